Context: an optimization exercise on an open-source flow, tuned for small area. The choices shown serve that exercise and are no tape-out recipe. RTL that was checked went through simulation tests only; none was proved equivalent to the original. Order is by start time. A run may have started before the one above it ended, and the first run may already hold edits. Not every run is shown, and edits may drop behaviour that the tests do not exercise. Function not checked in runs 1, 3, 4, 8 to 11 and 17 to 19: the RTL went through the layout flow alone. Power is estimated from default activity; no workload was simulated.

`flow/config.mk`:
```
export PLATFORM = sky130hd
export DESIGN_NAME = treadle_law
export DESIGN_NICKNAME = treadle_law
export VERILOG_FILES = /design/flow/design.v
export SDC_FILE = /design/flow/constraint.sdc
export NUM_CORES = 4
export LEC_CHECK = 0
export CAP_MARGIN = 20
export CORE_MARGIN = 2
export CORE_UTILIZATION = 40
export SLEW_MARGIN = 20
```
`flow/design.v`:
```
module treadle_law (
    input  wire               clk,
    input  wire               rst,       
    input  wire               sample,    
    input  wire               first,     
    input  wire               bias,      
    input  wire signed [31:0] r,
    input  wire signed [31:0] y,
    input  wire signed [23:0] kp,
    input  wire signed [23:0] ki,
    input  wire signed [23:0] kd,
    input  wire signed [23:0] kf,
    input  wire        [4:0]  shift,
    input  wire        [15:0] u0,
    input  wire        [15:0] umin,
    input  wire        [15:0] umax,
    output reg         [15:0] u,
    output reg                upd,       
    output reg                sat,
    output reg                hold
);
    localparam signed [32:0] E_MAX = 33'sd2147483647;
    localparam signed [56:0] I_MAX = 57'sd140737488355327;    
    localparam signed [31:0] BIAS_LIMIT = 32'sd35000;
    localparam [6:0] LATENCY = 7'd64;
    reg signed [47:0] integ;      
    reg signed [31:0] y_prev;
    reg               started;    
    reg               busy;
    reg        [6:0]  cnt;
    reg signed [31:0] r_q, y_q, yp_q;
    reg signed [23:0] kp_q, ki_q, kd_q, kf_q;
    reg        [4:0]  shift_q;
    reg        [15:0] u0_q, umin_q, umax_q;
    reg               bias_q;
    reg signed [47:0] i_q;
    wire signed [32:0] e_full  = {r_q[31], r_q} - {y_q[31], y_q};
    wire signed [32:0] dy_full = {y_q[31], y_q} - {yp_q[31], yp_q};
    wire signed [31:0] e_sat   = (e_full  >  E_MAX) ? E_MAX[31:0] :
                                 (e_full  < -E_MAX) ? -E_MAX[31:0] : e_full[31:0];
    wire signed [31:0] dy_sat  = (dy_full >  E_MAX) ? E_MAX[31:0] :
                                 (dy_full < -E_MAX) ? -E_MAX[31:0] : dy_full[31:0];
    reg  signed [31:0] e_s1, dy_s1;
    reg  signed [55:0] p_kp, p_ki, p_kd, p_kf;
    wire signed [56:0] i_sum = {{9{i_q[47]}}, i_q} + {p_ki[55], p_ki};
    wire signed [47:0] i_sat = (i_sum >  I_MAX) ? I_MAX[47:0] :
                               (i_sum < -I_MAX) ? -I_MAX[47:0] : i_sum[47:0];
    reg  signed [47:0] i_try;
    wire signed [63:0] acc_sum = {{8{p_kp[55]}}, p_kp} + {{16{i_try[47]}}, i_try}
                               + {{8{p_kd[55]}}, p_kd} + {{8{p_kf[55]}}, p_kf};
    reg  signed [63:0] acc;
    wire signed [63:0] v      = (acc >>> shift_q) + $signed({48'd0, u0_q});
    wire               v_hi   = v > $signed({48'd0, umax_q});
    wire               v_lo   = v < $signed({48'd0, umin_q});
    wire               e_pos  = e_s1 > 32'sd0;
    wire               e_neg  = e_s1 < 32'sd0;
    wire               cutoff = bias_q && (y_q > BIAS_LIMIT);
    reg        [15:0] u_res;
    reg               sat_res, hold_res;
    always @(posedge clk) begin
        if (rst) begin
            busy     <= 1'b0;
            cnt      <= 7'd0;
            started  <= 1'b0;
            integ    <= 48'sd0;
            y_prev   <= 32'sd0;
            u        <= 16'd0;
            upd      <= 1'b0;
            sat      <= 1'b0;
            hold     <= 1'b0;
        end else begin
            upd <= 1'b0;
            if (sample && !busy) begin
                busy    <= 1'b1;
                cnt     <= 7'd1;
                started <= 1'b1;
                r_q     <= r;
                y_q     <= y;
                kp_q    <= kp;
                ki_q    <= ki;
                kd_q    <= kd;
                kf_q    <= kf;
                shift_q <= shift;
                u0_q    <= u0;
                umin_q  <= umin;
                umax_q  <= umax;
                bias_q  <= bias;
                if (first || !started) begin
                    i_q  <= 48'sd0;
                    yp_q <= y;
                end else begin
                    i_q  <= integ;
                    yp_q <= y_prev;
                end
            end else if (busy) begin
                cnt <= cnt + 7'd1;
                case (cnt)
                    7'd1: begin
                        e_s1  <= e_sat;
                        dy_s1 <= dy_sat;
                    end
                    7'd2: begin
                        p_kp <= kp_q * e_s1;
                        p_ki <= ki_q * e_s1;
                        p_kd <= kd_q * dy_s1;
                        p_kf <= kf_q * r_q;
                    end
                    7'd3: begin
                        i_try <= i_sat;
                    end
                    7'd4: begin
                        acc <= acc_sum;
                    end
                    7'd5: begin
                        if (cutoff) begin
                            u_res    <= 16'd0;
                            sat_res  <= 1'b1;
                            hold_res <= e_pos;
                        end else if (v_hi) begin
                            u_res    <= umax_q;
                            sat_res  <= 1'b1;
                            hold_res <= e_pos;
                        end else if (v_lo) begin
                            u_res    <= umin_q;
                            sat_res  <= 1'b1;
                            hold_res <= e_neg;
                        end else begin
                            u_res    <= v[15:0];
                            sat_res  <= 1'b0;
                            hold_res <= 1'b0;
                        end
                    end
                    7'd6: begin
                        integ  <= hold_res ? i_q : i_try;
                        y_prev <= y_q;
                    end
                    default: ;
                endcase
                if (cnt == LATENCY - 7'd1) begin
                    busy <= 1'b0;
                    u    <= u_res;
                    sat  <= sat_res;
                    hold <= hold_res;
                    upd  <= 1'b1;
                end
            end
        end
    end
endmodule
```
`flow/constraint.sdc`:
```
create_clock -name core_clock -period 10.0 [get_ports {clk}]
set_input_delay 2.0000 -clock core_clock [delete_from_list [all_inputs] [get_ports {clk}]]
set_output_delay 2.0000 -clock core_clock [all_outputs]
set_load 0.01 [all_outputs]
```
`flow/run.sh`:
```
#!/bin/bash
# synth_recipe.tcl (not shown) runs the flow's synth.tcl, then flattens the netlist and writes it again
# the make line also repeats each setting of config.mk as NAME=value (left out here)
make -C /OpenROAD-flow-scripts/flow DESIGN_CONFIG=/design/flow/config.mk WORK_HOME=/design/flow/orfs CLKGATE_MAP_FILE= SYNTH_SCRIPT=/design/flow/synth_recipe.tcl finish
```
==> flow_summary.toml, run 1 <==
[outcome]
outcome = "complete, no violations"

[synth]
yosys_warnings = 1
synth_top_area_share_pct = 41.9
yosysMostFrequentCell = "inv_1"
ys_seq_area_share_pct = 15.1
postSynthCellCount = 15800
synth_fp_nets = 20100
synth_edf_count = 707
synth_ff_type = "edfxtp_1"
synthTopCellsByCount = "3279 x inv_1, 3249 x fa_1, 1919 x nand2_1"
yosysUniqueCellTypes = 101
synthArstFlopShare_pct = 0
ys_ff_latch = 815
syn_area_um2 = 155000
syn_avg_cell_area_um2 = 9.80
synth_top_area_cell = "fa_1"
yosys-top-cells-area = "fa_1 42%, edfxtp_1 14%, inv_1 7.9%"

[min_path]
hp-class = "flop to flop"

[place]
gp_congestion = 0.939
post_dp_cell_area_um2 = 164000
port_buffers = 236
dp.final_hpwl_mm = 378

[cts]
cts_resized = 0
cts_buffers = 109
htree_levels = 3
cts_sinks = 815
clk_pin_slew_ns = 0.06
worstSkewPairLatency_ns = 0.94
clock_path_buffers = 4
hold_buffers = 0
cts_root_buffer = "clkbuf_16"
cts_tree = "built"
postCtsSetupBuffers = 0

[critical_path]
endpoint = "p_kd[55]$_DFFE_PP_"
startpoint_type = "flop"
cpPeakStageDelay_ns = 1.11
cp.arrival_ns = 9.84
critical_path_required_ns = 10.65
r2r_cells = 26
critPathLaunch = "dy_s1[12]$_SDFFCE_PP1P_"
rrSetupSlack_ns = 0.80
critPathCaptureType = "flop"
cpLargestDelayFamily = "adder cells"
reg2reg_to = "p_kd[55]$_DFFE_PP_"
path_buf_inv = 3
cp_max_fo = 24
criticalPathCategory = "flop to flop"
reg2reg_from = "dy_s1[12]$_SDFFCE_PP1P_"
cp_common_cell = "fa_1"
cp_slowest_cell = "edfxtp_1"
cp.depth = 26

[sta]
maxSlewViolCount = 0
rsz0062_at_grt = "no"
tns_ns = 0
slew_headroom_pct = 18.2
worst_slew_pin_slew_ns = 1.23
hold_viol = 0
setup_viol = 0
clock_skew_ns = 0.122
fin_crit_sh_pct = 92.0
fmax_mhz = 109
fin_crit_ns = 9.20

[detailed_routing]
drcViolationCount = 0
via_count = 110000
drt_iter0_markers = 7873
totalWireLength_mm = 463
routedWlPerCell_um = 22.0
dr.pass1.iters = 8
ant_nets = 0
viasPerCell = 5.22

[finish]
fin_area_um2 = 168000
area_growth_pct = 7.94
fillers = 37300
final_core_util_pct = 43.4
drive_gt1_share_pct = 4.54
nets = 20000

[grt]
grt_pass1_wl_mm = 719
grtUsageTotal_pct = 24.1
grt_max_degree = 89
grt-ovfl-total = 0
antenna_found_initial = 25
grt_pass1_vias = 117000

[floorplan]
fp.dieH_um = 627
dieWidth_um = 627
num_rows = 228
ios = 237
core_area_um2 = 386000
die_area_um2 = 393000
initial_core_util_pct = 40.2

[run]
max-cap-violations = 0
==> worst min path at each step <==
stage	end	from	depth (start not counted)
after detailed placement	y_prev[15]$_SDFFE_PP0P_	y_prev[15]$_SDFFE_PP0P_	2
final	y_prev[0]$_SDFFE_PP0P_	y_prev[0]$_SDFFE_PP0P_	2
after floorplan	started$_SDFFE_PP0P_	started$_SDFFE_PP0P_	2
after global routing	y_prev[15]$_SDFFE_PP0P_	y_prev[15]$_SDFFE_PP0P_	2
after CTS	y_prev[15]$_SDFFE_PP0P_	y_prev[15]$_SDFFE_PP0P_	2
after global placement	y_prev[2]$_SDFFE_PP0P_	y_prev[2]$_SDFFE_PP0P_	2
==> area by class of cell <==
| class | instances | area [µm²] | share of cell area (%) |
|---|---|---|---|
| multi-input combinational | 11000 | 117000 | 69.5 |
| sequential | 815 | 23400 | 14.0 |
| antenna | 20 | 50.0 | 0.0299 |
| inverter | 3284 | 12300 | 7.36 |
| tap | 5175 | 6470 | 3.86 |
| clock inverter | 74 | 835 | 0.498 |
| clock buffer | 125 | 2840 | 1.69 |
| timing repair buffer | 557 | 5150 | 3.07 |
==> flip-flops by register name, indices dropped and copies added (netlist names), 32 cells and up <==
| name | flops |
|---|---|
| p_ki | 56 |
| integ | 48 |
| i_try | 48 |
| dy_s1 | 32 |
| y_prev | 32 |
| y_q | 32 |
| i_q | 48 |
| p_kp | 56 |
| yp_q | 32 |
| acc | 59 |
| p_kf | 56 |
| e_s1 | 32 |
| r_q | 32 |
| p_kd | 56 |
==> through the flow <==
step / setup slack (ns) / hold WS [ns] / cells
floorplan: 1.89 / 0.432 / 15800
global placement: 0.955 / 0.439 / 20800
detailed placement: 0.962 / 0.444 / 20800
CTS: 0.893 / 0.454 / 21000
global route: 0.356 / 0.469 / 21000
finish: 0.803 / 0.452 / 21000
==> cell families after synthesis <==
family,Yosys count,share of synthesized area [%]
simple gates,4570,14.6
flops,815,15.1
fa+ha+maj,4118,48.8
xor+xnor,409,2.31
mux,298,2.51
compound gates,1580,6.76
buf+inv,4058,9.93
==> routing by layer <==
metal | vias to the layer above | wire (µm) | GRT usage (%)
met5 | - | 30 | 0
met4 | 4 | 24500 | 10.7
met3 | 716 | 27600 | 2.70
met2 | 3502 | 218000 | 39.5
met1 | 57000 | 193000 | 32.3
li1 | 48500 | - | -
==> worst register-to-register path: stages, from the launching register on <==
cell       delay, ns
edfxtp_1        1.11
nand2_1         0.20
fa_1            0.52
fa_1            0.54
inv_1           0.05
fa_1            0.48
fa_1            0.59
fa_1            0.44
fa_1            0.50
inv_1           0.05
fa_1            0.47
inv_1           0.06
ha_1            0.34
a21o_1          0.17
a21o_1          0.20
a21o_1          0.20
a21o_1          0.19
a2111oi_0       0.54
a211oi_1        0.30
o21ai_0         0.43
a21oi_1         0.13
a2111oi_0       0.59
o41a_1          0.31
o21a_1          0.17
o21ai_0         0.10
a21oi_1         0.18
xnor2_1         0.08
==> cells in the final DEF, fill, tap and decap left out, types with 99 or more instances in the layout <==
master	Yosys	layout
a211oi_1	120	120
a21o_1	205	205
a21oi_1	448	447
and2_1	1528	1525
buf_4	11	288
clkbuf_16	0	109
clkdlybuf4s50_1	0	235
dfxtp_1	108	108
edfxtp_1	707	707
fa_1	3249	3249
ha_1	829	829
inv_1	3279	3279
mux2i_1	142	142
nand2_1	1919	1919
nand2b_1	101	101
nand3_1	119	118
nor2_1	420	418
nor2b_1	116	116
nor3_1	100	99
o21ai_0	248	248
xnor2_1	290	290
xor2_1	119	118
Power of run 1 is not shown: default switching activity piles up to over one toggle a cycle in this logic, so the estimate is an artifact.
==> run 2, diff against run 1 <==
==> flow/design.v (replaced) <==
module treadle_law (
    input  wire               clk,
    input  wire               rst,       
    input  wire               sample,    
    input  wire               first,     
    input  wire               bias,      
    input  wire signed [31:0] r,
    input  wire signed [31:0] y,
    input  wire signed [23:0] kp,
    input  wire signed [23:0] ki,
    input  wire signed [23:0] kd,
    input  wire signed [23:0] kf,
    input  wire        [4:0]  shift,
    input  wire        [15:0] u0,
    input  wire        [15:0] umin,
    input  wire        [15:0] umax,
    output reg         [15:0] u,
    output reg                upd,       
    output reg                sat,
    output reg                hold
);
    localparam HW = 51;           
    reg        [47:0] integ;      
    reg        [31:0] y_q;        
    reg        [31:0] yp_q;       
    reg        [31:0] r_q;
    reg        [31:0] x_q;        
    reg        [71:0] chain;      
    reg        [23:0] ki_q;       
    reg      [HW-1:0] h;          
    reg               ovf;        
    reg               ovf_s;      
    reg        [17:0] u0_q;       
    reg        [15:0] umin_q, umax_q;
    reg        [3:0]  skip;       
    reg               sh0;        
    reg        [3:0]  ncol;       
    reg               bias_q;
    reg               started;
    reg               busy;
    reg        [6:0]  cnt;
    reg        [1:0]  ph;         
    reg               cy;         
    reg               unz;        
    wire first_eff = first | ~started;
    wire [71:0] chain_ld;
    genvar gj;
    generate
        for (gj = 0; gj < 12; gj = gj + 1) begin : g_ld
            assign chain_ld[2*((3*gj+14)%36) +: 2] = kp[2*gj +: 2];
            assign chain_ld[2*((3*gj+15)%36) +: 2] = kd[2*gj +: 2];
            assign chain_ld[2*((3*gj+16)%36) +: 2] = kf[2*gj +: 2];
        end
    endgenerate
    wire in_v1   = (cnt >= 7'd2)  && (cnt <= 7'd13);
    wire in_v2   = (cnt >= 7'd74) && (cnt <= 7'd85);
    wire horner  = in_v1 | in_v2;
    wire v_last  = (cnt == 7'd13) | (cnt == 7'd85);
    wire in_s    = (cnt >= 7'd15) && (cnt <= 7'd50);
    wire s_first = (cnt <= 7'd17);
    wire in_fl   = (cnt >= 7'd51) && (cnt <= 7'd62);
    wire lsb     = (in_s && ph == 2'd2) | in_fl;
    wire preload = (cnt == 7'd1) | (cnt == 7'd73);
    wire satchk  = (cnt == 7'd14) | (cnt == 7'd86);
    wire sel_dy = in_s && ph == 2'd0;     
    wire sel_r  = in_s && ph == 2'd1;     
    wire [31:0] pa = sel_dy ? y_q : r_q;
    wire [31:0] pb = sel_r ? 32'd0 : (sel_dy ? yp_q : y_q);
    wire [32:0] pd;
    tl_cia #(.N(33), .B1(11), .B2(22)) u_sub (
        .a({pa[31], pa}), .b(~{pb[31], pb}), .ci(1'b1), .s(pd), .co());
    wire        p_ovh = ~pd[32] & pd[31];
    wire        p_ovl = pd[32] & (~pd[31] | ~|pd[30:0]);
    wire [31:0] px = sel_r ? pa :
                     p_ovh ? 32'h7FFFFFFF :
                     p_ovl ? 32'h80000001 : pd[31:0];
    wire b2 = horner ? ki_q[23] : chain[1];
    wire b1 = horner ? ki_q[22] : chain[0];
    wire b0 = horner ? (ki_q[21] & ~v_last) : (chain[67] & ~s_first);
    wire bz = in_fl | ~(horner | in_s);
    wire b_one = ~bz & (b1 ^ b0);
    wire b_two = ~bz & ((b2 & ~b1 & ~b0) | (~b2 & b1 & b0));
    wire b_neg = ~bz & b2;
    wire [33:0] xs  = {{2{x_q[31]}}, x_q};
    wire [33:0] mag = b_one ? xs : (b_two ? {xs[32:0], 1'b0} : 34'd0);
    wire [33:0] tt  = mag ^ {34{b_neg}};
    wire [HW-1:0] opa = horner ? {h[HW-3:0], integ[23:22]} : h;
    wire [33:0] sum_lo;
    wire        c34;
    tl_cia #(.N(34), .B1(12), .B2(23)) u_add (
        .a(opa[33:0]), .b(tt), .ci(b_neg), .s(sum_lo), .co(c34));
    localparam UW = HW - 34;
    wire          up_inc = c34 & ~tt[33];
    wire          up_dec = ~c34 & tt[33];
    wire [UW-1:0] up_one, up_zero;
    assign up_one[0]  = 1'b1;
    assign up_zero[0] = 1'b1;
    genvar gk;
    generate
        for (gk = 1; gk < UW; gk = gk + 1) begin : g_up
            assign up_one[gk]  = up_one[gk-1] & opa[33+gk];
            assign up_zero[gk] = up_zero[gk-1] & ~opa[33+gk];
        end
    endgenerate
    wire [UW-1:0] sum_hi = opa[HW-1:34] ^
                           (({UW{up_inc}} & up_one) | ({UW{up_dec}} & up_zero));
    wire [HW-1:0] sum = {sum_hi, sum_lo};
    wire          sum_ovf = ~(&sum[HW-1:47]) & (|sum[HW-1:47]);
    wire          v_min = (&h[HW-1:47]) & ~|h[46:0];    
    wire          satv  = ovf | v_min;
    wire          sgn   = ovf ? ovf_s : h[HW-1];
    wire [HW-1:0] satc  = sgn ? {{(HW-47){1'b1}}, 46'd0, 1'b1}
                              : {{(HW-47){1'b0}}, {47{1'b1}}};
    wire [HW-1:0] ld    = preload ? {{(HW-24){integ[47]}}, integ[47:24]} : satc;
    wire          load  = preload | (satchk & satv);
    wire        col  = (skip == 4'd0) & (ncol != 4'd9);
    wire        upp  = (ncol == 4'd9);
    wire [2:0]  ssum = {1'b0, sum[1:0]} + (col ? {1'b0, u0_q[1:0]} : 3'd0) + {2'b0, cy};
    wire        h_z  = ~|h[8:0];
    wire        h_m1 = &h[8:0];
    wire        top_zero = (h_z & ~cy) | (h_m1 & cy);
    wire        top_neg  = h[8] & ~(h_m1 & cy);
    wire        unz_t    = unz | u0_q[17] | (~sh0 & u0_q[16]);
    wire [15:0] w        = sh0 ? u0_q[16:1] : u0_q[15:0];
    wire        vbig     = ~top_neg & (~top_zero | unz_t);
    wire        w_gt_max, w_lt_min;
    tl_gt #(.N(16)) u_gt (.a(w), .b(umax_q), .gt(w_gt_max));
    tl_gt #(.N(16)) u_lt (.a(umin_q), .b(w), .gt(w_lt_min));
    wire        v_hi     = vbig | (~top_neg & w_gt_max);
    wire        v_lo     = top_neg | (~vbig & w_lt_min);
    wire        cutoff   = bias_q & ($signed(y_q) > 32'sd35000);
    wire        e_pos    = ~x_q[31] & |x_q;
    wire        e_neg    = x_q[31];
    always @(posedge clk) begin
        x_q   <= px;
        ki_q  <= {ki_q[21:0], ki_q[23:22]};
        chain <= {chain[1:0], chain[71:2]};
        ph    <= (ph == 2'd2) ? 2'd0 : ph + 2'd1;
        cnt   <= cnt + 7'd1;
        upd   <= 1'b0;
        if (load)
            h <= ld;
        else if (lsb)
            h <= {{2{sum[HW-1]}}, sum[HW-1:2]};
        else
            h <= sum;
        if (preload)
            ovf <= 1'b0;
        else if (horner & sum_ovf & ~ovf) begin
            ovf   <= 1'b1;
            ovf_s <= sum[HW-1];
        end
        if (rst) begin
            busy    <= 1'b0;
            started <= 1'b0;
            u       <= 16'd0;
            sat     <= 1'b0;
            hold    <= 1'b0;
        end else if (sample && !busy) begin
            busy    <= 1'b1;
            started <= 1'b1;
            cnt     <= 7'd1;
            ph      <= 2'd1;
            ncol    <= 4'd0;
            cy      <= 1'b0;
            unz     <= 1'b0;
            r_q     <= r;
            y_q     <= y;
            yp_q    <= first_eff ? y : y_q;
            if (first_eff) integ <= 48'd0;
            ki_q    <= {ki[1:0], ki[23:2]};
            chain   <= chain_ld;
            u0_q    <= shift[0] ? {1'b0, u0, 1'b0} : {2'b0, u0};
            umin_q  <= umin;
            umax_q  <= umax;
            skip    <= shift[4:1];
            sh0     <= shift[0];
            bias_q  <= bias;
        end else if (busy) begin
            if (horner)
                integ[23:0] <= {integ[21:0], integ[23:22]};
            if (cnt == 7'd87 && !hold)
                integ <= h[47:0];
            if (lsb) begin
                if (skip != 4'd0)
                    skip <= skip - 4'd1;
                else
                    cy <= ssum[2];
                if (col) begin
                    u0_q <= {ssum[1:0], u0_q[17:2]};
                    ncol <= ncol + 4'd1;
                end
                if (upp)
                    unz <= unz | ssum[1] | ssum[0];
            end
            if (cnt == 7'd63) begin
                upd <= 1'b1;
                if (cutoff) begin
                    u    <= 16'd0;
                    sat  <= 1'b1;
                    hold <= e_pos;
                end else if (v_hi) begin
                    u    <= umax_q;
                    sat  <= 1'b1;
                    hold <= e_pos;
                end else if (v_lo) begin
                    u    <= umin_q;
                    sat  <= 1'b1;
                    hold <= e_neg;
                end else begin
                    u    <= w;
                    sat  <= 1'b0;
                    hold <= 1'b0;
                end
            end
            if (cnt == 7'd87)
                busy <= 1'b0;
        end
    end
endmodule
module tl_cia #(parameter N = 34, parameter B1 = 12, parameter B2 = 23) (
    input  wire [N-1:0] a,
    input  wire [N-1:0] b,
    input  wire         ci,
    output wire [N-1:0] s,
    output wire         co
);
    wire [N:0]   c;
    wire [N-1:0] s0;
    wire [N-1:0] pre;     
    genvar i;
    generate
        for (i = 0; i < N; i = i + 1) begin : g
            wire cin = (i == 0) ? ci : ((i == B1 || i == B2) ? 1'b0 : c[i]);
            assign s0[i]  = a[i] ^ b[i] ^ cin;
            assign c[i+1] = (a[i] & b[i]) | (a[i] & cin) | (b[i] & cin);
            if (i == B1 || i == B2 || i == 0)
                assign pre[i] = 1'b1;
            else
                assign pre[i] = pre[i-1] & s0[i-1];
        end
    endgenerate
    wire cb1 = c[B1];
    wire p1  = pre[B2-1] & s0[B2-1];
    wire cb2 = c[B2] | (p1 & cb1);
    wire p2  = pre[N-1] & s0[N-1];
    assign co = c[N] | (p2 & cb2);
    generate
        for (i = 0; i < N; i = i + 1) begin : g2
            if (i < B1)
                assign s[i] = s0[i];
            else if (i < B2)
                assign s[i] = s0[i] ^ (cb1 & pre[i]);
            else
                assign s[i] = s0[i] ^ (cb2 & pre[i]);
        end
    endgenerate
endmodule
module tl_gt #(parameter N = 16) (
    input  wire [N-1:0] a,
    input  wire [N-1:0] b,
    output wire         gt
);
    wire [N:0] g;
    assign g[0] = 1'b0;
    genvar i;
    generate
        for (i = 0; i < N; i = i + 1) begin : g_c
            assign g[i+1] = (a[i] & ~b[i]) | (~(a[i] ^ b[i]) & g[i]);
        end
    endgenerate
    assign gt = g[N];
endmodule
==> run 2 against run 1 <==
Now fails the layout checks on negative setup slack. Hold slack worse by 0.0049 ns. Clock-buffer cell count decreased by 66. Final area decreased by 83%. Fmax shrank 10%. Clock skew shrank 0.098 ns. Flip-flop and latch count decreased by 398. Via count is 84% lower. Register-to-register slack lost 1.0 ns. Sequential share of layout area up 23 points. Critical path depth up 12. Synthesized area decreased by 85%. Critical path type unchanged. Largest cell class unchanged.
==> flow_summary.toml, run 2 <==
[min_path]
min-delay-start = "cnt[0]$_DFF_P_"
hp-class = "flop to flop"

[cts]
worstSkewPairLatency_ns = 0.58
htree_levels = 2
clk_pin_slew_ns = 0.06
cts_sinks = 417
hold_buffers = 0
cts_tree = "built"
cts_root_buffer = "clkbuf_16"
clock_path_buffers = 3
cts_buffers = 46

[critical_path]
cp_max_fo = 4
criticalPathCategory = "flop to flop"
critPathCaptureType = "flop"
critical_path_required_ns = 10.33
critPathLaunch = "cnt[0]$_DFF_P_"
cp_slowest_cell = "mux4_2"
cp.arrival_ns = 10.57
cp_common_cell = "fa_2"
cpPeakStageDelay_ns = 0.53
startpoint_type = "flop"
reg2reg_from = "cnt[0]$_DFF_P_"

[grt]
antenna_found_initial = 1
grt_max_degree = 158
grtUsageTotal_pct = 20.2
grt_pass1_wl_mm = 95.1
grt_pass1_vias = 17200
grt-ovfl-total = 0

[sta]
slew_headroom_pct = 33.4
rsz0062_at_grt = "yes"
fin_crit_sh_pct = 102
fin_crit_ns = 10.24
maxSlewViolCount = 0
hold_viol = 0
fmax_mhz = 97.7
clock_skew_ns = 0.0244
setup_viol = 6
layout_setup_ws_ns = -0.239
worst_slew_pin_slew_ns = 0.999

[run]
max-cap-violations = 0

[synth]
postSynthCellCount = 2175
yosys_warnings = 1
synth_edf_count = 207
syn_area_um2 = 22800
yosysUniqueCellTypes = 95
synth_top_area_cell = "edfxtp_1"
yosys-top-cells-area = "edfxtp_1 27%, dfxtp_1 18%, mux2_2 7.4%"
synth_fp_nets = 2502
ys_seq_area_share_pct = 45.7
synth_comb_area_leader = "simple AND/OR/NAND/NOR gates"
synth_top_area_share_pct = 27.3
synthTopCellsByCount = "268 x nand2_1, 210 x dfxtp_1, 207 x edfxtp_1"
synth_simple_gate_area_share_pct = 13.8
synthArstFlopShare_pct = 0
yosys.area_share.adder_pct = 8.02
synthMuxAreaShare_pct = 13.2
synth_compound_area_share_pct = 12.0
yosysMostFrequentCell = "nand2_1"
syn_avg_cell_area_um2 = 10.5
ys_ff_latch = 417
synthXorXnorAreaFrac_pct = 3.37
synth_ff_type = "dfxtp_1"

[finish]
largest_register = "chain"
drive_gt1_share_pct = 17.2
nets = 2757
final_core_util_pct = 50.3
mostFrequentLayoutCell = "nand2_1"
top_regs = "chain: 72 flops, h: 51 flops, integ: 48 flops"
area_growth_pct = 24.4
final_cell_mix = "266 x nand2_1, 236 x clkdlybuf4s50_1, 208 x dfxtp_1, 207 x edfxtp_1, 150 x mux2_2"
largest_reg_flops = 72

[floorplan]
die_area_um2 = 58900
core_area_um2 = 56400
fp.dieH_um = 243
initial_core_util_pct = 40.4
num_rows = 87
dieWidth_um = 243
ios = 237

[detailed_routing]
drcViolationCount = 0
totalWireLength_mm = 60.9
viasPerCell = 5.35
ant_nets = 0
dr.pass1.iters = 5
drt_iter0_markers = 1091
routedWlPerCell_um = 18.9
via_count = 17200

[place]
port_buffers = 236
gp_congestion = 0.897
dp.final_hpwl_mm = 44.4

[outcome]
so_faults = "negative setup slack"
outcome = "complete, but fails checks"
-- run 2: what timing repair did --
action	4_1_cts	5_1_grt
resized for setup	21	33
hold endpoints to repair	0	0
setup buffers	5	6
pin swaps	13	14
endpoints found under the setup margin	14	21
-- run 2: stage by stage --
stage / cells / cell area (µm²) / hold WS (ns) / setup slack, ns / TNS [ns]
floorplan: 2175 / 23000 / 0.434 / -0.501 / -1.65
detailed placement: 3127 / 26500 / 0.431 / -0.523 / -2.87
CTS: 3218 / 28200 / 0.451 / -0.337 / -1.39
global route: 3225 / 28400 / 0.459 / -0.601 / -3.76
finish: 3225 / 28400 / 0.447 / -0.239 / -0.929
global placement: 3127 / 26500 / 0.413 / -0.331 / -1.22
-- run 2: critical path: cells and delay by family (launching register included) --
family	cells	cell delay [ns]
AO/OA/AOI/OAI	5	0.97
adder cells (fa/ha/maj)	13	4.18
AND/OR/NAND/NOR	11	2.71
buffers and inverters	4	0.40
flip-flops	1	0.35
XOR/XNOR	3	0.53
multiplexers	2	0.84
-- run 2: worst paths after layout --
check                                  endpoint  slack (ns)  depth (start not counted)
worst min-delay path             cnt[0]$_DFF_P_        0.45                          1
worst min register to register   cnt[0]$_DFF_P_        0.45                          1
worst max-delay path            ovf_s$_DFFE_PP_       -0.24                         38
worst max register to register  ovf_s$_DFFE_PP_       -0.24                         38
-- run 2: layer usage --
layer | track usage (%) | wire length (µm) | vias to the layer above
met2 | 33.4 | 29300 | 421
met1 | 26.9 | 27200 | 8369
met4 | 6.41 | 1650 | 0
li1 | - | - | 8362
met5 | 0 | 0 | -
met3 | 3.34 | 2780 | 90
-- run 2: kinds of logic after synthesis --
logic type	Yosys count
compound gates	406
buf+inv	225
xor+xnor	87
simple gates	652
mux	279
fa+ha+maj	109
flops	417
-- run 2: cell type report --
class | instances | area [µm²]
Multi-Input combinational cell | 1533 | 11900
Clock buffer | 59 | 1300
Timing Repair Buffer | 339 | 3240
Sequential cell | 417 | 10400
Inverter | 93 | 349
Fill cell | 5199 | 28000
Tap cell | 756 | 946
Clock inverter | 27 | 239
Antenna cell | 1 | 2.50
Power of run 2 is left out for the same reason.
==> run 3, diff against run 2 <==
--- a/flow/design.v
+++ b/flow/design.v
@@ -52,16 +52,14 @@
             assign chain_ld[2*((3*gj+16)%36) +: 2] = kf[2*gj +: 2];
         end
     endgenerate
-    wire in_v1   = (cnt >= 7'd2)  && (cnt <= 7'd13);
-    wire in_v2   = (cnt >= 7'd74) && (cnt <= 7'd85);
-    wire horner  = in_v1 | in_v2;
-    wire v_last  = (cnt == 7'd13) | (cnt == 7'd85);
-    wire in_s    = (cnt >= 7'd15) && (cnt <= 7'd50);
-    wire s_first = (cnt <= 7'd17);
-    wire in_fl   = (cnt >= 7'd51) && (cnt <= 7'd62);
-    wire lsb     = (in_s && ph == 2'd2) | in_fl;
-    wire preload = (cnt == 7'd1) | (cnt == 7'd73);
-    wire satchk  = (cnt == 7'd14) | (cnt == 7'd86);
+    reg horner;                   
+    reg v_last;                   
+    reg in_s;                     
+    reg s_first;                  
+    reg in_fl;                    
+    reg preload;                  
+    reg satchk;                   
+    wire lsb = (in_s & ph == 2'd2) | in_fl;
     wire sel_dy = in_s && ph == 2'd0;     
     wire sel_r  = in_s && ph == 2'd1;     
     wire [31:0] pa = sel_dy ? y_q : r_q;
@@ -105,9 +103,9 @@
     wire [UW-1:0] sum_hi = opa[HW-1:34] ^
                            (({UW{up_inc}} & up_one) | ({UW{up_dec}} & up_zero));
     wire [HW-1:0] sum = {sum_hi, sum_lo};
-    wire          sum_ovf = ~(&sum[HW-1:47]) & (|sum[HW-1:47]);
     wire          v_min = (&h[HW-1:47]) & ~|h[46:0];    
-    wire          satv  = ovf | v_min;
+    wire          h_ovf = ~(&h[HW-1:47]) & (|h[HW-1:47]);
+    wire          satv  = ovf | h_ovf | v_min;
     wire          sgn   = ovf ? ovf_s : h[HW-1];
     wire [HW-1:0] satc  = sgn ? {{(HW-47){1'b1}}, 46'd0, 1'b1}
                               : {{(HW-47){1'b0}}, {47{1'b1}}};
@@ -136,6 +134,13 @@
         ki_q  <= {ki_q[21:0], ki_q[23:22]};
         chain <= {chain[1:0], chain[71:2]};
         ph    <= (ph == 2'd2) ? 2'd0 : ph + 2'd1;
+        horner  <= busy & ((cnt >= 7'd1 && cnt <= 7'd12) | (cnt >= 7'd73 && cnt <= 7'd84));
+        v_last  <= busy & ((cnt == 7'd12) | (cnt == 7'd84));
+        in_s    <= busy & (cnt >= 7'd14 && cnt <= 7'd49);
+        s_first <= busy & (cnt >= 7'd14 && cnt <= 7'd16);
+        in_fl   <= busy & (cnt >= 7'd50 && cnt <= 7'd61);
+        preload <= busy & (cnt == 7'd72);
+        satchk  <= busy & ((cnt == 7'd13) | (cnt == 7'd85));
         cnt   <= cnt + 7'd1;
         upd   <= 1'b0;
         if (load)
@@ -146,12 +151,17 @@
             h <= sum;
         if (preload)
             ovf <= 1'b0;
-        else if (horner & sum_ovf & ~ovf) begin
+        else if ((horner | satchk) & h_ovf & ~ovf) begin
             ovf   <= 1'b1;
-            ovf_s <= sum[HW-1];
+            ovf_s <= h[HW-1];
         end
         if (rst) begin
             busy    <= 1'b0;
+            horner  <= 1'b0;
+            in_s    <= 1'b0;
+            in_fl   <= 1'b0;
+            preload <= 1'b0;
+            satchk  <= 1'b0;
             started <= 1'b0;
             u       <= 16'd0;
             sat     <= 1'b0;
@@ -160,6 +170,7 @@
             busy    <= 1'b1;
             started <= 1'b1;
             cnt     <= 7'd1;
+            preload <= 1'b1;
             ph      <= 2'd1;
             ncol    <= 4'd0;
             cy      <= 1'b0;
==> run 3 against run 2 <==
Now clean on timing, DRC and antenna. Synthesized area fell by 1.1%. Clock-buffer cell count rose by 9. Hold slack improved by 0.0068 ns. Worst setup slack improved by 0.64 ns. Critical path type unchanged. Critical path depth fell by 3. Synthesized cell count fell by 2.7%. Routed wire length fell by 3.8%. Critical endpoint is now h[46]$_DFF_P_. Core utilization fell by 1.4 points. Global-route usage fell by 0.44 points. Register-to-register slack improved by 0.64 ns. Non-clock buffer count fell by 65.
==> flow_summary.toml, run 3 <==
[place]
dp.final_hpwl_mm = 43.0
place_ws_ns = 0.486
dp_cells = 3010
port_buffers = 236
post_dp_cell_area_um2 = 25700
gp_congestion = 0.854

[synth]
synth_top_area_share_pct = 27.5
yosys_warnings = 1
postSynthCellCount = 2116
yosysMostFrequentCell = "dfxtp_1"
syn_area_um2 = 22600
synthTopCellsByCount = "217 x dfxtp_1, 207 x edfxtp_1, 207 x nand2_1"
yosys-top-cells-area = "edfxtp_1 28%, dfxtp_1 19%, mux2_2 9.0%"
synthArstFlopShare_pct = 0
ys_seq_area_share_pct = 46.8
synth_edf_count = 207
syn_avg_cell_area_um2 = 10.7
ys_ff_latch = 424
synth_top_area_cell = "edfxtp_1"
synth_fp_nets = 2444
yosysUniqueCellTypes = 77
synth_ff_type = "dfxtp_1"

[sta]
fin_crit_ns = 9.60
fmax_mhz = 104
clock_skew_ns = 0.0286
setup_viol = 0
slew_headroom_pct = 30.8
maxSlewViolCount = 0
hold_viol = 0
fin_crit_sh_pct = 96.0
worst_slew_pin_slew_ns = 1.04
layout_setup_ws_ns = 0.402

[critical_path]
cp_slowest_cell = "or4_1"
critical_path_required_ns = 10.49
criticalPathCategory = "flop to flop"
cp.arrival_ns = 10.08
cp_max_fo = 31
startpoint_type = "flop"
rrSetupSlack_ns = 0.40
cpPeakStageDelay_ns = 0.71
cp_common_cell = "fa_1"
critPathCaptureType = "flop"

[finish]
largest_register = "chain"
final_cell_mix = "236 x clkdlybuf4s50_1, 216 x dfxtp_1, 207 x nand2_1, 207 x edfxtp_1, 180 x mux2_2"
top_regs = "chain: 72 flops, h: 51 flops, integ: 48 flops"
area_growth_pct = 21.6
nets = 2639
final-instance-count-excl-fill = 3114
largest_reg_flops = 72
final_core_util_pct = 48.9
fin_area_um2 = 27400
mostFrequentLayoutCell = "clkdlybuf4s50_1"
drive_gt1_share_pct = 14.0

[cts]
cts_root_buffer = "clkbuf_16"
clock_path_buffers = 3
clk_pin_slew_ns = 0.06
cts_buffers = 49
cts_sinks = 424
cts_tree = "built"
htree_levels = 2
worstSkewPairLatency_ns = 0.60

[detailed_routing]
totalWireLength_mm = 58.6
drt_iter0_markers = 1298
dr.pass1.iters = 5
viasPerCell = 5.36
ant_nets = 0
routedWlPerCell_um = 18.8
via_count = 16700
drcViolationCount = 0

[pwr]
power_frac_clock_pct = 28.1
p_switching_uw = 2220
max-vdd-ir-drop_uv = 134
total_power_uw = 6400
sw_frac_of_total_pct = 34.7
p_per_area_nw_per_um2 = 233
power.internal_uw = 4180
sequentialPowerShare_pct = 38.6
p_leak_uw = 0.0100
power.share.combinational_pct = 33.2

[floorplan]
initial_core_util_pct = 40.2
core_area_um2 = 56100
ios = 237
dieWidth_um = 242
num_rows = 87
fp.dieH_um = 242
die_area_um2 = 58300

[grt]
antenna_found_initial = 9
grt_pass1_vias = 16600
grtUsageTotal_pct = 19.7
grt_max_degree = 210
grt-ovfl-total = 0
grt_pass1_wl_mm = 92.7

[min_path]
hp-class = "flop to flop"

[run]
max-cap-violations = 0

[outcome]
outcome = "complete, no violations"
==> run 3: changes by cell type after synthesis, moves of 21 or more <==
cell / change
inv_1: -26
mux2_2: +30
nand2_1: -61
nand3_1: -40
o211ai_1: -21
o21ai_0: +42
==> run 3: layout make-up <==
class	count	area (µm²)
multi-input cells	1496	11300
diodes	6	15.0
flip-flops and latches	424	10600
repair buffers	274	2680
clock inverters	24	225
well taps	756	946
inverters	66	248
clock buffers	68	1430
fillers	5102	28600
==> run 3: timing repair <==
action / in CTS / in global routing
endpoints found under the setup margin: 0 / 9
setup buffers: 0 / 4
resized for setup: 0 / 1
hold buffers: 0 / 0
==> run 3: metrics by stage <==
stage	setup TNS (ns)	hold slack, ns
floorplan	0	0.434
global placement	0	0.439
detailed placement	0	0.442
CTS	0	0.457
global route	-0.0368	0.459
finish	0	0.454
==> run 3: worst paths after layout <==
| path | start | endpoint | cells after the start |
|---|---|---|---|
| worst max-delay path | ki_q[21]$_DFF_P_ | h[46]$_DFF_P_ | 35 |
| worst min-delay path | chain[5]$_DFF_P_ | chain[3]$_DFF_P_ | 1 |
| worst max register to register | ki_q[21]$_DFF_P_ | h[46]$_DFF_P_ | 35 |
| worst min register to register | chain[5]$_DFF_P_ | chain[3]$_DFF_P_ | 1 |
==> run 3: kinds of logic after synthesis <==
| family | Yosys count | synth area share, % |
|---|---|---|
| AND/OR/NAND/NOR | 587 | 12.6 |
| flip-flops | 424 | 46.8 |
| AO/OA/AOI/OAI | 416 | 11.4 |
| multiplexers | 301 | 14.4 |
| buffers and inverters | 196 | 3.49 |
| adder cells (fa/ha/maj) | 110 | 8.16 |
| XOR/XNOR | 82 | 3.18 |
==> run 3: worst max-delay path: cells and delay by family, from the launching register on <==
| kind | cells | cell delay [ns] |
|---|---|---|
| fa+ha+maj | 12 | 4.43 |
| simple gates | 12 | 3.04 |
| compound gates | 6 | 0.90 |
| buf+inv | 4 | 0.58 |
| flops | 1 | 0.31 |
| xor+xnor | 1 | 0.21 |
==> run 3: power groups by stage <==
stage	registers [µW]	clock network, µW	logic, µW
2_1_floorplan	2340	0	1620
3_3_place_gp	2500	0	2060
3_5_place_dp	2500	0	2100
4_1_cts	2470	1850	2110
5_1_grt	2510	1910	2370
6_report	2470	1800	2130
==> run 3: per-layer routing <==
layer  GRT usage, %  part of all wire, %  up-vias
met2           31.6                   46      454
met4           5.94                  2.3        6
li1               -                    -     8081
met5              0                0.056        -
met1           26.7                   45     8069
met3           4.28                  5.7       78
==> run 4, diff against run 3 <==
--- a/flow/config.mk
+++ b/flow/config.mk
@@ -7,5 +7,6 @@
 export LEC_CHECK = 0
 export CAP_MARGIN = 20
 export CORE_MARGIN = 2
-export CORE_UTILIZATION = 40
+export CORE_UTILIZATION = 60
+export PLACE_DENSITY = 0.7
 export SLEW_MARGIN = 20
==> run 4 against run 3 <==
Final area down 2.1%. Global-route usage is 8.3 points higher. Hold slack worse by 0.0042 ns. Die area is 33% lower. Clock-buffer cell count is 7 lower. Core utilization increased by 23 points. Register-to-register slack better by 0.20 ns. First-iteration DRC count is 2.2% lower. Combinational power hardly changed. Flip-flop and latch count is the same. Clock skew decreased by 0.0020 ns.
==> flow_summary.toml, run 4 <==
[sta]
maxSlewViolCount = 0
setup_viol = 0
fin_crit_ns = 9.40
worst_slew_pin_slew_ns = 1.18
slew_headroom_pct = 21.2
clock_skew_ns = 0.0266
fin_crit_sh_pct = 94.0
tns_ns = 0
hold_viol = 0
fmax_mhz = 106
rsz0062_at_grt = "no"
layout_setup_ws_ns = 0.602

[synth]
postSynthCellCount = 2116
ys_seq_area_share_pct = 46.8
syn_avg_cell_area_um2 = 10.7
yosys-top-cells-area = "edfxtp_1 28%, dfxtp_1 19%, mux2_2 9.0%"
synthTopCellsByCount = "217 x dfxtp_1, 207 x edfxtp_1, 207 x nand2_1"
synth_top_area_cell = "edfxtp_1"
synth_ff_type = "dfxtp_1"
yosys_warnings = 1
synth_comb_area_leader = "multiplexers"
synthArstFlopShare_pct = 0
ys_ff_latch = 424
syn_area_um2 = 22600
synth_edf_count = 207
synthMuxAreaShare_pct = 14.4
synth_simple_gate_area_share_pct = 12.6
yosysMostFrequentCell = "dfxtp_1"
synth_fp_nets = 2444
yosysUniqueCellTypes = 77
yosys.area_share.adder_pct = 8.16
synthXorXnorAreaFrac_pct = 3.18
synth_compound_area_share_pct = 11.4
synth_top_area_share_pct = 27.5

[floorplan]
die_area_um2 = 39200
initial_core_util_pct = 60.5
dieWidth_um = 198
ios = 237
core_area_um2 = 37300
fp.dieH_um = 198
num_rows = 71

[critical_path]
cp_slowest_cell = "or4_4"
cpPeakStageDelay_ns = 0.60
critical_path_required_ns = 10.48
critPathCaptureType = "flop"
cp_common_cell = "fa_1"
r2r_cells = 35
critPathLaunch = "chain[67]$_DFF_P_"
cp_max_fo = 11
cp.arrival_ns = 9.87
startpoint_type = "flop"
criticalPathCategory = "flop to flop"
reg2reg_from = "chain[67]$_DFF_P_"

[cts]
cts_root_buffer = "clkbuf_16"
htree_levels = 2
worstSkewPairLatency_ns = 0.60
hold_buffers = 0
clock_path_buffers = 3
cts_sinks = 424
clk_pin_slew_ns = 0.07
cts_buffers = 44
cts_tree = "built"

[finish]
top_regs = "chain: 72 flops, h: 51 flops, integ: 48 flops"
final_core_util_pct = 71.9
largest_register = "chain"
mostFrequentLayoutCell = "clkdlybuf4s50_1"
drive_gt1_share_pct = 13.2
nets = 2628
area_growth_pct = 19.0
final_cell_mix = "236 x clkdlybuf4s50_1, 216 x dfxtp_1, 207 x nand2_1, 207 x edfxtp_1, 180 x mux2_2"
final-instance-count-excl-fill = 2810
largest_reg_flops = 72

[grt]
grt-ovfl-total = 0
grtUsageTotal_pct = 28.1
grt_max_degree = 203
grt_pass1_wl_mm = 87.0
grt_pass1_vias = 16300
antenna_found_initial = 2

[min_path]
min-delay-start = "chain[39]$_DFF_P_"
hp-class = "flop to flop"
whs_path_depth = 1

[detailed_routing]
via_count = 16600
dr.pass1.iters = 8
viasPerCell = 5.92
routedWlPerCell_um = 19.4
totalWireLength_mm = 54.6
drcViolationCount = 0
ant_nets = 0
drt_iter0_markers = 1270

[place]
dp.final_hpwl_mm = 39.3
dp_cells = 2725
gp_congestion = 0.883
port_buffers = 236
place_ws_ns = 0.251

[pwr]
power.internal_uw = 4090
p_leak_uw = 0.00993
p_switching_uw = 2190
power_frac_clock_pct = 27.0
sequentialPowerShare_pct = 39.7
max-vdd-ir-drop_uv = 206
sw_frac_of_total_pct = 34.9
power.share.combinational_pct = 33.4
total_power_uw = 6280
p_per_area_nw_per_um2 = 234

[outcome]
outcome = "complete, no violations"

[run]
max-cap-violations = 0
==> run 4: area by class of cell <==
| type | instances | area (µm²) |
|---|---|---|
| antenna | 2 | 5.00 |
| clock buffer | 61 | 1240 |
| clock inverter | 19 | 260 |
| fill | 2771 | 10500 |
| inverter | 66 | 248 |
| multi-input combinational | 1496 | 11300 |
| sequential | 424 | 10600 |
| tap | 474 | 593 |
| timing repair buffer | 268 | 2620 |
==> run 4: cells by family (layout without fill, tap and decap cells) <==
group                    Yosys count  after routing
AND/OR/NAND/NOR                  587            587
XOR/XNOR                          82             82
other                              0              2
AO/OA/AOI/OAI                    416            416
adder cells (fa/ha/maj)          110            110
flip-flops                       424            424
buffers and inverters            196            414
multiplexers                     301            301
==> run 4: path summary, 6_finish.rpt <==
path / to / slack [ns]
max: h[46]$_DFF_P_ / 0.60
min: chain[37]$_DFF_P_ / 0.45
max reg2reg: h[46]$_DFF_P_ / 0.60
min reg2reg: chain[37]$_DFF_P_ / 0.45
==> run 4: stage by stage <==
stage / hold slack (ns) / cell area, µm²
after floorplan: 0.434 / 22600
after global placement: 0.436 / 25300
after detailed placement: 0.440 / 25300
after CTS: 0.451 / 26800
after global routing: 0.461 / 26800
final: 0.450 / 26800
==> run 4: power groups by stage <==
| stage | Sequential (µW) | Combinational (µW) | Clock [µW] |
|---|---|---|---|
| 2_1_floorplan | 2340 | 1620 | 0 |
| 3_3_place_gp | 2520 | 2010 | 0 |
| 3_5_place_dp | 2520 | 2050 | 0 |
| 4_1_cts | 2480 | 2070 | 1720 |
| 5_1_grt | 2520 | 2350 | 1780 |
| 6_report | 2490 | 2100 | 1690 |
==> run 4: worst max-delay path, delay by kind of cell, from the launching register on <==
kind	cells	cell delay, ns
buf+inv	4	0.56
mux	1	0.22
flops	1	0.32
xor+xnor	2	0.38
simple gates	10	2.40
compound gates	6	1.01
fa+ha+maj	12	4.36
==> run 4: routing by layer <==
metal,part of all wire (%),global-route usage [%],vias to the layer above
met2,48,46.1,505
met4,2.1,7.77,2
met3,5.9,4.72,74
met1,44,38.6,8002
li1,-,-,8054
met5,0.029,0,-
==> run 4: timing repair <==
action / CTS / global route
setup buffers: 0 / 3
endpoints found under the setup margin: 0 / 11
gates resized for setup: 0 / 4
==> run 5, diff against run 4 <==
--- a/flow/design.v
+++ b/flow/design.v
@@ -23,6 +23,7 @@
     reg        [47:0] integ;      
     reg        [31:0] y_q;        
     reg        [31:0] yp_q;       
+    reg               dyz;        
     reg        [31:0] r_q;
     reg        [31:0] x_q;        
     reg        [71:0] chain;      
@@ -31,6 +32,7 @@
     reg               ovf;        
     reg               ovf_s;      
     reg        [17:0] u0_q;       
+    reg               u0_hi;      
     reg        [15:0] umin_q, umax_q;
     reg        [3:0]  skip;       
     reg               sh0;        
@@ -63,14 +65,13 @@
     wire sel_dy = in_s && ph == 2'd0;     
     wire sel_r  = in_s && ph == 2'd1;     
     wire [31:0] pa = sel_dy ? y_q : r_q;
-    wire [31:0] pb = sel_r ? 32'd0 : (sel_dy ? yp_q : y_q);
+    wire [31:0] pb = sel_r ? 32'd0 : ((sel_dy & ~dyz) ? yp_q : y_q);
     wire [32:0] pd;
     tl_cia #(.N(33), .B1(11), .B2(22)) u_sub (
         .a({pa[31], pa}), .b(~{pb[31], pb}), .ci(1'b1), .s(pd), .co());
-    wire        p_ovh = ~pd[32] & pd[31];
-    wire        p_ovl = pd[32] & (~pd[31] | ~|pd[30:0]);
-    wire [31:0] px = sel_r ? pa :
-                     p_ovh ? 32'h7FFFFFFF :
+    wire        p_ovh = ~sel_r & ~pd[32] & pd[31];
+    wire        p_ovl = ~sel_r & pd[32] & (~pd[31] | ~|pd[30:0]);
+    wire [31:0] px = p_ovh ? 32'h7FFFFFFF :
                      p_ovl ? 32'h80000001 : pd[31:0];
     wire b2 = horner ? ki_q[23] : chain[1];
     wire b1 = horner ? ki_q[22] : chain[0];
@@ -113,7 +114,8 @@
     wire          load  = preload | (satchk & satv);
     wire        col  = (skip == 4'd0) & (ncol != 4'd9);
     wire        upp  = (ncol == 4'd9);
-    wire [2:0]  ssum = {1'b0, sum[1:0]} + (col ? {1'b0, u0_q[1:0]} : 3'd0) + {2'b0, cy};
+    wire [1:0]  u0p  = sh0 ? {u0_q[0], u0_hi} : u0_q[1:0];    
+    wire [2:0]  ssum = {1'b0, sum[1:0]} + (col ? {1'b0, u0p} : 3'd0) + {2'b0, cy};
     wire        h_z  = ~|h[8:0];
     wire        h_m1 = &h[8:0];
     wire        top_zero = (h_z & ~cy) | (h_m1 & cy);
@@ -177,11 +179,13 @@
             unz     <= 1'b0;
             r_q     <= r;
             y_q     <= y;
-            yp_q    <= first_eff ? y : y_q;
+            yp_q    <= y_q;
+            dyz     <= first_eff;
             if (first_eff) integ <= 48'd0;
             ki_q    <= {ki[1:0], ki[23:2]};
             chain   <= chain_ld;
-            u0_q    <= shift[0] ? {1'b0, u0, 1'b0} : {2'b0, u0};
+            u0_q    <= {2'b0, u0};
+            u0_hi   <= 1'b0;
             umin_q  <= umin;
             umax_q  <= umax;
             skip    <= shift[4:1];
@@ -199,6 +203,7 @@
                     cy <= ssum[2];
                 if (col) begin
                     u0_q <= {ssum[1:0], u0_q[17:2]};
+                    u0_hi <= u0_q[1];
                     ncol <= ncol + 4'd1;
                 end
                 if (upp)
--- a/flow/config.mk
+++ b/flow/config.mk
@@ -7,6 +7,7 @@
 export LEC_CHECK = 0
 export CAP_MARGIN = 20
 export CORE_MARGIN = 2
-export CORE_UTILIZATION = 60
-export PLACE_DENSITY = 0.7
+export CORE_UTILIZATION = 70
+export CTS_BUF_LIST = sky130_fd_sc_hd__clkbuf_4 sky130_fd_sc_hd__clkbuf_8
+export PLACE_DENSITY = 0.8
 export SLEW_MARGIN = 20
==> run 5 against run 4 <==
Core utilization up 13 points. Global-route usage is 5.6 points higher. Synthesized area down 3.6%. Power shrank 7.6%. Critical path type unchanged. Largest cell class is now sequential cells. Largest power group unchanged.
==> flow_summary.toml, run 5 <==
[outcome]
outcome = "complete, no violations"

[sta]
clock_skew_ns = 0.0388
fin_crit_sh_pct = 93.1
fmax_mhz = 107
worst_slew_pin_slew_ns = 1.07
fin_crit_ns = 9.31
tns_ns = 0
holdWs_ns = 0.418
hold_viol = 0
setup_viol = 0
maxSlewViolCount = 0
rsz0062_at_grt = "no"
slew_headroom_pct = 28.9

[cts]
clk_pin_slew_ns = 0.06
cts_sinks = 426
clock_path_buffers = 3
cts_root_buffer = "clkbuf_8"
cts_tree = "built"
hold_buffers = 0
cts_buffers = 69
worstSkewPairLatency_ns = 0.61
htree_levels = 3

[critical_path]
cp_common_cell = "fa_1"
criticalPathCategory = "flop to flop"
cp_slowest_cell = "or4_1"
cp.arrival_ns = 9.83
critical_path_required_ns = 10.52
cp_max_fo = 27
startpoint_type = "flop"
cpPeakStageDelay_ns = 0.55
critPathCaptureType = "flop"

[synth]
synth_top_area_share_pct = 28.9
postSynthCellCount = 2218
synthXorXnorAreaFrac_pct = 3.38
synthArstFlopShare_pct = 0
synthMuxAreaShare_pct = 7.95
synth_fp_nets = 2546
ys_seq_area_share_pct = 48.8
ys_ff_latch = 426
yosysUniqueCellTypes = 77
synth_compound_area_share_pct = 9.26
yosys.area_share.adder_pct = 8.47
synth_comb_area_leader = "simple AND/OR/NAND/NOR gates"
yosys-top-cells-area = "edfxtp_1 29%, dfxtp_1 20%, nand2_1 11%"
synthTopCellsByCount = "618 x nand2_1, 217 x dfxtp_1, 209 x edfxtp_1"
yosysMostFrequentCell = "nand2_1"
syn_area_um2 = 21700
yosys_warnings = 1
syn_avg_cell_area_um2 = 9.80
synth_edf_count = 209
synth_top_area_cell = "edfxtp_1"
synth_simple_gate_area_share_pct = 18.6
synth_ff_type = "dfxtp_1"

[finish]
diodes = 0
nets = 2760
mostFrequentLayoutCell = "nand2_1"
top_regs = "chain: 72 flops, h: 51 flops, integ: 48 flops"
final-instance-count-excl-fill = 2884
drive_gt1_share_pct = 9.45
final_core_util_pct = 84.5
largest_reg_flops = 72
final_cell_mix = "618 x nand2_1, 236 x clkdlybuf4s50_1, 216 x dfxtp_1, 209 x edfxtp_1, 113 x mux2i_1"
largest_register = "chain"
area_growth_pct = 18.8

[floorplan]
dieWidth_um = 180
die_area_um2 = 32500
ios = 237
num_rows = 64
fp.dieH_um = 180
initial_core_util_pct = 71.1
core_area_um2 = 30600

[detailed_routing]
viasPerCell = 6.04
via_count = 17400
routedWlPerCell_um = 19.2
drt_iter0_markers = 1693
totalWireLength_mm = 55.5
dr.pass1.iters = 5
ant_nets = 0
drcViolationCount = 0

[grt]
grt_pass1_vias = 17500
grt_max_degree = 156
grt-ovfl-total = 0
antenna_found_initial = 0
grtUsageTotal_pct = 33.6
grt_pass1_wl_mm = 88.8

[place]
gp_congestion = 0.980
dp.final_hpwl_mm = 37.8
port_buffers = 236
dp_cells = 2755

[pwr]
p_per_area_nw_per_um2 = 225
p_leak_uw = 0.0105
max-vdd-ir-drop_uv = 134

[min_path]
hp-class = "flop to flop"

[run]
max-cap-violations = 0
[run 5: changes by cell type after synthesis, sizes merged, moves of 10 or more]
cell / change
nand2: +410
mux2: -127
o21ai: -79
nor2: -40
and3: -21
a211oi: -18
a21o: +16
a311oi: +10
o31ai: -10
or3: -10
[run 5: stage by stage]
stage	instance area (µm²)	setup WS, ns	power, µW
5_1_grt	25800	0.123	6100
3_5_place_dp	24400	0.628	4190
4_1_cts	25800	0.630	5770
6_report	25800	0.694	5800
3_3_place_gp	24400	0.969	4110
2_1_floorplan	21700	0.830	3680
[run 5: area by class of cell]
class | instances | area, µm²
Multi-Input combinational cell | 1601 | 10500
Clock inverter | 22 | 176
Inverter | 72 | 278
Clock buffer | 105 | 1260
Timing Repair Buffer | 262 | 2560
Fill cell | 1716 | 4750
Tap cell | 396 | 495
Sequential cell | 426 | 10600
[run 5: kinds of logic (layout without fill, tap and decap cells)]
kind of cell	Yosys count	after routing
and+or+nand+nor	930	930
DFF	426	426
AOI/OAI and AO/OA	311	311
buffers and inverters	191	461
muxes	166	166
adders and majority gates	110	110
xor gates and xnor gates	84	84
[run 5: timing repair]
action                     4_1_cts  5_1_grt
setup buffers                    0        0
resized for setup                0        1
setup endpoints to repair        0        2
hold endpoints to repair         0        0
[run 5: metal layers]
layer / up-vias / share of wire, % / wire length (µm) / GRT usage (%)
met5: - / 0 / 0 / 0
met3: 116 / 7.5 / 4190 / 6.18
li1: 8105 / - / - / -
met2: 834 / 50 / 27500 / 57.4
met4: 0 / 2.6 / 1430 / 11.4
met1: 8351 / 40 / 22400 / 43.5
[run 5: final timing paths]
path / startpoint / endpoint / slack (ns) / cells past startpoint
worst max-delay path: chain[67]$_DFF_P_ / h[44]$_DFF_P_ / 0.69 / 33
worst max register to register: chain[67]$_DFF_P_ / h[44]$_DFF_P_ / 0.69 / 33
worst min-delay path: ki_q[13]$_DFF_P_ / ki_q[15]$_DFF_P_ / 0.42 / 2
worst min register to register: ki_q[13]$_DFF_P_ / ki_q[15]$_DFF_P_ / 0.42 / 2
[run 5: critical path, delay by kind of cell (launching register included)]
| kind | cells | cell delay, ns |
|---|---|---|
| fa+ha+maj | 12 | 4.43 |
| simple gates | 7 | 1.90 |
| compound gates | 5 | 0.86 |
| mux | 3 | 0.58 |
| buf+inv | 3 | 0.57 |
| xor+xnor | 3 | 0.54 |
| flops | 1 | 0.33 |
[run 5: power breakdown]
part           internal [µW]  switching (µW)  leakage, µW
sequential              2140             298      0.00376
clock                    846             727     0.000775
combinational            812             979      0.00596
total                   3800            2000       0.0105
==> run 6, diff against run 5 <==
--- a/flow/config.mk
+++ b/flow/config.mk
@@ -7,7 +7,8 @@
 export LEC_CHECK = 0
 export CAP_MARGIN = 20
 export CORE_MARGIN = 2
-export CORE_UTILIZATION = 70
-export CTS_BUF_LIST = sky130_fd_sc_hd__clkbuf_4 sky130_fd_sc_hd__clkbuf_8
-export PLACE_DENSITY = 0.8
+export CORE_UTILIZATION = 60
+export CTS_BUF_LIST = sky130_fd_sc_hd__clkbuf_2 sky130_fd_sc_hd__clkbuf_4
+export CTS_CLUSTER_SIZE = 20
+export PLACE_DENSITY = 0.7
 export SLEW_MARGIN = 20
==> run 6 against run 5 <==
Combinational power fell by 2%. Worst setup slack improved by 0.10 ns. Largest cell class unchanged. Still clean on timing, DRC and antenna. Final area rose by 0.37%.
==> flow_summary.toml, run 6 <==
[synth]
synth_edf_count = 209
synthTopCellsByCount = "618 x nand2_1, 217 x dfxtp_1, 209 x edfxtp_1"
ys_ff_latch = 426
yosysMostFrequentCell = "nand2_1"
synth_top_area_cell = "edfxtp_1"
postSynthCellCount = 2218
ys_seq_area_share_pct = 48.8
synth_top_area_share_pct = 28.9
syn_avg_cell_area_um2 = 9.80
syn_area_um2 = 21700
synthArstFlopShare_pct = 0
yosys-top-cells-area = "edfxtp_1 29%, dfxtp_1 20%, nand2_1 11%"
yosys_warnings = 1
synth_ff_type = "dfxtp_1"
synth_fp_nets = 2546
yosysUniqueCellTypes = 77

[sta]
holdWs_ns = 0.415
worst_slew_pin_slew_ns = 1.07
tns_ns = 0
fin_crit_ns = 9.20
rsz0062_at_grt = "no"
fin_crit_sh_pct = 92.0
clock_skew_ns = 0.0441
fmax_mhz = 109
slew_headroom_pct = 28.2
setup_viol = 0
hold_viol = 0
maxSlewViolCount = 0

[detailed_routing]
via_count = 16900
viasPerCell = 5.59
routedWlPerCell_um = 17.4
drcViolationCount = 0
drt_iter0_markers = 1301
ant_nets = 0
dr.pass1.iters = 23
totalWireLength_mm = 52.5

[grt]
antenna_found_initial = 3
grt-ovfl-total = 0
grt_max_degree = 153
grt_pass1_vias = 17000
grtUsageTotal_pct = 28.1
grt_pass1_wl_mm = 86.1

[finish]
drive_gt1_share_pct = 11.0
largest_register = "chain"
top_regs = "chain: 72 flops, h: 51 flops, integ: 48 flops"
area_growth_pct = 19.3
final_cell_mix = "618 x nand2_1, 236 x clkdlybuf4s50_1, 216 x dfxtp_1, 209 x edfxtp_1, 160 x clkbuf_4"
nets = 2802
fillers = 2718
largest_reg_flops = 72
mostFrequentLayoutCell = "nand2_1"

[floorplan]
fp.dieH_um = 194
ios = 237
core_area_um2 = 35700
num_rows = 69
die_area_um2 = 37800
dieWidth_um = 194
initial_core_util_pct = 61.0

[cts]
cts_resized = 0
cts_tree = "built"
clk_pin_slew_ns = 0.06
postCtsSetupBuffers = 0
cts_root_buffer = "clkbuf_4"
clock_path_buffers = 3
worstSkewPairLatency_ns = 0.84
cts_buffers = 111
htree_levels = 3
hold_buffers = 0
cts_sinks = 426

[critical_path]
cp.arrival_ns = 9.91
startpoint_type = "flop"
criticalPathCategory = "flop to flop"
cp_common_cell = "fa_1"
critPathCaptureType = "flop"
cp_slowest_cell = "fa_1"
critical_path_required_ns = 10.70
cp_max_fo = 7
cpPeakStageDelay_ns = 0.53

[place]
gp_congestion = 0.916
dp.final_hpwl_mm = 36.8
port_buffers = 236

[pwr]
p_leak_uw = 0.0106
p_per_area_nw_per_um2 = 220
max-vdd-ir-drop_uv = 117

[run]
max-cap-violations = 0

[outcome]
outcome = "complete, no violations"

[min_path]
hp-class = "flop to flop"
==> run 6: cell counts after synthesis <==
Identical to the previous run, type by type.
==> run 6: layout make-up <==
class / instances / area [µm²] / area share, %
flip-flops and latches: 426 / 10600 / 41.0
multi-input cells: 1601 / 10400 / 40.3
repair buffers: 262 / 2580 / 9.94
clock buffers: 160 / 1200 / 4.63
well taps: 461 / 577 / 2.22
inverters: 72 / 278 / 1.07
clock inverters: 39 / 221 / 0.854
diodes: 5 / 12.5 / 0.0482
==> run 6: final timing paths <==
path,startpoint,end,slack (ns),depth (start not counted)
max,chain[67]$_DFF_P_,h[49]$_DFF_P_,0.80,32
min,chain[48]$_DFF_P_,chain[46]$_DFF_P_,0.42,2
max reg2reg,chain[67]$_DFF_P_,h[49]$_DFF_P_,0.80,32
min reg2reg,chain[48]$_DFF_P_,chain[46]$_DFF_P_,0.42,2
==> run 6: cell families (layout without fill, tap and decap cells) <==
kind of cell,after synthesis,count (layout),share of synthesized area (%)
mux,166,166,7.95
compound gates,311,311,9.26
buf+inv,191,533,3.46
xor+xnor,84,84,3.38
flops,426,426,48.8
simple gates,930,930,18.6
fa+ha+maj,110,110,8.47
other cells,0,5,0
==> run 6: critical path: cells and delay by family (launching register included) <==
family	cells	cell delay, ns
fa+ha+maj	12	4.45
compound gates	7	1.70
flops	1	0.32
xor+xnor	3	0.52
simple gates	7	1.78
buf+inv	2	0.13
mux	1	0.19
==> run 6: report_power, final <==
| group | leakage, µW | internal, µW | total, µW | switching (µW) |
|---|---|---|---|---|
| sequential | 0.00376 | 2140 | 2440 | 304 |
| clock | 0.000850 | 788 | 1500 | 715 |
| combinational | 0.00597 | 812 | 1750 | 941 |
| total | 0.0106 | 3740 | 5700 | 1960 |
==> run 6: routing by layer <==
| layer | GRT usage (%) | wire (µm) | vias to the layer above |
|---|---|---|---|
| li1 | - | - | 8252 |
| met4 | 9.83 | 1280 | 0 |
| met5 | 0 | 0 | - |
| met2 | 45.3 | 24700 | 554 |
| met1 | 37.2 | 23100 | 8011 |
| met3 | 6.99 | 3490 | 99 |
==> run 6: stage by stage <==
step	utilization, %	std cells	cell area (µm²)	power (µW)	setup slack, ns
final	72.7	3026	25900	5700	0.797
after global routing	72.7	3026	25900	6080	0.123
after CTS	72.6	3020	25900	5720	0.684
after detailed placement	68.6	2821	24500	4200	0.710
after global placement	68.6	2821	24500	4150	0.951
after floorplan	-	2218	21700	3680	0.830
==> run 7, diff against run 6 <==
==> flow/flow/run.sh (new file) <==
#!/bin/bash
# Standard layout, with buf_1 cells as the port buffers.
set -euo pipefail
bash standard.sh 'BUFFER_PORTS_ARGS=-buffer_cell sky130_fd_sc_hd__buf_1' finish > standard_make.log 2>&1
==> flow/standard.sh (new file) <==
#!/bin/bash
# synth_recipe.tcl (not shown) runs the flow's synth.tcl, then flattens the netlist and writes it again
# the make line also repeats each setting of config.mk as NAME=value (left out here)
make -C /OpenROAD-flow-scripts/flow DESIGN_CONFIG=/design/flow/config.mk WORK_HOME=/design/flow/orfs CLKGATE_MAP_FILE= SYNTH_SCRIPT=/design/flow/synth_recipe.tcl "${@:-finish}"
--- a/flow/config.mk
+++ b/flow/config.mk
@@ -8,7 +8,5 @@
 export CAP_MARGIN = 20
 export CORE_MARGIN = 2
 export CORE_UTILIZATION = 60
-export CTS_BUF_LIST = sky130_fd_sc_hd__clkbuf_2 sky130_fd_sc_hd__clkbuf_4
-export CTS_CLUSTER_SIZE = 20
 export PLACE_DENSITY = 0.7
 export SLEW_MARGIN = 20
removed: flow/run.sh
==> run 7 against run 6 <==
Still clean. Combinational power down 3%. Hold slack better by 0.0012 ns. Sequential power about the same. Synthesized area unchanged. Sequential share of layout area grew 2.6 points. Die area stayed put. Largest cell class unchanged.
==> flow_summary.toml, run 7 <==
[sta]
setup_viol = 0
fin_crit_sh_pct = 94.5
fin_crit_ns = 9.45
slew_headroom_pct = 30.6
hold_viol = 0
fmax_mhz = 106
maxSlewViolCount = 0
clock_skew_ns = 0.0228
tns_ns = 0
worst_slew_pin_slew_ns = 1.04
layout_setup_ws_ns = 0.549
rsz0062_at_grt = "no"

[critical_path]
critical_path_required_ns = 10.46
startpoint_type = "flop"
critPathLaunch = "chain[67]$_DFF_P_"
r2r_cells = 32
rrSetupSlack_ns = 0.55
reg2reg_from = "chain[67]$_DFF_P_"
cpPeakStageDelay_ns = 0.53
cp_common_cell = "fa_1"
critPathCaptureType = "flop"
criticalPathCategory = "flop to flop"
cp.arrival_ns = 9.91
cp_max_fo = 7
reg2reg_to = "h[49]$_DFF_P_"
cp_slowest_cell = "fa_1"

[detailed_routing]
wl_met1_mm = 22.8
totalWireLength_mm = 51.2
via_count = 16400
drt_iter0_markers = 1246
routedWlPerCell_um = 17.6
dr.pass1.iters = 21
route.met2.wl_mm = 24.3
ant_nets = 0
drcViolationCount = 0
viasPerCell = 5.66
top_layer_used = "met4"
met3_length_mm = 2.99

[grt]
grt_max_degree = 164
grtUsageTotal_pct = 27.3
grt-ovfl-total = 0
antenna_found_initial = 1
grt_pass1_vias = 16100
grt_pass1_wl_mm = 83.2

[cts]
hold_buffers = 0
clk_pin_slew_ns = 0.06
cts_root_buffer = "clkbuf_16"
clock_path_buffers = 3
cts_tree = "built"
worstSkewPairLatency_ns = 0.58
htree_levels = 2
cts_sinks = 426
cts_resized = 0
postCtsSetupBuffers = 0
cts_buffers = 45

[synth]
synthMuxAreaShare_pct = 7.95
synthTopCellsByCount = "618 x nand2_1, 217 x dfxtp_1, 209 x edfxtp_1"
syn_avg_cell_area_um2 = 9.80
postSynthCellCount = 2218
yosysMostFrequentCell = "nand2_1"
synth_fp_nets = 2546
syn_area_um2 = 21700
synthArstFlopShare_pct = 0
synth_simple_gate_area_share_pct = 18.6
ys_ff_latch = 426
yosys.area_share.adder_pct = 8.47
synth_edf_count = 209
synthXorXnorAreaFrac_pct = 3.38
yosys-top-cells-area = "edfxtp_1 29%, dfxtp_1 20%, nand2_1 11%"
yosys_warnings = 1
synth_comb_area_leader = "simple AND/OR/NAND/NOR gates"
synth_top_area_share_pct = 28.9
synth_top_area_cell = "edfxtp_1"
synth_ff_type = "dfxtp_1"
yosysUniqueCellTypes = 77
ys_seq_area_share_pct = 48.8
synth_compound_area_share_pct = 9.26

[finish]
nets = 2735
drive_gt1_share_pct = 6.84
top_regs = "chain: 72 flops, h: 51 flops, integ: 48 flops"
fillers = 2918
final_cell_mix = "618 x nand2_1, 236 x buf_1, 216 x dfxtp_1, 209 x edfxtp_1, 113 x mux2i_1"
area_growth_pct = 12.1
largest_reg_flops = 72
final_core_util_pct = 68.3
mostFrequentLayoutCell = "nand2_1"
largest_register = "chain"

[floorplan]
die_area_um2 = 37800
fp.dieH_um = 194
num_rows = 69
initial_core_util_pct = 61.0
ios = 237
dieWidth_um = 194
core_area_um2 = 35700

[place]
port_buffers = 236
dp.final_hpwl_mm = 36.2
gp_congestion = 0.904
place_ws_ns = 0.628

[pwr]
power.share.combinational_pct = 29.8
sw_frac_of_total_pct = 33.4
p_switching_uw = 1910
sequentialPowerShare_pct = 42.7
p_per_area_nw_per_um2 = 234
power_frac_clock_pct = 27.5
max-vdd-ir-drop_uv = 183
p_leak_uw = 0.00973
power.internal_uw = 3800

[min_path]
whs_path_depth = 2
hp-class = "flop to flop"
whs_endpoint = "chain[9]$_DFF_P_"
min-delay-start = "chain[11]$_DFF_P_"

[run]
max-cap-violations = 0

[outcome]
outcome = "complete, no violations"
## run 7: changes by cell type in the layout (fill, tap and decap cells not counted), moves of 2 or more
cell	delta
clkbuf_16	+46
buf_1	+236
inv_2	-2
clkbuf_4	-160
clkbuf_1	+18
clkinv_4	-2
clkinv_1	-19
clkdlybuf4s50_1	-236
diode_2	-3
## run 7: cell families (layout without fill, tap and decap cells)
| kind of cell | after synthesis | after routing |
|---|---|---|
| adders and majority gates | 110 | 110 |
| and+or+nand+nor | 930 | 930 |
| xor gates and xnor gates | 84 | 84 |
| other | 0 | 2 |
| buffers and inverters | 191 | 414 |
| muxes | 166 | 166 |
| AOI/OAI and AO/OA | 311 | 311 |
| DFF | 426 | 426 |
## run 7: power groups by stage
| stage | clock network [µW] | registers, µW | logic, µW |
|---|---|---|---|
| final | 1570 | 2440 | 1700 |
| after global routing | 1670 | 2470 | 1910 |
| after CTS | 1590 | 2430 | 1690 |
| after detailed placement | 0 | 2460 | 1680 |
| after global placement | 0 | 2460 | 1640 |
| after floorplan | 0 | 2320 | 1360 |
## run 7: per-layer routing
metal	GRT usage, %	up-vias
li1	-	8045
met5	0	-
met4	7.32	0
met2	44.8	462
met3	4.58	78
met1	37.7	7862
## run 7: area by class of cell
class	instances	area, µm²	area share, %
antenna	2	5.00	0.0205
clock buffer	65	1230	5.06
clock inverter	16	133	0.544
inverter	72	278	1.14
multi-input combinational	1601	10400	42.9
sequential	426	10600	43.6
tap	461	577	2.37
timing repair buffer	261	1070	4.41
## run 7: worst max-delay path by stage
| stage | to | slack (ns) |
|---|---|---|
| finish | h[49]$_DFF_P_ | 0.55 |
| global route | h[49]$_DFF_P_ | 0.01 |
| CTS | h[49]$_DFF_P_ | 0.58 |
| detailed placement | h[49]$_DFF_P_ | 0.63 |
| global placement | h[48]$_DFF_P_ | 0.95 |
| floorplan | h[49]$_DFF_P_ | 0.83 |
## run 7: critical path, delay by kind of cell, from the launching register on
kind                       cells  cell delay (ns)
and+or+nand+nor                7             1.84
adders and majority gates     12             4.53
buffers and inverters          2             0.11
DFF                            1             0.32
muxes                          1             0.20
xor gates and xnor gates       3             0.54
AOI/OAI and AO/OA              7             1.78
## run 7: per-stage QoR
step / power, µW / hold slack [ns] / cell area [µm²] / std cells
after floorplan: 3680 / 0.399 / 21700 / 2218
after global placement: 4100 / 0.402 / 23000 / 2821
after detailed placement: 4140 / 0.408 / 23000 / 2821
after CTS: 5720 / 0.422 / 24400 / 2902
after global routing: 6040 / 0.431 / 24400 / 2903
final: 5710 / 0.417 / 24400 / 2904
==> run 8, diff against run 7 <==
--- a/flow/design.v
+++ b/flow/design.v
@@ -31,10 +31,11 @@
     reg      [HW-1:0] h;          
     reg               ovf;        
     reg               ovf_s;      
-    reg        [17:0] u0_q;       
-    reg               u0_hi;      
+    reg        [15:0] u0_q;       
     reg        [15:0] umin_q, umax_q;
-    reg        [3:0]  skip;       
+    reg        [4:0]  skip;       
+    reg               dly;        
+    reg               iz;         
     reg               sh0;        
     reg        [3:0]  ncol;       
     reg               bias_q;
@@ -76,14 +77,14 @@
     wire b2 = horner ? ki_q[23] : chain[1];
     wire b1 = horner ? ki_q[22] : chain[0];
     wire b0 = horner ? (ki_q[21] & ~v_last) : (chain[67] & ~s_first);
-    wire bz = in_fl | ~(horner | in_s);
+    wire bz = in_fl | ~(horner | in_s) | (horner & cnt[6] & hold & iz);
     wire b_one = ~bz & (b1 ^ b0);
     wire b_two = ~bz & ((b2 & ~b1 & ~b0) | (~b2 & b1 & b0));
     wire b_neg = ~bz & b2;
     wire [33:0] xs  = {{2{x_q[31]}}, x_q};
     wire [33:0] mag = b_one ? xs : (b_two ? {xs[32:0], 1'b0} : 34'd0);
     wire [33:0] tt  = mag ^ {34{b_neg}};
-    wire [HW-1:0] opa = horner ? {h[HW-3:0], integ[23:22]} : h;
+    wire [HW-1:0] opa = horner ? {h[HW-3:0], integ[23:22] & {2{~iz}}} : h;
     wire [33:0] sum_lo;
     wire        c34;
     tl_cia #(.N(34), .B1(12), .B2(23)) u_add (
@@ -110,19 +111,18 @@
     wire          sgn   = ovf ? ovf_s : h[HW-1];
     wire [HW-1:0] satc  = sgn ? {{(HW-47){1'b1}}, 46'd0, 1'b1}
                               : {{(HW-47){1'b0}}, {47{1'b1}}};
-    wire [HW-1:0] ld    = preload ? {{(HW-24){integ[47]}}, integ[47:24]} : satc;
+    wire [HW-1:0] ld    = preload ? ({{(HW-24){integ[47]}}, integ[47:24]} & {HW{~iz}}) : satc;
     wire          load  = preload | (satchk & satv);
-    wire        col  = (skip == 4'd0) & (ncol != 4'd9);
-    wire        upp  = (ncol == 4'd9);
-    wire [1:0]  u0p  = sh0 ? {u0_q[0], u0_hi} : u0_q[1:0];    
-    wire [2:0]  ssum = {1'b0, sum[1:0]} + (col ? {1'b0, u0p} : 3'd0) + {2'b0, cy};
-    wire        h_z  = ~|h[8:0];
-    wire        h_m1 = &h[8:0];
+    wire [1:0]  sp   = sh0 ? {sum[0], dly} : sum[1:0];
+    wire        col  = (skip == 5'd0) & (ncol != 4'd8);
+    wire        upp  = (ncol == 4'd8);
+    wire [2:0]  ssum = {1'b0, sp} + (col ? {1'b0, u0_q[1:0]} : 3'd0) + {2'b0, cy};
+    wire        h_z  = ~|h[8:0] & ~(sh0 & dly);
+    wire        h_m1 = &h[8:0] & (~sh0 | dly);
     wire        top_zero = (h_z & ~cy) | (h_m1 & cy);
     wire        top_neg  = h[8] & ~(h_m1 & cy);
-    wire        unz_t    = unz | u0_q[17] | (~sh0 & u0_q[16]);
-    wire [15:0] w        = sh0 ? u0_q[16:1] : u0_q[15:0];
-    wire        vbig     = ~top_neg & (~top_zero | unz_t);
+    wire [15:0] w        = u0_q;
+    wire        vbig     = ~top_neg & (~top_zero | unz);
     wire        w_gt_max, w_lt_min;
     tl_gt #(.N(16)) u_gt (.a(w), .b(umax_q), .gt(w_gt_max));
     tl_gt #(.N(16)) u_lt (.a(umin_q), .b(w), .gt(w_lt_min));
@@ -181,29 +181,29 @@
             y_q     <= y;
             yp_q    <= y_q;
             dyz     <= first_eff;
-            if (first_eff) integ <= 48'd0;
+            iz      <= first_eff;
             ki_q    <= {ki[1:0], ki[23:2]};
             chain   <= chain_ld;
-            u0_q    <= {2'b0, u0};
-            u0_hi   <= 1'b0;
+            u0_q    <= u0;
+            dly     <= 1'b0;
             umin_q  <= umin;
             umax_q  <= umax;
-            skip    <= shift[4:1];
+            skip    <= {1'b0, shift[4:1]} + {4'd0, shift[0]};
             sh0     <= shift[0];
             bias_q  <= bias;
         end else if (busy) begin
             if (horner)
                 integ[23:0] <= {integ[21:0], integ[23:22]};
-            if (cnt == 7'd87 && !hold)
+            if (cnt == 7'd87 && (!hold || iz))
                 integ <= h[47:0];
             if (lsb) begin
-                if (skip != 4'd0)
-                    skip <= skip - 4'd1;
+                dly <= sum[1];
+                if (skip != 5'd0)
+                    skip <= skip - 5'd1;
                 else
                     cy <= ssum[2];
                 if (col) begin
-                    u0_q <= {ssum[1:0], u0_q[17:2]};
-                    u0_hi <= u0_q[1];
+                    u0_q <= {ssum[1:0], u0_q[15:2]};
                     ncol <= ncol + 4'd1;
                 end
                 if (upp)
--- a/flow/config.mk
+++ b/flow/config.mk
@@ -7,6 +7,9 @@
 export LEC_CHECK = 0
 export CAP_MARGIN = 20
 export CORE_MARGIN = 2
-export CORE_UTILIZATION = 60
-export PLACE_DENSITY = 0.7
+export CORE_UTILIZATION = 70
+export CTS_BUF_LIST = sky130_fd_sc_hd__clkbuf_16
+export CTS_CLUSTER_DIAMETER = 100
+export CTS_CLUSTER_SIZE = 30
+export PLACE_DENSITY = 0.8
 export SLEW_MARGIN = 20
==> run 8 against run 7 <==
Highest routed layer unchanged. Clock-buffer cell count down 47. Largest cell class unchanged. Global-route usage up 3.7 points. Combinational power up 26%. Sequential share of layout area up 1.9 points. First-iteration DRC count up 21%. Routed wire length down 0.19%. Hold slack better by 0.011 ns. Core utilization up 8.2 points. Sequential power about the same. Register-to-register slack worse by 0.14 ns. Die area down 15%.
==> flow_summary.toml, run 8 <==
[outcome]
outcome = "complete, no violations"

[synth]
synth_top_area_share_pct = 29.1
synthTopCellsByCount = "558 x nand2_1, 217 x dfxtp_1, 208 x edfxtp_1"
syn_avg_cell_area_um2 = 9.91
synth_top_area_cell = "edfxtp_1"
synth_ff_type = "dfxtp_1"
postSynthCellCount = 2170
yosys-top-cells-area = "edfxtp_1 29%, dfxtp_1 20%, nand2_1 9.7%"
ys_seq_area_share_pct = 49.3
synthArstFlopShare_pct = 0
ys_ff_latch = 425
syn_area_um2 = 21500
yosysUniqueCellTypes = 81
yosysMostFrequentCell = "nand2_1"
synth_edf_count = 208
yosys_warnings = 1
synth_fp_nets = 2500

[cts]
cts_buffers = 18
clk_pin_slew_ns = 0.12
hold_buffers = 0
worstSkewPairLatency_ns = 0.55
clock_path_buffers = 3
cts_root_buffer = "clkbuf_16"
cts_tree = "built"
htree_levels = 1
cts_sinks = 425

[place]
gp_congestion = 0.908
dp_cells = 2709
dp.final_hpwl_mm = 36.5
post_dp_cell_area_um2 = 22700
port_buffers = 236

[sta]
worst_slew_pin_slew_ns = 1.09
fin_crit_ns = 9.59
slew_headroom_pct = 27.1
tns_ns = 0
fin_crit_sh_pct = 95.9
clock_skew_ns = 0.0279
fmax_mhz = 104
setup_viol = 0
hold_viol = 0
maxSlewViolCount = 0

[detailed_routing]
via_count = 16600
dr.pass1.iters = 7
routedWlPerCell_um = 18.6
ant_nets = 0
drcViolationCount = 0
viasPerCell = 6.05
drt_iter0_markers = 1507
totalWireLength_mm = 51.1

[finish]
fin_area_um2 = 23300
drive_gt1_share_pct = 6.44
final_cell_mix = "558 x nand2_1, 236 x buf_1, 216 x dfxtp_1, 208 x edfxtp_1, 125 x a21oi_1"
largest_register = "chain"
area_growth_pct = 8.33
top_regs = "chain: 72 flops, h: 51 flops, integ: 48 flops"
nets = 2666
largest_reg_flops = 72
mostFrequentLayoutCell = "nand2_1"
final-instance-count-excl-fill = 2743
final_core_util_pct = 76.5

[critical_path]
criticalPathCategory = "flop to flop"
critPathCaptureType = "flop"
critPathLaunch = "horner$_SDFF_PP0_"
cp.arrival_ns = 9.99
cp_max_fo = 30
startpoint_type = "flop"
cp_common_cell = "fa_1"
cp_slowest_cell = "fa_1"
critical_path_required_ns = 10.41
reg2reg_from = "horner$_SDFF_PP0_"
cpPeakStageDelay_ns = 0.57

[floorplan]
die_area_um2 = 32100
core_area_um2 = 30400
dieWidth_um = 179
num_rows = 64
ios = 237
fp.dieH_um = 179
initial_core_util_pct = 70.7

[run]
max-cap-violations = 0

[pwr]
max-vdd-ir-drop_uv = 159
total_power_uw = 5510
p_per_area_nw_per_um2 = 236
p_leak_uw = 0.00898

[min_path]
min-delay-start = "chain[11]$_DFF_P_"
hp-class = "flop to flop"

[grt]
grt-ovfl-total = 0
grtUsageTotal_pct = 30.9
grt_pass1_wl_mm = 78.4
grt_max_degree = 145
grt_pass1_vias = 15200
antenna_found_initial = 1
-- run 8: cell types whose count changed in the layout (fill, tap and decap cells not counted), moves of 18 or more --
cell       previous run  this run
clkbuf_1             18         0
clkbuf_16            46        18
nand3_1              31        54
mux2i_1             113        81
nand2_1             618       558
and2_1               33        14
-- run 8: final cells by class --
| class | count | area [µm²] |
|---|---|---|
| fillers | 2149 | 7140 |
| repair buffers | 265 | 1120 |
| well taps | 396 | 495 |
| diodes | 1 | 2.50 |
| clock inverters | 12 | 96.3 |
| inverters | 59 | 229 |
| flip-flops and latches | 425 | 10600 |
| clock buffers | 18 | 450 |
| multi-input cells | 1567 | 10300 |
-- run 8: power breakdown --
part	switching, µW	internal (µW)
Clock	538	366
Combinational	1250	894
Sequential	309	2150
Total	2100	3410
-- run 8: kinds of logic (layout without fill, tap and decap cells) --
family	after synthesis	after routing	synth area share (%)
AND/OR/NAND/NOR	881	881	18.2
buffers and inverters	178	354	3.24
adder cells (fa/ha/maj)	112	112	8.68
AO/OA/AOI/OAI	344	344	10.0
multiplexers	143	143	7.09
other	0	1	0
flip-flops	425	425	49.3
XOR/XNOR	87	87	3.54
-- run 8: final timing paths --
kind                           end  slack, ns  cells after the start
hold reg to reg   chain[9]$_DFF_P_       0.43                      2
setup / recovery     h[49]$_DFF_P_       0.41                     32
hold / removal    chain[9]$_DFF_P_       0.43                      2
setup reg to reg     h[49]$_DFF_P_       0.41                     32
-- run 8: through the flow --
| step | hold WS [ns] | setup slack (ns) |
|---|---|---|
| after floorplan | 0.399 | 0.801 |
| after global placement | 0.400 | 0.829 |
| after detailed placement | 0.408 | 0.513 |
| after CTS | 0.418 | 0.423 |
| after global routing | 0.436 | -0.00557 |
| final | 0.427 | 0.413 |
-- run 8: worst max-delay path: cells and delay by family (launching register included) --
family	cells	cell delay (ns)
flops	1	0.37
compound gates	6	1.31
buf+inv	4	0.99
xor+xnor	2	0.42
fa+ha+maj	10	4.06
simple gates	10	2.30
-- run 8: metal layers --
metal | GRT usage, % | up-vias | wire length (µm) | part of all wire [%]
li1 | - | 7902 | - | -
met2 | 51.3 | 670 | 24600 | 48
met4 | 11.2 | 0 | 2040 | 4.0
met1 | 41.9 | 7899 | 21100 | 41
met3 | 3.86 | 116 | 3330 | 6.5
met5 | 0 | - | 0 | 0
-- run 8: timing repair --
action | CTS | global route
setup buffers | 0 | 2
resized for setup | 0 | 2
setup endpoints to repair | 0 | 5
==> run 9, diff against run 8 <==
--- a/flow/config.mk
+++ b/flow/config.mk
@@ -8,8 +8,8 @@
 export CAP_MARGIN = 20
 export CORE_MARGIN = 2
 export CORE_UTILIZATION = 70
-export CTS_BUF_LIST = sky130_fd_sc_hd__clkbuf_16
-export CTS_CLUSTER_DIAMETER = 100
-export CTS_CLUSTER_SIZE = 30
+export CTS_BUF_LIST = sky130_fd_sc_hd__clkbuf_8
+export CTS_CLUSTER_DIAMETER = 80
+export CTS_CLUSTER_SIZE = 16
 export PLACE_DENSITY = 0.8
 export SLEW_MARGIN = 20
==> run 9 against run 8 <==
Worst setup slack improved by 0.073 ns. Clock-buffer cell count rose by 12. Sequential power barely moved. Clock skew decreased by 0.0022 ns. First-iteration DRC count grew 0.20%. Flip-flop and latch count unchanged. Synthesized area is the same. Sequential share of layout area about the same. Fmax grew 0.77%. Via count shrank 0.22%. Combinational power hardly changed.
==> flow_summary.toml, run 9 <==
[outcome]
outcome = "complete, no violations"

[min_path]
hp-class = "flop to flop"
whs_path_depth = 2

[detailed_routing]
dr.pass1.iters = 7
totalWireLength_mm = 50.9
via_count = 16600
ant_nets = 0
drcViolationCount = 0
routedWlPerCell_um = 18.4
drt_iter0_markers = 1510
viasPerCell = 5.98

[floorplan]
die_area_um2 = 32100
initial_core_util_pct = 70.7
ios = 237
dieWidth_um = 179
num_rows = 64
core_area_um2 = 30400
fp.dieH_um = 179

[critical_path]
cpPeakStageDelay_ns = 0.57
startpoint_type = "flop"
cp.arrival_ns = 10.04
cp_max_fo = 30
r2r_cells = 32
critical_path_required_ns = 10.52
critPathCaptureType = "flop"
criticalPathCategory = "flop to flop"
cp_slowest_cell = "fa_1"
cp_common_cell = "fa_1"

[sta]
worst_slew_pin_slew_ns = 1.07
layout_setup_ws_ns = 0.486
maxSlewViolCount = 0
fin_crit_sh_pct = 95.1
slew_headroom_pct = 28.4
fmax_mhz = 105
fin_crit_ns = 9.51
setup_viol = 0
hold_viol = 0
tns_ns = 0
clock_skew_ns = 0.0257

[pwr]
max-vdd-ir-drop_uv = 149
p_per_area_nw_per_um2 = 233
p_leak_uw = 0.00904

[synth]
synthMuxAreaShare_pct = 7.09
synth_simple_gate_area_share_pct = 18.2
synth_ff_type = "dfxtp_1"
synth_edf_count = 208
yosysMostFrequentCell = "nand2_1"
yosysUniqueCellTypes = 81
synth_compound_area_share_pct = 10.0
synth_fp_nets = 2500
syn_avg_cell_area_um2 = 9.91
syn_area_um2 = 21500
synth_top_area_share_pct = 29.1
yosys-top-cells-area = "edfxtp_1 29%, dfxtp_1 20%, nand2_1 9.7%"
synthTopCellsByCount = "558 x nand2_1, 217 x dfxtp_1, 208 x edfxtp_1"
ys_ff_latch = 425
ys_seq_area_share_pct = 49.3
synthArstFlopShare_pct = 0
synthXorXnorAreaFrac_pct = 3.54
postSynthCellCount = 2170
yosys.area_share.adder_pct = 8.68
synth_top_area_cell = "edfxtp_1"
yosys_warnings = 1
synth_comb_area_leader = "simple AND/OR/NAND/NOR gates"

[finish]
largest_register = "chain"
mostFrequentLayoutCell = "nand2_1"
drive_gt1_share_pct = 6.84
area_growth_pct = 8.34
nets = 2679
largest_reg_flops = 72
fillers = 2162
final-instance-count-excl-fill = 2767
top_regs = "chain: 72 flops, h: 51 flops, integ: 48 flops"
final_cell_mix = "558 x nand2_1, 236 x buf_1, 216 x dfxtp_1, 208 x edfxtp_1, 125 x a21oi_1"

[cts]
clock_path_buffers = 3
cts_buffers = 30
cts_tree = "built"
cts_root_buffer = "clkbuf_8"
worstSkewPairLatency_ns = 0.66
cts_sinks = 425
hold_buffers = 0
clk_pin_slew_ns = 0.11
htree_levels = 1

[grt]
grtUsageTotal_pct = 30.8
antenna_found_initial = 1
grt-ovfl-total = 0
grt_pass1_vias = 15300
grt_max_degree = 145
grt_pass1_wl_mm = 78.2

[place]
port_buffers = 236
gp_congestion = 0.908
dp_cells = 2709
dp.final_hpwl_mm = 36.5
place_ws_ns = 0.513

[run]
max-cap-violations = 0
==> run 9: cell counts after synthesis <==
Identical to the previous run, type by type.
==> run 9: path summary, 6_finish.rpt <==
check | slack, ns | endpoint | from
worst max register to register | 0.49 | h[49]$_DFF_P_ | horner$_SDFF_PP0_
worst min register to register | 0.42 | chain[9]$_DFF_P_ | chain[11]$_DFF_P_
worst min-delay path | 0.42 | chain[9]$_DFF_P_ | chain[11]$_DFF_P_
worst max-delay path | 0.49 | h[49]$_DFF_P_ | horner$_SDFF_PP0_
==> run 9: cell families after synthesis <==
family	Yosys count
AOI/OAI and AO/OA	344
xor gates and xnor gates	87
adders and majority gates	112
buffers and inverters	178
DFF	425
muxes	143
and+or+nand+nor	881
==> run 9: area by class of cell <==
cell class,instances,area (µm²),area share (%)
Timing Repair Buffer,266,1150,4.92
Clock inverter,23,101,0.435
Multi-Input combinational cell,1567,10300,44.3
Sequential cell,425,10600,45.5
Tap cell,396,495,2.13
Clock buffer,30,413,1.77
Inverter,59,229,0.983
Antenna cell,1,2.50,0.0107
==> run 9: through the flow <==
stage	power (µW)	hold slack (ns)	util, %	instance area (µm²)
after floorplan	4010	0.399	-	21500
after global placement	4500	0.400	74.5	22700
after detailed placement	4580	0.408	74.6	22700
after CTS	5400	0.415	76.3	23200
after global routing	5770	0.420	76.6	23300
final	5430	0.424	76.6	23300
==> run 9: per-layer routing <==
metal  global-route usage [%]  up-vias  wire, µm
li1                         -     7934         -
met1                     41.6     7836     21000
met2                     50.6      662     24500
met3                     4.58      118      3480
met4                     11.6        0      2050
met5                        0        -         0
==> run 9: power breakdown <==
part,internal (µW),switching (µW),total [µW],leakage [µW]
Combinational,896,1250,2140,0.00498
Clock,282,550,833,0.000337
Sequential,2150,308,2460,0.00373
Total,3330,2110,5430,0.00904
==> run 9: worst max-delay path: cells and delay by family, from the launching register on <==
family                   cells  cell delay, ns
AND/OR/NAND/NOR             10            2.25
flip-flops                   1            0.37
AO/OA/AOI/OAI                6            1.29
adder cells (fa/ha/maj)     10            4.03
buffers and inverters        4            0.97
XOR/XNOR                     2            0.42
==> run 9: timing repair <==
action,4_1_cts,5_1_grt
setup buffers,0,2
setup endpoints to repair,0,5
resized for setup,0,3
==> run 10, diff against run 9 <==
--- a/flow/design.v
+++ b/flow/design.v
@@ -23,7 +23,6 @@
     reg        [47:0] integ;      
     reg        [31:0] y_q;        
     reg        [31:0] yp_q;       
-    reg               dyz;        
     reg        [31:0] r_q;
     reg        [31:0] x_q;        
     reg        [71:0] chain;      
@@ -65,8 +64,8 @@
     wire lsb = (in_s & ph == 2'd2) | in_fl;
     wire sel_dy = in_s && ph == 2'd0;     
     wire sel_r  = in_s && ph == 2'd1;     
-    wire [31:0] pa = sel_dy ? y_q : r_q;
-    wire [31:0] pb = sel_r ? 32'd0 : ((sel_dy & ~dyz) ? yp_q : y_q);
+    wire [31:0] pa = sel_dy ? yp_q : r_q;
+    wire [31:0] pb = sel_r ? 32'd0 : y_q;
     wire [32:0] pd;
     tl_cia #(.N(33), .B1(11), .B2(22)) u_sub (
         .a({pa[31], pa}), .b(~{pb[31], pb}), .ci(1'b1), .s(pd), .co());
@@ -77,10 +76,11 @@
     wire b2 = horner ? ki_q[23] : chain[1];
     wire b1 = horner ? ki_q[22] : chain[0];
     wire b0 = horner ? (ki_q[21] & ~v_last) : (chain[67] & ~s_first);
-    wire bz = in_fl | ~(horner | in_s) | (horner & cnt[6] & hold & iz);
+    wire dyc = in_s & (ph == 2'd1);       
+    wire bz = in_fl | ~(horner | in_s) | (horner & cnt[6] & hold & iz) | (dyc & iz);
     wire b_one = ~bz & (b1 ^ b0);
     wire b_two = ~bz & ((b2 & ~b1 & ~b0) | (~b2 & b1 & b0));
-    wire b_neg = ~bz & b2;
+    wire b_neg = ~bz & (b2 ^ dyc);
     wire [33:0] xs  = {{2{x_q[31]}}, x_q};
     wire [33:0] mag = b_one ? xs : (b_two ? {xs[32:0], 1'b0} : 34'd0);
     wire [33:0] tt  = mag ^ {34{b_neg}};
@@ -180,7 +180,6 @@
             r_q     <= r;
             y_q     <= y;
             yp_q    <= y_q;
-            dyz     <= first_eff;
             iz      <= first_eff;
             ki_q    <= {ki[1:0], ki[23:2]};
             chain   <= chain_ld;
--- a/flow/config.mk
+++ b/flow/config.mk
@@ -7,9 +7,9 @@
 export LEC_CHECK = 0
 export CAP_MARGIN = 20
 export CORE_MARGIN = 2
-export CORE_UTILIZATION = 70
+export CORE_UTILIZATION = 75
 export CTS_BUF_LIST = sky130_fd_sc_hd__clkbuf_8
-export CTS_CLUSTER_DIAMETER = 80
-export CTS_CLUSTER_SIZE = 16
-export PLACE_DENSITY = 0.8
+export CTS_CLUSTER_DIAMETER = 70
+export CTS_CLUSTER_SIZE = 14
+export PLACE_DENSITY = 0.85
 export SLEW_MARGIN = 20
==> run 10 against run 9 <==
Critical endpoint is now h[48]$_DFF_P_. Still clean on timing, DRC and antenna. Synthesized area shrank 2.0%. Worst setup slack got worse by 0.021 ns. Flip-flop and latch count is the same. Highest routed layer unchanged.
==> flow_summary.toml, run 10 <==
[outcome]
outcome = "complete, no violations"

[cts]
cts_buffers = 36
cts_root_buffer = "clkbuf_8"
worstSkewPairLatency_ns = 0.58
hold_buffers = 0
clk_pin_slew_ns = 0.09
htree_levels = 2
cts_sinks = 425
clock_path_buffers = 3
cts_tree = "built"

[critical_path]
critical_path_required_ns = 10.45
critPathCaptureType = "flop"
cpPeakStageDelay_ns = 0.56
cp.arrival_ns = 9.99
cp_slowest_cell = "o41a_4"
startpoint_type = "flop"
cp_common_cell = "fa_1"
criticalPathCategory = "flop to flop"
cp_max_fo = 8

[synth]
ys_ff_latch = 425
syn_area_um2 = 21100
syn_avg_cell_area_um2 = 10.4
synthArstFlopShare_pct = 0
yosys.area_share.adder_pct = 8.91
ys_seq_area_share_pct = 50.3
synthXorXnorAreaFrac_pct = 3.37
synthMuxAreaShare_pct = 7.23
yosysUniqueCellTypes = 80
yosysMostFrequentCell = "nand2_1"
synth_simple_gate_area_share_pct = 16.3
postSynthCellCount = 2027
synthTopCellsByCount = "433 x nand2_1, 217 x dfxtp_1, 208 x edfxtp_1"
synth_compound_area_share_pct = 10.6
yosys-top-cells-area = "edfxtp_1 30%, dfxtp_1 21%, nand2_1 7.7%"
synth_edf_count = 208
yosys_warnings = 1
synth_comb_area_leader = "simple AND/OR/NAND/NOR gates"
synth_ff_type = "dfxtp_1"
synth_top_area_cell = "edfxtp_1"
synth_top_area_share_pct = 29.6
synth_fp_nets = 2357

[detailed_routing]
dr.pass1.iters = 6
drt_iter0_markers = 1407
via_count = 16000
drcViolationCount = 0
viasPerCell = 6.13
totalWireLength_mm = 49.6
ant_nets = 0
routedWlPerCell_um = 19.0

[sta]
rsz0062_at_grt = "no"
maxSlewViolCount = 0
fin_crit_ns = 9.53
worst_slew_pin_slew_ns = 1.06
fin_crit_sh_pct = 95.3
hold_viol = 0
fmax_mhz = 105
setup_viol = 0
tns_ns = 0
slew_headroom_pct = 29.2
clock_skew_ns = 0.0401

[finish]
mostFrequentLayoutCell = "nand2_1"
top_regs = "chain: 72 flops, h: 51 flops, integ: 48 flops"
final_cell_mix = "433 x nand2_1, 236 x buf_1, 216 x dfxtp_1, 208 x edfxtp_1, 93 x a21oi_1"
diodes = 0
fillers = 1660
largest_register = "chain"
drive_gt1_share_pct = 7.06
area.sequential_um2 = 10600
largest_reg_flops = 72
fin_area_um2 = 22900
multi_input_area_um2 = 9890
area_growth_pct = 8.60
nets = 2544
final-instance-count-excl-fill = 2616

[grt]
antenna_found_initial = 1
grt_max_degree = 142
grt-ovfl-total = 0
grtUsageTotal_pct = 33.8
grt_pass1_vias = 15400
grt_pass1_wl_mm = 78.6

[pwr]
p_per_area_nw_per_um2 = 236
max-vdd-ir-drop_uv = 223
p_leak_uw = 0.00867

[run]
max-cap-violations = 0

[floorplan]
fp.dieH_um = 172
initial_core_util_pct = 76.1
core_area_um2 = 27700
die_area_um2 = 29500
num_rows = 61
dieWidth_um = 172
ios = 237

[place]
post_dp_cell_area_um2 = 22200
dp_cells = 2552
port_buffers = 236
gp_congestion = 0.938
dp.final_hpwl_mm = 35.2

[min_path]
hp-class = "flop to flop"
==> run 10: metrics by stage <==
step	power (µW)	util, %	worst slack [ns]	hold WS (ns)
floorplan	3930	-	0.826	0.399
global placement	4360	80.1	0.619	0.400
detailed placement	4450	80.2	0.385	0.407
CTS	5360	82.4	0.409	0.422
global route	5740	82.6	0.00845	0.432
finish	5400	82.6	0.466	0.421
==> run 10: area by class of cell <==
class	instances	share of cell area, %
clock inverters	25	0.503
clock buffers	37	2.23
flip-flops and latches	425	46.3
inverters	62	1.07
well taps	378	2.07
multi-input cells	1433	43.2
repair buffers	256	4.63
==> run 10: critical path: cells and delay by family, from the launching register on <==
family          cells  cell delay (ns)
buf+inv             1             0.05
flops               1             0.39
fa+ha+maj          12             4.50
compound gates      9             2.24
xor+xnor            1             0.17
simple gates        7             2.07
==> run 10: cells by family after synthesis <==
family | after synthesis
buffers and inverters | 169
AOI/OAI and AO/OA | 347
DFF | 425
adders and majority gates | 113
and+or+nand+nor | 748
muxes | 144
xor gates and xnor gates | 81
==> run 10: power by group <==
| part | switching (µW) | total (µW) | internal (µW) | leakage [µW] |
|---|---|---|---|---|
| Combinational | 1180 | 2030 | 851 | 0.00455 |
| Clock | 573 | 924 | 351 | 0.000393 |
| Sequential | 298 | 2440 | 2140 | 0.00373 |
| Total | 2050 | 5400 | 3350 | 0.00867 |
==> run 10: final timing paths <==
| path | from | endpoint | slack (ns) | cells after the start |
|---|---|---|---|---|
| worst max-delay path | horner$_SDFF_PP0_ | h[48]$_DFF_P_ | 0.47 | 30 |
| worst min-delay path | chain[39]$_DFF_P_ | chain[37]$_DFF_P_ | 0.42 | 2 |
| worst max register to register | horner$_SDFF_PP0_ | h[48]$_DFF_P_ | 0.47 | 30 |
| worst min register to register | chain[39]$_DFF_P_ | chain[37]$_DFF_P_ | 0.42 | 2 |
==> run 10: timing repair <==
item / CTS / global route
resized for setup: 0 / 5
setup endpoints to repair: 0 / 8
setup buffers: 0 / 0
==> run 10: metal layers <==
| metal | up-vias | wire length [µm] | global-route usage (%) | part of all wire (%) |
|---|---|---|---|---|
| li1 | 7562 | - | - | - |
| met1 | 7556 | 20000 | 45.6 | 40 |
| met2 | 771 | 23700 | 55.1 | 48 |
| met3 | 155 | 3930 | 5.75 | 7.9 |
| met4 | 0 | 1920 | 12.7 | 3.9 |
| met5 | - | 0 | 0 | 0 |
==> run 11, diff against run 10 <==
==> flow/config.mk (replaced) <==
export PLATFORM = sky130hd
export DESIGN_NAME = treadle_law
export DESIGN_NICKNAME = treadle_law
export VERILOG_FILES = /design/flow/design.v
export SDC_FILE = /design/flow/constraint.sdc
export NUM_CORES = 4
export LEC_CHECK = 0
export CAP_MARGIN = 20
export CORE_MARGIN = 2
export CORE_UTILIZATION = 80
export CTS_BUF_LIST = sky130_fd_sc_hd__clkbuf_16
export CTS_CLUSTER_DIAMETER = 80
export CTS_CLUSTER_SIZE = 24
export PLACE_DENSITY = 0.9
export SLEW_MARGIN = 20
==> run 11 against run 10 <==
Core utilization increased by 5.2 points. Hold slack improved by 0.0042 ns. Final cell count decreased by 2.6%. Flip-flop and latch count unchanged. Critical path type unchanged. Critical endpoint is now h[46]$_DFF_P_.
==> flow_summary.toml, run 11 <==
[finish]
diodes = 0
top_regs = "chain: 72 flops, h: 51 flops, integ: 48 flops"
fillers = 1262
drive_gt1_share_pct = 6.28
area_growth_pct = 8.22
nets = 2529
final_cell_mix = "433 x nand2_1, 236 x buf_1, 216 x dfxtp_1, 208 x edfxtp_1, 93 x a21oi_1"
mostFrequentLayoutCell = "nand2_1"
largest_reg_flops = 72
largest_register = "chain"

[critical_path]
critical_path_required_ns = 10.41
path_buf_inv = 5
reg2reg_from = "horner$_SDFF_PP0_"
cp_max_fo = 71
startpoint_type = "flop"
cpPeakStageDelay_ns = 0.80
critPathCaptureType = "flop"
reg2reg_to = "h[46]$_DFF_P_"
cp_slowest_cell = "buf_4"
critPathLaunch = "horner$_SDFF_PP0_"
r2r_cells = 32
rrSetupSlack_ns = 0.39
cpLargestDelayFamily = "adder cells"
cp.depth = 32
cp_common_cell = "fa_1"
criticalPathCategory = "flop to flop"
cp.arrival_ns = 10.01

[synth]
synth_edf_count = 208
yosys-top-cells-area = "edfxtp_1 30%, dfxtp_1 21%, nand2_1 7.7%"
synthTopCellsByCount = "433 x nand2_1, 217 x dfxtp_1, 208 x edfxtp_1"
synth_compound_area_share_pct = 10.6
synth_top_area_cell = "edfxtp_1"
syn_area_um2 = 21100
synth_fp_nets = 2357
yosys_warnings = 1
synth_comb_area_leader = "simple AND/OR/NAND/NOR gates"
synth_simple_gate_area_share_pct = 16.3
synthMuxAreaShare_pct = 7.23
postSynthCellCount = 2027
synthXorXnorAreaFrac_pct = 3.37
synthArstFlopShare_pct = 0
synth_ff_type = "dfxtp_1"
yosys.area_share.adder_pct = 8.91
yosysMostFrequentCell = "nand2_1"
ys_seq_area_share_pct = 50.3
ys_ff_latch = 425
synth_top_area_share_pct = 29.6
syn_avg_cell_area_um2 = 10.4
yosysUniqueCellTypes = 80

[min_path]
whs_endpoint = "chain[69]$_DFF_P_"
whs_path_depth = 2
min-delay-start = "chain[71]$_DFF_P_"
hp-class = "flop to flop"

[detailed_routing]
ant_nets = 0
routedWlPerCell_um = 21.3
totalWireLength_mm = 54.3
drcViolationCount = 0
dr.pass1.iters = 6
via_count = 16900
viasPerCell = 6.61
drt_iter0_markers = 2159

[floorplan]
num_rows = 59
dieWidth_um = 166
initial_core_util_pct = 81.1
core_area_um2 = 26000
die_area_um2 = 27700
fp.dieH_um = 166
ios = 237

[outcome]
outcome = "complete, no violations"

[sta]
worst_slew_pin_slew_ns = 1.06
rsz0062_at_grt = "no"
fin_crit_sh_pct = 96.1
maxSlewViolCount = 0
fin_crit_ns = 9.61
fmax_mhz = 104
clock_skew_ns = 0.0234
tns_ns = 0
slew_headroom_pct = 29.3
setup_viol = 0
hold_viol = 0

[cts]
htree_levels = 1
cts_sinks = 425
clk_pin_slew_ns = 0.10
worstSkewPairLatency_ns = 0.56
clock_path_buffers = 3
cts_tree = "built"
cts_root_buffer = "clkbuf_16"
postCtsSetupBuffers = 0
hold_buffers = 0
cts_buffers = 21

[place]
port_buffers = 236
gp_congestion = 0.906
dp.final_hpwl_mm = 37.3

[pwr]
p_per_area_nw_per_um2 = 240
p_leak_uw = 0.00861
max-vdd-ir-drop_uv = 253
total_power_uw = 5480

[grt]
grt_pass1_wl_mm = 84.4
grt_max_degree = 145
grt_pass1_vias = 16600
grtUsageTotal_pct = 38.0
grt-ovfl-total = 0
antenna_found_initial = 0

[run]
max-cap-violations = 0
[run 11: cell types whose count changed in the layout (fill, tap and decap cells not counted), sizes merged]
cell	before	now
clkbuf	37	21
clkinvlp	1	0
inv	85	77
[run 11: through the flow]
| step | hold slack, ns | area (µm²) | worst slack, ns | std cells | utilization [%] |
|---|---|---|---|---|---|
| 6_report | 0.425 | 22800 | 0.394 | 2548 | 87.8 |
| 3_3_place_gp | 0.400 | 22200 | 0.593 | 2509 | 85.3 |
| 5_1_grt | 0.444 | 22800 | 0.0109 | 2548 | 87.8 |
| 3_5_place_dp | 0.409 | 22200 | 0.371 | 2510 | 85.3 |
| 4_1_cts | 0.427 | 22800 | 0.351 | 2547 | 87.6 |
| 2_1_floorplan | 0.399 | 21100 | 0.826 | 2027 | - |
[run 11: cell type report]
cell class | count | area, µm² | area share, %
clock buffers | 21 | 526 | 2.30
clock inverters | 16 | 70.1 | 0.307
inverters | 62 | 245 | 1.08
multi-input cells | 1433 | 9890 | 43.4
flip-flops and latches | 425 | 10600 | 46.5
well taps | 335 | 419 | 1.84
repair buffers | 256 | 1060 | 4.66
[run 11: repair_timing]
item | CTS | global route
gates resized for setup | 0 | 2
endpoints found under the setup margin | 0 | 5
endpoints found under the hold margin | 0 | 0
[run 11: metal layers]
| metal | vias up | GRT usage (%) | routed length, µm |
|---|---|---|---|
| met4 | 0 | 18.9 | 3020 |
| met3 | 247 | 6.41 | 5330 |
| li1 | 7513 | - | - |
| met1 | 7958 | 48.0 | 19800 |
| met2 | 1137 | 64.2 | 26200 |
| met5 | - | 0 | 0 |
[run 11: worst max-delay path by stage]
stage	slack, ns	end
after global placement	0.59	h[49]$_DFF_P_
after CTS	0.35	h[49]$_DFF_P_
final	0.39	h[46]$_DFF_P_
after detailed placement	0.37	h[49]$_DFF_P_
after floorplan	0.83	h[46]$_DFF_P_
after global routing	0.01	h[46]$_DFF_P_
[run 11: logic make-up after synthesis]
| kind of cell | Yosys count |
|---|---|
| compound gates | 347 |
| buf+inv | 169 |
| simple gates | 748 |
| fa+ha+maj | 113 |
| flops | 425 |
| xor+xnor | 81 |
| mux | 144 |
[run 11: where the power goes]
group	total (µW)	switching [µW]	leakage (µW)	internal [µW]
Sequential	2450	308	0.00373	2140
Combinational	2100	1240	0.00454	855
Clock	932	543	0.000342	388
[run 11: worst register-to-register path, delay by kind of cell, from the launching register on]
family,cells,cell delay [ns]
adder cells (fa/ha/maj),12,4.46
AND/OR/NAND/NOR,8,1.83
AO/OA/AOI/OAI,7,1.42
buffers and inverters,5,1.36
flip-flops,1,0.41
==> run 12, diff against run 11 <==
--- a/flow/design.v
+++ b/flow/design.v
@@ -281,7 +281,8 @@
     genvar i;
     generate
         for (i = 0; i < N; i = i + 1) begin : g_c
-            assign g[i+1] = (a[i] & ~b[i]) | (~(a[i] ^ b[i]) & g[i]);
+            wire nb = ~b[i];
+            assign g[i+1] = (a[i] & nb) | (a[i] & g[i]) | (nb & g[i]);
         end
     endgenerate
     assign gt = g[N];
==> run 12 against run 11 <==
Non-clock buffer count rose by 2. Highest routed layer unchanged. Clock-buffer cell count did not move. Hold slack improved by 0.0055 ns. Flip-flop and latch count did not move. Die area fell by 1.4%. Core utilization rose by 1.3 points. Sequential power barely moved. Worst setup slack got worse by 0.070 ns. Largest power group unchanged. Final area fell by 1.1%. Via count rose by 0.62%.
==> flow_summary.toml, run 12 <==
[place]
post_dp_cell_area_um2 = 21900
gp_congestion = 0.946
dp.final_hpwl_mm = 37.0
port_buffers = 236

[min_path]
whs_path_depth = 2
whs_endpoint = "ki_q[9]$_DFF_P_"
hp-class = "flop to flop"
min-delay-start = "ki_q[7]$_DFF_P_"

[sta]
fmax_mhz = 103
slew_headroom_pct = 26.5
fin_crit_sh_pct = 96.8
worst_slew_pin_slew_ns = 1.10
hold_viol = 0
fin_crit_ns = 9.68
setup_viol = 0
maxSlewViolCount = 0
clock_skew_ns = 0.0110

[detailed_routing]
routedWlPerCell_um = 22.0
totalWireLength_mm = 55.9
met3_length_mm = 5.33
top_layer_used = "met4"
viasPerCell = 6.69
drt_iter0_markers = 2559
dr.pass1.iters = 9
wl_met1_mm = 19.9
via_count = 17000
drcViolationCount = 0
ant_nets = 0
route.met2.wl_mm = 27.6

[critical_path]
reg2reg_to = "h[49]$_DFF_P_"
cp_max_fo = 8
reg2reg_from = "horner$_SDFF_PP0_"
criticalPathCategory = "flop to flop"
cp_common_cell = "fa_1"
cpPeakStageDelay_ns = 0.52
cp.arrival_ns = 10.09
startpoint_type = "flop"
critical_path_required_ns = 10.42
rrSetupSlack_ns = 0.32
r2r_cells = 33
cp_slowest_cell = "a2111oi_4"
critPathCaptureType = "flop"

[pwr]
p_per_area_nw_per_um2 = 241
p_leak_uw = 0.00846
total_power_uw = 5430
max-vdd-ir-drop_uv = 257

[synth]
synth_compound_area_share_pct = 10.8
synthXorXnorAreaFrac_pct = 3.71
ys_seq_area_share_pct = 51.0
synthMuxAreaShare_pct = 7.09
yosys-top-cells-area = "edfxtp_1 30%, dfxtp_1 21%, nand2_1 7.9%"
synthArstFlopShare_pct = 0
syn_area_um2 = 20800
postSynthCellCount = 2016
synth_fp_nets = 2316
yosysUniqueCellTypes = 75
syn_avg_cell_area_um2 = 10.3
synth_ff_type = "dfxtp_1"
synth_top_area_cell = "edfxtp_1"
ys_ff_latch = 425
yosys.area_share.adder_pct = 7.47
synth_top_area_share_pct = 30.1
synth_simple_gate_area_share_pct = 17.0
synth_edf_count = 208
synthTopCellsByCount = "436 x nand2_1, 217 x dfxtp_1, 208 x edfxtp_1"
yosysMostFrequentCell = "nand2_1"
synth_comb_area_leader = "simple AND/OR/NAND/NOR gates"
yosys_warnings = 1

[finish]
drive_gt1_share_pct = 6.30
fin_area_um2 = 22600
diodes = 0
fillers = 1093
largest_reg_flops = 72
area.sequential_um2 = 10600
multi_input_area_um2 = 9660
largest_register = "chain"
nets = 2493
mostFrequentLayoutCell = "nand2_1"
final_cell_mix = "435 x nand2_1, 236 x buf_1, 215 x dfxtp_1, 208 x edfxtp_1, 117 x a21oi_1"
area_growth_pct = 8.53
top_regs = "chain: 72 flops, h: 51 flops, integ: 48 flops"

[cts]
clock_path_buffers = 3
hold_buffers = 0
htree_levels = 1
worstSkewPairLatency_ns = 0.55
cts_tree = "built"
clk_pin_slew_ns = 0.09
cts_sinks = 425
cts_root_buffer = "clkbuf_16"
cts_buffers = 21

[outcome]
outcome = "complete, no violations"

[floorplan]
die_area_um2 = 27300
fp.dieH_um = 165
core_area_um2 = 25300
initial_core_util_pct = 82.0
num_rows = 58
dieWidth_um = 165
ios = 237

[grt]
grtUsageTotal_pct = 40.3
grt_pass1_vias = 16400
antenna_found_initial = 0
grt_pass1_wl_mm = 85.3
grt_max_degree = 103
grt-ovfl-total = 0

[run]
max-cap-violations = 0
==> run 12: cell types whose count changed in the layout (fill, tap and decap cells not counted), sizes merged, moves of 10 or more <==
| cell | delta |
|---|---|
| ha | -30 |
| a21oi | +24 |
| inv | -17 |
| a32oi | +16 |
| and3 | +15 |
| nand2b | +12 |
| a21o | -10 |
==> run 12: report_power, final <==
| part | leakage [µW] | switching, µW | total, µW | internal (µW) |
|---|---|---|---|---|
| Combinational | 0.00438 | 1190 | 1980 | 793 |
| Clock | 0.000350 | 540 | 978 | 438 |
| Sequential | 0.00373 | 324 | 2470 | 2150 |
==> run 12: critical path, delay by kind of cell, from the launching register on <==
family | cells | cell delay, ns
adder cells (fa/ha/maj) | 12 | 4.43
AND/OR/NAND/NOR | 9 | 2.37
AO/OA/AOI/OAI | 7 | 1.52
XOR/XNOR | 2 | 0.49
flip-flops | 1 | 0.38
buffers and inverters | 2 | 0.21
multiplexers | 1 | 0.13
==> run 12: worst max path at each step <==
stage,startpoint,cells past startpoint,slack (ns),to
floorplan,horner$_SDFF_PP0_,34,0.59,h[49]$_DFF_P_
global placement,horner$_SDFF_PP0_,32,0.48,h[49]$_DFF_P_
detailed placement,horner$_SDFF_PP0_,32,0.21,h[49]$_DFF_P_
CTS,horner$_SDFF_PP0_,32,0.20,h[49]$_DFF_P_
global route,horner$_SDFF_PP0_,33,-0.06,h[49]$_DFF_P_
finish,horner$_SDFF_PP0_,33,0.32,h[49]$_DFF_P_
==> run 12: what timing repair did <==
action / 4_1_cts / 5_1_grt
endpoints found under the setup margin: 0 / 13
setup buffers: 0 / 3
resized for setup: 0 / 6
==> run 12: cells by family (layout without fill, tap and decap cells) <==
logic type                 count (synthesis)  count (layout)
muxes                                    140             140
buffers and inverters                    152             341
adders and majority gates                 88              88
and+or+nand+nor                          770             770
xor gates and xnor gates                  88              88
DFF                                      425             425
AOI/OAI and AO/OA                        353             353
==> run 12: through the flow <==
stage / TNS [ns] / utilization [%] / setup WS, ns / hold slack [ns] / instances
after floorplan: 0 / - / 0.592 / 0.399 / 2016
after global placement: 0 / 86.3 / 0.481 / 0.400 / 2496
after detailed placement: 0 / 86.3 / 0.210 / 0.410 / 2497
after CTS: 0 / 88.9 / 0.201 / 0.432 / 2532
after global routing: -0.0693 / 89.0 / -0.0631 / 0.443 / 2535
final: 0 / 89.0 / 0.324 / 0.431 / 2535
==> run 12: cell type report <==
type / instances / area share, %
clock buffer: 21 / 2.33
multi-input combinational: 1439 / 42.8
tap: 330 / 1.83
inverter: 48 / 0.832
clock inverter: 14 / 0.488
timing repair buffer: 258 / 4.71
sequential: 425 / 47.0
==> run 12: per-layer routing <==
metal,vias to the layer above,GRT usage [%]
met5,-,0
met3,254,6.69
met1,8034,50.6
met2,1212,69.1
met4,0,18.1
li1,7459,-
==> run 13, diff against run 12 <==
==> flow/config.mk (replaced) <==
export PLATFORM = sky130hd
export DESIGN_NAME = treadle_law
export DESIGN_NICKNAME = treadle_law
export VERILOG_FILES = /design/flow/design.v
export SDC_FILE = /design/flow/constraint.sdc
export NUM_CORES = 4
export LEC_CHECK = 0
export CAP_MARGIN = 10
export CORE_MARGIN = 2
export CORE_UTILIZATION = 85
export CTS_BUF_LIST = sky130_fd_sc_hd__clkbuf_16
export CTS_CLUSTER_DIAMETER = 80
export CTS_CLUSTER_SIZE = 24
export PLACE_DENSITY = 0.92
export SLEW_MARGIN = 10
==> run 13 against run 12 <==
Still clean on timing, DRC and antenna. Routed wire length grew 17%. Clock power down 2%. Via count up 8.4%. Power grew 3.1%. Flip-flop and latch count unchanged. Register-to-register slack got worse by 0.09 ns. Non-clock buffer count stayed put. Fmax fell by 0.90%. Sequential power about the same. Synthesized area stayed put. Global-route usage increased by 9.5 points. Clock skew rose by 0.0080 ns. Highest routed layer unchanged.
==> flow_summary.toml, run 13 <==
[outcome]
outcome = "complete, no violations"

[cts]
htree_levels = 1
clock_path_buffers = 3
hold_buffers = 0
cts_tree = "built"
cts_buffers = 21
cts_sinks = 425
clk_pin_slew_ns = 0.10
worstSkewPairLatency_ns = 0.56
cts_root_buffer = "clkbuf_16"

[finish]
nets = 2493
final_core_util_pct = 93.3
top_regs = "chain: 72 flops, h: 51 flops, integ: 48 flops"
area_growth_pct = 8.56
largest_register = "chain"
drive_gt1_share_pct = 6.53
final_cell_mix = "435 x nand2_1, 236 x buf_1, 215 x dfxtp_1, 208 x edfxtp_1, 117 x a21oi_1"
largest_reg_flops = 72
mostFrequentLayoutCell = "nand2_1"
final-instance-count-excl-fill = 2531

[synth]
synth_ff_type = "dfxtp_1"
synth_top_area_cell = "edfxtp_1"
synth_edf_count = 208
yosysUniqueCellTypes = 75
syn_area_um2 = 20800
synth_fp_nets = 2316
ys_seq_area_share_pct = 51.0
yosysMostFrequentCell = "nand2_1"
yosys_warnings = 1
ys_ff_latch = 425
yosys-top-cells-area = "edfxtp_1 30%, dfxtp_1 21%, nand2_1 7.9%"
synth_top_area_share_pct = 30.1
syn_avg_cell_area_um2 = 10.3
synthTopCellsByCount = "436 x nand2_1, 217 x dfxtp_1, 208 x edfxtp_1"
postSynthCellCount = 2016
synthArstFlopShare_pct = 0

[place]
gp_congestion = 0.958
dp_cells = 2491
dp.final_hpwl_mm = 40.6
port_buffers = 236

[pwr]
max-vdd-ir-drop_uv = 240
p_leak_uw = 0.00846
total_power_uw = 5600
p_per_area_nw_per_um2 = 248

[sta]
fin_crit_sh_pct = 97.6
fin_crit_ns = 9.76
setup_viol = 0
slew_headroom_pct = 21.2
clock_skew_ns = 0.0191
holdWs_ns = 0.433
tns_ns = 0
fmax_mhz = 102
maxSlewViolCount = 0
hold_viol = 0
worst_slew_pin_slew_ns = 1.18

[detailed_routing]
drt_iter0_markers = 3479
routedWlPerCell_um = 25.9
ant_nets = 0
viasPerCell = 7.26
via_count = 18400
totalWireLength_mm = 65.5
drcViolationCount = 0
dr.pass1.iters = 10

[floorplan]
core_area_um2 = 24200
initial_core_util_pct = 85.9
num_rows = 57
die_area_um2 = 25700
ios = 237
fp.dieH_um = 160
dieWidth_um = 160

[critical_path]
criticalPathCategory = "flop to flop"
cpLargestDelayFamily = "adder cells"
cp_slowest_cell = "a2111oi_4"
r2r_cells = 33
cpPeakStageDelay_ns = 0.54
reg2reg_to = "h[49]$_DFF_P_"
rrSetupSlack_ns = 0.24
critical_path_required_ns = 10.41
cp_common_cell = "fa_1"
cp.arrival_ns = 10.17
reg2reg_from = "horner$_SDFF_PP0_"
startpoint_type = "flop"
critPathCaptureType = "flop"
cp_max_fo = 8
path_buf_inv = 2

[grt]
grt_max_degree = 149
grt_pass1_wl_mm = 99.2
grt_pass1_vias = 18400
antenna_found_initial = 1
grtUsageTotal_pct = 49.8
grt-ovfl-total = 0

[min_path]
whs_endpoint = "ki_q[13]$_DFF_P_"
hp-class = "flop to flop"
whs_path_depth = 2
min-delay-start = "ki_q[11]$_DFF_P_"

[run]
max-cap-violations = 0
==> run 13: worst max path at each step <==
stage                 startpoint             to  slack (ns)  cells after the start
2_1_floorplan  horner$_SDFF_PP0_  h[49]$_DFF_P_        0.59                     34
3_3_place_gp   horner$_SDFF_PP0_  h[49]$_DFF_P_        0.51                     32
3_5_place_dp   horner$_SDFF_PP0_  h[49]$_DFF_P_       -0.07                     32
4_1_cts        horner$_SDFF_PP0_  h[49]$_DFF_P_        0.03                     32
5_1_grt        horner$_SDFF_PP0_  h[49]$_DFF_P_      -0.008                     33
6_report       horner$_SDFF_PP0_  h[49]$_DFF_P_        0.24                     33
==> run 13: cell type report <==
cell class	count	area, µm²
Clock buffer	22	551
Inverter	48	188
Fill cell	794	1620
Tap cell	324	405
Antenna cell	2	5.00
Sequential cell	425	10600
Multi-Input combinational cell	1439	9700
Timing Repair Buffer	258	1060
Clock inverter	13	55.1
==> run 13: routing by layer <==
layer  global-route usage [%]  up-vias  share of wire, %
met5                        0        -                 0
met4                     36.7        0               9.7
met2                     81.5     2000                46
li1                         -     7462                 -
met3                     12.6      613                13
met1                     57.4     8301                31
==> run 13: cell families after synthesis <==
| kind of cell | synth area share, % |
|---|---|
| simple gates | 17.0 |
| buf+inv | 2.97 |
| compound gates | 10.8 |
| mux | 7.09 |
| flops | 51.0 |
| fa+ha+maj | 7.47 |
| xor+xnor | 3.71 |
==> run 13: per-stage QoR <==
stage,cell area [µm²],setup slack (ns)
finish,22600,0.236
global route,22600,-0.00808
CTS,22500,0.0338
detailed placement,21900,-0.0719
global placement,21900,0.505
floorplan,20800,0.592
==> run 13: power by group <==
group          total, µW  internal [µW]  switching (µW)
Combinational       2130            803            1330
Sequential          2500           2150             356
Clock                960            403             557
Total               5600           3350            2240
==> run 13: what timing repair did <==
item                                    4_1_cts  5_1_grt
gates resized for setup                       1       17
endpoints found under the setup margin        2       13
setup buffers                                 0        3
pin swaps                                     1        7
==> run 13: worst reg2reg max path, delay by kind of cell, from the launching register on <==
kind / cells / cell delay, ns
compound gates: 7 / 1.52
buf+inv: 2 / 0.21
xor+xnor: 2 / 0.46
mux: 1 / 0.14
fa+ha+maj: 12 / 4.44
flops: 1 / 0.40
simple gates: 9 / 2.48
==> run 14, diff against run 13 <==
==> flow/flow/run.sh (replaced) <==
#!/bin/bash
# Standard layout, with buf_1 cells as the port buffers and a clock tree
# without dummy loads.
set -euo pipefail
bash standard.sh \
  'BUFFER_PORTS_ARGS=-buffer_cell sky130_fd_sc_hd__buf_1' \
  'CTS_ARGS=-sink_clustering_enable -repair_clock_nets -sink_clustering_size 30 -sink_clustering_max_diameter 60 -buf_list sky130_fd_sc_hd__clkbuf_16 -dont_use_dummy_load' \
  finish > standard_make.log 2>&1
==> flow/config.mk (replaced) <==
export PLATFORM = sky130hd
export DESIGN_NAME = treadle_law
export DESIGN_NICKNAME = treadle_law
export VERILOG_FILES = /design/flow/design.v
export SDC_FILE = /design/flow/constraint.sdc
export NUM_CORES = 4
export LEC_CHECK = 0
export CAP_MARGIN = 20
export CORE_MARGIN = 2
export CORE_UTILIZATION = 80
export CTS_BUF_LIST = sky130_fd_sc_hd__clkbuf_16
export CTS_CLUSTER_DIAMETER = 60
export CTS_CLUSTER_SIZE = 30
export PLACE_DENSITY = 0.9
export SLEW_MARGIN = 20
==> run 14 against run 13 <==
Sequential share of layout area decreased by 0.24 points. Sequential power about the same. Combinational power decreased by 6%. Via count down 7.0%.
==> flow_summary.toml, run 14 <==
[outcome]
outcome = "complete, no violations"

[pwr]
sw_frac_of_total_pct = 37.7
p_per_area_nw_per_um2 = 244
p_switching_uw = 2090
sequentialPowerShare_pct = 44.7
power.internal_uw = 3450
p_leak_uw = 0.00847
max-vdd-ir-drop_uv = 218
power.share.combinational_pct = 36.1
power_frac_clock_pct = 19.2

[cts]
cts_buffers = 29
htree_levels = 1
clk_pin_slew_ns = 0.08
cts_tree = "built"
clock_path_buffers = 3
hold_buffers = 0
cts_root_buffer = "clkbuf_16"
worstSkewPairLatency_ns = 0.59
cts_sinks = 425

[run]
max-cap-violations = 0

[finish]
largest_register = "chain"
fillers = 1078
largest_reg_flops = 72
nets = 2502
mostFrequentLayoutCell = "nand2_1"
top_regs = "chain: 72 flops, h: 51 flops, integ: 48 flops"
final_cell_mix = "435 x nand2_1, 236 x buf_1, 215 x dfxtp_1, 208 x edfxtp_1, 117 x a21oi_1"
area_growth_pct = 9.08
drive_gt1_share_pct = 6.73

[sta]
fmax_mhz = 103
setup_viol = 0
hold_viol = 0
maxSlewViolCount = 0
slew_headroom_pct = 23.5
fin_crit_ns = 9.69
worst_slew_pin_slew_ns = 1.15
clock_skew_ns = 0.0635
holdWs_ns = 0.417
fin_crit_sh_pct = 96.9
layout_setup_ws_ns = 0.313

[detailed_routing]
viasPerCell = 6.75
via_count = 17100
totalWireLength_mm = 57.2
routedWlPerCell_um = 22.6
ant_nets = 0
drcViolationCount = 0
dr.pass1.iters = 10
drt_iter0_markers = 2528

[synth]
synth_top_area_share_pct = 30.1
syn_area_um2 = 20800
synth_edf_count = 208
synth_top_area_cell = "edfxtp_1"
yosys_warnings = 1
ys_seq_area_share_pct = 51.0
synthArstFlopShare_pct = 0
yosys-top-cells-area = "edfxtp_1 30%, dfxtp_1 21%, nand2_1 7.9%"
yosysUniqueCellTypes = 75
synthTopCellsByCount = "436 x nand2_1, 217 x dfxtp_1, 208 x edfxtp_1"
synth_fp_nets = 2316
ys_ff_latch = 425
synth_ff_type = "dfxtp_1"
yosysMostFrequentCell = "nand2_1"
syn_avg_cell_area_um2 = 10.3
postSynthCellCount = 2016

[floorplan]
dieWidth_um = 165
initial_core_util_pct = 82.0
num_rows = 58
die_area_um2 = 27300
core_area_um2 = 25300
ios = 237
fp.dieH_um = 165

[critical_path]
path_buf_inv = 2
cp_common_cell = "fa_1"
cp.arrival_ns = 10.09
criticalPathCategory = "flop to flop"
reg2reg_to = "h[49]$_DFF_P_"
startpoint_type = "flop"
cpLargestDelayFamily = "adder cells"
r2r_cells = 33
cpPeakStageDelay_ns = 0.52
critPathCaptureType = "flop"
reg2reg_from = "horner$_SDFF_PP0_"
critical_path_required_ns = 10.40
cp_max_fo = 8
rrSetupSlack_ns = 0.31
cp_slowest_cell = "a2111oi_4"

[grt]
grt_max_degree = 103
grtUsageTotal_pct = 41.1
grt_pass1_vias = 16600
grt-ovfl-total = 0
antenna_found_initial = 0
grt_pass1_wl_mm = 87.1

[min_path]
whs_endpoint = "ki_q[6]$_DFF_P_"
min-delay-start = "ki_q[4]$_DFF_P_"
whs_path_depth = 2
hp-class = "flop to flop"

[place]
place_ws_ns = 0.210
gp_congestion = 0.946
dp.final_hpwl_mm = 37.0
port_buffers = 236
## run 14: cell counts after synthesis
No cell type changed its count.
## run 14: logic make-up (layout without fill, tap and decap cells)
family,after synthesis,after routing,share of synthesized area [%]
AO/OA/AOI/OAI,353,353,10.8
XOR/XNOR,88,88,3.71
adder cells (fa/ha/maj),88,88,7.47
buffers and inverters,152,336,2.97
flip-flops,425,425,51.0
multiplexers,140,140,7.09
other,0,1,0
AND/OR/NAND/NOR,770,770,17.0
## run 14: metrics by stage
| stage | instance area, µm² | TNS (ns) | util (%) | total power (µW) | std cells |
|---|---|---|---|---|---|
| global placement | 21900 | 0 | 86.3 | 4240 | 2496 |
| floorplan | 20800 | 0 | - | 3830 | 2016 |
| CTS | 22600 | 0 | 89.2 | 5440 | 2526 |
| global route | 22700 | -0.101 | 89.5 | 5770 | 2530 |
| detailed placement | 21900 | 0 | 86.3 | 4350 | 2497 |
| finish | 22700 | 0 | 89.5 | 5540 | 2531 |
## run 14: area by class of cell
class	instances	area, µm²	area share (%)
Clock buffer	29	726	3.20
Inverter	48	188	0.828
Sequential cell	425	10600	46.7
Tap cell	330	413	1.82
Timing Repair Buffer	259	1070	4.74
Antenna cell	1	2.50	0.0110
Multi-Input combinational cell	1439	9670	42.7
## run 14: power by group through the flow
stage               clock network [µW]  registers (µW)  logic [µW]
global placement                     0            2460        1780
detailed placement                   0            2480        1880
CTS                               1050            2450        1930
floorplan                            0            2330        1490
finish                            1060            2470        2000
global route                      1110            2490        2170
## run 14: worst max-delay path by stage
stage / end / slack [ns] / start / depth (start not counted)
6_report: h[49]$_DFF_P_ / 0.31 / horner$_SDFF_PP0_ / 33
5_1_grt: h[49]$_DFF_P_ / -0.08 / horner$_SDFF_PP0_ / 33
4_1_cts: h[49]$_DFF_P_ / 0.06 / horner$_SDFF_PP0_ / 32
3_5_place_dp: h[49]$_DFF_P_ / 0.21 / horner$_SDFF_PP0_ / 32
3_3_place_gp: h[49]$_DFF_P_ / 0.48 / horner$_SDFF_PP0_ / 32
2_1_floorplan: h[49]$_DFF_P_ / 0.59 / horner$_SDFF_PP0_ / 34
## run 14: what timing repair did
item | CTS | global route
gates resized for setup | 0 | 10
endpoints found under the setup margin | 0 | 14
setup buffers | 0 | 4
## run 14: worst min-delay path: cells and delay by family, from the launching register on
kind             cells  cell delay [ns]
DFF                  1             0.30
and+or+nand+nor      2             0.09
## run 14: metal layers
| metal | global-route usage [%] | up-vias | part of all wire, % |
|---|---|---|---|
| met5 | 0 | - | 0 |
| li1 | - | 7460 | - |
| met1 | 51.2 | 8053 | 35 |
| met4 | 18.2 | 0 | 5.4 |
| met3 | 7.32 | 287 | 9.8 |
| met2 | 70.5 | 1286 | 49 |
==> run 15, diff against run 14 <==
==> flow/flow/run.sh (replaced) <==
#!/bin/bash
# Standard layout, with buf_1 cells as the port buffers.
set -euo pipefail
bash standard.sh 'BUFFER_PORTS_ARGS=-buffer_cell sky130_fd_sc_hd__buf_1' finish > standard_make.log 2>&1
--- a/flow/config.mk
+++ b/flow/config.mk
@@ -5,11 +5,12 @@
 export SDC_FILE = /design/flow/constraint.sdc
 export NUM_CORES = 4
 export LEC_CHECK = 0
+export ABC_AREA = 1
 export CAP_MARGIN = 20
 export CORE_MARGIN = 2
 export CORE_UTILIZATION = 80
 export CTS_BUF_LIST = sky130_fd_sc_hd__clkbuf_16
-export CTS_CLUSTER_DIAMETER = 60
-export CTS_CLUSTER_SIZE = 30
+export CTS_CLUSTER_DIAMETER = 80
+export CTS_CLUSTER_SIZE = 24
 export PLACE_DENSITY = 0.9
 export SLEW_MARGIN = 20
==> run 15 against run 14 <==
Fmax grew 2.2%. First-iteration DRC count grew 10%. Sequential share of layout area is essentially flat. Global-route usage is 4.3 points lower. Critical path depth increased by 23. Sequential power decreased by 4%. Synthesized area increased by 0.57%. Routed wire length fell by 8.6%. Critical path type unchanged. Critical endpoint is now h[48]$_DFF_P_. Highest routed layer unchanged.
==> flow_summary.toml, run 15 <==
[run]
max-cap-violations = 0

[grt]
grtUsageTotal_pct = 36.8
grt_pass1_vias = 16800
grt_max_degree = 233
antenna_found_initial = 1
grt_pass1_wl_mm = 82.2
grt-ovfl-total = 0

[cts]
clk_pin_slew_ns = 0.09
clock_path_buffers = 3
htree_levels = 1
cts_root_buffer = "clkbuf_16"
cts_buffers = 21
worstSkewPairLatency_ns = 0.55
cts_sinks = 425
cts_tree = "built"

[place]
port_buffers = 236
gp_congestion = 0.976
dp_cells = 2908
dp.final_hpwl_mm = 36.9
place_ws_ns = 0.395

[critical_path]
startpoint_type = "flop"
criticalPathCategory = "flop to flop"
cpPeakStageDelay_ns = 0.44
cp.arrival_ns = 9.90
cp_slowest_cell = "fa_1"
path_buf_inv = 7
cpLargestDelayFamily = "adder cells"
critPathCaptureType = "flop"
critical_path_required_ns = 10.42
cp_max_fo = 12
cp_common_cell = "nand2_1"

[pwr]
sw_frac_of_total_pct = 39.4
sequentialPowerShare_pct = 42.5
p_leak_uw = 0.0100
total_power_uw = 5530
max-vdd-ir-drop_uv = 256
power_frac_clock_pct = 16.6
power.internal_uw = 3350
p_switching_uw = 2180
p_per_area_nw_per_um2 = 244
power.share.combinational_pct = 40.9

[finish]
final_cell_mix = "750 x nand2_1, 303 x inv_1, 236 x buf_1, 216 x dfxtp_1, 208 x edfxtp_1"
fillers = 1320
drive_gt1_share_pct = 4.36
mostFrequentLayoutCell = "nand2_1"
largest_reg_flops = 72
final-instance-count-excl-fill = 2950
area_growth_pct = 8.40
largest_register = "chain"
nets = 2900
top_regs = "chain: 72 flops, h: 51 flops, integ: 48 flops"

[sta]
hold_viol = 0
clock_skew_ns = 0.0230
maxSlewViolCount = 0
setup_viol = 0
fin_crit_ns = 9.48
layout_setup_ws_ns = 0.521
fin_crit_sh_pct = 94.8
fmax_mhz = 105
slew_headroom_pct = 21.6
worst_slew_pin_slew_ns = 1.18

[detailed_routing]
totalWireLength_mm = 52.3
ant_nets = 0
drt_iter0_markers = 2792
routedWlPerCell_um = 17.7
viasPerCell = 6.00
drcViolationCount = 0
dr.pass1.iters = 7
via_count = 17700

[floorplan]
dieWidth_um = 166
fp.dieH_um = 166
num_rows = 59
die_area_um2 = 27400
initial_core_util_pct = 80.9
ios = 237
core_area_um2 = 25800

[synth]
synthTopCellsByCount = "751 x nand2_1, 291 x inv_1, 217 x dfxtp_1"
ys_ff_latch = 425
synth_edf_count = 208
syn_avg_cell_area_um2 = 8.62
yosysUniqueCellTypes = 52
yosys_warnings = 1
syn_area_um2 = 20900
yosysMostFrequentCell = "nand2_1"
synth_top_area_cell = "edfxtp_1"
synth_top_area_share_pct = 29.9
ys_seq_area_share_pct = 50.7
synth_ff_type = "dfxtp_1"
postSynthCellCount = 2423
synthArstFlopShare_pct = 0
yosys-top-cells-area = "edfxtp_1 30%, dfxtp_1 21%, nand2_1 13%"
synth_fp_nets = 2723

[min_path]
hp-class = "flop to flop"

[outcome]
outcome = "complete, no violations"
-- run 15: cell types whose count changed in the layout (fill, tap and decap cells not counted), moves of 20 or more --
cell,before,now
a21oi_1,117,72
a22oi_1,38,2
and2_1,20,0
inv_1,47,303
mux2_2,57,18
mux2i_1,83,14
nand2_1,435,750
nand2b_1,28,0
nand3_1,26,106
o21ai_0,72,162
o22ai_1,5,51
xnor2_1,49,8
xor2_1,39,59
-- run 15: worst min-delay path, delay by kind of cell (launching register included) --
kind	cells	cell delay, ns
flops	1	0.32
simple gates	2	0.09
-- run 15: area by class of cell --
cell class | count | area, µm² | area share, %
inverters | 300 | 1130 | 4.99
multi-input cells | 1595 | 8830 | 39.0
clock inverters | 16 | 70.1 | 0.309
flip-flops and latches | 425 | 10600 | 46.8
diodes | 1 | 2.50 | 0.0110
clock buffers | 21 | 526 | 2.32
repair buffers | 257 | 1090 | 4.79
well taps | 335 | 419 | 1.85
-- run 15: path summary, 6_finish.rpt --
path | startpoint | end | slack, ns | cells past startpoint
max | ph[0]$_DFF_P_ | h[48]$_DFF_P_ | 0.52 | 56
min reg2reg | chain[26]$_DFF_P_ | chain[24]$_DFF_P_ | 0.42 | 2
min | chain[26]$_DFF_P_ | chain[24]$_DFF_P_ | 0.42 | 2
max reg2reg | ph[0]$_DFF_P_ | h[48]$_DFF_P_ | 0.52 | 56
-- run 15: kinds of logic after synthesis --
kind of cell	Yosys count	synth area share [%]
compound gates	345	9.14
mux	32	1.64
flops	425	50.7
simple gates	1069	21.1
buf+inv	403	7.47
xor+xnor	67	2.81
fa+ha+maj	82	7.14
-- run 15: timing repair --
item,in CTS,in global routing
setup buffers,0,3
endpoints found under the setup margin,0,8
hold buffers,0,0
resized for setup,0,14
-- run 15: routing by layer --
layer  vias to the layer above  track usage, %  wire (µm)
li1                       8218               -          -
met1                      8074            48.2      19200
met2                      1187            62.3      25500
met3                       222            4.95       5080
met4                         0            15.6       2460
met5                         -               0          0
-- run 15: power groups by stage --
stage / Clock (µW) / Combinational [µW] / Sequential, µW
floorplan: 0 / 1680 / 2310
global placement: 0 / 2030 / 2360
detailed placement: 0 / 2150 / 2380
CTS: 917 / 2180 / 2340
global route: 981 / 2540 / 2380
finish: 919 / 2260 / 2360
-- run 15: metrics by stage --
step	utilization (%)	hold WS [ns]	setup TNS (ns)	area, µm²
after floorplan	-	0.396	0	20900
after global placement	84.9	0.397	0	21900
after detailed placement	84.9	0.404	0	21900
after CTS	87.3	0.426	0	22500
after global routing	87.7	0.437	-0.00517	22700
final	87.7	0.424	0	22700
==> run 16, diff against run 15 <==
==> flow/config.mk (replaced) <==
export PLATFORM = sky130hd
export DESIGN_NAME = treadle_law
export DESIGN_NICKNAME = treadle_law
export VERILOG_FILES = /design/flow/design.v
export SDC_FILE = /design/flow/constraint.sdc
export NUM_CORES = 4
export LEC_CHECK = 0
export CAP_MARGIN = 20
export CORE_MARGIN = 2
export CORE_UTILIZATION = 80
export CTS_BUF_LIST = sky130_fd_sc_hd__clkbuf_8
export CTS_CLUSTER_DIAMETER = 70
export CTS_CLUSTER_SIZE = 14
export PLACE_DENSITY = 0.9
export SLEW_MARGIN = 20
==> run 16 against run 15 <==
Still clean on timing, DRC and antenna. Worst setup slack lost 0.15 ns. Core utilization grew 1.3 points. Final area shrank 0.55%. Combinational power shrank 12%. Die area shrank 0.55%. Fmax shrank 1.6%. Synthesized area shrank 0.56%. Power shrank 3.2%. First-iteration DRC count shrank 4.6%. Via count shrank 3.1%. Critical path type unchanged. Largest cell class unchanged.
==> flow_summary.toml, run 16 <==
[detailed_routing]
drt_iter0_markers = 2664
top_layer_used = "met4"
route.met2.wl_mm = 27.3
viasPerCell = 6.70
routedWlPerCell_um = 21.9
totalWireLength_mm = 56.0
met3_length_mm = 5.63
ant_nets = 0
drcViolationCount = 0
wl_met1_mm = 19.9
dr.pass1.iters = 6
via_count = 17200

[critical_path]
cpPeakStageDelay_ns = 0.51
critPathCaptureType = "flop"
criticalPathCategory = "flop to flop"
path_buf_inv = 2
cpLargestDelayFamily = "adder cells"
startpoint_type = "flop"
cp_slowest_cell = "a2111oi_4"
cp_common_cell = "fa_1"
cp_max_fo = 8
critical_path_required_ns = 10.41
cp.arrival_ns = 10.05

[cts]
clk_pin_slew_ns = 0.09
cts_buffers = 36
clock_path_buffers = 3
cts_tree = "built"
cts_sinks = 425
htree_levels = 2
worstSkewPairLatency_ns = 0.57
cts_root_buffer = "clkbuf_8"

[place]
gp_congestion = 0.946
dp_cells = 2497
dp.final_hpwl_mm = 37.0
post_dp_cell_area_um2 = 21900
port_buffers = 236

[synth]
synth_ff_type = "dfxtp_1"
synth_fp_nets = 2316
ys_ff_latch = 425
ys_seq_area_share_pct = 51.0
yosys_warnings = 1
yosysUniqueCellTypes = 75
synthTopCellsByCount = "436 x nand2_1, 217 x dfxtp_1, 208 x edfxtp_1"
yosys-top-cells-area = "edfxtp_1 30%, dfxtp_1 21%, nand2_1 7.9%"
syn_area_um2 = 20800
yosysMostFrequentCell = "nand2_1"
syn_avg_cell_area_um2 = 10.3
synth_top_area_share_pct = 30.1
postSynthCellCount = 2016
synth_edf_count = 208
synth_top_area_cell = "edfxtp_1"
synthArstFlopShare_pct = 0

[pwr]
total_power_uw = 5360
max-vdd-ir-drop_uv = 246
p_per_area_nw_per_um2 = 238
p_leak_uw = 0.00849

[finish]
final_cell_mix = "435 x nand2_1, 236 x buf_1, 215 x dfxtp_1, 208 x edfxtp_1, 117 x a21oi_1"
fillers = 1114
top_regs = "chain: 72 flops, h: 51 flops, integ: 48 flops"
mostFrequentLayoutCell = "nand2_1"
nets = 2508
final-instance-count-excl-fill = 2561
largest_reg_flops = 72
diodes = 0
drive_gt1_share_pct = 6.99
largest_register = "chain"
fin_area_um2 = 22500
area_growth_pct = 8.42

[sta]
worst_slew_pin_slew_ns = 1.11
hold_viol = 0
maxSlewViolCount = 0
slew_headroom_pct = 26.1
setup_viol = 0
clock_skew_ns = 0.0291
fin_crit_sh_pct = 96.3
fin_crit_ns = 9.63
holdWs_ns = 0.427
fmax_mhz = 104

[run]
max-cap-violations = 0

[floorplan]
num_rows = 58
fp.dieH_um = 165
dieWidth_um = 165
core_area_um2 = 25300
ios = 237
die_area_um2 = 27300
initial_core_util_pct = 82.0

[outcome]
outcome = "complete, no violations"

[grt]
grt-ovfl-total = 0
grt_pass1_vias = 16500
grt_max_degree = 103
grt_pass1_wl_mm = 85.9
antenna_found_initial = 0
grtUsageTotal_pct = 40.6

[min_path]
hp-class = "flop to flop"
[run 16: cell count changes in the layout (fill, tap and decap cells not counted), moves of 28 or more]
| cell | before | now |
|---|---|---|
| o22ai_1 | 51 | 5 |
| a21oi_1 | 72 | 117 |
| a22oi_1 | 2 | 38 |
| inv_1 | 303 | 68 |
| o21ai_0 | 162 | 72 |
| mux2i_1 | 14 | 83 |
| nand2_1 | 750 | 435 |
| nand3_1 | 106 | 26 |
| mux2_2 | 18 | 57 |
| nand2b_1 | 0 | 28 |
| clkbuf_8 | 0 | 36 |
| xnor2_1 | 8 | 49 |
[run 16: power breakdown]
part           total [µW]  internal, µW  switching [µW]
registers            2470          2150             324
logic                1980           793            1190
clock network         904           341             563
[run 16: worst reg2reg max path, delay by kind of cell (launching register included)]
kind / cells / cell delay (ns)
adders and majority gates: 12 / 4.42
AOI/OAI and AO/OA: 7 / 1.53
xor gates and xnor gates: 2 / 0.47
DFF: 1 / 0.38
muxes: 1 / 0.12
buffers and inverters: 2 / 0.21
and+or+nand+nor: 9 / 2.37
[run 16: worst paths after layout]
check / from / endpoint / slack (ns) / cells past startpoint
worst max-delay path: horner$_SDFF_PP0_ / h[49]$_DFF_P_ / 0.37 / 33
worst min-delay path: ki_q[4]$_DFF_P_ / ki_q[6]$_DFF_P_ / 0.43 / 2
worst max register to register: horner$_SDFF_PP0_ / h[49]$_DFF_P_ / 0.37 / 33
worst min register to register: ki_q[4]$_DFF_P_ / ki_q[6]$_DFF_P_ / 0.43 / 2
[run 16: routing by layer]
metal | global-route usage [%] | vias up
met2 | 69.0 | 1387
li1 | - | 7495
met4 | 19.2 | 0
met3 | 6.89 | 283
met5 | 0 | -
met1 | 51.2 | 7995
[run 16: area by class of cell]
class,count,area (µm²),area share (%)
clock buffers,36,495,2.20
clock inverters,25,109,0.483
inverters,48,188,0.833
multi-input cells,1439,9670,42.9
flip-flops and latches,425,10600,47.0
well taps,330,413,1.83
repair buffers,258,1070,4.73
[run 16: timing repair]
item | CTS | global route
endpoints found under the setup margin | 0 | 13
setup buffers | 0 | 3
gates resized for setup | 0 | 8
hold buffers | 0 | 0
[run 16: logic make-up after synthesis]
family	share of synthesized area, %
adders and majority gates	7.47
DFF	51.0
xor gates and xnor gates	3.71
and+or+nand+nor	17.0
AOI/OAI and AO/OA	10.8
buffers and inverters	2.97
muxes	7.09
[run 16: through the flow]
stage | TNS (ns) | setup WS [ns] | utilization, %
floorplan | 0 | 0.592 | -
global placement | 0 | 0.481 | 86.3
detailed placement | 0 | 0.210 | 86.3
CTS | 0 | 0.180 | 88.7
global route | -0.00235 | -0.00235 | 89.0
finish | 0 | 0.369 | 89.0
==> run 17, diff against run 16 <==
--- a/flow/design.v
+++ b/flow/design.v
@@ -61,7 +61,7 @@
     reg in_fl;                    
     reg preload;                  
     reg satchk;                   
-    wire lsb = (in_s & ph == 2'd2) | in_fl;
+    wire shr = (in_s & ph == 2'd0 & ~s_first) | in_fl;
     wire sel_dy = in_s && ph == 2'd0;     
     wire sel_r  = in_s && ph == 2'd1;     
     wire [31:0] pa = sel_dy ? yp_q : r_q;
@@ -73,6 +73,15 @@
     wire        p_ovl = ~sel_r & pd[32] & (~pd[31] | ~|pd[30:0]);
     wire [31:0] px = p_ovh ? 32'h7FFFFFFF :
                      p_ovl ? 32'h80000001 : pd[31:0];
+    wire          v_min = (&h[HW-1:47]) & ~|h[46:0];    
+    wire          h_ovf = ~(&h[HW-1:47]) & (|h[HW-1:47]);
+    wire          satv  = ovf | h_ovf;
+    wire          sgn   = ovf ? ovf_s : h[HW-1];
+    wire [HW-1:0] satc  = sgn ? {{(HW-47){1'b1}}, 46'd0, 1'b1}
+                              : {{(HW-47){1'b0}}, {47{1'b1}}};
+    wire [HW-1:0] ld    = preload ? ({{(HW-24){integ[47]}}, integ[47:24]} & {HW{~iz}}) : satc;
+    wire          load  = preload | (satchk & satv);
+    wire          vmin_ci = satchk & v_min & ~ovf;
     wire b2 = horner ? ki_q[23] : chain[1];
     wire b1 = horner ? ki_q[22] : chain[0];
     wire b0 = horner ? (ki_q[21] & ~v_last) : (chain[67] & ~s_first);
@@ -84,11 +93,13 @@
     wire [33:0] xs  = {{2{x_q[31]}}, x_q};
     wire [33:0] mag = b_one ? xs : (b_two ? {xs[32:0], 1'b0} : 34'd0);
     wire [33:0] tt  = mag ^ {34{b_neg}};
-    wire [HW-1:0] opa = horner ? {h[HW-3:0], integ[23:22] & {2{~iz}}} : h;
+    wire [HW-1:0] opa = horner ? {h[HW-3:0], integ[23:22] & {2{~iz}}} :
+                        load   ? ld :
+                        shr    ? {{2{h[HW-1]}}, h[HW-1:2]} : h;
     wire [33:0] sum_lo;
     wire        c34;
     tl_cia #(.N(34), .B1(12), .B2(23)) u_add (
-        .a(opa[33:0]), .b(tt), .ci(b_neg), .s(sum_lo), .co(c34));
+        .a(opa[33:0]), .b(tt), .ci(b_neg | vmin_ci), .s(sum_lo), .co(c34));
     localparam UW = HW - 34;
     wire          up_inc = c34 & ~tt[33];
     wire          up_dec = ~c34 & tt[33];
@@ -105,24 +116,18 @@
     wire [UW-1:0] sum_hi = opa[HW-1:34] ^
                            (({UW{up_inc}} & up_one) | ({UW{up_dec}} & up_zero));
     wire [HW-1:0] sum = {sum_hi, sum_lo};
-    wire          v_min = (&h[HW-1:47]) & ~|h[46:0];    
-    wire          h_ovf = ~(&h[HW-1:47]) & (|h[HW-1:47]);
-    wire          satv  = ovf | h_ovf | v_min;
-    wire          sgn   = ovf ? ovf_s : h[HW-1];
-    wire [HW-1:0] satc  = sgn ? {{(HW-47){1'b1}}, 46'd0, 1'b1}
-                              : {{(HW-47){1'b0}}, {47{1'b1}}};
-    wire [HW-1:0] ld    = preload ? ({{(HW-24){integ[47]}}, integ[47:24]} & {HW{~iz}}) : satc;
-    wire          load  = preload | (satchk & satv);
-    wire [1:0]  sp   = sh0 ? {sum[0], dly} : sum[1:0];
+    wire [1:0]  sp   = sh0 ? {h[0], dly} : h[1:0];
     wire        col  = (skip == 5'd0) & (ncol != 4'd8);
     wire        upp  = (ncol == 4'd8);
     wire [2:0]  ssum = {1'b0, sp} + (col ? {1'b0, u0_q[1:0]} : 3'd0) + {2'b0, cy};
-    wire        h_z  = ~|h[8:0] & ~(sh0 & dly);
-    wire        h_m1 = &h[8:0] & (~sh0 | dly);
-    wire        top_zero = (h_z & ~cy) | (h_m1 & cy);
-    wire        top_neg  = h[8] & ~(h_m1 & cy);
-    wire [15:0] w        = u0_q;
-    wire        vbig     = ~top_neg & (~top_zero | unz);
+    wire [15:0] w    = col ? {ssum[1:0], u0_q[15:2]} : u0_q;
+    wire        unzf = unz | (upp & (ssum[1] | ssum[0]));
+    wire        cyf  = ssum[2];
+    wire        h_z  = ~|h[10:2] & ~(sh0 & h[1]);
+    wire        h_m1 = &h[10:2] & (~sh0 | h[1]);
+    wire        top_zero = (h_z & ~cyf) | (h_m1 & cyf);
+    wire        top_neg  = h[10] & ~(h_m1 & cyf);
+    wire        vbig     = ~top_neg & (~top_zero | unzf);
     wire        w_gt_max, w_lt_min;
     tl_gt #(.N(16)) u_gt (.a(w), .b(umax_q), .gt(w_gt_max));
     tl_gt #(.N(16)) u_lt (.a(umin_q), .b(w), .gt(w_lt_min));
@@ -145,12 +150,7 @@
         satchk  <= busy & ((cnt == 7'd13) | (cnt == 7'd85));
         cnt   <= cnt + 7'd1;
         upd   <= 1'b0;
-        if (load)
-            h <= ld;
-        else if (lsb)
-            h <= {{2{sum[HW-1]}}, sum[HW-1:2]};
-        else
-            h <= sum;
+        h <= sum;
         if (preload)
             ovf <= 1'b0;
         else if ((horner | satchk) & h_ovf & ~ovf) begin
@@ -195,18 +195,17 @@
                 integ[23:0] <= {integ[21:0], integ[23:22]};
             if (cnt == 7'd87 && (!hold || iz))
                 integ <= h[47:0];
-            if (lsb) begin
-                dly <= sum[1];
+            if (shr) begin
+                dly <= h[1];
                 if (skip != 5'd0)
                     skip <= skip - 5'd1;
                 else
                     cy <= ssum[2];
                 if (col) begin
-                    u0_q <= {ssum[1:0], u0_q[15:2]};
+                    u0_q <= w;
                     ncol <= ncol + 4'd1;
                 end
-                if (upp)
-                    unz <= unz | ssum[1] | ssum[0];
+                unz <= unzf;
             end
             if (cnt == 7'd63) begin
                 upd <= 1'b1;
--- a/flow/config.mk
+++ b/flow/config.mk
@@ -8,8 +8,8 @@
 export CAP_MARGIN = 20
 export CORE_MARGIN = 2
 export CORE_UTILIZATION = 80
-export CTS_BUF_LIST = sky130_fd_sc_hd__clkbuf_8
-export CTS_CLUSTER_DIAMETER = 70
-export CTS_CLUSTER_SIZE = 14
+export CTS_BUF_LIST = sky130_fd_sc_hd__clkbuf_16
+export CTS_CLUSTER_DIAMETER = 80
+export CTS_CLUSTER_SIZE = 24
 export PLACE_DENSITY = 0.9
 export SLEW_MARGIN = 20
==> run 17 against run 16 <==
Worst setup slack worse by 0.11 ns. Still clean on timing, DRC and antenna. Non-clock buffer count rose by 25. First-iteration DRC count decreased by 12%. Combinational power down 7%. Routed wire length rose by 3.7%. Critical path depth grew 7. Final area up 2.3%. Highest routed layer unchanged. Fmax is 1.2% lower. Flip-flop and latch count unchanged. Clock skew shrank 0.013 ns. Sequential power hardly changed.
==> flow_summary.toml, run 17 <==
[synth]
syn_avg_cell_area_um2 = 11.4
syn_area_um2 = 21000
ys_ff_latch = 425
yosysUniqueCellTypes = 92
yosysMostFrequentCell = "dfxtp_1"
yosys-top-cells-area = "edfxtp_1 30%, dfxtp_1 21%, mux2_2 7.9%"
synth_ff_type = "dfxtp_1"
synth_top_area_cell = "edfxtp_1"
synth_edf_count = 208
synthArstFlopShare_pct = 0
postSynthCellCount = 1847
synth_top_area_share_pct = 29.7
synth_fp_nets = 2148
ys_seq_area_share_pct = 50.4
synthTopCellsByCount = "217 x dfxtp_1, 208 x edfxtp_1, 147 x mux2_2"
yosys_warnings = 1

[finish]
top_regs = "chain: 72 flops, h: 51 flops, integ: 48 flops"
drive_gt1_share_pct = 13.9
largest_register = "chain"
area_growth_pct = 9.72
final-instance-count-excl-fill = 2401
final_cell_mix = "236 x buf_1, 212 x dfxtp_1, 208 x edfxtp_1, 147 x mux2_2, 117 x nand2_1"
nets = 2350
mostFrequentLayoutCell = "buf_1"
largest_reg_flops = 72
final_core_util_pct = 89.0

[cts]
clk_pin_slew_ns = 0.10
cts_root_buffer = "clkbuf_16"
cts_buffers = 21
cts_sinks = 425
clock_path_buffers = 3
htree_levels = 1
worstSkewPairLatency_ns = 0.56
cts_tree = "built"

[grt]
antenna_found_initial = 1
grtUsageTotal_pct = 41.1
grt_max_degree = 217
grt_pass1_vias = 16600
grt_pass1_wl_mm = 90.1
grt-ovfl-total = 0

[detailed_routing]
dr.pass1.iters = 8
drcViolationCount = 0
ant_nets = 0
viasPerCell = 6.91
drt_iter0_markers = 2353
totalWireLength_mm = 58.1
routedWlPerCell_um = 24.2
via_count = 16600

[critical_path]
cp_max_fo = 53
cpLargestDelayFamily = "adder cells"
rrSetupSlack_ns = 0.25
criticalPathCategory = "flop to flop"
critPathLaunch = "h[47]$_DFF_P_"
reg2reg_from = "h[47]$_DFF_P_"
critical_path_required_ns = 10.45
cpPeakStageDelay_ns = 0.54
reg2reg_to = "h[45]$_DFF_P_"
startpoint_type = "flop"
endpoint = "h[45]$_DFF_P_"
path_buf_inv = 10
cp.arrival_ns = 10.19
cp_slowest_cell = "fa_1"
critPathCaptureType = "flop"
r2r_cells = 40
cp_common_cell = "fa_1"
cp.depth = 40

[floorplan]
initial_core_util_pct = 81.1
die_area_um2 = 27600
ios = 237
dieWidth_um = 166
fp.dieH_um = 166
core_area_um2 = 25900
num_rows = 59

[place]
place_ws_ns = -0.130
dp.final_hpwl_mm = 37.6
port_buffers = 236
dp_cells = 2347
gp_congestion = 0.946

[sta]
hold_viol = 0
holdWs_ns = 0.460
maxSlewViolCount = 0
setup_viol = 0
slew_headroom_pct = 20.3
fin_crit_ns = 9.75
fin_crit_sh_pct = 97.5
rsz0062_at_grt = "yes"
fmax_mhz = 103
layout_setup_ws_ns = 0.255
worst_slew_pin_slew_ns = 1.20
clock_skew_ns = 0.0158

[min_path]
hp-class = "flop to flop"
min-delay-start = "ki_q[10]$_DFF_P_"

[pwr]
p_per_area_nw_per_um2 = 230
p_leak_uw = 0.00836
max-vdd-ir-drop_uv = 208

[outcome]
outcome = "complete, no violations"

[run]
max-cap-violations = 0
[run 17: power breakdown]
group,internal (µW),switching (µW)
logic,793,1060
registers,2150,323
clock network,414,554
total,3360,1940
[run 17: cell families (layout without fill, tap and decap cells)]
kind of cell / count (synthesis) / in the layout / share of synthesized area, %
flip-flops: 425 / 425 / 50.4
AND/OR/NAND/NOR: 431 / 431 / 10.9
XOR/XNOR: 99 / 99 / 4.13
AO/OA/AOI/OAI: 422 / 422 / 13.3
other: 0 / 2 / 0
buffers and inverters: 187 / 404 / 3.72
adder cells (fa/ha/maj): 96 / 96 / 7.82
multiplexers: 187 / 187 / 9.78
[run 17: worst min-delay path by stage]
stage	end	slack [ns]	depth (start not counted)
after floorplan	chain[0]$_DFF_P_	0.43	1
after global routing	ki_q[12]$_DFF_P_	0.47	1
after CTS	chain[43]$_DFF_P_	0.46	1
final	ki_q[12]$_DFF_P_	0.46	1
after global placement	chain[64]$_DFF_P_	0.44	1
after detailed placement	ki_q[5]$_DFF_P_	0.44	1
[run 17: layout make-up]
| cell class | instances | area (µm²) |
|---|---|---|
| Antenna cell | 2 | 5.00 |
| Multi-Input combinational cell | 1235 | 9840 |
| Tap cell | 335 | 419 |
| Fill cell | 1106 | 2860 |
| Inverter | 83 | 312 |
| Clock inverter | 17 | 96.3 |
| Clock buffer | 21 | 526 |
| Sequential cell | 425 | 10600 |
| Timing Repair Buffer | 283 | 1250 |
[run 17: through the flow]
step                      instance area [µm²]  power (µW)  setup TNS (ns)
after floorplan                         21000        3670               0
after global placement                  22200        4040               0
after detailed placement                22200        4160          -0.191
after CTS                               22900        5130               0
after global routing                    23100        5540          -0.126
final                                   23100        5300               0
[run 17: repair_timing]
action	4_1_cts	5_1_grt
pin swaps	3	15
hold endpoints to repair	0	0
setup buffers	6	8
hold buffers	0	0
endpoints found under the setup margin	4	10
gates resized for setup	6	35
[run 17: metal layers]
| layer | track usage (%) | vias to the layer above | routed length [µm] | part of all wire [%] |
|---|---|---|---|---|
| met3 | 7.55 | 281 | 5750 | 9.9 |
| met4 | 19.1 | 0 | 3190 | 5.5 |
| met1 | 52.9 | 7887 | 21100 | 36 |
| met5 | 0 | - | 0 | 0 |
| met2 | 68.4 | 1275 | 28000 | 48 |
| li1 | - | 7159 | - | - |
==> run 18, diff against run 17 <==
--- a/flow/design.v
+++ b/flow/design.v
@@ -55,13 +55,11 @@
         end
     endgenerate
     reg horner;                   
-    reg v_last;                   
     reg in_s;                     
-    reg s_first;                  
     reg in_fl;                    
     reg preload;                  
     reg satchk;                   
-    wire shr = (in_s & ph == 2'd0 & ~s_first) | in_fl;
+    wire lsb = (in_s & ph == 2'd2) | in_fl;
     wire sel_dy = in_s && ph == 2'd0;     
     wire sel_r  = in_s && ph == 2'd1;     
     wire [31:0] pa = sel_dy ? yp_q : r_q;
@@ -73,33 +71,26 @@
     wire        p_ovl = ~sel_r & pd[32] & (~pd[31] | ~|pd[30:0]);
     wire [31:0] px = p_ovh ? 32'h7FFFFFFF :
                      p_ovl ? 32'h80000001 : pd[31:0];
-    wire          v_min = (&h[HW-1:47]) & ~|h[46:0];    
-    wire          h_ovf = ~(&h[HW-1:47]) & (|h[HW-1:47]);
-    wire          satv  = ovf | h_ovf;
-    wire          sgn   = ovf ? ovf_s : h[HW-1];
-    wire [HW-1:0] satc  = sgn ? {{(HW-47){1'b1}}, 46'd0, 1'b1}
-                              : {{(HW-47){1'b0}}, {47{1'b1}}};
-    wire [HW-1:0] ld    = preload ? ({{(HW-24){integ[47]}}, integ[47:24]} & {HW{~iz}}) : satc;
-    wire          load  = preload | (satchk & satv);
-    wire          vmin_ci = satchk & v_min & ~ovf;
-    wire b2 = horner ? ki_q[23] : chain[1];
-    wire b1 = horner ? ki_q[22] : chain[0];
-    wire b0 = horner ? (ki_q[21] & ~v_last) : (chain[67] & ~s_first);
-    wire dyc = in_s & (ph == 2'd1);       
-    wire bz = in_fl | ~(horner | in_s) | (horner & cnt[6] & hold & iz) | (dyc & iz);
-    wire b_one = ~bz & (b1 ^ b0);
-    wire b_two = ~bz & ((b2 & ~b1 & ~b0) | (~b2 & b1 & b0));
-    wire b_neg = ~bz & (b2 ^ dyc);
+    wire horner_n  = ~rst & busy & ((cnt >= 7'd1 && cnt <= 7'd12) | (cnt >= 7'd73 && cnt <= 7'd84));
+    wire v_last_n  = ~rst & busy & ((cnt == 7'd12) | (cnt == 7'd84));
+    wire in_s_n    = ~rst & busy & (cnt >= 7'd14 && cnt <= 7'd49);
+    wire s_first_n = ~rst & busy & (cnt >= 7'd14 && cnt <= 7'd16);
+    wire in_fl_n   = ~rst & busy & (cnt >= 7'd50 && cnt <= 7'd61);
+    wire [1:0] ph_n = (ph == 2'd2) ? 2'd0 : ph + 2'd1;
+    wire b2n = horner_n ? ki_q[21] : chain[3];
+    wire b1n = horner_n ? ki_q[20] : chain[2];
+    wire b0n = horner_n ? (ki_q[19] & ~v_last_n) : (chain[69] & ~s_first_n);
+    wire dyc_n = in_s_n & (ph_n == 2'd1);
+    wire bz_n  = in_fl_n | ~(horner_n | in_s_n) | (horner_n & cnt[6] & hold & iz) | (dyc_n & iz);
+    reg  b_one, b_two, b_neg;
     wire [33:0] xs  = {{2{x_q[31]}}, x_q};
     wire [33:0] mag = b_one ? xs : (b_two ? {xs[32:0], 1'b0} : 34'd0);
     wire [33:0] tt  = mag ^ {34{b_neg}};
-    wire [HW-1:0] opa = horner ? {h[HW-3:0], integ[23:22] & {2{~iz}}} :
-                        load   ? ld :
-                        shr    ? {{2{h[HW-1]}}, h[HW-1:2]} : h;
+    wire [HW-1:0] opa = horner ? {h[HW-3:0], integ[23:22] & {2{~iz}}} : h;
     wire [33:0] sum_lo;
     wire        c34;
     tl_cia #(.N(34), .B1(12), .B2(23)) u_add (
-        .a(opa[33:0]), .b(tt), .ci(b_neg | vmin_ci), .s(sum_lo), .co(c34));
+        .a(opa[33:0]), .b(tt), .ci(b_neg), .s(sum_lo), .co(c34));
     localparam UW = HW - 34;
     wire          up_inc = c34 & ~tt[33];
     wire          up_dec = ~c34 & tt[33];
@@ -116,18 +107,24 @@
     wire [UW-1:0] sum_hi = opa[HW-1:34] ^
                            (({UW{up_inc}} & up_one) | ({UW{up_dec}} & up_zero));
     wire [HW-1:0] sum = {sum_hi, sum_lo};
-    wire [1:0]  sp   = sh0 ? {h[0], dly} : h[1:0];
+    wire          v_min = (&h[HW-1:47]) & ~|h[46:0];    
+    wire          h_ovf = ~(&h[HW-1:47]) & (|h[HW-1:47]);
+    wire          satv  = ovf | h_ovf | v_min;
+    wire          sgn   = ovf ? ovf_s : h[HW-1];
+    wire [HW-1:0] satc  = sgn ? {{(HW-47){1'b1}}, 46'd0, 1'b1}
+                              : {{(HW-47){1'b0}}, {47{1'b1}}};
+    wire [HW-1:0] ld    = preload ? ({{(HW-24){integ[47]}}, integ[47:24]} & {HW{~iz}}) : satc;
+    wire          load  = preload | (satchk & satv);
+    wire [1:0]  sp   = sh0 ? {sum[0], dly} : sum[1:0];
     wire        col  = (skip == 5'd0) & (ncol != 4'd8);
     wire        upp  = (ncol == 4'd8);
     wire [2:0]  ssum = {1'b0, sp} + (col ? {1'b0, u0_q[1:0]} : 3'd0) + {2'b0, cy};
-    wire [15:0] w    = col ? {ssum[1:0], u0_q[15:2]} : u0_q;
-    wire        unzf = unz | (upp & (ssum[1] | ssum[0]));
-    wire        cyf  = ssum[2];
-    wire        h_z  = ~|h[10:2] & ~(sh0 & h[1]);
-    wire        h_m1 = &h[10:2] & (~sh0 | h[1]);
-    wire        top_zero = (h_z & ~cyf) | (h_m1 & cyf);
-    wire        top_neg  = h[10] & ~(h_m1 & cyf);
-    wire        vbig     = ~top_neg & (~top_zero | unzf);
+    wire        h_z  = ~|h[8:0] & ~(sh0 & dly);
+    wire        h_m1 = &h[8:0] & (~sh0 | dly);
+    wire        top_zero = (h_z & ~cy) | (h_m1 & cy);
+    wire        top_neg  = h[8] & ~(h_m1 & cy);
+    wire [15:0] w        = u0_q;
+    wire        vbig     = ~top_neg & (~top_zero | unz);
     wire        w_gt_max, w_lt_min;
     tl_gt #(.N(16)) u_gt (.a(w), .b(umax_q), .gt(w_gt_max));
     tl_gt #(.N(16)) u_lt (.a(umin_q), .b(w), .gt(w_lt_min));
@@ -140,17 +137,23 @@
         x_q   <= px;
         ki_q  <= {ki_q[21:0], ki_q[23:22]};
         chain <= {chain[1:0], chain[71:2]};
-        ph    <= (ph == 2'd2) ? 2'd0 : ph + 2'd1;
-        horner  <= busy & ((cnt >= 7'd1 && cnt <= 7'd12) | (cnt >= 7'd73 && cnt <= 7'd84));
-        v_last  <= busy & ((cnt == 7'd12) | (cnt == 7'd84));
-        in_s    <= busy & (cnt >= 7'd14 && cnt <= 7'd49);
-        s_first <= busy & (cnt >= 7'd14 && cnt <= 7'd16);
-        in_fl   <= busy & (cnt >= 7'd50 && cnt <= 7'd61);
+        ph    <= ph_n;
+        horner  <= horner_n;
+        in_s    <= in_s_n;
+        in_fl   <= in_fl_n;
+        b_one   <= ~bz_n & (b1n ^ b0n);
+        b_two   <= ~bz_n & ((b2n & ~b1n & ~b0n) | (~b2n & b1n & b0n));
+        b_neg   <= ~bz_n & (b2n ^ dyc_n);
         preload <= busy & (cnt == 7'd72);
         satchk  <= busy & ((cnt == 7'd13) | (cnt == 7'd85));
         cnt   <= cnt + 7'd1;
         upd   <= 1'b0;
-        h <= sum;
+        if (load)
+            h <= ld;
+        else if (lsb)
+            h <= {{2{sum[HW-1]}}, sum[HW-1:2]};
+        else
+            h <= sum;
         if (preload)
             ovf <= 1'b0;
         else if ((horner | satchk) & h_ovf & ~ovf) begin
@@ -195,17 +198,18 @@
                 integ[23:0] <= {integ[21:0], integ[23:22]};
             if (cnt == 7'd87 && (!hold || iz))
                 integ <= h[47:0];
-            if (shr) begin
-                dly <= h[1];
+            if (lsb) begin
+                dly <= sum[1];
                 if (skip != 5'd0)
                     skip <= skip - 5'd1;
                 else
                     cy <= ssum[2];
                 if (col) begin
-                    u0_q <= w;
+                    u0_q <= {ssum[1:0], u0_q[15:2]};
                     ncol <= ncol + 4'd1;
                 end
-                unz <= unzf;
+                if (upp)
+                    unz <= unz | ssum[1] | ssum[0];
             end
             if (cnt == 7'd63) begin
                 upd <= 1'b1;
==> run 18 against run 17 <==
Clock-buffer cell count rose by 1. Combinational power grew 9%. Critical endpoint is now h[48]$_DFF_P_. Hold slack worse by 0.038 ns. Die area decreased by 1.1%.
==> flow_summary.toml, run 18 <==
[sta]
clock_skew_ns = 0.0223
slew_headroom_pct = 18.3
fmax_mhz = 108
maxSlewViolCount = 0
tns_ns = 0
layout_setup_ws_ns = 0.720
worst_slew_pin_slew_ns = 1.19
rsz0062_at_grt = "no"
fin_crit_sh_pct = 92.8
hold_viol = 0
setup_viol = 0
fin_crit_ns = 9.28

[critical_path]
endpoint = "h[48]$_DFF_P_"
reg2reg_from = "b_two$_DFF_P_"
startpoint_type = "flop"
cpPeakStageDelay_ns = 0.54
r2r_cells = 31
cp_common_cell = "fa_1"
critPathLaunch = "b_two$_DFF_P_"
cp_max_fo = 30
cp.arrival_ns = 9.74
critical_path_required_ns = 10.46
rrSetupSlack_ns = 0.72
critPathCaptureType = "flop"
criticalPathCategory = "flop to flop"
cp_slowest_cell = "fa_1"
reg2reg_to = "h[48]$_DFF_P_"

[synth]
synth_ff_type = "dfxtp_1"
synth_edf_count = 208
synthArstFlopShare_pct = 0
synth_fp_nets = 2347
yosysMostFrequentCell = "nand2_1"
yosysUniqueCellTypes = 79
ys_seq_area_share_pct = 51.1
postSynthCellCount = 2048
synth_top_area_share_pct = 30.1
ys_ff_latch = 426
synthTopCellsByCount = "442 x nand2_1, 218 x dfxtp_1, 208 x edfxtp_1"
yosys-top-cells-area = "edfxtp_1 30%, dfxtp_1 21%, nand2_1 8.0%"
syn_avg_cell_area_um2 = 10.1
synth_top_area_cell = "edfxtp_1"
syn_area_um2 = 20800
yosys_warnings = 1

[finish]
largest_register = "chain"
top_regs = "chain: 72 flops, h: 51 flops, integ: 48 flops"
diodes = 0
final_core_util_pct = 88.8
fin_area_um2 = 22500
nets = 2518
mostFrequentLayoutCell = "nand2_1"
area_growth_pct = 8.24
final_cell_mix = "442 x nand2_1, 236 x buf_1, 217 x dfxtp_1, 208 x edfxtp_1, 118 x a21oi_1"
drive_gt1_share_pct = 5.82
largest_reg_flops = 72

[cts]
cts_sinks = 426
cts_resized = 0
hold_buffers = 0
cts_buffers = 21
clk_pin_slew_ns = 0.10
clock_path_buffers = 3
postCtsSetupBuffers = 0
worstSkewPairLatency_ns = 0.55
cts_root_buffer = "clkbuf_16"
htree_levels = 1
cts_tree = "built"

[pwr]
power.internal_uw = 3370
p_per_area_nw_per_um2 = 242
power_frac_clock_pct = 17.4
sequentialPowerShare_pct = 45.7
sw_frac_of_total_pct = 38.2
max-vdd-ir-drop_uv = 191
total_power_uw = 5450
p_leak_uw = 0.00848
power.share.combinational_pct = 36.9
p_switching_uw = 2080

[floorplan]
dieWidth_um = 165
fp.dieH_um = 165
core_area_um2 = 25300
num_rows = 58
ios = 237
initial_core_util_pct = 82.0
die_area_um2 = 27300

[place]
post_dp_cell_area_um2 = 21800
gp_congestion = 1.03
port_buffers = 236
place_ws_ns = 0.820
dp.final_hpwl_mm = 37.0

[detailed_routing]
totalWireLength_mm = 54.4
routedWlPerCell_um = 21.2
via_count = 17100
dr.pass1.iters = 6
drt_iter0_markers = 2460
ant_nets = 0
drcViolationCount = 0
viasPerCell = 6.66

[run]
max-cap-violations = 0

[grt]
grt_max_degree = 168
grt_pass1_vias = 16100
antenna_found_initial = 0
grt_pass1_wl_mm = 83.9
grtUsageTotal_pct = 39.7
grt-ovfl-total = 0

[min_path]
hp-class = "flop to flop"

[outcome]
outcome = "complete, no violations"
## run 18: changes by cell type in the layout (fill, tap and decap cells not counted), sizes merged, moves of 15 or more
| cell | delta |
|---|---|
| a21oi | +39 |
| a311oi | -15 |
| buf | -26 |
| inv | -20 |
| mux2 | -90 |
| mux2i | +23 |
| nand2 | +324 |
| o21ai | -29 |
## run 18: worst max-delay path, delay by kind of cell (launching register included)
family | cells | cell delay [ns]
XOR/XNOR | 2 | 0.37
adder cells (fa/ha/maj) | 12 | 4.27
AO/OA/AOI/OAI | 6 | 1.67
buffers and inverters | 3 | 0.41
AND/OR/NAND/NOR | 7 | 1.98
multiplexers | 1 | 0.14
flip-flops | 1 | 0.35
## run 18: logic make-up (layout without fill, tap and decap cells)
family	after synthesis	count (layout)	share of synthesized area (%)
AO/OA/AOI/OAI	382	382	11.5
adder cells (fa/ha/maj)	85	85	7.31
buffers and inverters	174	358	3.28
XOR/XNOR	87	87	3.67
flip-flops	426	426	51.1
multiplexers	120	120	6.13
AND/OR/NAND/NOR	774	774	17.0
## run 18: how the worst min path moves through the flow
stage,start,to,cells past startpoint
3_5_place_dp,chain[45]$_DFF_P_,chain[43]$_DFF_P_,2
2_1_floorplan,chain[12]$_DFF_P_,chain[10]$_DFF_P_,2
5_1_grt,ki_q[10]$_DFF_P_,ki_q[12]$_DFF_P_,2
3_3_place_gp,ki_q[4]$_DFF_P_,ki_q[6]$_DFF_P_,2
6_report,ki_q[23]$_DFF_P_,ki_q[1]$_DFF_P_,2
4_1_cts,ki_q[23]$_DFF_P_,ki_q[1]$_DFF_P_,2
## run 18: area by class of cell
cell class	count	area, µm²
Timing Repair Buffer	257	1040
Sequential cell	426	10600
Clock buffer	22	551
Inverter	65	251
Multi-Input combinational cell	1448	9560
Tap cell	330	413
Fill cell	1178	2840
Clock inverter	14	57.6
## run 18: metrics by stage
stage | std cells | hold WS, ns
floorplan | 2048 | 0.399
global route | 2562 | 0.438
CTS | 2562 | 0.424
finish | 2562 | 0.422
detailed placement | 2526 | 0.407
global placement | 2526 | 0.401
## run 18: power groups by stage
| stage | logic, µW | registers (µW) | clock network [µW] |
|---|---|---|---|
| 2_1_floorplan | 1520 | 2350 | 0 |
| 3_3_place_gp | 1800 | 2490 | 0 |
| 3_5_place_dp | 1920 | 2500 | 0 |
| 4_1_cts | 1960 | 2470 | 939 |
| 5_1_grt | 2200 | 2510 | 1000 |
| 6_report | 2010 | 2490 | 946 |
## run 18: layer usage
layer	track usage, %	vias up	part of all wire, %
li1	-	7522	-
met3	7.89	289	10
met2	66.3	1262	48
met4	19.0	0	5.8
met5	0	-	0
met1	50.0	7985	35
==> run 19, diff against run 18 <==
--- a/flow/config.mk
+++ b/flow/config.mk
@@ -5,11 +5,11 @@
 export SDC_FILE = /design/flow/constraint.sdc
 export NUM_CORES = 4
 export LEC_CHECK = 0
-export CAP_MARGIN = 20
+export CAP_MARGIN = 10
 export CORE_MARGIN = 2
 export CORE_UTILIZATION = 80
 export CTS_BUF_LIST = sky130_fd_sc_hd__clkbuf_16
 export CTS_CLUSTER_DIAMETER = 80
 export CTS_CLUSTER_SIZE = 24
 export PLACE_DENSITY = 0.9
-export SLEW_MARGIN = 20
+export SLEW_MARGIN = 10
==> run 19 against run 18 <==
Hold slack lost 0.0011 ns. Non-clock buffer count is 1 higher. Clock power about the same. Clock skew rose by 0.0029 ns. Final cell count about the same. Via count is 0.26% lower. First-iteration DRC count increased by 7.6%. Synthesized cell count is the same. Clock-buffer cell count unchanged. Largest cell class unchanged. Still clean.
==> flow_summary.toml, run 19 <==
[finish]
diodes = 0
mostFrequentLayoutCell = "nand2_1"
multi_input_area_um2 = 9540
drive_gt1_share_pct = 5.82
final-instance-count-excl-fill = 2563
nets = 2519
fillers = 1183
largest_reg_flops = 72
area.sequential_um2 = 10600
top_regs = "chain: 72 flops, h: 51 flops, integ: 48 flops"
largest_register = "chain"
area_growth_pct = 8.20
final_cell_mix = "442 x nand2_1, 236 x buf_1, 217 x dfxtp_1, 208 x edfxtp_1, 118 x a21oi_1"

[cts]
postCtsSetupBuffers = 0
hold_buffers = 0
htree_levels = 1
cts_tree = "built"
clk_pin_slew_ns = 0.10
clock_path_buffers = 3
cts_sinks = 426
cts_resized = 0
cts_buffers = 21
cts_root_buffer = "clkbuf_16"
worstSkewPairLatency_ns = 0.56

[sta]
tns_ns = 0
worst_slew_pin_slew_ns = 1.16
fin_crit_ns = 9.28
rsz0062_at_grt = "no"
clock_skew_ns = 0.0252
setup_viol = 0
fin_crit_sh_pct = 92.8
maxSlewViolCount = 0
fmax_mhz = 108
slew_headroom_pct = 22.5
hold_viol = 0

[place]
dp_cells = 2526
dp.final_hpwl_mm = 37.0
gp_congestion = 1.03
port_buffers = 236

[run]
max-cap-violations = 0

[grt]
grt-ovfl-total = 0
antenna_found_initial = 0
grt_max_degree = 168
grt_pass1_wl_mm = 83.9
grtUsageTotal_pct = 39.7
grt_pass1_vias = 16100

[synth]
yosys_warnings = 1
syn_area_um2 = 20800
postSynthCellCount = 2048
yosysUniqueCellTypes = 79
yosys-top-cells-area = "edfxtp_1 30%, dfxtp_1 21%, nand2_1 8.0%"
syn_avg_cell_area_um2 = 10.1
synth_edf_count = 208
synth_fp_nets = 2347
synth_top_area_share_pct = 30.1
ys_ff_latch = 426
ys_seq_area_share_pct = 51.1
synthArstFlopShare_pct = 0
synth_top_area_cell = "edfxtp_1"
yosysMostFrequentCell = "nand2_1"
synth_ff_type = "dfxtp_1"
synthTopCellsByCount = "442 x nand2_1, 218 x dfxtp_1, 208 x edfxtp_1"

[detailed_routing]
routedWlPerCell_um = 21.2
viasPerCell = 6.64
drt_iter0_markers = 2648
dr.pass1.iters = 8
totalWireLength_mm = 54.4
drcViolationCount = 0
ant_nets = 0
via_count = 17000

[critical_path]
critical_path_required_ns = 10.46
criticalPathCategory = "flop to flop"
cpPeakStageDelay_ns = 0.55
reg2reg_from = "b_two$_DFF_P_"
cp_slowest_cell = "fa_1"
cp_max_fo = 30
r2r_cells = 31
rrSetupSlack_ns = 0.72
cpLargestDelayFamily = "adder cells"
startpoint_type = "flop"
reg2reg_to = "h[48]$_DFF_P_"
cp.arrival_ns = 9.74
path_buf_inv = 3
cp_common_cell = "fa_1"
critPathCaptureType = "flop"

[floorplan]
die_area_um2 = 27300
dieWidth_um = 165
num_rows = 58
initial_core_util_pct = 82.0
ios = 237
core_area_um2 = 25300
fp.dieH_um = 165

[min_path]
hp-class = "flop to flop"
whs_endpoint = "ki_q[1]$_DFF_P_"
whs_path_depth = 2
min-delay-start = "ki_q[23]$_DFF_P_"

[pwr]
max-vdd-ir-drop_uv = 191
p_per_area_nw_per_um2 = 243
p_leak_uw = 0.00849

[outcome]
outcome = "complete, no violations"
==> run 19: cell counts after synthesis <==
Identical to the previous run, type by type.
==> run 19: logic make-up after synthesis <==
| group | synth area share [%] |
|---|---|
| mux | 6.13 |
| buf+inv | 3.28 |
| simple gates | 17.0 |
| xor+xnor | 3.67 |
| flops | 51.1 |
| compound gates | 11.5 |
| fa+ha+maj | 7.31 |
==> run 19: worst max path at each step <==
stage                           start             to  slack, ns  cells after the start
finish                  b_two$_DFF_P_  h[48]$_DFF_P_       0.72                     31
global placement        b_two$_DFF_P_  h[48]$_DFF_P_       1.15                     31
global route            b_two$_DFF_P_  h[48]$_DFF_P_       0.30                     31
CTS                     b_two$_DFF_P_  h[48]$_DFF_P_       0.77                     31
floorplan           horner$_SDFF_PP0_  h[48]$_DFF_P_       0.47                     33
detailed placement      b_two$_DFF_P_  h[48]$_DFF_P_       0.82                     31
==> run 19: through the flow <==
stage          total power, µW  area (µm²)  util (%)  hold WS, ns  setup WS (ns)
2_1_floorplan             3860       20800         -        0.399          0.469
3_3_place_gp              4290       21800      86.3        0.401           1.15
3_5_place_dp              4420       21800      86.3        0.407          0.820
4_1_cts                   5370       22500      88.7        0.424          0.773
5_1_grt                   5720       22500      88.8        0.438          0.304
6_report                  5450       22500      88.8        0.420          0.720
==> run 19: power breakdown <==
group / switching (µW) / leakage, µW / internal (µW)
Combinational: 1200 / 0.00441 / 815
Clock: 544 / 0.000341 / 402
Sequential: 343 / 0.00373 / 2150
==> run 19: tightest hold or removal path: stages (launching register included) <==
cell and delay (ns):
dfxtp_1 0.31, nand2_1 0.05, nand2_1 0.04
==> run 19: area by class of cell <==
| class | count | share of cell area [%] |
|---|---|---|
| Inverter | 65 | 1.12 |
| Timing Repair Buffer | 258 | 4.68 |
| Sequential cell | 426 | 47.2 |
| Tap cell | 330 | 1.84 |
| Multi-Input combinational cell | 1448 | 42.5 |
| Clock inverter | 14 | 0.256 |
| Clock buffer | 22 | 2.45 |
==> run 19: per-layer routing <==
layer | GRT usage (%) | part of all wire, % | up-vias
li1 | - | - | 7529
met1 | 50.0 | 35 | 7943
met2 | 66.3 | 48 | 1250
met3 | 7.89 | 11 | 292
met4 | 19.0 | 5.7 | 0
met5 | 0 | 0 | -
==> run 20, diff against run 19 <==
--- a/flow/design.v
+++ b/flow/design.v
@@ -80,7 +80,7 @@
     wire b2n = horner_n ? ki_q[21] : chain[3];
     wire b1n = horner_n ? ki_q[20] : chain[2];
     wire b0n = horner_n ? (ki_q[19] & ~v_last_n) : (chain[69] & ~s_first_n);
-    wire dyc_n = in_s_n & (ph_n == 2'd1);
+    wire dyc_n = in_s_n & (ph_n == 2'd1);    
     wire bz_n  = in_fl_n | ~(horner_n | in_s_n) | (horner_n & cnt[6] & hold & iz) | (dyc_n & iz);
     reg  b_one, b_two, b_neg;
     wire [33:0] xs  = {{2{x_q[31]}}, x_q};
--- a/flow/config.mk
+++ b/flow/config.mk
@@ -5,11 +5,11 @@
 export SDC_FILE = /design/flow/constraint.sdc
 export NUM_CORES = 4
 export LEC_CHECK = 0
-export CAP_MARGIN = 10
+export CAP_MARGIN = 20
 export CORE_MARGIN = 2
 export CORE_UTILIZATION = 80
 export CTS_BUF_LIST = sky130_fd_sc_hd__clkbuf_16
 export CTS_CLUSTER_DIAMETER = 80
 export CTS_CLUSTER_SIZE = 24
 export PLACE_DENSITY = 0.9
-export SLEW_MARGIN = 10
+export SLEW_MARGIN = 20
==> run 20 against run 19 <==
Still clean on timing, DRC and antenna. Die area is the same. Global-route usage unchanged. Hold slack improved by 0.0011 ns. Worst setup slack about the same. Core utilization about the same. Synthesized cell count is the same. Synthesized area stayed put. Critical endpoint unchanged. Highest routed layer unchanged.
==> flow_summary.toml, run 20 <==
[outcome]
outcome = "complete, no violations"

[synth]
synth_top_area_cell = "edfxtp_1"
syn_area_um2 = 20800
synth_fp_nets = 2347
synth_top_area_share_pct = 30.1
yosysMostFrequentCell = "nand2_1"
yosys_warnings = 1
postSynthCellCount = 2048
yosysUniqueCellTypes = 79
ys_ff_latch = 426
syn_avg_cell_area_um2 = 10.1
yosys-top-cells-area = "edfxtp_1 30%, dfxtp_1 21%, nand2_1 8.0%"
synthArstFlopShare_pct = 0
ys_seq_area_share_pct = 51.1
synthTopCellsByCount = "442 x nand2_1, 218 x dfxtp_1, 208 x edfxtp_1"
synth_edf_count = 208
synth_ff_type = "dfxtp_1"

[grt]
grt_pass1_wl_mm = 83.9
grt_pass1_vias = 16100
grtUsageTotal_pct = 39.7
grt_max_degree = 168
grt-ovfl-total = 0
antenna_found_initial = 0

[finish]
area_growth_pct = 8.24
nets = 2518
final_cell_mix = "442 x nand2_1, 236 x buf_1, 217 x dfxtp_1, 208 x edfxtp_1, 118 x a21oi_1"
final_core_util_pct = 88.8
diodes = 0
top_regs = "chain: 72 flops, h: 51 flops, integ: 48 flops"
largest_reg_flops = 72
mostFrequentLayoutCell = "nand2_1"
drive_gt1_share_pct = 5.82
largest_register = "chain"

[detailed_routing]
drt_iter0_markers = 2460
ant_nets = 0
routedWlPerCell_um = 21.2
totalWireLength_mm = 54.4
viasPerCell = 6.66
drcViolationCount = 0
via_count = 17100
dr.pass1.iters = 6

[floorplan]
fp.dieH_um = 165
core_area_um2 = 25300
initial_core_util_pct = 82.0
ios = 237
num_rows = 58
dieWidth_um = 165
die_area_um2 = 27300

[sta]
setup_viol = 0
worst_slew_pin_slew_ns = 1.19
fin_crit_sh_pct = 92.8
maxSlewViolCount = 0
clock_skew_ns = 0.0223
fin_crit_ns = 9.28
fmax_mhz = 108
rsz0062_at_grt = "no"
slew_headroom_pct = 18.3
tns_ns = 0
hold_viol = 0

[critical_path]
critPathLaunch = "b_two$_DFF_P_"
cpPeakStageDelay_ns = 0.54
reg2reg_to = "h[48]$_DFF_P_"
cp_slowest_cell = "fa_1"
startpoint_type = "flop"
r2r_cells = 31
cp_max_fo = 30
rrSetupSlack_ns = 0.72
cp.arrival_ns = 9.74
criticalPathCategory = "flop to flop"
critPathCaptureType = "flop"
reg2reg_from = "b_two$_DFF_P_"
cp_common_cell = "fa_1"
critical_path_required_ns = 10.46

[place]
dp.final_hpwl_mm = 37.0
gp_congestion = 1.03
port_buffers = 236

[cts]
hold_buffers = 0
postCtsSetupBuffers = 0
cts_root_buffer = "clkbuf_16"
clk_pin_slew_ns = 0.10
htree_levels = 1
cts_resized = 0
cts_tree = "built"
worstSkewPairLatency_ns = 0.55
clock_path_buffers = 3
cts_buffers = 21
cts_sinks = 426

[pwr]
total_power_uw = 5450
max-vdd-ir-drop_uv = 191
p_leak_uw = 0.00848
p_per_area_nw_per_um2 = 242

[run]
max-cap-violations = 0

[min_path]
whs_endpoint = "ki_q[1]$_DFF_P_"
min-delay-start = "ki_q[23]$_DFF_P_"
whs_path_depth = 2
hp-class = "flop to flop"
==> run 20: changes by cell type in the layout (fill, tap and decap cells not counted), sizes merged <==
cell	delta
buf	-1
==> run 20: layer usage <==
layer	share of wire, %	vias to the layer above	global-route usage [%]
li1	-	7522	-
met1	35	7985	50.0
met2	48	1262	66.3
met3	10	289	7.89
met4	5.8	0	19.0
met5	0	-	0
==> run 20: stage by stage <==
stage | area (µm²) | hold WS, ns | cells | setup slack, ns
after detailed placement | 21800 | 0.407 | 2526 | 0.820
after global placement | 21800 | 0.401 | 2526 | 1.15
after CTS | 22500 | 0.424 | 2562 | 0.773
after global routing | 22500 | 0.438 | 2562 | 0.304
final | 22500 | 0.422 | 2562 | 0.720
after floorplan | 20800 | 0.399 | 2048 | 0.469
==> run 20: final cells by class <==
type	instances	area [µm²]
sequential	426	10600
multi-input combinational	1448	9560
fill	1178	2840
timing repair buffer	257	1040
clock buffer	22	551
tap	330	413
inverter	65	251
clock inverter	14	57.6
==> run 20: report_power, final <==
| part | internal [µW] | leakage (µW) | switching, µW |
|---|---|---|---|
| combinational | 815 | 0.00441 | 1200 |
| clock | 402 | 0.000341 | 544 |
| sequential | 2150 | 0.00373 | 342 |
| total | 3370 | 0.00848 | 2080 |
==> run 20: worst max-delay path, delay by kind of cell (launching register included) <==
| kind | cells | cell delay [ns] |
|---|---|---|
| buf+inv | 3 | 0.41 |
| simple gates | 7 | 1.98 |
| compound gates | 6 | 1.67 |
| mux | 1 | 0.14 |
| fa+ha+maj | 12 | 4.27 |
| xor+xnor | 2 | 0.37 |
| flops | 1 | 0.35 |
==> run 20: worst max path at each step <==
stage                     slack, ns  cells past startpoint       endpoint
after detailed placement       0.82                     31  h[48]$_DFF_P_
after global placement         1.15                     31  h[48]$_DFF_P_
after global routing           0.30                     31  h[48]$_DFF_P_
after floorplan                0.47                     33  h[48]$_DFF_P_
final                          0.72                     31  h[48]$_DFF_P_
after CTS                      0.77                     31  h[48]$_DFF_P_
==> run 20: cells by family after synthesis <==
family	synth area share, %
flip-flops	51.1
adder cells (fa/ha/maj)	7.31
multiplexers	6.13
AND/OR/NAND/NOR	17.0
buffers and inverters	3.28
XOR/XNOR	3.67
AO/OA/AOI/OAI	11.5
==> run 21, diff against run 20 <==
--- a/flow/config.mk
+++ b/flow/config.mk
@@ -8,8 +8,8 @@
 export CAP_MARGIN = 20
 export CORE_MARGIN = 2
 export CORE_UTILIZATION = 80
-export CTS_BUF_LIST = sky130_fd_sc_hd__clkbuf_16
-export CTS_CLUSTER_DIAMETER = 80
-export CTS_CLUSTER_SIZE = 24
+export CTS_BUF_LIST = sky130_fd_sc_hd__clkbuf_8
+export CTS_CLUSTER_DIAMETER = 70
+export CTS_CLUSTER_SIZE = 14
 export PLACE_DENSITY = 0.9
 export SLEW_MARGIN = 20
==> run 21 against run 20 <==
Largest power group unchanged. Critical endpoint is now h[47]$_DFF_P_. Worst setup slack worse by 0.014 ns. Flip-flop and latch count stayed put. Via count is 0.43% lower. Sequential power hardly changed. Clock power is 3.5% lower. Hold slack hardly changed. Combinational power hardly changed. First-iteration DRC count is 4.2% lower.
==> flow_summary.toml, run 21 <==
[place]
place_ws_ns = 0.820
gp_congestion = 1.03
dp.final_hpwl_mm = 37.0
port_buffers = 236
post_dp_cell_area_um2 = 21800

[synth]
ys_ff_latch = 426
yosysUniqueCellTypes = 79
syn_area_um2 = 20800
synthArstFlopShare_pct = 0
yosys_warnings = 1
ys_seq_area_share_pct = 51.1
syn_avg_cell_area_um2 = 10.1
synth_fp_nets = 2347
synth_edf_count = 208
synth_ff_type = "dfxtp_1"
synth_top_area_share_pct = 30.1
yosysMostFrequentCell = "nand2_1"
synthTopCellsByCount = "442 x nand2_1, 218 x dfxtp_1, 208 x edfxtp_1"
yosys-top-cells-area = "edfxtp_1 30%, dfxtp_1 21%, nand2_1 8.0%"
synth_top_area_cell = "edfxtp_1"
postSynthCellCount = 2048

[detailed_routing]
ant_nets = 0
dr.pass1.iters = 10
drt_iter0_markers = 2357
via_count = 17000
drcViolationCount = 0
viasPerCell = 6.57
totalWireLength_mm = 55.0
routedWlPerCell_um = 21.3

[finish]
nets = 2533
multi_input_area_um2 = 9560
final_core_util_pct = 88.8
drive_gt1_share_pct = 6.52
largest_reg_flops = 72
final_cell_mix = "442 x nand2_1, 236 x buf_1, 217 x dfxtp_1, 208 x edfxtp_1, 118 x a21oi_1"
top_regs = "chain: 72 flops, h: 51 flops, integ: 48 flops"
largest_register = "chain"
mostFrequentLayoutCell = "nand2_1"
diodes = 0
area.sequential_um2 = 10600
area_growth_pct = 8.20
fillers = 1190
fin_area_um2 = 22500

[critical_path]
startpoint_type = "flop"
criticalPathCategory = "flop to flop"
cp_max_fo = 30
critPathCaptureType = "flop"
cp.arrival_ns = 9.76
cp_common_cell = "fa_1"
cpPeakStageDelay_ns = 0.54
cp_slowest_cell = "fa_1"
critical_path_required_ns = 10.47

[sta]
clock_skew_ns = 0.0278
worst_slew_pin_slew_ns = 1.23
fin_crit_ns = 9.29
tns_ns = 0
slew_headroom_pct = 16.2
layout_setup_ws_ns = 0.706
rsz0062_at_grt = "no"
fmax_mhz = 108
maxSlewViolCount = 0
setup_viol = 0
hold_viol = 0
fin_crit_sh_pct = 92.9

[grt]
antenna_found_initial = 0
grtUsageTotal_pct = 39.9
grt_pass1_vias = 16400
grt-ovfl-total = 0
grt_pass1_wl_mm = 84.2
grt_max_degree = 168

[cts]
cts_buffers = 36
worstSkewPairLatency_ns = 0.58
hold_buffers = 0
cts_root_buffer = "clkbuf_8"
clk_pin_slew_ns = 0.10
cts_tree = "built"
clock_path_buffers = 3
cts_resized = 0
htree_levels = 2
postCtsSetupBuffers = 0
cts_sinks = 426

[floorplan]
die_area_um2 = 27300
ios = 237
dieWidth_um = 165
core_area_um2 = 25300
fp.dieH_um = 165
num_rows = 58
initial_core_util_pct = 82.0

[pwr]
p_leak_uw = 0.00852
total_power_uw = 5410
p_per_area_nw_per_um2 = 241
max-vdd-ir-drop_uv = 199

[outcome]
outcome = "complete, no violations"

[min_path]
hp-class = "flop to flop"

[run]
max-cap-violations = 0
run 21: cell counts after synthesis:
Identical to the previous run, type by type.
run 21: kinds of logic (layout without fill, tap and decap cells):
| kind of cell | after synthesis | in the layout | share of synthesized area (%) |
|---|---|---|---|
| fa+ha+maj | 85 | 85 | 7.31 |
| simple gates | 774 | 774 | 17.0 |
| xor+xnor | 87 | 87 | 3.67 |
| compound gates | 382 | 382 | 11.5 |
| mux | 120 | 120 | 6.13 |
| flops | 426 | 426 | 51.1 |
| buf+inv | 174 | 382 | 3.28 |
run 21: power breakdown:
group          total, µW  switching, µW  internal [µW]
logic               2010           1200            814
registers           2490            341           2150
clock network        913            572            340
total               5410           2110           3310
run 21: path summary, 6_finish.rpt:
path,start,endpoint,slack (ns),cells after the start
worst max register to register,b_two$_DFF_P_,h[47]$_DFF_P_,0.71,31
worst min register to register,ki_q[23]$_DFF_P_,ki_q[1]$_DFF_P_,0.42,2
worst max-delay path,b_two$_DFF_P_,h[47]$_DFF_P_,0.71,31
worst min-delay path,ki_q[23]$_DFF_P_,ki_q[1]$_DFF_P_,0.42,2
run 21: cell type report:
class | count | share of cell area (%)
clock inverter | 24 | 0.456
multi-input combinational | 1448 | 42.5
clock buffer | 36 | 2.20
timing repair buffer | 257 | 4.64
sequential | 426 | 47.2
inverter | 65 | 1.12
tap | 330 | 1.84
run 21: per-stage QoR:
step           hold WS (ns)  instances
2_1_floorplan         0.399       2048
3_3_place_gp          0.401       2526
3_5_place_dp          0.407       2526
4_1_cts               0.424       2586
5_1_grt               0.438       2586
6_report              0.422       2586
run 21: per-layer routing:
metal	share of wire, %	wire length, µm	up-vias	global-route usage [%]
li1	-	-	7544	-
met1	35	19300	7930	49.9
met2	49	26900	1246	67.7
met3	11	5930	264	7.19
met4	5.2	2860	0	18.8
met5	0	0	-	0
run 21: critical path: cells and delay by family, from the launching register on:
family / cells / cell delay [ns]
AND/OR/NAND/NOR: 7 / 1.89
buffers and inverters: 3 / 0.40
flip-flops: 1 / 0.35
AO/OA/AOI/OAI: 7 / 1.88
XOR/XNOR: 2 / 0.43
adder cells (fa/ha/maj): 12 / 4.26
==> run 22, diff against run 21 <==
--- a/flow/config.mk
+++ b/flow/config.mk
@@ -7,9 +7,9 @@
 export LEC_CHECK = 0
 export CAP_MARGIN = 20
 export CORE_MARGIN = 2
-export CORE_UTILIZATION = 80
+export CORE_UTILIZATION = 82
 export CTS_BUF_LIST = sky130_fd_sc_hd__clkbuf_8
 export CTS_CLUSTER_DIAMETER = 70
 export CTS_CLUSTER_SIZE = 14
-export PLACE_DENSITY = 0.9
+export PLACE_DENSITY = 0.92
 export SLEW_MARGIN = 20
==> run 22 against run 21 <==
Still clean on timing, DRC and antenna. Sequential share of layout area is 0.089 points lower. Combinational power about the same. Synthesized cell count did not move. Synthesized area is the same.
==> flow_summary.toml, run 22 <==
[critical_path]
cp.arrival_ns = 9.83
critical_path_required_ns = 10.47
cp_slowest_cell = "fa_1"
cpPeakStageDelay_ns = 0.54
critPathCaptureType = "flop"
startpoint_type = "flop"
cp_max_fo = 30
criticalPathCategory = "flop to flop"
cp_common_cell = "fa_1"

[synth]
synthTopCellsByCount = "442 x nand2_1, 218 x dfxtp_1, 208 x edfxtp_1"
synth_edf_count = 208
yosys_warnings = 1
postSynthCellCount = 2048
synthArstFlopShare_pct = 0
yosysUniqueCellTypes = 79
ys_seq_area_share_pct = 51.1
synth_ff_type = "dfxtp_1"
yosysMostFrequentCell = "nand2_1"
ys_ff_latch = 426
synth_fp_nets = 2347
syn_avg_cell_area_um2 = 10.1
yosys-top-cells-area = "edfxtp_1 30%, dfxtp_1 21%, nand2_1 8.0%"
syn_area_um2 = 20800
synth_top_area_share_pct = 30.1
synth_top_area_cell = "edfxtp_1"

[cts]
cts_tree = "built"
cts_resized = 0
cts_root_buffer = "clkbuf_8"
cts_buffers = 36
clock_path_buffers = 3
htree_levels = 2
worstSkewPairLatency_ns = 0.58
clk_pin_slew_ns = 0.09
cts_sinks = 426
hold_buffers = 0
postCtsSetupBuffers = 0

[pwr]
p_per_area_nw_per_um2 = 242
sequentialPowerShare_pct = 45.8
p_leak_uw = 0.00854
max-vdd-ir-drop_uv = 186
total_power_uw = 5450
power_frac_clock_pct = 17.1
sw_frac_of_total_pct = 39.0
p_switching_uw = 2130
power.share.combinational_pct = 37.1
power.internal_uw = 3320

[detailed_routing]
viasPerCell = 6.67
drcViolationCount = 0
via_count = 17300
routedWlPerCell_um = 22.2
drt_iter0_markers = 2743
ant_nets = 0
totalWireLength_mm = 57.5
dr.pass1.iters = 7

[place]
dp.final_hpwl_mm = 38.8
port_buffers = 236
gp_congestion = 0.917

[finish]
diodes = 0
multi_input_area_um2 = 9550
mostFrequentLayoutCell = "nand2_1"
nets = 2537
fillers = 1048
top_regs = "chain: 72 flops, h: 51 flops, integ: 48 flops"
largest_reg_flops = 72
final_cell_mix = "442 x nand2_1, 236 x buf_1, 217 x dfxtp_1, 208 x edfxtp_1, 118 x a21oi_1"
area_growth_pct = 8.40
area.sequential_um2 = 10600
largest_register = "chain"
drive_gt1_share_pct = 6.72

[sta]
fmax_mhz = 107
fin_crit_sh_pct = 93.6
maxSlewViolCount = 0
setup_viol = 0
hold_viol = 0
slew_headroom_pct = 17.7
clock_skew_ns = 0.0286
holdWs_ns = 0.428
tns_ns = 0
rsz0062_at_grt = "no"
fin_crit_ns = 9.36
worst_slew_pin_slew_ns = 1.20

[floorplan]
core_area_um2 = 25000
num_rows = 58
dieWidth_um = 163
die_area_um2 = 26600
fp.dieH_um = 163
ios = 237
initial_core_util_pct = 83.0

[run]
max-cap-violations = 0

[min_path]
hp-class = "flop to flop"

[grt]
grt_max_degree = 103
grt_pass1_wl_mm = 89.2
grt-ovfl-total = 0
grt_pass1_vias = 16900
grtUsageTotal_pct = 43.0
antenna_found_initial = 0

[outcome]
outcome = "complete, no violations"
-- run 22: cell type report --
cell class                      instances  area share [%]
Clock buffer                           38            2.32
Inverter                               65            1.12
Sequential cell                       426            47.1
Multi-Input combinational cell       1448            42.4
Clock inverter                         23           0.439
Tap cell                              330            1.83
Timing Repair Buffer                  261            4.77
-- run 22: power by group through the flow --
stage	combinational, µW	sequential (µW)	clock (µW)
after floorplan	1520	2350	0
after global placement	1810	2480	0
after detailed placement	1930	2500	0
after CTS	1960	2470	926
after global routing	2210	2520	986
final	2020	2500	934
-- run 22: cells by family after synthesis --
family | after synthesis | share of synthesized area (%)
and+or+nand+nor | 774 | 17.0
DFF | 426 | 51.1
AOI/OAI and AO/OA | 382 | 11.5
buffers and inverters | 174 | 3.28
muxes | 120 | 6.13
xor gates and xnor gates | 87 | 3.67
adders and majority gates | 85 | 7.31
-- run 22: final timing paths --
kind	from	endpoint	slack, ns	cells past startpoint
min reg2reg	ki_q[23]$_DFF_P_	ki_q[1]$_DFF_P_	0.43	2
min	ki_q[23]$_DFF_P_	ki_q[1]$_DFF_P_	0.43	2
max	b_two$_DFF_P_	h[48]$_DFF_P_	0.64	31
max reg2reg	b_two$_DFF_P_	h[48]$_DFF_P_	0.64	31
-- run 22: worst max-delay path: cells and delay by family (launching register included) --
kind            cells  cell delay (ns)
xor+xnor            2             0.37
buf+inv             3             0.41
compound gates      6             1.65
fa+ha+maj          12             4.26
simple gates        7             2.03
mux                 1             0.17
flops               1             0.34
-- run 22: routing by layer --
layer	wire [µm]	global-route usage, %	part of all wire, %	vias up
met3	6400	8.63	11	319
li1	-	-	-	7565
met5	0	0	0	-
met4	3280	21.2	5.7	0
met2	27900	72.0	48	1387
met1	19900	53.7	35	8002
-- run 22: stage by stage --
step	util (%)	cells	worst slack, ns	instance area (µm²)
finish	90.0	2591	0.636	22500
global route	90.0	2591	0.127	22500
CTS	89.9	2591	0.701	22500
detailed placement	87.4	2530	0.758	21900
floorplan	-	2048	0.469	20800
global placement	87.4	2530	1.13	21900

static timing again, ports no longer ideal:
No port has a modelled driver above. Below, the same layouts with a new extraction and two added sets of constraints.
Step 1 sets driving cells, clkbuf_16 on the clock port and buf_2 on the other inputs (assumed; they add their load-dependent delay and slew).
Step 2, shift: input delay + t, output delay - t, t = (earliest + latest rising clock arrival at the registers) / 2. This alone moves slack from input paths to output paths.
Three values: no drivers, after step 1, after step 2; two values: the first two.
| run | shift t [ns] | setup slack, ns | worst setup path after step 2 |
|---|---|---|---|
| run 1 | 0.988 | 0.803 / 0.803 / 0.803 | register to register |
| run 2 | 0.631 | -0.239 / -0.239 / -0.239 | register to register |
| run 3 | 0.645 | 0.402 / 0.402 / 0.402 | register to register |
| run 4 | 0.645 | 0.602 / 0.602 / 0.602 | register to register |
| run 5 | 0.645 | 0.694 / 0.694 / 0.694 | register to register |
| run 6 | 0.869 | 0.797 / 0.797 / 0.797 | register to register |
| run 7 | 0.625 | 0.549 / 0.549 / 0.549 | register to register |
| run 8 | 0.590 | 0.413 / 0.413 / 0.413 | register to register |
| run 9 | 0.698 | 0.486 / 0.486 / 0.486 | register to register |
| run 10 | 0.611 | 0.466 / 0.466 / 0.466 | register to register |
| run 11 | 0.601 | 0.394 / 0.394 / 0.394 | register to register |
| run 12 | 0.585 | 0.324 / 0.324 / 0.324 | register to register |
| run 13 | 0.603 | 0.236 / 0.236 / 0.236 | register to register |
| run 14 | 0.603 | 0.313 / 0.313 / 0.313 | register to register |
| run 15 | 0.583 | 0.521 / 0.521 / 0.521 | register to register |
| run 16 | 0.595 | 0.369 / 0.369 / 0.369 | register to register |
| run 17 | 0.605 | 0.255 / 0.255 / 0.255 | register to register |
| run 18 | 0.597 | 0.720 / 0.720 / 0.720 | register to register |
| run 19 | 0.598 | 0.720 / 0.720 / 0.720 | register to register |
| run 20 | 0.597 | 0.720 / 0.720 / 0.720 | register to register |
| run 21 | 0.621 | 0.706 / 0.706 / 0.706 | register to register |
| run 22 | 0.612 | 0.636 / 0.636 / 0.636 | register to register |
